Source: an optimization exercise on an open RTL-to-GDS flow (aim: small area, a short achievable clock period and few clock cycles per item). Production flows keep margins and buffers that such runs may drop. Only simulation tests tie the RTL to the original design; equivalence was not proved. The runs stand in the order in which they began. Some may have run side by side, so a run need not build on the results above it, and the first need not be the original design. Not every run is shown, and edits may drop behaviour that the tests do not exercise. Power and IR drop assume default switching activity.

==> design.v <==
module flow_steer (
    input  wire         clk,
    input  wire         rst,
    input  wire         in_valid,
    output wire         in_ready,
    input  wire [31:0]  in_seed,
    input  wire [4:0]   in_hash_sel,     
    input  wire         in_mode,         
    input  wire [7:0]   in_aff_mask,
    input  wire [7:0]   in_online_mask,
    input  wire         in_tunnel,
    input  wire [23:0]  in_vni,
    input  wire         o_has_mac,
    input  wire [95:0]  o_mac,
    input  wire         o_has_ip,
    input  wire         o_v6,
    input  wire [127:0] o_src,
    input  wire [127:0] o_dst,
    input  wire [7:0]   o_proto,
    input  wire         o_has_ports,
    input  wire [31:0]  o_ports,
    input  wire         o_frag,
    input  wire         i_has_mac,
    input  wire [95:0]  i_mac,
    input  wire         i_has_ip,
    input  wire         i_v6,
    input  wire [127:0] i_src,
    input  wire [127:0] i_dst,
    input  wire [7:0]   i_proto,
    input  wire         i_has_ports,
    input  wire [31:0]  i_ports,
    input  wire         i_frag,
    output reg          out_valid,
    input  wire         out_ready,
    output reg  [31:0]  out_hash,
    output reg  [2:0]   out_region,
    output reg          out_drop
);
    localparam MAXB = 40;                
    localparam S_IDLE = 3'd0;
    localparam S_CRC  = 3'd1;
    localparam S_MOD  = 3'd2;
    localparam S_FIN  = 3'd3;
    localparam S_OUT  = 3'd4;
    reg [2:0]          state;
    reg [8*MAXB-1:0]   msg;              
    reg [5:0]          len;
    reg [5:0]          cnt;
    reg [31:0]         crc;
    reg [7:0]          cand;
    reg                mode;
    assign in_ready = (state == S_IDLE);
    reg               use_inner;
    reg               l_has_mac, l_has_ip, l_v6, l_has_ports, l_frag;
    reg [95:0]        l_mac;
    reg [127:0]       l_src, l_dst;
    reg [7:0]         l_proto;
    reg [31:0]        l_ports;
    reg [8*MAXB-1:0]  asm_msg;
    reg [5:0]         asm_len;
    always @(*) begin
        use_inner   = in_hash_sel[3] & in_tunnel;
        l_has_mac   = use_inner ? i_has_mac   : o_has_mac;
        l_mac       = use_inner ? i_mac       : o_mac;
        l_has_ip    = use_inner ? i_has_ip    : o_has_ip;
        l_v6        = use_inner ? i_v6        : o_v6;
        l_src       = use_inner ? i_src       : o_src;
        l_dst       = use_inner ? i_dst       : o_dst;
        l_proto     = use_inner ? i_proto     : o_proto;
        l_has_ports = use_inner ? i_has_ports : o_has_ports;
        l_ports     = use_inner ? i_ports     : o_ports;
        l_frag      = use_inner ? i_frag      : o_frag;
        asm_msg = {8*MAXB{1'b0}};
        asm_len = 6'd0;
        if (!l_has_ip) begin
            if (l_has_mac) begin
                asm_msg = (asm_msg << 96) | {224'd0, l_mac};
                asm_len = asm_len + 6'd12;
            end
        end else begin
            if (in_hash_sel[0]) begin
                if (l_v6) begin
                    asm_msg = (asm_msg << 256) | {64'd0, l_src, l_dst};
                    asm_len = asm_len + 6'd32;
                end else begin
                    asm_msg = (asm_msg << 64) | {256'd0, l_src[31:0], l_dst[31:0]};
                    asm_len = asm_len + 6'd8;
                end
            end
            if (in_hash_sel[1]) begin
                asm_msg = (asm_msg << 8) | {312'd0, l_proto};
                asm_len = asm_len + 6'd1;
            end
            if (in_hash_sel[2] && l_has_ports && !l_frag) begin
                asm_msg = (asm_msg << 32) | {288'd0, l_ports};
                asm_len = asm_len + 6'd4;
            end
            if (in_hash_sel[4] && in_tunnel) begin
                asm_msg = (asm_msg << 24) | {296'd0, in_vni};
                asm_len = asm_len + 6'd3;
            end
        end
        asm_msg = asm_msg << (8 * (MAXB - asm_len));
    end
    function [31:0] crc_byte;
        input [31:0] c;
        input [7:0]  b;
        integer i;
        begin
            crc_byte = c ^ {24'd0, b};
            for (i = 0; i < 8; i = i + 1)
                crc_byte = crc_byte[0] ? ((crc_byte >> 1) ^ 32'h82F63B78)
                                       : (crc_byte >> 1);
        end
    endfunction
    reg  [3:0]  n_cand;                  
    reg  [3:0]  in_n_cand;
    reg  [31:0] hsh;                     
    reg  [3:0]  rem;                     
    reg  [2:0]  step;
    reg  [4:0]  r_next;
    reg  [3:0]  k;
    reg  [3:0]  seen;
    reg  [2:0]  pick;
    reg         found;
    integer     j;
    always @(*) begin
        in_n_cand = 4'd0;
        for (j = 0; j < 8; j = j + 1)
            in_n_cand = in_n_cand + {3'd0, in_aff_mask[j] & in_online_mask[j]};
        r_next = {1'b0, rem};
        for (j = 3; j >= 0; j = j - 1) begin
            r_next = {r_next[3:0], hsh[28 + j]};
            if (r_next >= {1'b0, n_cand})
                r_next = r_next - {1'b0, n_cand};
        end
        k     = mode ? 4'd0 : rem;
        seen  = 4'd0;
        pick  = 3'd0;
        found = 1'b0;
        for (j = 0; j < 8; j = j + 1) begin
            if (cand[j] && !found) begin
                if (seen == k) begin
                    pick  = j[2:0];
                    found = 1'b1;
                end
                seen = seen + 4'd1;
            end
        end
    end
    always @(posedge clk) begin
        if (rst) begin
            state     <= S_IDLE;
            out_valid <= 1'b0;
        end else begin
            case (state)
                S_IDLE: if (in_valid) begin
                    msg   <= asm_msg;
                    len   <= asm_len;
                    cnt   <= 6'd0;
                    crc   <= in_seed;
                    cand  <= in_aff_mask & in_online_mask;
                    n_cand <= in_n_cand;
                    mode  <= in_mode;
                    state <= S_CRC;
                end
                S_CRC: begin
                    if (cnt == len) begin
                        hsh      <= ~crc;
                        out_hash <= ~crc;
                        rem      <= 4'd0;
                        step     <= 3'd0;
                        state    <= S_MOD;
                    end else begin
                        crc <= crc_byte(crc, msg[8*MAXB-1 -: 8]);
                        msg <= msg << 8;
                        cnt <= cnt + 6'd1;
                    end
                end
                S_MOD: begin
                    if (n_cand != 4'd0)
                        rem <= r_next[3:0];
                    hsh  <= hsh << 4;
                    step <= step + 3'd1;
                    if (step == 3'd7)
                        state <= S_FIN;
                end
                S_FIN: begin
                    out_drop   <= (cand == 8'd0);
                    out_region <= (cand == 8'd0) ? 3'd0 : pick;
                    out_valid  <= 1'b1;
                    state      <= S_OUT;
                end
                S_OUT: if (out_ready) begin
                    out_valid <= 1'b0;
                    state     <= S_IDLE;
                end
                default: state <= S_IDLE;
            endcase
        end
    end
endmodule
==> run.sh <==
#!/bin/bash
# synth_recipe.tcl (not shown) runs the flow's synth.tcl, then flattens the netlist and writes it again
# the make line also repeats each setting of config.mk as NAME=value (left out here)
make -C /OpenROAD-flow-scripts/flow DESIGN_CONFIG=/design/flow/config.mk WORK_HOME=/design/flow/orfs CLKGATE_MAP_FILE= SYNTH_SCRIPT=/design/flow/synth_recipe.tcl finish
==> config.mk <==
export PLATFORM = sky130hd
export DESIGN_NAME = flow_steer
export DESIGN_NICKNAME = flow_steer
export VERILOG_FILES = /design/flow/design.v
export SDC_FILE = /design/flow/constraint.sdc
export NUM_CORES = 4
export LEC_CHECK = 0
export CAP_MARGIN = 20
export CORE_AREA = 5 5 415 415
export DIE_AREA = 0 0 420 420
export SLEW_MARGIN = 20
==> constraint.sdc <==
create_clock -name core_clock -period 10.0 [get_ports {clk}]
set_input_delay 2.0000 -clock core_clock [delete_from_list [all_inputs] [get_ports {clk}]]
set_output_delay 2.0000 -clock core_clock [all_outputs]
set_load 0.01 [all_outputs]
==> summary.md, run 1 <==
| Metric | Value |
|---|---|
| Netlist cell types | 112 |
| Slowest CP cell | a211oi_2 |
| Reg-to-Reg Start | n_cand[1] |
| # IOs | 915 |
| Die height | 420 um |
| Ratio of cells with drive above 1 in the final layout | 0.116 |
| Synthesized area | 0.0529 mm^2 |
| Synth area leaders | edfxtp_1 (26%), mux2i_1 (14%), mux4_2 (7.9%) |
| Setup Crit Path Kind | in -> reg |
| WL/cell | 47.1 um |
| Area growth, synth to finish | 25.6% |
| Post-synth ARST share | 0 |
| Setup Viol. Count Final | 0 |
| PD cells | 163 mW/mm^2 |
| Port Buffer Count | 914 |
| GPL Wtd Cong | 1.13 |
| Critical Path End Type | flip-flop |
| Delay-heaviest family, CP | compound AO/OA/AOI/OAI gates |
| Status | complete, no violations |
| Clock Sinks | 456 |
| RSZ-0062 raised after global routing | no |
| Clk buf depth | 3 |
| Final WS setup | 1910 ps |
| Slew Limit Fails | 0 |
| Postcts setup bufs | 0 |
| ANT nets after route | 0 |
| Period utilisation layout | 0.809 |
| CP cell instances | buf_2 -> buf_4 -> nand2_8 -> buf_12 -> buf_4 -> and2_0 -> a2111oi_0 -> o21ai_0 -> and2_1 -> o21ai_0 -> a31oi_1 -> a21oi_1 -> a211oi_2 -> a21oi_1 -> o21ai_0 |
| Nets@finish | 7705 |
| Fmax | 0.124 GHz |
| GRT overflow | 0 |
| Syn Nets | 7067 |
| CTS tree | done |
| Synth area leader | edfxtp_1 |
| Total core area | 0.167 mm^2 |
| Crit path required time | 10450 ps |
| Leakage | 24.8 nW |
| Worst hold margin | 525 ps |
| Least-Margin Pin Slew | 1290 ps |
| Initial Util | 0.316 |
| Via count | 63100 |
| Synth Area per Inst | 8.60 um^2 |
| WP buf/inv | 4 |
| Pre-antenna DRT Iters | 9 |
| Cells after Synth | 6151 |
| Die width | 420 um |
| GR Util All Layers | 0.462 |
| Post-synth EDFFs | 452 |
| Sequential area share after synthesis | 0.258 |
| Setup WS pre-CTS | 1690 ps |
| DP Cell Count | 8943 |
| Post-synth top flop | edfxtp_1 |
| Final wirelength | 427000 um |
| Final Hold Vio Count | 0 |
| Max-slew headroom | 0.137 |
| H-tree depth | 2 |
| Max Cap Viol | 0 |
| Post-route setup TNS | 0 ps |
| Maximum VDD drop | 0.000168 V |
| CP Max Fanout | 80 |
| CP max stage delay | 1150 ps |
| #FFs+latches synth | 456 |
| Global-route wire length before repair | 553000 um |
| Clk slew on worst S/H paths | 80 ps |
| DP HPWL | 350000 um |
| Initial antenna violation count | 60 |
| Min-delay worst type | reg -> reg |
| Final min period | 8090 ps |
| Num CTS Buffers | 47 |
| Largest net degree at the start of global routing | 147 |
| Non-Filler Instances | 9063 |
| Yosys warning count | 1 |
| Die Area | 0.176 mm^2 |
| Hold path startpoint | msg[138] |
| Post_cts resized | 0 |
| Skew final | 50.4 ps |
| Worst-skew pair later-pin latency | 640 ps |
| Site Rows | 150 |
| Startpoint Class | input pin |
| Arr. time, crit path | 8540 ps |
| Top cell by count, worst path | o21ai_0 |
| Critical path origin | in_tunnel |
| Vias/cell | 6.97 |
| DRC | 0 |
| CTS root buf | clkbuf_16 |
| Yosys top cell area share | 0.257 |
| Vias in the first global route | 58600 |
| Hold_buf cts | 0 |
| Initial DRC count | 11400 |
==> cells by family after synthesis <==
kind of cell               synth area share
AOI/OAI and AO/OA                     0.275
and+or+nand+nor                       0.141
muxes                                 0.235
buffers and inverters                0.0597
DFF                                   0.258
xor gates and xnor gates             0.0211
adders and majority gates            0.0104
==> report_power, final <==
group / leakage (nW) / internal [mW] / switching (mW)
Combinational: 19.7 / 2.01 / 4.31
Sequential: 4.35 / 2.40 / 0.101
Clock: 0.792 / 1.09 / 0.910
Total: 24.8 / 5.50 / 5.32
==> flip-flops by register name (all words and copies together) (netlist names), 3 cells and up <==
signal	flops
hsh	32
crc	32
n_cand	4
cand	8
rem	4
out_region	3
len	6
state	3
out_hash	32
cnt	6
step	3
msg	320
==> worst register-to-register path, delay by kind of cell, from the launching register on <==
| family | cells | cell delay [ps] |
|---|---|---|
| flops | 1 | 480 |
| compound gates | 16 | 3540 |
| mux | 1 | 240 |
| fa+ha+maj | 4 | 1280 |
| buf+inv | 2 | 410 |
| simple gates | 7 | 870 |
==> through the flow <==
stage	area, um^2	total power, mW	util
after detailed placement	64600	8.50	0.386
after global routing	66400	10.9	0.397
after floorplan	52900	5.65	-
after CTS	66300	10.5	0.396
after global placement	64600	8.50	0.386
final	66400	10.8	0.397
==> Yosys cell counts (all sizes together), types with 74 or more instances <==
| cell type | number |
|---|---|
| inv | 83 |
| a22oi | 253 |
| edfxtp | 452 |
| o21ai | 458 |
| nor2 | 412 |
| a211oi | 90 |
| buf | 330 |
| mux2i | 717 |
| mux2 | 95 |
| clkbuf | 283 |
| a22o | 105 |
| a21oi | 406 |
| xnor2 | 96 |
| a221oi | 77 |
| mux4 | 185 |
| nand3 | 118 |
| nand2 | 881 |
| and3 | 74 |
| o22ai | 83 |
| nor3 | 78 |
==> per-layer routing <==
| layer | up-vias | wire [um] | global-route usage |
|---|---|---|---|
| met2 | 5481 | 172000 | 0.650 |
| li1 | 25100 | - | - |
| met3 | 1092 | 49400 | 0.129 |
| met1 | 31400 | 168000 | 0.609 |
| met5 | - | 165 | 0 |
| met4 | 22 | 38300 | 0.319 |
==> layout make-up <==
class	count	area, um^2
Fill cell	17100	101000
Multi-Input combinational cell	4997	36400
Sequential cell	456	13700
Timing Repair Buffer	1202	11500
Tap cell	2204	2760
Clock buffer	51	1190
Clock inverter	36	473
Inverter	85	335
Antenna cell	32	80.1
==> placed cells by master (no fill, tap or decap), types with 53 or more instances in the layout <==
master,synthesis,routed
a211oi_1,87,86
a21oi_1,403,397
a221oi_1,76,76
a22o_1,105,105
a22oi_1,252,252
a31oi_1,56,53
and3_1,73,73
buf_4,44,270
clkdlybuf4s50_1,0,907
edfxtp_1,452,452
inv_1,79,78
mux2_2,95,95
mux2i_1,717,713
mux4_2,185,185
nand2_1,877,871
nand3_1,118,118
nor2_1,406,393
nor3_1,75,74
o211ai_1,66,66
o21ai_0,427,418
o221ai_1,61,61
o22ai_1,83,82
xnor2_1,93,90
==> path summary, 6_finish.rpt <==
kind / endpoint / slack, ps / depth (start not counted)
worst max register to register: rem[1] / 2910 / 30
worst min register to register: msg[146] / 520 / 2
worst min-delay path: msg[146] / 520 / 2
worst max-delay path: msg[75] / 1910 / 15
Testbench counts, summed over its fixed seeds: cycles 87,335, items 3,200.
==> inputs of run 2 (changes only) <==
==> design.v (replaced) <==
module flow_steer (
    input  wire         clk,
    input  wire         rst,
    input  wire         in_valid,
    output reg          in_ready,
    input  wire [31:0]  in_seed,
    input  wire [4:0]   in_hash_sel,     
    input  wire         in_mode,         
    input  wire [7:0]   in_aff_mask,
    input  wire [7:0]   in_online_mask,
    input  wire         in_tunnel,
    input  wire [23:0]  in_vni,
    input  wire         o_has_mac,
    input  wire [95:0]  o_mac,
    input  wire         o_has_ip,
    input  wire         o_v6,
    input  wire [127:0] o_src,
    input  wire [127:0] o_dst,
    input  wire [7:0]   o_proto,
    input  wire         o_has_ports,
    input  wire [31:0]  o_ports,
    input  wire         o_frag,
    input  wire         i_has_mac,
    input  wire [95:0]  i_mac,
    input  wire         i_has_ip,
    input  wire         i_v6,
    input  wire [127:0] i_src,
    input  wire [127:0] i_dst,
    input  wire [7:0]   i_proto,
    input  wire         i_has_ports,
    input  wire [31:0]  i_ports,
    input  wire         i_frag,
    output reg          out_valid,
    input  wire         out_ready,
    output reg  [31:0]  out_hash,
    output reg  [2:0]   out_region,
    output reg          out_drop
);
    localparam K_TAIL = 3'd0;
    localparam K_SLO  = 3'd1;    
    localparam K_DHI  = 3'd2;    
    localparam K_DLO  = 3'd3;    
    localparam K_MLO  = 3'd4;    
    wire        c_inner   = in_hash_sel[3] & in_tunnel;
    wire        c_has_ip  = c_inner ? i_has_ip : o_has_ip;
    wire        c_has_mac = c_inner ? i_has_mac : o_has_mac;
    wire        c_v6      = c_inner ? i_v6 : o_v6;
    wire        c_hports  = c_inner ? (i_has_ports & ~i_frag) : (o_has_ports & ~o_frag);
    wire        c_addr    = c_has_ip & in_hash_sel[0];
    wire        c_p       = c_has_ip & in_hash_sel[1];
    wire        c_q       = c_has_ip & in_hash_sel[2] & c_hports;
    wire        c_v       = c_has_ip & in_hash_sel[4] & in_tunnel;
    wire        c_tail    = c_p | c_q | c_v;
    wire        c_first   = c_addr | (~c_has_ip & c_has_mac);
    reg  [2:0]  c_nch;
    always @(*) begin
        if (!c_has_ip)      c_nch = c_has_mac ? 3'd2 : 3'd1;
        else if (!c_addr)   c_nch = 3'd1;
        else if (c_v6)      c_nch = c_tail ? 3'd5 : 3'd4;
        else                c_nch = c_tail ? 3'd2 : 3'd1;
    end
    wire [7:0]  c_cand0   = in_aff_mask & in_online_mask;
    wire [7:0]  c_cand    = in_mode ? (c_cand0 & (~c_cand0 + 8'd1)) : c_cand0;
    reg         known;           
    reg  [2:0]  ph;              
    reg  [2:0]  r_nch;
    reg         r_first, r_inner, r_v6, r_addr, r_ismac, r_p, r_q, r_v;
    reg  [7:0]  r_cand;
    reg  [31:0] seedr;
    wire        inner = known ? r_inner : c_inner;
    wire [127:0] L_src   = inner ? i_src   : o_src;
    wire [127:0] L_dst   = inner ? i_dst   : o_dst;
    wire [95:0]  L_mac   = inner ? i_mac   : o_mac;
    wire [7:0]   L_proto = inner ? i_proto : o_proto;
    wire [31:0]  L_ports = inner ? i_ports : o_ports;
    reg  [63:0] tailw;
    reg  [3:0]  tailk;
    always @(*) begin
        tailw = 64'd0;
        tailk = {3'd0, r_p} + {1'b0, r_q, 2'b00} + (r_v ? 4'd3 : 4'd0);
        if (r_v) tailw[63:40] = {in_vni[7:0], in_vni[15:8], in_vni[23:16]};
        if (r_q) begin
            if (r_v) tailw[39:8]  = {L_ports[7:0], L_ports[15:8], L_ports[23:16], L_ports[31:24]};
            else     tailw[63:32] = {L_ports[7:0], L_ports[15:8], L_ports[23:16], L_ports[31:24]};
        end
        if (r_p) case ({r_v, r_q})
            2'b00: tailw[63:56] = L_proto;
            2'b01: tailw[31:24] = L_proto;
            2'b10: tailw[39:32] = L_proto;
            2'b11: tailw[7:0]   = L_proto;
        endcase
    end
    function [63:0] bswap64;
        input [63:0] x;
        integer i;
        for (i = 0; i < 8; i = i + 1) bswap64[8*i +: 8] = x[63-8*i -: 8];
    endfunction
    reg  [2:0]  kind;
    always @(*) begin
        kind = K_TAIL;
        if (r_ismac)     kind = K_MLO;
        else if (r_addr && r_v6) case (ph)
            3'd1: kind = K_SLO;
            3'd2: kind = K_DHI;
            3'd3: kind = K_DLO;
            default: kind = K_TAIL;
        endcase
    end
    reg  [63:0] fwin;
    reg  [3:0]  fk;
    always @(*) begin
        if (!known || (ph == 3'd0 && r_first)) begin
            fk = 4'd8;
            if (!c_has_ip)   fwin = bswap64(L_mac[95:32]);
            else if (c_v6)   fwin = bswap64(L_src[127:64]);
            else             fwin = bswap64({L_src[31:0], L_dst[31:0]});
        end else case (kind)
            K_SLO:   begin fwin = bswap64(L_src[63:0]);   fk = 4'd8; end
            K_DHI:   begin fwin = bswap64(L_dst[127:64]); fk = 4'd8; end
            K_DLO:   begin fwin = bswap64(L_dst[63:0]);   fk = 4'd8; end
            K_MLO:   begin fwin = bswap64({32'd0, L_mac[31:0]}); fk = 4'd4; end
            default: begin fwin = tailw; fk = tailk; end
        endcase
    end
    reg  [63:0] win;
    reg  [3:0]  wk;
    reg         wv, wfirst, wlast;
    reg  [31:0] c;
    reg         cdone;
    reg  [7:0]  bcand;
    wire        b_go = wv & ~cdone;
    function [31:0] crc64;
        input [63:0] x;
        integer i, j;
        reg [31:0] s;
        begin
            s = 32'd0;
            for (i = 0; i < 8; i = i + 1) begin
                s = s ^ {24'd0, x[8*i +: 8]};
                for (j = 0; j < 8; j = j + 1)
                    s = s[0] ? ((s >> 1) ^ 32'h82F63B78) : (s >> 1);
            end
            crc64 = s;
        end
    endfunction
    wire [31:0] cin = wfirst ? seedr : c;
    reg  [63:0] inj;
    reg  [31:0] ovh;
    always @(*) begin
        inj = ({32'd0, cin} << (8 * (8 - wk)));
        ovh = (wk < 4'd4) ? (cin >> (8 * wk)) : 32'd0;
    end
    wire [31:0] b_out = crc64(win ^ inj) ^ ovh;
    reg         hocc, hv;
    reg  [7:0]  ocand;
    reg  [1:0]  inflight;
    wire        take   = out_valid & out_ready;
    wire        h_free = ~hocc | take;
    wire        b_done = b_go & wlast;
    wire [7:0]  cur_cand = wfirst ? r_cand : bcand;
    wire        has_next = known ? (ph < r_nch) : c_first;
    wire        wfree    = ~wv | b_go;
    wire [2:0]  ph_c     = known ? ph : 3'd0;
    wire [2:0]  nch_c    = known ? r_nch : c_nch;
    wire        fetch    = in_valid & has_next & wfree & ((ph_c + 3'd1 < nch_c) | in_ready);
    wire        acc      = in_valid & in_ready;
    wire [2:0]  ph_n     = known ? ph + {2'd0, fetch} : {2'd0, fetch};
    wire [2:0]  nch_n    = known ? r_nch : c_nch;
    wire        cdone_n  = cdone ? ~h_free : (b_done & ~h_free);
    wire        wv_n     = fetch | (wv & ~b_go);
    wire [1:0]  infl_n   = inflight + {1'b0, acc} - {1'b0, take};
    function [1:0] mod3;
        input [31:0] h;
        integer i;
        reg [5:0] s;
        reg [3:0] t;
        begin
            s = 6'd0;
            for (i = 0; i < 16; i = i + 1) s = s + {4'd0, h[2*i +: 2]};
            t = {2'd0, s[5:4]} + {2'd0, s[3:2]} + {2'd0, s[1:0]};
            case (t)
                4'd0, 4'd3, 4'd6, 4'd9: mod3 = 2'd0;
                4'd1, 4'd4, 4'd7:       mod3 = 2'd1;
                default:                mod3 = 2'd2;
            endcase
        end
    endfunction
    function [2:0] mod5;
        input [31:0] h;
        integer i;
        reg [6:0] s;
        reg [4:0] t;
        begin
            s = 7'd0;
            for (i = 0; i < 8; i = i + 1) s = s + {3'd0, h[4*i +: 4]};
            t = {2'd0, s[6:4]} + {1'd0, s[3:0]};    
            mod5 = t % 5;
        end
    endfunction
    function [2:0] mod7;
        input [31:0] h;
        integer i;
        reg [6:0] s;
        reg [4:0] t;
        begin
            s = {5'd0, h[31:30]};
            for (i = 0; i < 10; i = i + 1) s = s + {4'd0, h[3*i +: 3]};
            t = {4'd0, s[6]} + {2'd0, s[5:3]} + {2'd0, s[2:0]};   
            mod7 = t % 7;
        end
    endfunction
    reg  [3:0]  n;
    reg  [2:0]  kk, pick;
    reg  [3:0]  seen;
    reg         found;
    integer     j;
    always @(*) begin
        n = 4'd0;
        for (j = 0; j < 8; j = j + 1) n = n + {3'd0, ocand[j]};
        case (n)
            4'd2: kk = {2'd0, out_hash[0]};
            4'd3: kk = {1'b0, mod3(out_hash)};
            4'd4: kk = {1'b0, out_hash[1:0]};
            4'd5: kk = mod5(out_hash);
            4'd6: kk = (mod3(out_hash) == 2'd0) ? {2'd0, out_hash[0]} * 3'd3 :
                       (mod3(out_hash) == 2'd1) ? (out_hash[0] ? 3'd1 : 3'd4) :
                                                  (out_hash[0] ? 3'd5 : 3'd2);
            4'd7: kk = mod7(out_hash);
            4'd8: kk = out_hash[2:0];
            default: kk = 3'd0;
        endcase
        seen  = 4'd0;
        pick  = 3'd0;
        found = 1'b0;
        for (j = 0; j < 8; j = j + 1) begin
            if (ocand[j] && !found) begin
                if (seen[2:0] == kk) begin
                    pick  = j[2:0];
                    found = 1'b1;
                end
                seen = seen + 4'd1;
            end
        end
    end
    always @(posedge clk) begin
        if (rst) begin
            known     <= 1'b0;
            ph        <= 3'd0;
            in_ready  <= 1'b0;
            wv        <= 1'b0;
            cdone     <= 1'b0;
            hocc      <= 1'b0;
            hv        <= 1'b0;
            out_valid <= 1'b0;
            inflight  <= 2'd0;
        end else begin
            if (acc) begin
                known <= 1'b0;
                ph    <= 3'd0;
            end else if (in_valid) begin
                known <= 1'b1;
                ph    <= ph_n;
            end
            if (in_valid & ~known) begin
                r_nch   <= c_nch;
                r_first <= c_first;
                r_inner <= c_inner;
                r_v6    <= c_v6;
                r_addr  <= c_addr;
                r_ismac <= ~c_has_ip & c_has_mac;
                r_p     <= c_p;
                r_q     <= c_q;
                r_v     <= c_v;
                r_cand  <= c_cand;
                seedr   <= in_seed;
            end
            in_ready <= in_valid & ~acc & (ph_n >= nch_n - 3'd1) &
                        ~cdone_n & (infl_n < 2'd2) &
                        ((ph_n == nch_n) | ~wv_n | ~cdone_n);
            inflight <= infl_n;
            if (fetch) begin
                win    <= fwin;
                wk     <= fk;
                wfirst <= ph_c == 3'd0;
                wlast  <= ph_n == nch_n;
            end
            wv <= wv_n;
            if (b_go) begin
                c <= b_out;
                if (wfirst) bcand <= r_cand;
            end
            if (b_done & ~h_free) cdone <= 1'b1;
            else if (cdone & h_free) cdone <= 1'b0;
            if (b_done & h_free) begin
                out_hash <= ~b_out;
                ocand    <= cur_cand;
            end else if (cdone & h_free) begin
                out_hash <= ~c;
                ocand    <= bcand;
            end
            if ((b_done | cdone) & h_free) begin
                hocc <= 1'b1;
                hv   <= 1'b1;
            end else if (take) begin
                hocc <= 1'b0;
            end
            if (take) out_valid <= 1'b0;
            if (hv) begin
                hv         <= 1'b0;
                out_valid  <= 1'b1;
                out_drop   <= (ocand == 8'd0);
                out_region <= pick;
            end
        end
    end
endmodule
==> summary.md, run 2 <==
| Metric | Value |
|---|---|
| Synth area leader | edfxtp_1 |
| GRT overflow | 0 (unchanged) |
| Critical path origin | out_hash[3] |
| DP Cell Count | 6993 (-22%) |
| RR Endpoint | out_region[0] |
| DP HPWL | 197000 um (-44%) |
| Reg-to-Reg Start | out_hash[3] |
| Most common cell after layout, fill and taps aside | clkdlybuf4s50_1 |
| Non-Filler Instances | 7171 (-21%) |
| Post-synth EDFFs | 205 (-55%) |
| Min-delay worst type | reg -> reg |
| CTS tree | done |
| # IOs | 915 (unchanged) |
| Ratio of cells with drive above 1 in the final layout | 0.190 (+0.0742) |
| Final Hold Vio Count | 0 (unchanged) |
| Clk buf depth | 3 (unchanged) |
| GPL Wtd Cong | 1.00 (-12%) |
| Total core area | 0.167 mm^2 (unchanged) |
| Clk slew on worst S/H paths | 70 ps (about the same) |
| Status | finished with violations |
| Initial DRC count | 3176 (-72%) |
| Cells after Synth | 3553 (-42%) |
| Delay-heaviest family, CP | buffers and inverters |
| Die Area | 0.176 mm^2 (unchanged) |
| #FFs+latches synth | 217 (-52%) |
| Yosys warning count | 1 (unchanged) |
| Setup Crit Path Kind | reg -> reg |
| Die height | 420 um (unchanged) |
| Most frequent cells in the layout | clkdlybuf4s50_1 (914), buf_4 (594), nand2_1 (488) |
| WL/cell | 31.5 um (-33%) |
| Slew Limit Fails | 0 (unchanged) |
| Global-route wire length before repair | 299000 um (-46%) |
| Post-synth top flop | edfxtp_1 |
| Arr. time, crit path | 11640 ps (+3100 ps) |
| Max-slew headroom | 0.210 (+0.0726) |
| Vias/cell | 4.79 (-31%) |
| Site Rows | 150 (unchanged) |
| Final min period | 11200 ps (+3110 ps) |
| Synth Area per Inst | 9.47 um^2 (+10%) |
| Nets@finish | 5915 (-23%) |
| Via count | 34300 (-46%) |
| RSZ-0062 raised after global routing | yes |
| Critical Path End Type | flip-flop |
| Layout check faults | negative setup slack |
| Num CTS Buffers | 30 (-36%) |
| Final wirelength | 226000 um (-47%) |
| Die width | 420 um (unchanged) |
| Number of flip-flops in the largest register | 64 (-80%) |
| R2R setup slack | -1200 ps (-4110 ps) |
| Slowest CP cell | fa_1 |
| Netlist cell types | 87 (-22%) |
| Crit path required time | 10440 ps (about the same) |
| Initial Util | 0.201 (-0.115) |
| Post-synth ARST share | 0 (unchanged) |
| Least-Margin Pin Slew | 1150 ps (-137 ps) |
| Period utilisation layout | 1.12 (+0.311) |
| DRC | 0 (unchanged) |
| Clock Sinks | 217 (-52%) |
| Skew final | 38.2 ps (-12.3 ps) |
| Worst path depth | 60 (+45) |
| WP buf/inv | 33 (+29) |
| Initial antenna violation count | 102 (+70%) |
| CTS root buf | clkbuf_16 |
| Worst hold margin | 450 ps (-75.0 ps) |
| Synthesized area | 0.0336 mm^2 (-36%) |
| GR Util All Layers | 0.246 (-0.217) |
| H-tree depth | 1 (-1) |
| Vias in the first global route | 35200 (-40%) |
| Worst-skew pair later-pin latency | 620 ps (-20 ps) |
| Largest net degree at the start of global routing | 109 (-26%) |
| Setup Viol. Count Final | 3 (+3) |
| Synth area leaders | edfxtp_1 (18%), xnor3_1 (12%), xnor2_1 (11%) |
| Worst setup path endpoint | out_region[0] |
| Commonest cells post-synth | nand2_1 (492), xnor2_1 (436), mux2i_1 (223) |
| Yosys top cell area share | 0.183 (-0.0737) |
| Max Cap Viol | 0 (unchanged) |
| CP max stage delay | 550 ps (-600 ps) |
| CP Max Fanout | 4 (-95%) |
| Syn Nets | 4584 (-35%) |
| Startpoint Class | flip-flop |
| Final WS setup | -1200 ps (-3110 ps) |
| Port Buffer Count | 914 (unchanged) |
| Top cell by count, worst path | buf_4 |
| Fmax | 0.0893 GHz (-28%) |
| Top reg by flops | win |
| Sequential area share after synthesis | 0.190 (-0.0681) |
| Pre-antenna DRT Iters | 7 (-2) |
| FF-to-FF path depth | 60 (+100%) |
| Area growth, synth to finish | 52.7% |
| ANT nets after route | 0 (unchanged) |
| Most frequent cell after synthesis | nand2_1 |
run 2: cell types whose count changed after synthesis, sizes merged, moves of 172 or more:
cell	delta
a22oi	-239
buf	-284
o21ai	-309
nor2	-202
edfxtp	-247
a21oi	-227
nand2	-389
mux4	-172
mux2i	-494
xnor2	+379
xnor3	+202
run 2: logic make-up after synthesis:
group           share of synthesized area
buf+inv                            0.0429
simple gates                        0.118
xor+xnor                            0.337
compound gates                      0.142
flops                               0.190
mux                                0.0952
fa+ha+maj                          0.0756
run 2: stage by stage:
step | instance area [um^2] | setup slack (ps) | util | setup TNS (ps)
floorplan | 33900 | -1010 | - | -2860
global placement | 49300 | -973 | 0.295 | -2780
detailed placement | 49300 | -1270 | 0.295 | -3660
CTS | 50800 | -808 | 0.304 | -2380
global route | 51300 | -1580 | 0.307 | -4780
finish | 51400 | -1200 | 0.307 | -3450
run 2: final cells by class:
class / count / area [um^2]
antenna: 59 / 148
clock buffer: 32 / 758
clock inverter: 24 / 283
fill: 17600 / 116000
inverter: 149 / 561
multi-input combinational: 2963 / 26600
sequential: 217 / 6400
tap: 2204 / 2760
timing repair buffer: 1523 / 13900
run 2: how the worst min path moves through the flow:
stage / startpoint / endpoint / cells after the start
floorplan: hv / hv / 1
detailed placement: hv / hv / 1
global route: hv / hv / 1
global placement: hv / hv / 1
finish: hv / hv / 1
CTS: hv / hv / 1
run 2: what timing repair did:
item / 4_1_cts / 5_1_grt
setup buffers: 42 / 22
hold buffers: 0 / 0
pin swaps: 33 / 54
resized for setup: 31 / 45
endpoints found under the setup margin: 3 / 28
run 2: per-layer routing:
metal  vias to the layer above  share of wire  track usage
met5                         -        0.00094            0
met3                       405          0.057       0.0423
met1                     17000           0.37        0.274
met4                        36          0.081        0.164
met2                      1540           0.49        0.428
li1                      15400              -            -
Testbench counts for the RTL of run 2, summed over its fixed seeds: cycles 8,206, items 3,200.
Power of run 2 is not shown: default switching activity piles up to over one toggle a cycle in this logic, so the estimate is an artifact.
==> inputs of run 3 (changes only) <==
==> design.v (replaced) <==
module flow_steer (
    input  wire         clk,
    input  wire         rst,
    input  wire         in_valid,
    output reg          in_ready,
    input  wire [31:0]  in_seed,
    input  wire [4:0]   in_hash_sel,     
    input  wire         in_mode,         
    input  wire [7:0]   in_aff_mask,
    input  wire [7:0]   in_online_mask,
    input  wire         in_tunnel,
    input  wire [23:0]  in_vni,
    input  wire         o_has_mac,
    input  wire [95:0]  o_mac,
    input  wire         o_has_ip,
    input  wire         o_v6,
    input  wire [127:0] o_src,
    input  wire [127:0] o_dst,
    input  wire [7:0]   o_proto,
    input  wire         o_has_ports,
    input  wire [31:0]  o_ports,
    input  wire         o_frag,
    input  wire         i_has_mac,
    input  wire [95:0]  i_mac,
    input  wire         i_has_ip,
    input  wire         i_v6,
    input  wire [127:0] i_src,
    input  wire [127:0] i_dst,
    input  wire [7:0]   i_proto,
    input  wire         i_has_ports,
    input  wire [31:0]  i_ports,
    input  wire         i_frag,
    output reg          out_valid,
    input  wire         out_ready,
    output reg  [31:0]  out_hash,
    output reg  [2:0]   out_region,
    output reg          out_drop
);
    wire        c_inner   = in_hash_sel[3] & in_tunnel;
    wire        c_has_ip  = c_inner ? i_has_ip : o_has_ip;
    wire        c_has_mac = c_inner ? i_has_mac : o_has_mac;
    wire        c_v6      = c_inner ? i_v6 : o_v6;
    wire        c_hports  = c_inner ? (i_has_ports & ~i_frag) : (o_has_ports & ~o_frag);
    wire        c_addr    = c_has_ip & in_hash_sel[0];
    wire        c_p       = c_has_ip & in_hash_sel[1];
    wire        c_q       = c_has_ip & in_hash_sel[2] & c_hports;
    wire        c_v       = c_has_ip & in_hash_sel[4] & in_tunnel;
    wire        c_tail    = c_p | c_q | c_v;
    wire        c_ismac   = ~c_has_ip & c_has_mac;
    wire        c_first   = c_addr | c_ismac;    
    reg  [2:0]  c_nch;                           
    always @(*) begin
        if (!c_has_ip)      c_nch = c_has_mac ? 3'd2 : 3'd1;
        else if (!c_addr)   c_nch = 3'd1;
        else if (c_v6)      c_nch = c_tail ? 3'd5 : 3'd4;
        else                c_nch = c_tail ? 3'd2 : 3'd1;
    end
    wire [7:0]  c_cand0   = in_aff_mask & in_online_mask;
    wire [7:0]  c_cand    = in_mode ? (c_cand0 & (~c_cand0 + 8'd1)) : c_cand0;
    reg         r_inner, r_v6, r_addr, r_ismac, r_first, r_p, r_q, r_v;
    reg  [2:0]  r_nch;
    reg  [7:0]  r_cand;
    reg  [31:0] wseed;
    always @(posedge clk) begin
        r_inner <= c_inner;
        r_v6    <= c_v6;
        r_addr  <= c_addr;
        r_ismac <= c_ismac;
        r_first <= c_first;
        r_p     <= c_p;
        r_q     <= c_q;
        r_v     <= c_v;
        r_nch   <= c_nch;
        r_cand  <= c_cand;
        wseed   <= in_seed;
    end
    reg         known;           
    reg  [2:0]  ph;              
    wire [2:0]  ph_c   = known ? ph : 3'd0;
    wire [2:0]  nch_c  = known ? r_nch : c_nch;
    wire        first_c = known ? r_first : c_first;
    wire        k_first = (ph_c == 3'd0) & first_c;
    wire        k_slo   = known & r_addr & r_v6 & (ph == 3'd1);
    wire        k_dhi   = known & r_addr & r_v6 & (ph == 3'd2);
    wire        k_dlo   = known & r_addr & r_v6 & (ph == 3'd3);
    wire        k_mlo   = known & r_ismac & (ph == 3'd1);
    wire        k_tail  = known & ~k_first & ~k_slo & ~k_dhi & ~k_dlo & ~k_mlo;
    function [63:0] bswap64;         
        input [63:0] x;
        integer i;
        for (i = 0; i < 8; i = i + 1) bswap64[8*i +: 8] = x[63-8*i -: 8];
    endfunction
    function [31:0] bswap32;
        input [31:0] x;
        integer i;
        for (i = 0; i < 4; i = i + 1) bswap32[8*i +: 8] = x[31-8*i -: 8];
    endfunction
    wire        f_o    = k_first & ~c_inner;
    wire        f_i    = k_first &  c_inner;
    wire        f_o6   = f_o &  o_has_ip &  o_v6;
    wire        f_o4   = f_o &  o_has_ip & ~o_v6;
    wire        f_om   = f_o & ~o_has_ip;
    wire        f_i6   = f_i &  i_has_ip &  i_v6;
    wire        f_i4   = f_i &  i_has_ip & ~i_v6;
    wire        f_im   = f_i & ~i_has_ip;
    wire        ko     = ~r_inner;
    wire        ki     =  r_inner;
    wire        t_o    = k_tail & ko;
    wire        t_i    = k_tail & ki;
    wire        tp7    = r_p & ~r_v & ~r_q;      
    wire        tp3    = r_p & ~r_v &  r_q;      
    wire        tp4    = r_p &  r_v & ~r_q;      
    wire        tp0    = r_p &  r_v &  r_q;      
    wire        tq4    = r_q & ~r_v;             
    wire        tq1    = r_q &  r_v;             
    wire [63:0] f_data =
          ({64{f_o6}}  & bswap64(o_src[127:64]))
        | ({64{f_o4}}  & bswap64({o_src[31:0], o_dst[31:0]}))
        | ({64{f_om}}  & bswap64(o_mac[95:32]))
        | ({64{f_i6}}  & bswap64(i_src[127:64]))
        | ({64{f_i4}}  & bswap64({i_src[31:0], i_dst[31:0]}))
        | ({64{f_im}}  & bswap64(i_mac[95:32]))
        | ({64{k_slo & ko}} & bswap64(o_src[63:0]))
        | ({64{k_slo & ki}} & bswap64(i_src[63:0]))
        | ({64{k_dhi & ko}} & bswap64(o_dst[127:64]))
        | ({64{k_dhi & ki}} & bswap64(i_dst[127:64]))
        | ({64{k_dlo & ko}} & bswap64(o_dst[63:0]))
        | ({64{k_dlo & ki}} & bswap64(i_dst[63:0]))
        | ({64{k_mlo & ko}} & {bswap32(o_mac[31:0]), 32'd0})
        | ({64{k_mlo & ki}} & {bswap32(i_mac[31:0]), 32'd0})
        | ({64{k_tail & r_v}} & {bswap32({8'd0, in_vni}), 32'd0})
        | ({64{t_o & tq4}} & {bswap32(o_ports), 32'd0})
        | ({64{t_i & tq4}} & {bswap32(i_ports), 32'd0})
        | ({64{t_o & tq1}} & {24'd0, bswap32(o_ports), 8'd0})
        | ({64{t_i & tq1}} & {24'd0, bswap32(i_ports), 8'd0})
        | ({64{t_o & tp7}} & {o_proto, 56'd0})
        | ({64{t_i & tp7}} & {i_proto, 56'd0})
        | ({64{t_o & tp4}} & {24'd0, o_proto, 32'd0})
        | ({64{t_i & tp4}} & {24'd0, i_proto, 32'd0})
        | ({64{t_o & tp3}} & {32'd0, o_proto, 24'd0})
        | ({64{t_i & tp3}} & {32'd0, i_proto, 24'd0})
        | ({64{t_o & tp0}} & {56'd0, o_proto})
        | ({64{t_i & tp0}} & {56'd0, i_proto});
    wire [3:0]  tk = {3'd0, r_p} + {1'b0, r_q, 2'b00} + {2'b00, r_v, r_v};
    wire [8:0]  f_off;
    assign f_off[0] = k_first | k_slo | k_dhi | k_dlo | (k_tail & (tk == 4'd8));
    assign f_off[1] = k_tail & (tk == 4'd7);
    assign f_off[2] = 1'b0;
    assign f_off[3] = k_tail & (tk == 4'd5);
    assign f_off[4] = k_mlo | (k_tail & (tk == 4'd4));
    assign f_off[5] = k_tail & (tk == 4'd3);
    assign f_off[6] = 1'b0;
    assign f_off[7] = k_tail & (tk == 4'd1);
    assign f_off[8] = k_tail & (tk == 4'd0);
    reg  [63:0] win;
    reg  [8:0]  woff;
    reg         wv, wfirst, wlast;
    reg  [31:0] c;
    reg         cdone;
    reg  [7:0]  bcand;
    wire        take   = out_valid & out_ready;
    wire        h_free = ~out_valid | take;
    wire        b_go   = wv & (~cdone | h_free);
    wire        move   = cdone & h_free;
    wire [31:0] cin = wfirst ? wseed : c;
    reg  [63:0] inj;
    reg  [31:0] ovh;
    integer     oi;
    always @(*) begin
        inj = 64'd0;
        for (oi = 0; oi <= 8; oi = oi + 1)
            if (woff[oi]) inj = inj | ({32'd0, cin} << (8 * oi));
        ovh = ({32{woff[8]}} & cin)
            | ({32{woff[7]}} & {8'd0, cin[31:8]})
            | ({32{woff[5]}} & {24'd0, cin[31:24]});
    end
    wire [63:0] bx = win ^ inj;
    wire [31:0] b_out;
    wire bt64 = bx[18] ^ bx[38];
    wire bt65 = bx[32] ^ bx[55];
    wire bt66 = bx[0] ^ bx[11];
    wire bt67 = bx[33] ^ bx[52];
    wire bt68 = bx[34] ^ bx[57];
    wire bt69 = bx[1] ^ bx[12];
    wire bt70 = bx[13] ^ bx[58];
    wire bt71 = bx[28] ^ bx[47];
    wire bt72 = bx[29] ^ bx[48];
    wire bt73 = bx[14] ^ bx[61];
    wire bt74 = bx[30] ^ bx[35];
    wire bt75 = bx[15] ^ bx[62];
    wire bt76 = bx[31] ^ bx[50];
    wire bt77 = bx[36] ^ bx[45];
    wire bt78 = bx[53] ^ bx[54];
    wire bt79 = bx[27] ^ bx[46];
    wire bt80 = bx[40] ^ bx[49];
    wire bt81 = bx[24] ^ bx[43];
    wire bt82 = bx[25] ^ bx[44];
    wire bt83 = bx[26] ^ bt65;
    wire bt84 = bx[2] ^ bx[60];
    wire bt85 = bx[16] ^ bx[41];
    wire bt86 = bx[21] ^ bx[37];
    wire bt87 = bx[22] ^ bx[59];
    wire bt88 = bx[17] ^ bx[42];
    wire bt89 = bx[4] ^ bx[63];
    wire bt90 = bx[39] ^ bt72;
    wire bt91 = bx[5] ^ bx[10];
    wire bt92 = bx[56] ^ bt64;
    wire bt93 = bx[3] ^ bt73;
    wire bt94 = bx[23] ^ bt69;
    wire bt95 = bx[51] ^ bt70;
    wire bt96 = bx[19] ^ bt68;
    wire bt97 = bt66 ^ bt71;
    wire bt98 = bt67 ^ bt79;
    wire bt99 = bx[7] ^ bt80;
    wire bt100 = bx[20] ^ bt77;
    wire bt101 = bx[8] ^ bt81;
    wire bt102 = bx[9] ^ bt82;
    wire bt103 = bt78 ^ bt85;
    wire bt104 = bx[6] ^ bt74;
    wire bt105 = bt75 ^ bt83;
    wire bt106 = bx[55] ^ bt87;
    wire bt107 = bt86 ^ bt91;
    wire bt108 = bt88 ^ bt90;
    wire bt109 = bx[57] ^ bx[59];
    wire bt110 = bx[16] ^ bt89;
    wire bt111 = bx[23] ^ bt76;
    wire bt112 = bt92 ^ bt97;
    wire bt113 = bt98 ^ bt107;
    wire bt114 = bt64 ^ bt84;
    wire bt115 = bx[24] ^ bx[39];
    wire bt116 = bx[42] ^ bt93;
    wire bt117 = bt84 ^ bt95;
    wire bt118 = bx[12] ^ bx[13];
    wire bt119 = bx[14] ^ bx[34];
    wire bt120 = bx[60] ^ bt102;
    wire bt121 = bt67 ^ bt119;
    wire bt122 = bx[56] ^ bt78;
    wire bt123 = bx[17] ^ bt113;
    wire bt124 = bx[36] ^ bt85;
    wire bt125 = bx[43] ^ bt106;
    wire bt126 = bx[37] ^ bx[58];
    wire bt127 = bx[44] ^ bx[53];
    wire bt128 = bt94 ^ bt104;
    wire bt129 = bx[4] ^ bt74;
    wire bt130 = bx[21] ^ bt81;
    wire bt131 = bx[41] ^ bt70;
    wire bt132 = bx[54] ^ bt100;
    wire bt133 = bx[61] ^ bt94;
    wire bt134 = bt75 ^ bt131;
    wire bt135 = bt99 ^ bt114;
    wire bt136 = bx[1] ^ bx[46];
    wire bt137 = bx[8] ^ bt76;
    wire bt138 = bx[30] ^ bx[62];
    wire bt139 = bx[63] ^ bt136;
    wire bt140 = bx[6] ^ bt110;
    wire bt141 = bx[11] ^ bx[25];
    wire bt142 = bt95 ^ bt111;
    wire bt143 = bt96 ^ bt100;
    wire bt144 = bx[51] ^ bt118;
    wire bt145 = bx[10] ^ bx[15];
    wire bt146 = bx[38] ^ bt87;
    wire bt147 = bt101 ^ bt146;
    wire bt148 = bx[15] ^ bx[22];
    wire bt149 = bx[40] ^ bt83;
    wire bt150 = bx[26] ^ bx[31];
    wire bt151 = bx[47] ^ bt66;
    wire bt152 = bx[58] ^ bt64;
    wire bt153 = bx[29] ^ bt88;
    wire bt154 = bx[41] ^ bt98;
    wire bt155 = bt90 ^ bt112;
    wire bt156 = bt124 ^ bt155;
    wire bt157 = bx[20] ^ bt80;
    wire bt158 = bt87 ^ bt157;
    wire bt159 = bt108 ^ bt126;
    wire bt160 = bx[0] ^ bt109;
    wire bt161 = bx[19] ^ bt132;
    wire bt162 = bt130 ^ bt160;
    wire bt163 = bt133 ^ bt134;
    wire bt164 = bx[5] ^ bt65;
    wire bt165 = bt82 ^ bt86;
    wire bt166 = bt116 ^ bt117;
    wire bt167 = bt138 ^ bt166;
    wire bt168 = bx[9] ^ bx[28];
    wire bt169 = bx[18] ^ bt105;
    wire bt170 = bt140 ^ bt142;
    wire bt171 = bx[0] ^ bt68;
    wire bt172 = bx[14] ^ bx[48];
    wire bt173 = bx[22] ^ bt115;
    wire bt174 = bx[36] ^ bt144;
    wire bt175 = bt89 ^ bt172;
    wire bt176 = bx[17] ^ bx[35];
    wire bt177 = bt68 ^ bt93;
    wire bt178 = bt71 ^ bt72;
    wire bt179 = bx[3] ^ bx[49];
    wire bt180 = bx[50] ^ bt68;
    wire bt181 = bx[61] ^ bt105;
    wire bt182 = bx[27] ^ bt120;
    wire bt183 = bx[7] ^ bt117;
    wire bt184 = bx[27] ^ bx[45];
    wire bt185 = bx[33] ^ bt92;
    wire bt186 = bx[63] ^ bt73;
    wire bt187 = bt103 ^ bt148;
    wire bt188 = bt149 ^ bt185;
    wire bt189 = bt82 ^ bt101;
    wire bt190 = bt150 ^ bt151;
    wire bt191 = bt152 ^ bt190;
    wire bt192 = bx[39] ^ bt66;
    wire bt193 = bt102 ^ bt192;
    wire bt194 = bx[63] ^ bt94;
    wire bt195 = bx[16] ^ bt67;
    wire bt196 = bx[18] ^ bt83;
    wire bt197 = bt74 ^ bt195;
    wire bt198 = bt97 ^ bt153;
    wire bt199 = bt101 ^ bt196;
    wire bt200 = bx[38] ^ bt103;
    wire bt201 = bx[51] ^ bt69;
    wire bt202 = bx[52] ^ bt76;
    wire bt203 = bt104 ^ bt106;
    wire bt204 = bx[10] ^ bx[31];
    wire bt205 = bt108 ^ bt122;
    wire bt206 = bx[2] ^ bt99;
    wire bt207 = bx[3] ^ bt137;
    wire bt208 = bx[12] ^ bx[42];
    wire bt209 = bx[55] ^ bt96;
    wire bt210 = bx[9] ^ bx[35];
    wire bt211 = bt86 ^ bt88;
    wire bt212 = bt89 ^ bt154;
    wire bt213 = bt210 ^ bt211;
    wire bt214 = bx[10] ^ bx[21];
    wire bt215 = bx[13] ^ bt77;
    wire bt216 = bx[59] ^ bt214;
    wire bt217 = bt103 ^ bt121;
    wire bt218 = ovh[0];
    wire bt219 = ovh[1];
    wire bt220 = ovh[2];
    wire bt221 = ovh[3];
    wire bt222 = ovh[4];
    wire bt223 = ovh[5];
    wire bt224 = ovh[6];
    wire bt225 = ovh[7];
    wire bt226 = ovh[8];
    wire bt227 = ovh[9];
    wire bt228 = ovh[10];
    wire bt229 = ovh[11];
    wire bt230 = ovh[12];
    wire bt231 = ovh[13];
    wire bt232 = ovh[14];
    wire bt233 = ovh[15];
    wire bt234 = ovh[16];
    wire bt235 = ovh[17];
    wire bt236 = ovh[18];
    wire bt237 = ovh[19];
    wire bt238 = ovh[20];
    wire bt239 = ovh[21];
    wire bt240 = ovh[22];
    wire bt241 = ovh[23];
    wire bt242 = ovh[24];
    wire bt243 = ovh[25];
    wire bt244 = ovh[26];
    wire bt245 = ovh[27];
    wire bt246 = ovh[28];
    wire bt247 = ovh[29];
    wire bt248 = ovh[30];
    wire bt249 = ovh[31];
  wire bt250 = bt70 ^ bt84;
  wire bt251 = bt96 ^ bt218;
  wire bt252 = bt250 ^ bt125;
  wire bt253 = bt251 ^ bt123;
  wire bt254 = bt252 ^ bt156;
  wire bt255 = bt253 ^ bt254;
  wire bt256 = bx[60] ^ bt127;
  wire bt257 = bt93 ^ bt96;
  wire bt258 = bt219 ^ bt256;
  wire bt259 = bt112 ^ bt128;
  wire bt260 = bt158 ^ bt257;
  wire bt261 = bt258 ^ bt159;
  wire bt262 = bt259 ^ bt260;
  wire bt263 = bt261 ^ bt262;
  wire bt264 = bt76 ^ bt90;
  wire bt265 = bt129 ^ bt220;
  wire bt266 = bt135 ^ bt162;
  wire bt267 = bt264 ^ bt265;
  wire bt268 = bt161 ^ bt163;
  wire bt269 = bt266 ^ bt267;
  wire bt270 = bt268 ^ bt269;
  wire bt271 = bx[19] ^ bt115;
  wire bt272 = bt124 ^ bt137;
  wire bt273 = bt139 ^ bt164;
  wire bt274 = bt165 ^ bt221;
  wire bt275 = bt271 ^ bt158;
  wire bt276 = bt272 ^ bt273;
  wire bt277 = bt274 ^ bt275;
  wire bt278 = bt276 ^ bt167;
  wire bt279 = bt277 ^ bt278;
  wire bt280 = bx[40] ^ bt79;
  wire bt281 = bt91 ^ bt141;
  wire bt282 = bt168 ^ bt90;
  wire bt283 = bt222 ^ bt280;
  wire bt284 = bt281 ^ bt116;
  wire bt285 = bt143 ^ bt282;
  wire bt286 = bt283 ^ bt169;
  wire bt287 = bt170 ^ bt284;
  wire bt288 = bt285 ^ bt286;
  wire bt289 = bt287 ^ bt288;
  wire bt290 = bx[20] ^ bt104;
  wire bt291 = bt171 ^ bt173;
  wire bt292 = bt175 ^ bt223;
  wire bt293 = bt105 ^ bt135;
  wire bt294 = bt174 ^ bt290;
  wire bt295 = bt291 ^ bt292;
  wire bt296 = bt293 ^ bt294;
  wire bt297 = bt295 ^ bt296;
  wire bt298 = bx[8] ^ bt141;
  wire bt299 = bt145 ^ bt176;
  wire bt300 = bt111 ^ bt139;
  wire bt301 = bt178 ^ bt224;
  wire bt302 = bt298 ^ bt299;
  wire bt303 = bt125 ^ bt135;
  wire bt304 = bt177 ^ bt300;
  wire bt305 = bt301 ^ bt302;
  wire bt306 = bt303 ^ bt304;
  wire bt307 = bt305 ^ bt306;
  wire bt308 = bx[23] ^ bx[44];
  wire bt309 = bt168 ^ bt179;
  wire bt310 = bt308 ^ bt129;
  wire bt311 = bt144 ^ bt180;
  wire bt312 = bt225 ^ bt309;
  wire bt313 = bt147 ^ bt310;
  wire bt314 = bt311 ^ bt312;
  wire bt315 = bt123 ^ bt181;
  wire bt316 = bt313 ^ bt314;
  wire bt317 = bt315 ^ bt316;
  wire bt318 = bx[29] ^ bx[35];
  wire bt319 = bx[53] ^ bx[62];
  wire bt320 = bt77 ^ bt91;
  wire bt321 = bt318 ^ bt319;
  wire bt322 = bt121 ^ bt173;
  wire bt323 = bt226 ^ bt320;
  wire bt324 = bt321 ^ bt112;
  wire bt325 = bt322 ^ bt323;
  wire bt326 = bt170 ^ bt182;
  wire bt327 = bt324 ^ bt325;
  wire bt328 = bt326 ^ bt327;
  wire bt329 = bx[25] ^ bx[47];
  wire bt330 = bt184 ^ bt329;
  wire bt331 = bt130 ^ bt186;
  wire bt332 = bt227 ^ bt330;
  wire bt333 = bt128 ^ bt187;
  wire bt334 = bt331 ^ bt332;
  wire bt335 = bt183 ^ bt188;
  wire bt336 = bt333 ^ bt334;
  wire bt337 = bt335 ^ bt336;
  wire bt338 = bx[7] ^ bx[23];
  wire bt339 = bx[29] ^ bx[54];
  wire bt340 = bx[60] ^ bt75;
  wire bt341 = bt338 ^ bt339;
  wire bt342 = bt107 ^ bt228;
  wire bt343 = bt340 ^ bt341;
  wire bt344 = bt116 ^ bt189;
  wire bt345 = bt342 ^ bt343;
  wire bt346 = bt191 ^ bt344;
  wire bt347 = bt345 ^ bt346;
  wire bt348 = bx[19] ^ bx[30];
  wire bt349 = bx[48] ^ bt69;
  wire bt350 = bt184 ^ bt348;
  wire bt351 = bt229 ^ bt349;
  wire bt352 = bt350 ^ bt140;
  wire bt353 = bt147 ^ bt193;
  wire bt354 = bt351 ^ bt181;
  wire bt355 = bt352 ^ bt353;
  wire bt356 = bt354 ^ bt355;
  wire bt357 = bx[41] ^ bx[52];
  wire bt358 = bx[62] ^ bt72;
  wire bt359 = bt86 ^ bt357;
  wire bt360 = bt99 ^ bt102;
  wire bt361 = bt230 ^ bt358;
  wire bt362 = bt359 ^ bt125;
  wire bt363 = bt143 ^ bt194;
  wire bt364 = bt360 ^ bt361;
  wire bt365 = bt191 ^ bt362;
  wire bt366 = bt363 ^ bt364;
  wire bt367 = bt365 ^ bt366;
  wire bt368 = bx[5] ^ bx[49];
  wire bt369 = bt127 ^ bt368;
  wire bt370 = bt100 ^ bt180;
  wire bt371 = bt231 ^ bt369;
  wire bt372 = bt194 ^ bt197;
  wire bt373 = bt198 ^ bt370;
  wire bt374 = bt371 ^ bt199;
  wire bt375 = bt372 ^ bt373;
  wire bt376 = bt374 ^ bt375;
  wire bt377 = bx[45] ^ bx[57];
  wire bt378 = bt91 ^ bt115;
  wire bt379 = bt377 ^ bt97;
  wire bt380 = bt201 ^ bt202;
  wire bt381 = bt232 ^ bt378;
  wire bt382 = bt120 ^ bt200;
  wire bt383 = bt203 ^ bt379;
  wire bt384 = bt380 ^ bt381;
  wire bt385 = bt382 ^ bt383;
  wire bt386 = bt384 ^ bt385;
  wire bt387 = bx[6] ^ bx[46];
  wire bt388 = bx[52] ^ bt77;
  wire bt389 = bt141 ^ bt204;
  wire bt390 = bt387 ^ bt233;
  wire bt391 = bt388 ^ bt389;
  wire bt392 = bt133 ^ bt149;
  wire bt393 = bt390 ^ bt391;
  wire bt394 = bt183 ^ bt205;
  wire bt395 = bt392 ^ bt393;
  wire bt396 = bt394 ^ bt395;
  wire bt397 = bx[11] ^ bx[37];
  wire bt398 = bx[47] ^ bt109;
  wire bt399 = bt118 ^ bt138;
  wire bt400 = bt397 ^ bt93;
  wire bt401 = bt122 ^ bt234;
  wire bt402 = bt398 ^ bt399;
  wire bt403 = bt154 ^ bt206;
  wire bt404 = bt400 ^ bt401;
  wire bt405 = bt402 ^ bt199;
  wire bt406 = bt403 ^ bt404;
  wire bt407 = bt405 ^ bt406;
  wire bt408 = bx[33] ^ bx[38];
  wire bt409 = bt71 ^ bt208;
  wire bt410 = bt408 ^ bt122;
  wire bt411 = bt175 ^ bt235;
  wire bt412 = bt409 ^ bt134;
  wire bt413 = bt207 ^ bt209;
  wire bt414 = bt410 ^ bt411;
  wire bt415 = bt182 ^ bt412;
  wire bt416 = bt413 ^ bt414;
  wire bt417 = bt415 ^ bt416;
  wire bt418 = bx[26] ^ bx[32];
  wire bt419 = bx[49] ^ bx[51];
  wire bt420 = bt73 ^ bt148;
  wire bt421 = bt418 ^ bt419;
  wire bt422 = bt114 ^ bt151;
  wire bt423 = bt236 ^ bt420;
  wire bt424 = bt421 ^ bt213;
  wire bt425 = bt422 ^ bt423;
  wire bt426 = bt161 ^ bt212;
  wire bt427 = bt424 ^ bt425;
  wire bt428 = bt426 ^ bt427;
  wire bt429 = bx[3] ^ bx[20];
  wire bt430 = bx[50] ^ bx[53];
  wire bt431 = bx[56] ^ bt66;
  wire bt432 = bt84 ^ bt109;
  wire bt433 = bt429 ^ bt430;
  wire bt434 = bt153 ^ bt237;
  wire bt435 = bt431 ^ bt432;
  wire bt436 = bt433 ^ bt434;
  wire bt437 = bt435 ^ bt163;
  wire bt438 = bt436 ^ bt437;
  wire bt439 = bx[18] ^ bx[54];
  wire bt440 = bt69 ^ bt439;
  wire bt441 = bt110 ^ bt238;
  wire bt442 = bt440 ^ bt162;
  wire bt443 = bt441 ^ bt442;
  wire bt444 = bt167 ^ bt443;
  wire bt445 = bx[1] ^ bx[33];
  wire bt446 = bt75 ^ bt79;
  wire bt447 = bt89 ^ bt204;
  wire bt448 = bt445 ^ bt165;
  wire bt449 = bt239 ^ bt446;
  wire bt450 = bt447 ^ bt177;
  wire bt451 = bt448 ^ bt449;
  wire bt452 = bt450 ^ bt451;
  wire bt453 = bt156 ^ bt452;
  wire bt454 = bx[42] ^ bx[43];
  wire bt455 = bx[56] ^ bx[60];
  wire bt456 = bt69 ^ bt74;
  wire bt457 = bt80 ^ bt454;
  wire bt458 = bt455 ^ bt215;
  wire bt459 = bt216 ^ bt240;
  wire bt460 = bt456 ^ bt457;
  wire bt461 = bt458 ^ bt459;
  wire bt462 = bt460 ^ bt169;
  wire bt463 = bt212 ^ bt461;
  wire bt464 = bt462 ^ bt463;
  wire bt465 = bx[55] ^ bt127;
  wire bt466 = bt152 ^ bt186;
  wire bt467 = bt202 ^ bt216;
  wire bt468 = bt241 ^ bt465;
  wire bt469 = bt108 ^ bt466;
  wire bt470 = bt467 ^ bt468;
  wire bt471 = bt469 ^ bt470;
  wire bt472 = bx[2] ^ bx[30];
  wire bt473 = bt65 ^ bt75;
  wire bt474 = bt77 ^ bt80;
  wire bt475 = bt472 ^ bt95;
  wire bt476 = bt171 ^ bt178;
  wire bt477 = bt242 ^ bt473;
  wire bt478 = bt474 ^ bt200;
  wire bt479 = bt475 ^ bt476;
  wire bt480 = bt477 ^ bt123;
  wire bt481 = bt478 ^ bt479;
  wire bt482 = bt480 ^ bt481;
  wire bt483 = bx[11] ^ bt71;
  wire bt484 = bt76 ^ bt179;
  wire bt485 = bt92 ^ bt139;
  wire bt486 = bt243 ^ bt483;
  wire bt487 = bt484 ^ bt203;
  wire bt488 = bt217 ^ bt485;
  wire bt489 = bt486 ^ bt159;
  wire bt490 = bt487 ^ bt488;
  wire bt491 = bt489 ^ bt490;
  wire bt492 = bx[11] ^ bx[28];
  wire bt493 = bx[32] ^ bt208;
  wire bt494 = bt492 ^ bt99;
  wire bt495 = bt129 ^ bt244;
  wire bt496 = bt493 ^ bt113;
  wire bt497 = bt142 ^ bt187;
  wire bt498 = bt494 ^ bt495;
  wire bt499 = bt496 ^ bt497;
  wire bt500 = bt498 ^ bt499;
  wire bt501 = bx[6] ^ bt111;
  wire bt502 = bt164 ^ bt245;
  wire bt503 = bt147 ^ bt174;
  wire bt504 = bt198 ^ bt217;
  wire bt505 = bt501 ^ bt502;
  wire bt506 = bt503 ^ bt504;
  wire bt507 = bt505 ^ bt506;
  wire bt508 = bx[7] ^ bx[13];
  wire bt509 = bx[15] ^ bx[18];
  wire bt510 = bx[37] ^ bx[51];
  wire bt511 = bt65 ^ bt81;
  wire bt512 = bt508 ^ bt509;
  wire bt513 = bt510 ^ bt121;
  wire bt514 = bt246 ^ bt511;
  wire bt515 = bt512 ^ bt120;
  wire bt516 = bt128 ^ bt513;
  wire bt517 = bt514 ^ bt205;
  wire bt518 = bt515 ^ bt516;
  wire bt519 = bt517 ^ bt518;
  wire bt520 = bt73 ^ bt78;
  wire bt521 = bt145 ^ bt150;
  wire bt522 = bt92 ^ bt215;
  wire bt523 = bt247 ^ bt520;
  wire bt524 = bt521 ^ bt189;
  wire bt525 = bt197 ^ bt206;
  wire bt526 = bt209 ^ bt522;
  wire bt527 = bt523 ^ bt524;
  wire bt528 = bt525 ^ bt526;
  wire bt529 = bt527 ^ bt528;
  wire bt530 = bx[14] ^ bx[56];
  wire bt531 = bt79 ^ bt126;
  wire bt532 = bt176 ^ bt530;
  wire bt533 = bt103 ^ bt248;
  wire bt534 = bt531 ^ bt532;
  wire bt535 = bt105 ^ bt143;
  wire bt536 = bt193 ^ bt207;
  wire bt537 = bt533 ^ bt534;
  wire bt538 = bt535 ^ bt536;
  wire bt539 = bt537 ^ bt538;
  wire bt540 = bx[58] ^ bt71;
  wire bt541 = bt79 ^ bt109;
  wire bt542 = bt145 ^ bt110;
  wire bt543 = bt201 ^ bt249;
  wire bt544 = bt540 ^ bt541;
  wire bt545 = bt132 ^ bt213;
  wire bt546 = bt542 ^ bt543;
  wire bt547 = bt544 ^ bt188;
  wire bt548 = bt545 ^ bt546;
  wire bt549 = bt547 ^ bt548;
    assign b_out = {bt549, bt539, bt529, bt519, bt507, bt500, bt491, bt482, bt471, bt464, bt453, bt444, bt438, bt428, bt417, bt407, bt396, bt386, bt376, bt367, bt356, bt347, bt337, bt328, bt317, bt307, bt297, bt289, bt279, bt270, bt263, bt255};
    wire [31:0] hh = ~c;
    wire m7_1 = hh[0] ^ hh[3] ^ hh[6];
    wire m7_2 = (hh[0] & hh[3]) | (hh[0] & hh[6]) | (hh[3] & hh[6]);
    wire m7_3 = hh[9] ^ hh[12] ^ hh[15];
    wire m7_4 = (hh[9] & hh[12]) | (hh[9] & hh[15]) | (hh[12] & hh[15]);
    wire m7_5 = hh[18] ^ hh[21] ^ hh[24];
    wire m7_6 = (hh[18] & hh[21]) | (hh[18] & hh[24]) | (hh[21] & hh[24]);
    wire m7_7 = hh[1] ^ hh[4] ^ hh[7];
    wire m7_8 = (hh[1] & hh[4]) | (hh[1] & hh[7]) | (hh[4] & hh[7]);
    wire m7_9 = hh[10] ^ hh[13] ^ hh[16];
    wire m7_10 = (hh[10] & hh[13]) | (hh[10] & hh[16]) | (hh[13] & hh[16]);
    wire m7_11 = hh[19] ^ hh[22] ^ hh[25];
    wire m7_12 = (hh[19] & hh[22]) | (hh[19] & hh[25]) | (hh[22] & hh[25]);
    wire m7_13 = hh[2] ^ hh[5] ^ hh[8];
    wire m7_14 = (hh[2] & hh[5]) | (hh[2] & hh[8]) | (hh[5] & hh[8]);
    wire m7_15 = hh[11] ^ hh[14] ^ hh[17];
    wire m7_16 = (hh[11] & hh[14]) | (hh[11] & hh[17]) | (hh[14] & hh[17]);
    wire m7_17 = hh[20] ^ hh[23] ^ hh[26];
    wire m7_18 = (hh[20] & hh[23]) | (hh[20] & hh[26]) | (hh[23] & hh[26]);
    wire m7_19 = m7_1 ^ m7_3 ^ m7_5;
    wire m7_20 = (m7_1 & m7_3) | (m7_1 & m7_5) | (m7_3 & m7_5);
    wire m7_21 = hh[27] ^ hh[30] ^ m7_14;
    wire m7_22 = (hh[27] & hh[30]) | (hh[27] & m7_14) | (hh[30] & m7_14);
    wire m7_23 = m7_2 ^ m7_4 ^ m7_6;
    wire m7_24 = (m7_2 & m7_4) | (m7_2 & m7_6) | (m7_4 & m7_6);
    wire m7_25 = m7_7 ^ m7_9 ^ m7_11;
    wire m7_26 = (m7_7 & m7_9) | (m7_7 & m7_11) | (m7_9 & m7_11);
    wire m7_27 = m7_8 ^ m7_10 ^ m7_12;
    wire m7_28 = (m7_8 & m7_10) | (m7_8 & m7_12) | (m7_10 & m7_12);
    wire m7_29 = m7_13 ^ m7_15 ^ m7_17;
    wire m7_30 = (m7_13 & m7_15) | (m7_13 & m7_17) | (m7_15 & m7_17);
    wire m7_31 = m7_19 ^ m7_21 ^ m7_16;
    wire m7_32 = (m7_19 & m7_21) | (m7_19 & m7_16) | (m7_21 & m7_16);
    wire m7_33 = m7_18 ^ m7_28 ^ m7_30;
    wire m7_34 = (m7_18 & m7_28) | (m7_18 & m7_30) | (m7_28 & m7_30);
    wire m7_35 = m7_20 ^ m7_22 ^ m7_23;
    wire m7_36 = (m7_20 & m7_22) | (m7_20 & m7_23) | (m7_22 & m7_23);
    wire m7_37 = m7_25 ^ hh[28] ^ hh[31];
    wire m7_38 = (m7_25 & hh[28]) | (m7_25 & hh[31]) | (hh[28] & hh[31]);
    wire m7_39 = m7_24 ^ m7_26 ^ m7_27;
    wire m7_40 = (m7_24 & m7_26) | (m7_24 & m7_27) | (m7_26 & m7_27);
    wire m7_41 = m7_31 ^ m7_33 ^ m7_40;
    wire m7_42 = (m7_31 & m7_33) | (m7_31 & m7_40) | (m7_33 & m7_40);
    wire m7_43 = m7_32 ^ m7_34 ^ m7_35;
    wire m7_44 = (m7_32 & m7_34) | (m7_32 & m7_35) | (m7_34 & m7_35);
    wire m7_45 = m7_36 ^ m7_38 ^ m7_39;
    wire m7_46 = (m7_36 & m7_38) | (m7_36 & m7_39) | (m7_38 & m7_39);
    wire m7_47 = m7_42 ^ m7_43 ^ m7_37;
    wire m7_48 = (m7_42 & m7_43) | (m7_42 & m7_37) | (m7_43 & m7_37);
    wire m7_49 = m7_44 ^ m7_45 ^ m7_29;
    wire m7_50 = (m7_44 & m7_45) | (m7_44 & m7_29) | (m7_45 & m7_29);
    wire m7_51 = m7_41 ^ m7_46 ^ m7_50;
    wire m7_52 = (m7_41 & m7_46) | (m7_41 & m7_50) | (m7_46 & m7_50);
    wire m7_53 = m7_48 ^ m7_49 ^ hh[29];
    wire m7_54 = (m7_48 & m7_49) | (m7_48 & hh[29]) | (m7_49 & hh[29]);
    wire m15_1 = hh[0] ^ hh[4] ^ hh[8];
    wire m15_2 = (hh[0] & hh[4]) | (hh[0] & hh[8]) | (hh[4] & hh[8]);
    wire m15_3 = hh[12] ^ hh[16] ^ hh[20];
    wire m15_4 = (hh[12] & hh[16]) | (hh[12] & hh[20]) | (hh[16] & hh[20]);
    wire m15_5 = hh[1] ^ hh[5] ^ hh[9];
    wire m15_6 = (hh[1] & hh[5]) | (hh[1] & hh[9]) | (hh[5] & hh[9]);
    wire m15_7 = hh[13] ^ hh[17] ^ hh[21];
    wire m15_8 = (hh[13] & hh[17]) | (hh[13] & hh[21]) | (hh[17] & hh[21]);
    wire m15_9 = hh[2] ^ hh[6] ^ hh[10];
    wire m15_10 = (hh[2] & hh[6]) | (hh[2] & hh[10]) | (hh[6] & hh[10]);
    wire m15_11 = hh[14] ^ hh[18] ^ hh[22];
    wire m15_12 = (hh[14] & hh[18]) | (hh[14] & hh[22]) | (hh[18] & hh[22]);
    wire m15_13 = hh[3] ^ hh[7] ^ hh[11];
    wire m15_14 = (hh[3] & hh[7]) | (hh[3] & hh[11]) | (hh[7] & hh[11]);
    wire m15_15 = hh[15] ^ hh[19] ^ hh[23];
    wire m15_16 = (hh[15] & hh[19]) | (hh[15] & hh[23]) | (hh[19] & hh[23]);
    wire m15_17 = m15_1 ^ m15_3 ^ hh[24];
    wire m15_18 = (m15_1 & m15_3) | (m15_1 & hh[24]) | (m15_3 & hh[24]);
    wire m15_19 = hh[28] ^ m15_14 ^ m15_16;
    wire m15_20 = (hh[28] & m15_14) | (hh[28] & m15_16) | (m15_14 & m15_16);
    wire m15_21 = m15_2 ^ m15_4 ^ m15_5;
    wire m15_22 = (m15_2 & m15_4) | (m15_2 & m15_5) | (m15_4 & m15_5);
    wire m15_23 = m15_7 ^ hh[25] ^ hh[29];
    wire m15_24 = (m15_7 & hh[25]) | (m15_7 & hh[29]) | (hh[25] & hh[29]);
    wire m15_25 = m15_6 ^ m15_8 ^ m15_9;
    wire m15_26 = (m15_6 & m15_8) | (m15_6 & m15_9) | (m15_8 & m15_9);
    wire m15_27 = m15_11 ^ hh[26] ^ hh[30];
    wire m15_28 = (m15_11 & hh[26]) | (m15_11 & hh[30]) | (hh[26] & hh[30]);
    wire m15_29 = m15_10 ^ m15_12 ^ m15_13;
    wire m15_30 = (m15_10 & m15_12) | (m15_10 & m15_13) | (m15_12 & m15_13);
    wire m15_31 = m15_15 ^ hh[27] ^ hh[31];
    wire m15_32 = (m15_15 & hh[27]) | (m15_15 & hh[31]) | (hh[27] & hh[31]);
    wire m15_33 = m15_17 ^ m15_19 ^ m15_30;
    wire m15_34 = (m15_17 & m15_19) | (m15_17 & m15_30) | (m15_19 & m15_30);
    wire m15_35 = m15_18 ^ m15_20 ^ m15_21;
    wire m15_36 = (m15_18 & m15_20) | (m15_18 & m15_21) | (m15_20 & m15_21);
    wire m15_37 = m15_22 ^ m15_24 ^ m15_25;
    wire m15_38 = (m15_22 & m15_24) | (m15_22 & m15_25) | (m15_24 & m15_25);
    wire m15_39 = m15_26 ^ m15_28 ^ m15_29;
    wire m15_40 = (m15_26 & m15_28) | (m15_26 & m15_29) | (m15_28 & m15_29);
    wire m15_41 = m15_33 ^ m15_32 ^ m15_40;
    wire m15_42 = (m15_33 & m15_32) | (m15_33 & m15_40) | (m15_32 & m15_40);
    wire m15_43 = m15_34 ^ m15_35 ^ m15_23;
    wire m15_44 = (m15_34 & m15_35) | (m15_34 & m15_23) | (m15_35 & m15_23);
    wire m15_45 = m15_36 ^ m15_37 ^ m15_27;
    wire m15_46 = (m15_36 & m15_37) | (m15_36 & m15_27) | (m15_37 & m15_27);
    wire m15_47 = m15_38 ^ m15_39 ^ m15_31;
    wire m15_48 = (m15_38 & m15_39) | (m15_38 & m15_31) | (m15_39 & m15_31);
    wire [2:0] x7 = {m7_53, m7_52, m7_51};
    wire [2:0] y7 = {1'b0, m7_47, m7_54};
    wire [3:0] x15 = {m15_46, m15_44, m15_42, m15_41};
    wire [3:0] y15 = {m15_47, m15_45, m15_43, m15_48};
    wire [3:0]  s7  = {1'b0, x7} + {1'b0, y7};
    wire [4:0]  s15 = {1'b0, x15} + {1'b0, y15};
    reg  [2:0]  r7, r5;
    reg  [1:0]  r3;
    always @(*) begin
        r7 = s7 % 4'd7;
        r5 = s15 % 5'd5;
        r3 = s15 % 5'd3;
    end
    reg  [3:0]  n;
    reg  [2:0]  kcalc;
    integer     j;
    always @(*) begin
        n = 4'd0;
        for (j = 0; j < 8; j = j + 1) n = n + {3'd0, bcand[j]};
        case (n)
            4'd2: kcalc = {2'd0, hh[0]};
            4'd3: kcalc = {1'b0, r3};
            4'd4: kcalc = {1'b0, hh[1:0]};
            4'd5: kcalc = r5;
            4'd6: kcalc = (r3 == 2'd0) ? (hh[0] ? 3'd3 : 3'd0) :
                          (r3 == 2'd1) ? (hh[0] ? 3'd1 : 3'd4) :
                                         (hh[0] ? 3'd5 : 3'd2);
            4'd7: kcalc = r7;
            4'd8: kcalc = hh[2:0];
            default: kcalc = 3'd0;
        endcase
    end
    reg  [2:0]  cnt;
    reg  [2:0]  pick;
    always @(*) begin
        cnt  = 3'd0;
        pick = 3'd0;
        for (j = 0; j < 8; j = j + 1) begin
            if (bcand[j] && cnt == kcalc) pick = pick | j[2:0];
            cnt = cnt + {2'd0, bcand[j]};
        end
    end
    wire        has_next = (ph_c < nch_c) & (known | c_first);
    wire        wfree    = ~wv | b_go;
    wire        is_last  = (ph_c + 3'd1 == nch_c);
    wire        fetch    = in_valid & has_next & wfree & (~is_last | in_ready);
    wire        acc      = in_valid & in_ready;
    wire [2:0]  ph_n     = ph_c + {2'd0, fetch};
    wire        cdone_n  = b_go ? wlast : (cdone & ~h_free);
    wire        ov_n     = move | (out_valid & ~take);
    always @(posedge clk) begin
        if (fetch) begin
            win    <= f_data;
            woff   <= f_off;
            wfirst <= (ph_c == 3'd0);
            wlast  <= is_last;
        end
        if (b_go) begin
            c <= b_out;
            if (wfirst) bcand <= r_cand;
        end
        if (move) begin
            out_hash   <= hh;
            out_region <= pick;
            out_drop   <= (bcand == 8'd0);
        end
    end
    always @(posedge clk) begin
        if (rst) begin
            known     <= 1'b0;
            ph        <= 3'd0;
            in_ready  <= 1'b0;
            wv        <= 1'b0;
            cdone     <= 1'b0;
            out_valid <= 1'b0;
        end else begin
            known     <= in_valid & ~acc;
            ph        <= (in_valid & ~acc) ? ph_n : 3'd0;
            in_ready  <= in_valid & ~acc & (ph_n + 3'd1 >= nch_c) & (~cdone_n | ~ov_n);
            wv        <= fetch | (wv & ~b_go);
            cdone     <= cdone_n;
            out_valid <= ov_n;
        end
    end
endmodule
--- a/config.mk
+++ b/config.mk
@@ -7,5 +7,5 @@
 export LEC_CHECK = 0
 export CAP_MARGIN = 20
-export CORE_AREA = 5 5 415 415
-export DIE_AREA = 0 0 420 420
+export CORE_MARGIN = 2
+export CORE_UTILIZATION = 50
 export SLEW_MARGIN = 20
==> summary.md, run 3 <==
| Metric | Value |
|---|---|
| Post-synth ARST share | 0 (unchanged) |
| Synthesized area | 0.0222 mm^2 (-34%) |
| Run Error | [ERROR PPL-0024] Number of IO pins (915) exceeds maximum number of available positions (770). Increase the die perimeter from 858.20um to 1244.40um. |
| Yosys top cell area share | 0.202 (+0.0188) |
| Post-synth top flop | edfxtp_1 |
| Die height | 215 um (-49%) |
| Simple logic cell fraction of the synthesized area | 0.0840 (-0.0340) |
| Xor/xnor share of the synthesized area | 0.220 (-0.116) |
| Netlist cell types | 89 (+2.3%) |
| Site Rows | 77 (-49%) |
| Post-synthesis compound-gate area fraction | 0.235 (+0.0938) |
| Status | stopped before the end |
| Main combinational cell family by area after synthesis | compound AO/OA/AOI/OAI gates |
| Cells after Synth | 2357 (-34%) |
| Post-synth EDFFs | 149 (-27%) |
| Area share of fa/ha/maj cells after synthesis | 0.0804 (+0.00478) |
| Initial Util | 0.503 (+0.302) |
| Synth area leader | edfxtp_1 |
| Die width | 215 um (-49%) |
| Synth area leaders | edfxtp_1 (20%), xnor2_1 (16%), a22oi_1 (6.3%) |
| Most frequent cell after synthesis | xnor2_1 |
| Synth Area per Inst | 9.40 um^2 (-0.65%) |
| Yosys warning count | 1 (unchanged) |
| Syn Nets | 3341 (-27%) |
| Sequential area share after synthesis | 0.255 (+0.0650) |
| Post-synthesis mux area share | 0.0791 (-0.0160) |
| Commonest cells post-synth | xnor2_1 (408), a22oi_1 (185), edfxtp_1 (149) |
| Exit stage | 3_2_place_iop |
| #FFs+latches synth | 208 (-4.1%) |
[run 3: cell types whose count changed after synthesis, sizes merged, moves of 56 or more]
| cell | previous run | this run |
|---|---|---|
| a222oi | 14 | 81 |
| clkbuf | 178 | 113 |
| edfxtp | 205 | 149 |
| a22oi | 14 | 185 |
| nand2 | 492 | 129 |
| a21oi | 179 | 91 |
| xnor3 | 202 | 1 |
| nor2 | 210 | 75 |
| mux2i | 223 | 110 |
[run 3: cell families after synthesis]
| kind of cell | after synthesis |
|---|---|
| AO/OA/AOI/OAI | 693 |
| XOR/XNOR | 543 |
| flip-flops | 208 |
| buffers and inverters | 263 |
| adder cells (fa/ha/maj) | 107 |
| AND/OR/NAND/NOR | 384 |
| multiplexers | 159 |
Testbench counts for the RTL of run 3, summed over its fixed seeds: cycles 8,206, items 3,200.
==> inputs of run 4 (changes only) <==
--- a/design.v
+++ b/design.v
@@ -43,4 +43,6 @@
     wire        c_hports  = c_inner ? (i_has_ports & ~i_frag) : (o_has_ports & ~o_frag);
     wire        c_addr    = c_has_ip & in_hash_sel[0];
+    wire        c_a6      = c_addr & c_v6;
+    wire        c_a4      = c_addr & ~c_v6;
     wire        c_p       = c_has_ip & in_hash_sel[1];
     wire        c_q       = c_has_ip & in_hash_sel[2] & c_hports;
@@ -49,21 +51,15 @@
     wire        c_ismac   = ~c_has_ip & c_has_mac;
     wire        c_first   = c_addr | c_ismac;    
-    reg  [2:0]  c_nch;                           
-    always @(*) begin
-        if (!c_has_ip)      c_nch = c_has_mac ? 3'd2 : 3'd1;
-        else if (!c_addr)   c_nch = 3'd1;
-        else if (c_v6)      c_nch = c_tail ? 3'd5 : 3'd4;
-        else                c_nch = c_tail ? 3'd2 : 3'd1;
-    end
+    wire        c_two     = (c_a4 & c_tail) | c_ismac;           
+    wire        c_fetch0  = c_a6 | c_two;        
     wire [7:0]  c_cand0   = in_aff_mask & in_online_mask;
     wire [7:0]  c_cand    = in_mode ? (c_cand0 & (~c_cand0 + 8'd1)) : c_cand0;
-    reg         r_inner, r_v6, r_addr, r_ismac, r_first, r_p, r_q, r_v;
-    reg  [2:0]  r_nch;
+    reg         r_inner, r_a6, r_a4, r_ismac, r_first, r_p, r_q, r_v;
     reg  [7:0]  r_cand;
     reg  [31:0] wseed;
     always @(posedge clk) begin
         r_inner <= c_inner;
-        r_v6    <= c_v6;
-        r_addr  <= c_addr;
+        r_a6    <= c_a6;
+        r_a4    <= c_a4;
         r_ismac <= c_ismac;
         r_first <= c_first;
@@ -71,19 +67,16 @@
         r_q     <= c_q;
         r_v     <= c_v;
-        r_nch   <= c_nch;
         r_cand  <= c_cand;
         wseed   <= in_seed;
     end
     reg         known;           
-    reg  [2:0]  ph;              
-    wire [2:0]  ph_c   = known ? ph : 3'd0;
-    wire [2:0]  nch_c  = known ? r_nch : c_nch;
-    wire        first_c = known ? r_first : c_first;
-    wire        k_first = (ph_c == 3'd0) & first_c;
-    wire        k_slo   = known & r_addr & r_v6 & (ph == 3'd1);
-    wire        k_dhi   = known & r_addr & r_v6 & (ph == 3'd2);
-    wire        k_dlo   = known & r_addr & r_v6 & (ph == 3'd3);
-    wire        k_mlo   = known & r_ismac & (ph == 3'd1);
-    wire        k_tail  = known & ~k_first & ~k_slo & ~k_dhi & ~k_dlo & ~k_mlo;
+    reg  [4:0]  ph;              
+    reg  [5:0]  rem;             
+    wire        k_first = ~known | (ph[0] & r_first);
+    wire        k_slo   = known & r_a6 & ph[1];
+    wire        k_dhi   = known & r_a6 & ph[2];
+    wire        k_dlo   = known & r_a6 & ph[3];
+    wire        k_mlo   = known & r_ismac & ph[1];
+    wire        k_tail  = known & ((r_a6 & ph[4]) | (r_a4 & ph[1]) | (~r_first & ph[0]));
     function [63:0] bswap64;         
         input [63:0] x;
@@ -156,11 +149,15 @@
     reg  [8:0]  woff;
     reg         wv, wfirst, wlast;
-    reg  [31:0] c;
+    reg  [31:0] c;               
     reg         cdone;
     reg  [7:0]  bcand;
+    reg         rv;
+    reg  [31:0] rhash;
+    reg  [5:0]  rp7;
+    reg  [7:0]  rp15;
+    reg  [7:0]  rcand;
     wire        take   = out_valid & out_ready;
-    wire        h_free = ~out_valid | take;
-    wire        b_go   = wv & (~cdone | h_free);
-    wire        move   = cdone & h_free;
+    wire        r_move = rv & (~out_valid | out_ready);
+    wire        c_move = cdone & (~rv | ~out_valid | out_ready);
     wire [31:0] cin = wfirst ? wseed : c;
     reg  [63:0] inj;
@@ -771,65 +768,157 @@
     wire [3:0] x15 = {m15_46, m15_44, m15_42, m15_41};
     wire [3:0] y15 = {m15_47, m15_45, m15_43, m15_48};
-    wire [3:0]  s7  = {1'b0, x7} + {1'b0, y7};
-    wire [4:0]  s15 = {1'b0, x15} + {1'b0, y15};
-    reg  [2:0]  r7, r5;
-    reg  [1:0]  r3;
-    always @(*) begin
-        r7 = s7 % 4'd7;
-        r5 = s15 % 5'd5;
-        r3 = s15 % 5'd3;
-    end
-    reg  [3:0]  n;
-    reg  [2:0]  kcalc;
-    integer     j;
+    wire [3:0]  s7  = {1'b0, rp7[5:3]} + {1'b0, rp7[2:0]};
+    wire [4:0]  s15 = {1'b0, rp15[7:4]} + {1'b0, rp15[3:0]};
+    reg  [6:0]  o7;              
+    reg  [4:0]  o5;              
+    reg  [2:0]  o3;              
     always @(*) begin
-        n = 4'd0;
-        for (j = 0; j < 8; j = j + 1) n = n + {3'd0, bcand[j]};
-        case (n)
-            4'd2: kcalc = {2'd0, hh[0]};
-            4'd3: kcalc = {1'b0, r3};
-            4'd4: kcalc = {1'b0, hh[1:0]};
-            4'd5: kcalc = r5;
-            4'd6: kcalc = (r3 == 2'd0) ? (hh[0] ? 3'd3 : 3'd0) :
-                          (r3 == 2'd1) ? (hh[0] ? 3'd1 : 3'd4) :
-                                         (hh[0] ? 3'd5 : 3'd2);
-            4'd7: kcalc = r7;
-            4'd8: kcalc = hh[2:0];
-            default: kcalc = 3'd0;
+        case (s7)
+            4'd0: o7 = 7'b0000001;
+            4'd1: o7 = 7'b0000010;
+            4'd2: o7 = 7'b0000100;
+            4'd3: o7 = 7'b0001000;
+            4'd4: o7 = 7'b0010000;
+            4'd5: o7 = 7'b0100000;
+            4'd6: o7 = 7'b1000000;
+            4'd7: o7 = 7'b0000001;
+            4'd8: o7 = 7'b0000010;
+            4'd9: o7 = 7'b0000100;
+            4'd10: o7 = 7'b0001000;
+            4'd11: o7 = 7'b0010000;
+            4'd12: o7 = 7'b0100000;
+            4'd13: o7 = 7'b1000000;
+            4'd14: o7 = 7'b0000001;
+            default: o7 = 7'b0000001;
+        endcase
+        case (s15)
+            5'd0: begin o5 = 5'b00001; o3 = 3'b001; end
+            5'd1: begin o5 = 5'b00010; o3 = 3'b010; end
+            5'd2: begin o5 = 5'b00100; o3 = 3'b100; end
+            5'd3: begin o5 = 5'b01000; o3 = 3'b001; end
+            5'd4: begin o5 = 5'b10000; o3 = 3'b010; end
+            5'd5: begin o5 = 5'b00001; o3 = 3'b100; end
+            5'd6: begin o5 = 5'b00010; o3 = 3'b001; end
+            5'd7: begin o5 = 5'b00100; o3 = 3'b010; end
+            5'd8: begin o5 = 5'b01000; o3 = 3'b100; end
+            5'd9: begin o5 = 5'b10000; o3 = 3'b001; end
+            5'd10: begin o5 = 5'b00001; o3 = 3'b010; end
+            5'd11: begin o5 = 5'b00010; o3 = 3'b100; end
+            5'd12: begin o5 = 5'b00100; o3 = 3'b001; end
+            5'd13: begin o5 = 5'b01000; o3 = 3'b010; end
+            5'd14: begin o5 = 5'b10000; o3 = 3'b100; end
+            5'd15: begin o5 = 5'b00001; o3 = 3'b001; end
+            5'd16: begin o5 = 5'b00010; o3 = 3'b010; end
+            5'd17: begin o5 = 5'b00100; o3 = 3'b100; end
+            5'd18: begin o5 = 5'b01000; o3 = 3'b001; end
+            5'd19: begin o5 = 5'b10000; o3 = 3'b010; end
+            5'd20: begin o5 = 5'b00001; o3 = 3'b100; end
+            5'd21: begin o5 = 5'b00010; o3 = 3'b001; end
+            5'd22: begin o5 = 5'b00100; o3 = 3'b010; end
+            5'd23: begin o5 = 5'b01000; o3 = 3'b100; end
+            5'd24: begin o5 = 5'b10000; o3 = 3'b001; end
+            5'd25: begin o5 = 5'b00001; o3 = 3'b010; end
+            5'd26: begin o5 = 5'b00010; o3 = 3'b100; end
+            5'd27: begin o5 = 5'b00100; o3 = 3'b001; end
+            5'd28: begin o5 = 5'b01000; o3 = 3'b010; end
+            5'd29: begin o5 = 5'b10000; o3 = 3'b100; end
+            5'd30: begin o5 = 5'b00001; o3 = 3'b001; end
+            default: begin o5 = 5'b00001; o3 = 3'b001; end
         endcase
     end
-    reg  [2:0]  cnt;
+    reg  [8:0]  rn;
+    wire [7:0]  kh;
+    wire        h0 = rhash[0];
+    wire [7:0]  k2 = {6'd0, h0, ~h0};
+    wire [7:0]  k4 = 8'd1 << rhash[1:0];
+    wire [7:0]  k8 = 8'd1 << rhash[2:0];
+    wire [7:0]  k6 = {2'b00,
+                      o3[2] &  h0,       
+                      o3[1] & ~h0,       
+                      o3[0] &  h0,       
+                      o3[2] & ~h0,       
+                      o3[1] &  h0,       
+                      o3[0] & ~h0};      
+    assign kh = ({8{rn[0] | rn[1]}} & 8'd1)
+              | ({8{rn[2]}} & k2)
+              | ({8{rn[3]}} & {5'd0, o3})
+              | ({8{rn[4]}} & k4)
+              | ({8{rn[5]}} & {3'd0, o5})
+              | ({8{rn[6]}} & k6)
+              | ({8{rn[7]}} & {1'b0, o7})
+              | ({8{rn[8]}} & k8);
     reg  [2:0]  pick;
+    reg  [2:0]  cnt;
+    reg  [7:0]  match;
+    integer     j;
     always @(*) begin
-        cnt  = 3'd0;
-        pick = 3'd0;
+        cnt   = 3'd0;
+        match = 8'd0;
         for (j = 0; j < 8; j = j + 1) begin
-            if (bcand[j] && cnt == kcalc) pick = pick | j[2:0];
-            cnt = cnt + {2'd0, bcand[j]};
+            match[j] = rcand[j] & kh[cnt];
+            cnt = cnt + {2'd0, rcand[j]};
         end
+        pick = {match[4] | match[5] | match[6] | match[7],
+                match[2] | match[3] | match[6] | match[7],
+                match[1] | match[3] | match[5] | match[7]};
     end
-    wire        has_next = (ph_c < nch_c) & (known | c_first);
-    wire        wfree    = ~wv | b_go;
-    wire        is_last  = (ph_c + 3'd1 == nch_c);
-    wire        fetch    = in_valid & has_next & wfree & (~is_last | in_ready);
+    reg  [3:0]  bn;
+    reg  [8:0]  bn_oh;
+    always @(*) begin
+        bn = 4'd0;
+        for (j = 0; j < 8; j = j + 1) bn = bn + {3'd0, bcand[j]};
+        bn_oh = 9'd1 << bn;
+    end
+    function [2:0] wc_next;      
+        input wv_, wlast_, cdone_, rv_, ov_;
+        reg   rm, cm;
+        begin
+            rm = rv_ & ~ov_;
+            cm = cdone_ & (~rv_ | rm);
+            wc_next = {wv_ ? wlast_ : (cdone_ & ~cm), cm | (rv_ & ~rm), rm | ov_};
+        end
+    endfunction
+    wire [2:0]  nx   = wc_next(wv, wlast, cdone, rv, out_valid);
+    wire        safe = ~nx[2] | ~nx[1] | ~nx[0];
+    wire        fetch    = in_valid & safe &
+                           (known ? (~rem[0] & (~rem[1] | in_ready)) : c_fetch0);
+    wire        is_last  = known & rem[1];
     wire        acc      = in_valid & in_ready;
-    wire [2:0]  ph_n     = ph_c + {2'd0, fetch};
-    wire        cdone_n  = b_go ? wlast : (cdone & ~h_free);
-    wire        ov_n     = move | (out_valid & ~take);
+    reg  [5:0]  rem_n;
+    always @(*) begin
+        if (known)
+            rem_n = fetch ? {1'b0, rem[5:1]} : rem;
+        else if (c_a6)
+            rem_n = c_tail ? (fetch ? 6'b010000 : 6'b100000)
+                           : (fetch ? 6'b001000 : 6'b010000);
+        else if (c_two)
+            rem_n = fetch ? 6'b000010 : 6'b000100;
+        else
+            rem_n = 6'b000010;
+    end
+    wire [4:0]  ph_n = known ? (fetch ? {ph[3:0], 1'b0} : ph)
+                             : (fetch ? 5'b00010 : 5'b00001);
+    wire [2:0]  nx2  = wc_next(fetch, is_last, nx[2], nx[1], nx[0]);
+    wire        safe2 = ~nx2[2] | ~nx2[1] | ~nx2[0];
     always @(posedge clk) begin
-        if (fetch) begin
-            win    <= f_data;
-            woff   <= f_off;
-            wfirst <= (ph_c == 3'd0);
-            wlast  <= is_last;
-        end
-        if (b_go) begin
+        win    <= f_data;
+        woff   <= f_off;
+        wfirst <= ~known | ph[0];
+        wlast  <= is_last;
+        if (wv) begin
             c <= b_out;
             if (wfirst) bcand <= r_cand;
         end
-        if (move) begin
-            out_hash   <= hh;
+        if (c_move) begin
+            rhash <= hh;
+            rp7   <= {x7, y7};
+            rp15  <= {x15, y15};
+            rcand <= bcand;
+            rn    <= bn_oh;
+        end
+        if (r_move) begin
+            out_hash   <= rhash;
             out_region <= pick;
-            out_drop   <= (bcand == 8'd0);
+            out_drop   <= (rcand == 8'd0);
         end
     end
@@ -837,16 +926,20 @@
         if (rst) begin
             known     <= 1'b0;
-            ph        <= 3'd0;
+            ph        <= 5'b00001;
+            rem       <= 6'b000001;
             in_ready  <= 1'b0;
             wv        <= 1'b0;
             cdone     <= 1'b0;
+            rv        <= 1'b0;
             out_valid <= 1'b0;
         end else begin
             known     <= in_valid & ~acc;
-            ph        <= (in_valid & ~acc) ? ph_n : 3'd0;
-            in_ready  <= in_valid & ~acc & (ph_n + 3'd1 >= nch_c) & (~cdone_n | ~ov_n);
-            wv        <= fetch | (wv & ~b_go);
-            cdone     <= cdone_n;
-            out_valid <= ov_n;
+            ph        <= (in_valid & ~acc) ? ph_n : 5'b00001;
+            rem       <= rem_n;
+            in_ready  <= in_valid & ~acc & rem_n[1] & safe2;
+            wv        <= fetch;
+            cdone     <= wv ? wlast : (cdone & ~c_move);
+            rv        <= c_move | (rv & ~r_move);
+            out_valid <= r_move | (out_valid & ~take);
         end
     end
==> flow/run.sh (new file) <==
#!/bin/bash
# The standard layout (standard.sh: ORFS synthesis to finish), with the
# port buffers that global placement inserts made of the smallest buffer cell
# instead of the cell the resizer picks by default. Every port still gets its
# own buffer. make's full output goes to flow.log in this folder.
set -euo pipefail
export BUFFER_PORTS_ARGS="-buffer_cell sky130_fd_sc_hd__buf_1"
bash standard.sh > flow.log 2>&1
==> standard.sh (new file) <==
#!/bin/bash
# synth_recipe.tcl (not shown) runs the flow's synth.tcl, then flattens the netlist and writes it again
# the make line also repeats each setting of config.mk as NAME=value (left out here)
make -C /OpenROAD-flow-scripts/flow DESIGN_CONFIG=/design/flow/config.mk WORK_HOME=/design/flow/orfs CLKGATE_MAP_FILE= SYNTH_SCRIPT=/design/flow/synth_recipe.tcl "${@:-finish}"
--- a/config.mk
+++ b/config.mk
@@ -7,5 +7,6 @@
 export LEC_CHECK = 0
 export CAP_MARGIN = 20
-export CORE_MARGIN = 2
-export CORE_UTILIZATION = 50
+export CORE_AREA = 5 5 315 315
+export DIE_AREA = 0 0 320 320
+export PLACE_DENSITY = 0.45
 export SLEW_MARGIN = 20
removed: run.sh
==> summary.md, run 4 <==
| Metric | Value |
|---|---|
| Status | complete, no violations |
| Yosys warning count | 1 (unchanged) |
| Die width | 320 um (+49%) |
| Vias/cell | 5.76 |
| Site Rows | 113 (+47%) |
| Slowest CP cell | a222oi_1 |
| Cell internal pwr | 5.40 mW |
| Net load switching power | 4.37 mW |
| DP Cell Count | 4503 |
| Fill cells | 10500 |
| Die Area | 0.102 mm^2 |
| Slew Limit Fails | 0 |
| GR Util All Layers | 0.382 |
| Post-route setup TNS | 0 ps |
| DRC | 0 |
| Max-slew headroom | 0.156 |
| Global-route wire length before repair | 261000 um |
| Total core area | 0.0952 mm^2 |
| Maximum VDD drop | 0.000370 V |
| # IOs | 915 |
| Period utilisation layout | 0.483 |
| Post-synth ARST share | 0 (unchanged) |
| Top cell by count, worst path | xnor2_1 |
| Delay-heaviest family, CP | XOR/XNOR gates |
| Port Buffer Count | 914 |
| Min-delay worst type | reg -> reg |
| WL/cell | 44.0 um |
| Clock share of power | 0.139 |
| Non-Filler Instances | 4707 |
| Top reg by flops | win |
| Arr. time, crit path | 5140 ps |
| Commonest cells post-synth | xnor2_1 (396), a22oi_1 (219), nand2_1 (195) |
| Post_cts resized | 0 |
| CP max stage delay | 830 ps |
| Cells after Synth | 2385 (+1.2%) |
| Startpoint Class | flip-flop |
| Postcts setup bufs | 0 |
| Critical path origin | wfirst |
| Hold_buf cts | 0 |
| #FFs+latches synth | 276 (+33%) |
| Clk slew on worst S/H paths | 60 ps |
| DP HPWL | 179000 um |
| Crit path required time | 10300 ps |
| Initial DRC count | 5138 |
| H-tree depth | 2 |
| CP cell instances | buf_4 -> mux2_2 -> a222oi_1 -> xnor2_1 -> xnor2_2 -> xor2_1 -> xnor2_1 -> xor2_1 -> xnor2_1 -> xnor2_1 |
| Area growth, synth to finish | 29.6% |
| Max Cap Viol | 0 |
| Most frequent cells in the layout | buf_1 (912), xnor2_1 (395), a22oi_1 (219) |
| Hold path startpoint | r_cand[2] |
| Total Power | 9.78 mW |
| R2R setup slack | 5170 ps |
| Post-layout util | 0.309 |
| Final wirelength | 207000 um |
| Largest net degree at the start of global routing | 63 |
| Combinational power share | 0.649 |
| Final Hold Vio Count | 0 |
| Least-Margin Pin Slew | 1260 ps |
| WP buf/inv | 1 |
| Most frequent cell after synthesis | xnor2_1 |
| Setup Viol. Count Final | 0 |
| Final min period | 4830 ps |
| Num CTS Buffers | 36 |
| Worst-skew pair later-pin latency | 580 ps |
| Nets@finish | 4242 |
| Synthesized area | 0.0227 mm^2 (+2.3%) |
| Sequential area share after synthesis | 0.305 (+0.0496) |
| Yosys top cell area share | 0.183 (-0.0190) |
| GPL Wtd Cong | 1.12 |
| CP Max Fanout | 44 |
| Syn Nets | 3351 (+0.30%) |
| CTS tree | done |
| Post-synth top flop | edfxtp_1 |
| Pre-antenna DRT Iters | 12 |
| Vias in the first global route | 25400 |
| Most common cell after layout, fill and taps aside | buf_1 |
| Synth Area per Inst | 9.50 um^2 (+1.1%) |
| Setup Crit Path Kind | reg -> reg |
| Reg-to-Reg Start | wfirst |
| Synth area leader | edfxtp_1 |
| Post-synth EDFFs | 138 (-7.4%) |
| Fmax | 0.207 GHz |
| Synth area leaders | edfxtp_1 (18%), xnor2_1 (15%), dfxtp_1 (12%) |
| ANT nets after route | 0 |
| Ratio of cells with drive above 1 in the final layout | 0.0612 |
| Number of flip-flops in the largest register | 64 |
| Netlist cell types | 72 (-19%) |
| Sw Share | 0.447 |
| RSZ-0062 raised after global routing | no |
| Seq pwr share | 0.211 |
| Initial Util | 0.238 (-0.265) |
| Clock Sinks | 276 |
| Critical Path End Type | flip-flop |
| Skew final | 28.6 ps |
| GRT overflow | 0 |
| Die height | 320 um (+49%) |
| Initial antenna violation count | 220 |
| PD cells | 333 mW/mm^2 |
| CTS root buf | clkbuf_16 |
| Leakage | 10.1 nW |
| Via count | 27100 |
| Clk buf depth | 3 |
[run 4: changes by cell type after synthesis, moves of 24 or more]
cell,delta
a22oi_1,+34
nand4_1,+30
a222oi_1,+24
nand2_1,+66
o21ai_0,-29
dfxtp_1,+79
[run 4: cell type report]
class | instances | area, um^2 | share of cell area
Clock buffer | 45 | 966 | 0.0329
Sequential cell | 276 | 6910 | 0.235
Inverter | 125 | 469 | 0.0160
Timing Repair Buffer | 983 | 3950 | 0.135
Multi-Input combinational cell | 1854 | 14900 | 0.508
Antenna cell | 140 | 350 | 0.0119
Clock inverter | 19 | 233 | 0.00792
Tap cell | 1265 | 1580 | 0.0539
[run 4: worst paths after layout]
kind | endpoint | depth (start not counted)
worst max-delay path | c[5] | 10
worst min-delay path | bcand[2] | 0
worst min register to register | bcand[2] | 0
worst max register to register | c[5] | 10
[run 4: per-layer routing]
layer	share of wire	global-route usage	wire (um)	up-vias
met5	0.0025	0	515	-
met4	0.058	0.208	12100	82
met3	0.15	0.198	30900	463
met2	0.39	0.512	81200	2246
met1	0.40	0.492	82200	13400
li1	-	-	-	10900
[run 4: power by group through the flow]
stage	combinational (mW)	sequential, mW	clock [mW]
final	6.35	2.06	1.36
after global routing	6.92	2.07	1.43
after CTS	6.33	2.06	1.39
after detailed placement	6.32	2.09	0
after global placement	6.30	2.09	0
after floorplan	4.41	1.96	0
[run 4: logic make-up after synthesis]
kind of cell | after synthesis | synth area share
adders and majority gates | 89 | 0.0687
and+or+nand+nor | 478 | 0.0958
DFF | 276 | 0.305
muxes | 130 | 0.0610
buffers and inverters | 255 | 0.0429
AOI/OAI and AO/OA | 630 | 0.214
xor gates and xnor gates | 527 | 0.213
[run 4: stage by stage]
| stage | cell area [um^2] | hold WS [ps] | worst slack, ps |
|---|---|---|---|
| 2_1_floorplan | 22700 | 386 | 2820 |
| 3_3_place_gp | 27800 | 387 | 5150 |
| 3_5_place_dp | 27800 | 390 | 5150 |
| 4_1_cts | 29000 | 404 | 5340 |
| 5_1_grt | 29200 | 416 | 5130 |
| 6_report | 29400 | 406 | 5170 |
Testbench counts for the RTL of run 4, summed over its fixed seeds: cycles 8,214, items 3,200.
==> inputs of run 5 (changes only) <==
==> run.sh (new file) <==
#!/bin/bash
# synth_recipe.tcl (not shown) runs the flow's synth.tcl, then flattens the netlist and writes it again
# the make line also repeats each setting of config.mk as NAME=value (left out here)
make -C /OpenROAD-flow-scripts/flow DESIGN_CONFIG=/design/flow/config.mk WORK_HOME=/design/flow/orfs CLKGATE_MAP_FILE= SYNTH_SCRIPT=/design/flow/synth_recipe.tcl finish
removed: flow/run.sh
removed: standard.sh
==> summary.md, run 5 <==
| Metric | Value |
|---|---|
| Least-Margin Pin Slew | 1230 ps (-36.6 ps) |
| Slew Limit Fails | 0 (unchanged) |
| Worst-skew pair later-pin latency | 570 ps (about the same) |
| Synth area leader | edfxtp_1 |
| WL/cell | 46.6 um (+6.1%) |
| # IOs | 915 (unchanged) |
| Synth Area per Inst | 9.50 um^2 (unchanged) |
| Die height | 320 um (unchanged) |
| Vias/cell | 5.77 (+0.11%) |
| Syn Nets | 3351 (unchanged) |
| PD cells | 300 mW/mm^2 (-10%) |
| Most frequent cell after synthesis | xnor2_1 |
| RSZ-0062 raised after global routing | no |
| Post-synth ARST share | 0 (unchanged) |
| Initial Util | 0.238 (unchanged) |
| Reg-to-Reg Start | wfirst |
| Nets@finish | 4257 (+0.35%) |
| GR Util All Layers | 0.402 (+0.0202) |
| Max Cap Viol | 0 (unchanged) |
| Port Buffer Count | 914 (unchanged) |
| FF-to-FF path depth | 10 (unchanged) |
| Sw Share | 0.453 (+0.00548) |
| Most frequent cells in the layout | clkdlybuf4s50_1 (912), xnor2_1 (390), a22oi_1 (219) |
| Setup Viol. Count Final | 0 (unchanged) |
| Most common cell after layout, fill and taps aside | clkdlybuf4s50_1 |
| Final Hold Vio Count | 0 (unchanged) |
| DP HPWL | 188000 um (+4.8%) |
| Fmax | 0.188 GHz (-9.1%) |
| Area growth, synth to finish | 55.2% |
| Final min period | 5320 ps (+486 ps) |
| Post-synth top flop | edfxtp_1 |
| Dpl cell area | 0.0337 mm^2 (+21%) |
| Largest net degree at the start of global routing | 63 (unchanged) |
| Hold_buf cts | 0 (unchanged) |
| Leakage | 12.7 nW (+26%) |
| Final wirelength | 217000 um (+4.9%) |
| Die width | 320 um (unchanged) |
| Ratio of cells with drive above 1 in the final layout | 0.0711 (+0.00991) |
| CP Max Fanout | 44 (unchanged) |
| Initial antenna violation count | 122 (-45%) |
| ANT nets after route | 0 (unchanged) |
| Sequential area share after synthesis | 0.305 (unchanged) |
| Die Area | 0.102 mm^2 (unchanged) |
| Post-synth EDFFs | 138 (unchanged) |
| Min-delay worst type | reg -> reg |
| Clock Sinks | 276 (unchanged) |
| Skew final | 24.3 ps (-4.29 ps) |
| Num CTS Buffers | 37 (+2.8%) |
| Crit path required time | 10290 ps (about the same) |
| GRT overflow | 0 (unchanged) |
| Clk buf depth | 3 (unchanged) |
| Via count | 26900 (-1.0%) |
| Pre-antenna DRT Iters | 10 (-2) |
| Final Instance Area | 0.0352 mm^2 (+20%) |
| Postcts setup bufs | 0 (unchanged) |
| Worst hold path depth | 0 (unchanged) |
| Hold path startpoint | r_cand[0] |
| Clock share of power | 0.138 (about the same) |
| Status | complete, no violations |
| Initial DRC count | 4564 (-11%) |
| Seq pwr share | 0.198 (-0.013) |
| Yosys top cell area share | 0.183 (unchanged) |
| Arr. time, crit path | 5610 ps (+470 ps) |
| DRC | 0 (unchanged) |
| H-tree depth | 2 (unchanged) |
| Non-Filler Instances | 4654 (-1.1%) |
| Critical Path End Type | flip-flop |
| Commonest cells post-synth | xnor2_1 (396), a22oi_1 (219), nand2_1 (195) |
| Net load switching power | 4.77 mW (+9.1%) |
| Period utilisation layout | 0.532 (+0.0486) |
| Cell internal pwr | 5.77 mW (+6.7%) |
| #FFs+latches synth | 276 (unchanged) |
| Vias in the first global route | 26300 (+3.8%) |
| Combinational power share | 0.664 (+0.015) |
| Post_cts resized | 0 (unchanged) |
| Maximum VDD drop | 0.000717 V (+94%) |
| Number of flip-flops in the largest register | 64 (unchanged) |
| WHS Endpoint | bcand[0] |
| Global-route wire length before repair | 274000 um (+5.0%) |
| Post-route setup TNS | 0 ps (unchanged) |
| Setup Crit Path Kind | reg -> reg |
| CTS tree | done |
| Site Rows | 113 (unchanged) |
| Cells after Synth | 2385 (unchanged) |
| Total core area | 0.0952 mm^2 (unchanged) |
| Synthesized area | 0.0227 mm^2 (unchanged) |
| Max-slew headroom | 0.175 (+0.0194) |
| Startpoint Class | flip-flop |
| Yosys warning count | 1 (unchanged) |
| Netlist cell types | 72 (unchanged) |
| GPL Wtd Cong | 1.12 (+0.44%) |
| DP Cell Count | 4517 (+0.31%) |
| Synth area leaders | edfxtp_1 (18%), xnor2_1 (15%), dfxtp_1 (12%) |
| Clk slew on worst S/H paths | 60 ps (about the same) |
| Top reg by flops | win |
| R2R setup slack | 4680 ps (-490 ps) |
| RR Endpoint | c[22] |
| CTS root buf | clkbuf_16 |
## run 5: cell counts after synthesis
No cell type changed its count.
## run 5: worst max-delay path, stage by stage, from the launching register on
cell and delay [ps]:
dfxtp_1 300, buf_4 300, o21ai_1 1000, a222oi_1 210
xnor2_1 340, xnor2_1 940, xnor2_1 270, xor2_1 830
xnor2_1 200, xnor2_1 450, xnor2_1 130
## run 5: worst max-delay path by stage
stage / start / endpoint / slack, ps / depth (start not counted)
floorplan: out_ready / rcand[0] / 2820 / 2
global placement: in_hash_sel[3] / rem[3] / 4650 / 15
detailed placement: in_hash_sel[3] / rem[3] / 4660 / 15
CTS: wfirst / c[22] / 4960 / 10
global route: wfirst / c[22] / 4840 / 10
finish: wfirst / c[22] / 4680 / 10
## run 5: area by class of cell
type | instances | area [um^2]
fill | 9673 | 60000
timing repair buffer | 997 | 9760
multi-input combinational | 1854 | 14900
clock inverter | 25 | 323
tap | 1265 | 1580
inverter | 125 | 469
antenna | 69 | 173
sequential | 276 | 6910
clock buffer | 43 | 1010
## run 5: cell families after synthesis
| family | Yosys count | share of synthesized area |
|---|---|---|
| AOI/OAI and AO/OA | 630 | 0.214 |
| xor gates and xnor gates | 527 | 0.213 |
| adders and majority gates | 89 | 0.0687 |
| buffers and inverters | 255 | 0.0429 |
| DFF | 276 | 0.305 |
| muxes | 130 | 0.0610 |
| and+or+nand+nor | 478 | 0.0958 |
## run 5: through the flow
step                      setup slack (ps)  hold WS (ps)  total power [mW]  utilization
after global routing                  4840           415              11.1        0.369
after global placement                4650           393              9.09        0.354
after CTS                             4960           404              10.6        0.368
after floorplan                       2820           386              6.37            -
after detailed placement              4660           389              9.08        0.354
final                                 4680           403              10.5        0.370
## run 5: power by group through the flow
| stage | clock network [mW] | logic (mW) | registers, mW |
|---|---|---|---|
| 2_1_floorplan | 0 | 4.41 | 1.96 |
| 3_3_place_gp | 0 | 6.97 | 2.11 |
| 3_5_place_dp | 0 | 6.97 | 2.11 |
| 5_1_grt | 1.53 | 7.48 | 2.08 |
| 4_1_cts | 1.48 | 7.01 | 2.09 |
| 6_report | 1.46 | 7.00 | 2.08 |
## run 5: routing by layer
metal,global-route usage,share of wire
met2,0.567,0.41
met1,0.532,0.41
met3,0.171,0.13
met4,0.185,0.051
met5,0,0.0015
==> inputs of run 6 (changes only) <==
--- a/design.v
+++ b/design.v
@@ -56,4 +56,5 @@
     wire [7:0]  c_cand    = in_mode ? (c_cand0 & (~c_cand0 + 8'd1)) : c_cand0;
     reg         r_inner, r_a6, r_a4, r_ismac, r_first, r_p, r_q, r_v;
+    reg         r_a6t, r_two, r_one;
     reg  [7:0]  r_cand;
     reg  [31:0] wseed;
@@ -68,9 +69,11 @@
         r_v     <= c_v;
         r_cand  <= c_cand;
+        r_a6t   <= c_a6 & c_tail;
+        r_two   <= c_two;
+        r_one   <= ~c_a6 & ~c_two;
         wseed   <= in_seed;
     end
     reg         known;           
     reg  [4:0]  ph;              
-    reg  [5:0]  rem;             
     wire        k_first = ~known | (ph[0] & r_first);
     wire        k_slo   = known & r_a6 & ph[1];
@@ -147,5 +150,5 @@
     assign f_off[8] = k_tail & (tk == 4'd0);
     reg  [63:0] win;
-    reg  [8:0]  woff;
+    reg  [8:0]  woff, wsoff;
     reg         wv, wfirst, wlast;
     reg  [31:0] c;               
@@ -160,5 +163,4 @@
     wire        r_move = rv & (~out_valid | out_ready);
     wire        c_move = cdone & (~rv | ~out_valid | out_ready);
-    wire [31:0] cin = wfirst ? wseed : c;
     reg  [63:0] inj;
     reg  [31:0] ovh;
@@ -167,8 +169,9 @@
         inj = 64'd0;
         for (oi = 0; oi <= 8; oi = oi + 1)
-            if (woff[oi]) inj = inj | ({32'd0, cin} << (8 * oi));
-        ovh = ({32{woff[8]}} & cin)
-            | ({32{woff[7]}} & {8'd0, cin[31:8]})
-            | ({32{woff[5]}} & {24'd0, cin[31:24]});
+            inj = inj | ({64{woff[oi]}}  & ({32'd0, c} << (8 * oi)))
+                      | ({64{wsoff[oi]}} & ({32'd0, wseed} << (8 * oi)));
+        ovh = ({32{woff[8]}} & c) | ({32{wsoff[8]}} & wseed)
+            | ({32{woff[7]}} & {8'd0, c[31:8]}) | ({32{wsoff[7]}} & {8'd0, wseed[31:8]})
+            | ({32{woff[5]}} & {24'd0, c[31:24]}) | ({32{wsoff[5]}} & {24'd0, wseed[31:24]});
     end
     wire [63:0] bx = win ^ inj;
@@ -848,26 +851,23 @@
               | ({8{rn[7]}} & {1'b0, o7})
               | ({8{rn[8]}} & k8);
-    reg  [2:0]  pick;
-    reg  [2:0]  cnt;
-    reg  [7:0]  match;
+    wire [2:0]  pc1 = {2'd0, rcand[0]};
+    wire [2:0]  pc2 = {1'b0, rcand[0] & rcand[1], rcand[0] ^ rcand[1]};
+    wire [2:0]  pc3 = {2'd0, rcand[0]} + {2'd0, rcand[1]} + {2'd0, rcand[2]};
+    wire [2:0]  pc4 = pc2 + {1'b0, rcand[2] & rcand[3], rcand[2] ^ rcand[3]};
+    wire [2:0]  pc5 = pc4 + {2'd0, rcand[4]};
+    wire [2:0]  pc6 = pc4 + {1'b0, rcand[4] & rcand[5], rcand[4] ^ rcand[5]};
+    wire [2:0]  pc7 = pc4 + {2'd0, rcand[4]} + {2'd0, rcand[5]} + {2'd0, rcand[6]};
+    wire [7:0]  match = rcand & {kh[pc7], kh[pc6], kh[pc5], kh[pc4],
+                                 kh[pc3], kh[pc2], kh[pc1], kh[0]};
+    wire [2:0]  pick = {match[4] | match[5] | match[6] | match[7],
+                        match[2] | match[3] | match[6] | match[7],
+                        match[1] | match[3] | match[5] | match[7]};
     integer     j;
-    always @(*) begin
-        cnt   = 3'd0;
-        match = 8'd0;
-        for (j = 0; j < 8; j = j + 1) begin
-            match[j] = rcand[j] & kh[cnt];
-            cnt = cnt + {2'd0, rcand[j]};
-        end
-        pick = {match[4] | match[5] | match[6] | match[7],
-                match[2] | match[3] | match[6] | match[7],
-                match[1] | match[3] | match[5] | match[7]};
-    end
-    reg  [3:0]  bn;
-    reg  [8:0]  bn_oh;
-    always @(*) begin
-        bn = 4'd0;
-        for (j = 0; j < 8; j = j + 1) bn = bn + {3'd0, bcand[j]};
-        bn_oh = 9'd1 << bn;
-    end
+    wire [1:0]  bq0 = {1'b0, bcand[0]} + {1'b0, bcand[1]};
+    wire [1:0]  bq1 = {1'b0, bcand[2]} + {1'b0, bcand[3]};
+    wire [1:0]  bq2 = {1'b0, bcand[4]} + {1'b0, bcand[5]};
+    wire [1:0]  bq3 = {1'b0, bcand[6]} + {1'b0, bcand[7]};
+    wire [3:0]  bcn = ({2'b00, bq0} + {2'b00, bq1}) + ({2'b00, bq2} + {2'b00, bq3});
+    wire [8:0]  bn_oh = 9'd1 << bcn;
     function [2:0] wc_next;      
         input wv_, wlast_, cdone_, rv_, ov_;
@@ -881,20 +881,13 @@
     wire [2:0]  nx   = wc_next(wv, wlast, cdone, rv, out_valid);
     wire        safe = ~nx[2] | ~nx[1] | ~nx[0];
-    wire        fetch    = in_valid & safe &
-                           (known ? (~rem[0] & (~rem[1] | in_ready)) : c_fetch0);
-    wire        is_last  = known & rem[1];
+    wire        rem1 = (r_a6 & r_a6t & ph[4]) | (r_a6 & ~r_a6t & ph[3]) |
+                       (r_two & ph[1]) | (r_one & ph[0]);
+    wire        rem2 = (r_a6 & r_a6t & ph[3]) | (r_a6 & ~r_a6t & ph[2]) |
+                       (r_two & ph[0]);
+    wire        fetch    = in_valid & safe & (known ? (~rem1 | in_ready) : c_fetch0);
+    wire        is_last  = known & rem1;
     wire        acc      = in_valid & in_ready;
-    reg  [5:0]  rem_n;
-    always @(*) begin
-        if (known)
-            rem_n = fetch ? {1'b0, rem[5:1]} : rem;
-        else if (c_a6)
-            rem_n = c_tail ? (fetch ? 6'b010000 : 6'b100000)
-                           : (fetch ? 6'b001000 : 6'b010000);
-        else if (c_two)
-            rem_n = fetch ? 6'b000010 : 6'b000100;
-        else
-            rem_n = 6'b000010;
-    end
+    wire        rem1_n   = known ? ((rem1 & ~fetch) | (rem2 & fetch))
+                                 : (~c_a6 & ~c_two) | (c_two & fetch);
     wire [4:0]  ph_n = known ? (fetch ? {ph[3:0], 1'b0} : ph)
                              : (fetch ? 5'b00010 : 5'b00001);
@@ -903,5 +896,6 @@
     always @(posedge clk) begin
         win    <= f_data;
-        woff   <= f_off;
+        woff   <= (known & ~ph[0]) ? f_off : 9'd0;
+        wsoff  <= (known & ~ph[0]) ? 9'd0 : f_off;
         wfirst <= ~known | ph[0];
         wlast  <= is_last;
@@ -927,5 +921,4 @@
             known     <= 1'b0;
             ph        <= 5'b00001;
-            rem       <= 6'b000001;
             in_ready  <= 1'b0;
             wv        <= 1'b0;
@@ -936,6 +929,5 @@
             known     <= in_valid & ~acc;
             ph        <= (in_valid & ~acc) ? ph_n : 5'b00001;
-            rem       <= rem_n;
-            in_ready  <= in_valid & ~acc & rem_n[1] & safe2;
+            in_ready  <= in_valid & ~acc & rem1_n & safe2;
             wv        <= fetch;
             cdone     <= wv ? wlast : (cdone & ~c_move);
==> flow/run.sh (new file) <==
#!/bin/bash
# The standard layout (standard.sh: ORFS synthesis to finish), with the
# port buffers that global placement inserts made of the smallest buffer cell
# instead of the cell the resizer picks by default. Every port still gets its
# own buffer. make's full output goes to flow.log in this folder.
set -euo pipefail
export BUFFER_PORTS_ARGS="-buffer_cell sky130_fd_sc_hd__buf_1"
bash standard.sh > flow.log 2>&1
==> standard.sh (new file) <==
#!/bin/bash
# synth_recipe.tcl (not shown) runs the flow's synth.tcl, then flattens the netlist and writes it again
# the make line also repeats each setting of config.mk as NAME=value (left out here)
make -C /OpenROAD-flow-scripts/flow DESIGN_CONFIG=/design/flow/config.mk WORK_HOME=/design/flow/orfs CLKGATE_MAP_FILE= SYNTH_SCRIPT=/design/flow/synth_recipe.tcl "${@:-finish}"
removed: run.sh
==> summary.md, run 6 <==
| Metric | Value |
|---|---|
| Syn Nets | 3526 (+5.2%) |
| Period utilisation layout | 0.444 (-0.0875) |
| Most frequent cells in the layout | buf_1 (912), a22oi_1 (357), xnor2_1 (310) |
| Most common cell after layout, fill and taps aside | buf_1 |
| Post_cts resized | 0 (unchanged) |
| Site Rows | 113 (unchanged) |
| Via count | 29300 (+9.1%) |
| Max-slew headroom | 0.205 (+0.0298) |
| Reg-to-Reg Start | r_inner |
| Hold path startpoint | r_cand[1] |
| PD cells | 337 mW/mm^2 (+12%) |
| Final min period | 4440 ps (-875 ps) |
| Synth Area per Inst | 9.74 um^2 (+2.4%) |
| Most frequent cell after synthesis | a22oi_1 |
| GR Util All Layers | 0.423 (+0.0211) |
| Crit path required time | 10410 ps (+120 ps) |
| Total core area | 0.0952 mm^2 (unchanged) |
| CTS tree | done |
| Min-delay worst type | reg -> reg |
| Netlist cell types | 75 (+4.2%) |
| Final wirelength | 229000 um (+5.6%) |
| Global-route wire length before repair | 287000 um (+4.7%) |
| CP max stage delay | 980 ps (-20 ps) |
| Max Cap Viol | 0 (unchanged) |
| Post-synth EDFFs | 138 (unchanged) |
| Final Instance Area | 0.0313 mm^2 (-11%) |
| Dpl cell area | 0.0297 mm^2 (-12%) |
| Startpoint Class | flip-flop |
| Initial antenna violation count | 180 (+48%) |
| Final Hold Vio Count | 0 (unchanged) |
| Synth area leader | edfxtp_1 |
| ANT nets after route | 0 (unchanged) |
| Die height | 320 um (unchanged) |
| Initial DRC count | 5177 (+13%) |
| Fill cells | 10200 (+5.8%) |
| Slowest CP cell | a22oi_1 |
| Vias/cell | 6.10 (+5.8%) |
| GRT overflow | 0 (unchanged) |
| Status | complete, no violations |
| Maximum VDD drop | 0.000324 V (-55%) |
| Final WS setup | 5560 ps (+875 ps) |
| Nets@finish | 4349 (+2.2%) |
| CP cell instances | inv_1 -> nand2_1 -> nor2_4 -> buf_4 -> buf_4 -> a22oi_1 -> nand3_1 -> a221oi_1 -> nand3_1 |
| Sequential area share after synthesis | 0.280 (-0.0244) |
| Yosys top cell area share | 0.166 (-0.0166) |
| Least-Margin Pin Slew | 1190 ps (-35.9 ps) |
| Total Power | 10.5 mW (about the same) |
| Largest net degree at the start of global routing | 65 (+3.2%) |
| Skew final | 18.9 ps (-5.45 ps) |
| Post-route setup TNS | 0 ps (unchanged) |
| Num CTS Buffers | 37 (unchanged) |
| Yosys warning count | 1 (unchanged) |
| Pre-antenna DRT Iters | 9 (-1) |
| Worst hold path depth | 0 (unchanged) |
| R2R setup slack | 5560 ps (+880 ps) |
| Initial Util | 0.262 (+0.0237) |
| Number of flip-flops in the largest register | 64 (unchanged) |
| Clk slew on worst S/H paths | 60 ps (about the same) |
| Top reg by flops | win |
| Commonest cells post-synth | a22oi_1 (357), xnor2_1 (311), nand3_1 (165) |
| Critical Path End Type | flip-flop |
| Die width | 320 um (unchanged) |
| Ratio of cells with drive above 1 in the final layout | 0.0879 (+0.0168) |
| Post-synth top flop | dfxtp_1 |
| H-tree depth | 2 (unchanged) |
| Synthesized area | 0.0249 mm^2 (+10%) |
| Vias in the first global route | 26900 (+2.4%) |
| Slew Limit Fails | 0 (unchanged) |
| Port Buffer Count | 914 (unchanged) |
| Area growth, synth to finish | 25.6% |
| Post-synth ARST share | 0 (unchanged) |
| CTS root buf | clkbuf_16 |
| DP HPWL | 198000 um (+5.4%) |
| Die Area | 0.102 mm^2 (unchanged) |
| GPL Wtd Cong | 1.08 (-3.6%) |
| Setup WS pre-CTS | 5520 ps (+864 ps) |
| DRC | 0 (unchanged) |
| Arr. time, crit path | 4850 ps (-760 ps) |
| Fmax | 0.225 GHz (+20%) |
| Synth area leaders | edfxtp_1 (17%), dfxtp_1 (11%), xnor2_1 (11%) |
| Setup Crit Path Kind | reg -> reg |
| #FFs+latches synth | 280 (+1.4%) |
| Hold_buf cts | 0 (unchanged) |
| # IOs | 915 (unchanged) |
| FF-to-FF path depth | 9 (-1) |
| CP Max Fanout | 35 (-20%) |
| RSZ-0062 raised after global routing | no |
| Critical path origin | r_inner |
| Clk buf depth | 3 (unchanged) |
| Setup Viol. Count Final | 0 (unchanged) |
| Leakage | 10.7 nW (-16%) |
| Clock Sinks | 280 (+1.4%) |
| WL/cell | 47.7 um (+2.4%) |
| Postcts setup bufs | 0 (unchanged) |
| Cells after Synth | 2560 (+7.3%) |
| Worst-skew pair later-pin latency | 570 ps (about the same) |
[run 6: worst paths after layout]
| path | end |
|---|---|
| worst max-delay path | win[17] |
| worst min-delay path | bcand[1] |
| worst max register to register | win[17] |
| worst min register to register | bcand[1] |
[run 6: layer usage]
layer  share of wire  GRT usage  wire length [um]
met1            0.39      0.542             88900
met2            0.41      0.588             93300
met5          0.0013          0               289
met4           0.071      0.263             16400
met3            0.13      0.176             30300
[run 6: report_power, final]
group | internal, mW | leakage [nW] | switching (mW)
logic | 2.86 | 7.57 | 3.96
registers | 1.86 | 2.45 | 0.400
clock network | 0.890 | 0.652 | 0.578
[run 6: cell type report]
class / count / area, um^2 / share of cell area
timing repair buffer: 965 / 3820 / 0.122
antenna: 124 / 310 / 0.00991
clock inverter: 17 / 258 / 0.00823
inverter: 122 / 458 / 0.0146
tap: 1265 / 1580 / 0.0506
clock buffer: 51 / 1070 / 0.0342
sequential: 280 / 6990 / 0.223
multi-input combinational: 1977 / 16800 / 0.537
[run 6: logic make-up (layout without fill, tap and decap cells)]
group,after synthesis,count (layout),synth area share
AND/OR/NAND/NOR,461,461,0.0861
AO/OA/AOI/OAI,778,778,0.240
flip-flops,280,280,0.280
other,0,124,0
multiplexers,124,124,0.0509
XOR/XNOR,525,525,0.230
adder cells (fa/ha/maj),89,89,0.0631
buffers and inverters,303,1155,0.0495
[run 6: critical path, delay by kind of cell, from the launching register on]
family                 cells  cell delay [ps]
AOI/OAI and AO/OA          2             1730
DFF                        1              750
buffers and inverters      3              960
and+or+nand+nor            4              750
[run 6: per-stage QoR]
| stage | hold slack (ps) | cells | util |
|---|---|---|---|
| detailed placement | 389 | 4609 | 0.312 |
| CTS | 400 | 4677 | 0.326 |
| floorplan | 386 | 2560 | - |
| global route | 408 | 4742 | 0.327 |
| global placement | 388 | 4609 | 0.312 |
| finish | 401 | 4801 | 0.329 |
Testbench counts for the RTL of run 6, summed over its fixed seeds: cycles 8,214, items 3,200.
==> inputs of run 7 (changes only) <==
--- a/design.v
+++ b/design.v
@@ -58,5 +58,4 @@
     reg         r_a6t, r_two, r_one;
     reg  [7:0]  r_cand;
-    reg  [31:0] wseed;
     always @(posedge clk) begin
         r_inner <= c_inner;
@@ -72,5 +71,4 @@
         r_two   <= c_two;
         r_one   <= ~c_a6 & ~c_two;
-        wseed   <= in_seed;
     end
     reg         known;           
@@ -150,5 +148,5 @@
     assign f_off[8] = k_tail & (tk == 4'd0);
     reg  [63:0] win;
-    reg  [8:0]  woff, wsoff;
+    reg  [8:0]  woff;
     reg         wv, wfirst, wlast;
     reg  [31:0] c;               
@@ -169,9 +167,8 @@
         inj = 64'd0;
         for (oi = 0; oi <= 8; oi = oi + 1)
-            inj = inj | ({64{woff[oi]}}  & ({32'd0, c} << (8 * oi)))
-                      | ({64{wsoff[oi]}} & ({32'd0, wseed} << (8 * oi)));
-        ovh = ({32{woff[8]}} & c) | ({32{wsoff[8]}} & wseed)
-            | ({32{woff[7]}} & {8'd0, c[31:8]}) | ({32{wsoff[7]}} & {8'd0, wseed[31:8]})
-            | ({32{woff[5]}} & {24'd0, c[31:24]}) | ({32{wsoff[5]}} & {24'd0, wseed[31:24]});
+            inj = inj | ({64{woff[oi]}} & ({32'd0, c} << (8 * oi)));
+        ovh = ({32{woff[8]}} & c)
+            | ({32{woff[7]}} & {8'd0, c[31:8]})
+            | ({32{woff[5]}} & {24'd0, c[31:24]});
     end
     wire [63:0] bx = win ^ inj;
@@ -887,4 +884,5 @@
     wire        fetch    = in_valid & safe & (known ? (~rem1 | in_ready) : c_fetch0);
     wire        is_last  = known & rem1;
+    wire        ld_seed  = fetch & known & ph[0] & ~r_first;
     wire        acc      = in_valid & in_ready;
     wire        rem1_n   = known ? ((rem1 & ~fetch) | (rem2 & fetch))
@@ -895,7 +893,6 @@
     wire        safe2 = ~nx2[2] | ~nx2[1] | ~nx2[0];
     always @(posedge clk) begin
-        win    <= f_data;
-        woff   <= (known & ~ph[0]) ? f_off : 9'd0;
-        wsoff  <= (known & ~ph[0]) ? 9'd0 : f_off;
+        win    <= f_data ^ {32'd0, {32{k_first}} & in_seed};
+        woff   <= k_first ? 9'd0 : f_off;
         wfirst <= ~known | ph[0];
         wlast  <= is_last;
@@ -903,4 +900,6 @@
             c <= b_out;
             if (wfirst) bcand <= r_cand;
+        end else if (ld_seed) begin
+            c <= in_seed;
         end
         if (c_move) begin
@@ -929,5 +928,5 @@
             known     <= in_valid & ~acc;
             ph        <= (in_valid & ~acc) ? ph_n : 5'b00001;
-            in_ready  <= in_valid & ~acc & rem1_n & safe2;
+            in_ready  <= in_valid & ~acc & rem1_n & safe & safe2;
             wv        <= fetch;
             cdone     <= wv ? wlast : (cdone & ~c_move);
==> summary.md, run 7 <==
| Metric | Value |
|---|---|
| Status | complete, no violations |
| Post-layout util | 0.301 (-0.0275) |
| Dpl cell area | 0.0272 mm^2 (-8.2%) |
| Final WS setup | 5520 ps (-40.3 ps) |
| Detail Route met3 WL | 33900 um (+12%) |
| Largest net degree at the start of global routing | 65 (unchanged) |
| Die Area | 0.102 mm^2 (unchanged) |
| Arr. time, crit path | 5040 ps (+190 ps) |
| ANT nets after route | 0 (unchanged) |
| Max-slew headroom | 0.241 (+0.0353) |
| Worst-skew pair later-pin latency | 630 ps (+60 ps) |
| Total Power | 7.56 mW (-28%) |
| Most frequent cells in the layout | buf_1 (914), xnor2_1 (393), nand2_1 (241) |
| Num CTS Buffers | 31 (-16%) |
| Crit path required time | 10560 ps (+150 ps) |
| Clk buf depth | 3 (unchanged) |
| Post_cts resized | 0 (unchanged) |
| Net load switching power | 3.61 mW (-27%) |
| Slew Limit Fails | 0 (unchanged) |
| Via count | 28000 (-4.4%) |
| Vias in the first global route | 26100 (-3.2%) |
| Leakage | 9.56 nW (-10%) |
| GRT overflow | 0 (unchanged) |
| Most frequent cell after synthesis | xnor2_1 |
| Clock share of power | 0.161 (+0.022) |
| Critical Path End Type | flip-flop |
| Ratio of cells with drive above 1 in the final layout | 0.0634 (-0.0245) |
| Synthesized area | 0.0220 mm^2 (-12%) |
| Final wirelength | 232000 um (+1.1%) |
| Simple logic cell fraction of the synthesized area | 0.105 (+0.0191) |
| Postcts setup bufs | 0 (unchanged) |
| Pre-antenna DRT Iters | 12 (+3) |
| Main combinational cell family by area after synthesis | XOR/XNOR gates |
| Post-synth ARST share | 0 (unchanged) |
| Die width | 320 um (unchanged) |
| Number of flip-flops in the largest register | 64 (unchanged) |
| Initial antenna violation count | 224 (+24%) |
| Die height | 320 um (unchanged) |
| Yosys warning count | 1 (unchanged) |
| Post-synth EDFFs | 138 (unchanged) |
| Metal2 WL | 92300 um (-1.0%) |
| Top reg by flops | win |
| Maximum VDD drop | 0.000201 V (-38%) |
| Nets@finish | 4223 (-2.9%) |
| Startpoint Class | input pin |
| Cells after Synth | 2391 (-6.6%) |
| Setup WS pre-CTS | 5000 ps (-520 ps) |
| Final Hold Vio Count | 0 (unchanged) |
| Worst hold margin | 401 ps (+0.121 ps) |
| Non-Filler Instances | 4704 (-2.0%) |
| RSZ-0062 raised after global routing | no |
| WL/cell | 49.2 um (+3.1%) |
| Sw Share | 0.477 (+0.00906) |
| # IOs | 915 (unchanged) |
| Period utilisation layout | 0.448 (+0.00403) |
| Most common cell after layout, fill and taps aside | buf_1 |
| CTS tree | done |
| CTS root buf | clkbuf_16 |
| Total core area | 0.0952 mm^2 (unchanged) |
| Xor/xnor share of the synthesized area | 0.230 (about the same) |
| PD cells | 263 mW/mm^2 (-22%) |
| Area growth, synth to finish | 30.1% |
| Yosys top cell area share | 0.188 (+0.0217) |
| Site Rows | 113 (unchanged) |
| Synth Area per Inst | 9.22 um^2 (-5.3%) |
| DR top layer | met5 |
| Met1 WL | 88700 um (-0.26%) |
| #FFs+latches synth | 241 (-14%) |
| Post-route setup TNS | 0 ps (unchanged) |
| Netlist cell types | 64 (-15%) |
| Global-route wire length before repair | 287000 um (+0.25%) |
| Setup Viol. Count Final | 0 (unchanged) |
| Skew final | 46.9 ps (+28.0 ps) |
| Commonest cells post-synth | xnor2_1 (396), nand2_1 (241), a22oi_1 (225) |
| Fmax | 0.223 GHz (-0.90%) |
| Synth area leaders | edfxtp_1 (19%), xnor2_1 (16%), dfxtp_1 (9.4%) |
| Min-delay worst type | reg -> reg |
| Clk slew on worst S/H paths | 60 ps (about the same) |
| Initial Util | 0.232 (-0.0302) |
| Max Cap Viol | 0 (unchanged) |
| DRC | 0 (unchanged) |
| GPL Wtd Cong | 1.08 (-0.12%) |
| Vias/cell | 5.95 (-2.5%) |
| Area share of fa/ha/maj cells after synthesis | 0.0713 (+0.00822) |
| H-tree depth | 1 (-1) |
| Post-synth top flop | edfxtp_1 |
| Sequential area share after synthesis | 0.281 (+0.00115) |
| Final Instance Area | 0.0287 mm^2 (-8.4%) |
| Final min period | 4480 ps (+40.3 ps) |
| DP Cell Count | 4489 (-2.6%) |
| CP Max Fanout | 64 (+83%) |
| Combinational power share | 0.659 (+0.013) |
| Clock Sinks | 241 (-14%) |
| Least-Margin Pin Slew | 1130 ps (-61.1 ps) |
| Synth area leader | edfxtp_1 |
| Hold_buf cts | 0 (unchanged) |
| DP HPWL | 201000 um (+1.7%) |
| Cell internal pwr | 3.95 mW (-30%) |
| Post-synthesis mux area share | 0.0360 (-0.0149) |
| Initial DRC count | 5667 (+9.5%) |
| GR Util All Layers | 0.428 (+0.00472) |
| Fill cells | 10500 (+2.4%) |
| Syn Nets | 3357 (-4.8%) |
| Port Buffer Count | 914 (unchanged) |
| Setup Crit Path Kind | in -> reg |
| Seq pwr share | 0.179 (-0.035) |
| Post-synthesis compound-gate area fraction | 0.225 (-0.0151) |
## run 7: cell types whose count changed after synthesis, sizes merged, moves of 30 or more
cell,delta
a22oi,-133
nand2,+105
a222oi,+89
nand3,-63
mux2i,-61
o21ai,-54
a221oi,-48
xnor2,+42
dfxtp,-39
buf,-30
## run 7: layer usage
metal | GRT usage | vias up
met3 | 0.214 | 529
met2 | 0.593 | 2570
met1 | 0.533 | 14000
li1 | - | 10900
met5 | 0 | -
met4 | 0.249 | 58
## run 7: kinds of logic after synthesis
group           count (synthesis)
simple gates                  520
flops                         241
mux                            69
fa+ha+maj                      89
buf+inv                       294
compound gates                625
xor+xnor                      553
## run 7: cell type report
cell class	count	area (um^2)	share of cell area
Sequential cell	241	6210	0.216
Inverter	134	503	0.0175
Timing Repair Buffer	993	4020	0.140
Clock inverter	18	264	0.00920
Multi-Input combinational cell	1856	14900	0.519
Tap cell	1265	1580	0.0552
Clock buffer	40	810	0.0282
Antenna cell	157	393	0.0137
## run 7: worst paths after layout
| path | cells past startpoint | to | start | slack [ps] |
|---|---|---|---|---|
| worst max-delay path | 10 | win[27] | in_tunnel | 5520 |
| worst min-delay path | 0 | bcand[2] | r_cand[2] | 400 |
| worst min register to register | 0 | bcand[2] | r_cand[2] | 400 |
| worst max register to register | 11 | rp7[5] | c[1] | 5610 |
## run 7: critical path: stages
cell and delay [ps]:
buf_1 90, nand2_1 130, clkinv_1 260, and2_1 260, nor2b_4 130, buf_4 370
a221oi_1 820, nand4_1 380, a221oi_1 430, xor2_1 170
## run 7: power groups by stage
| stage | Combinational, mW | Clock, mW | Sequential, mW |
|---|---|---|---|
| global placement | 4.95 | 0 | 1.36 |
| finish | 4.98 | 1.22 | 1.35 |
| floorplan | 3.24 | 0 | 1.27 |
| global route | 5.20 | 1.27 | 1.35 |
| CTS | 4.95 | 1.23 | 1.34 |
| detailed placement | 4.94 | 0 | 1.36 |
Testbench counts for the RTL of run 7, summed over its fixed seeds: cycles 8,214, items 3,200.
==> inputs of run 8 (changes only) <==
==> flow/run.sh (replaced) <==
#!/bin/bash
# The standard layout (standard.sh: ORFS synthesis to finish) with two
# changes to how the layout is optimised: the port buffers that global
# placement inserts are the smallest buffer cell (every port still gets its
# own buffer), and the resizer's timing repair aims for 6.5 ns of setup slack
# against the design's unchanged 10 ns clock. make's full output goes to
# flow.log in this folder.
set -euo pipefail
export BUFFER_PORTS_ARGS="-buffer_cell sky130_fd_sc_hd__buf_1"
export SETUP_SLACK_MARGIN=6.5
bash standard.sh > flow.log 2>&1
==> summary.md, run 8 <==
| Metric | Value |
|---|---|
| Slowest CP cell | fa_2 |
| Clock Sinks | 241 (unchanged) |
| Least-Margin Pin Slew | 1090 ps (-37.8 ps) |
| Sw Share | 0.451 (-0.0259) |
| Most frequent cell after synthesis | xnor2_1 |
| Non-Filler Instances | 4809 (+2.2%) |
| Slew Limit Fails | 0 (unchanged) |
| Vias in the first global route | 26000 (-0.46%) |
| Num CTS Buffers | 34 (+9.7%) |
| Fmax | 0.264 GHz (+18%) |
| Number of flip-flops in the largest register | 64 (unchanged) |
| Global-route wire length before repair | 276000 um (-3.9%) |
| Clock share of power | 0.155 (-0.006) |
| Port Buffer Count | 914 (unchanged) |
| Area growth, synth to finish | 46.4% |
| # IOs | 915 (unchanged) |
| Ratio of cells with drive above 1 in the final layout | 0.174 (+0.111) |
| GRT overflow | 0 (unchanged) |
| DP Cell Count | 4492 (+0.067%) |
| WL/cell | 46.1 um (-6.4%) |
| Commonest cells post-synth | xnor2_1 (396), nand2_1 (241), a22oi_1 (225) |
| Via count | 28300 (+0.91%) |
| Final min period | 3790 ps (-692 ps) |
| GR Util All Layers | 0.409 (-0.0191) |
| Synth area leader | edfxtp_1 |
| Pre-antenna DRT Iters | 10 (-2) |
| RSZ-0062 raised after global routing | yes |
| Sequential area share after synthesis | 0.281 (unchanged) |
| FF-to-FF path depth | 12 (+1) |
| Clk buf depth | 3 (unchanged) |
| Cell internal pwr | 4.42 mW (+12%) |
| Worst hold path depth | 0 (unchanged) |
| Hold path startpoint | r_cand[2] |
| Skew final | 41.8 ps (-5.15 ps) |
| Syn Nets | 3357 (unchanged) |
| Most common cell after layout, fill and taps aside | buf_1 |
| Post-synth top flop | edfxtp_1 |
| Reg-to-Reg Start | rp15[4] |
| Leakage | 11.2 nW (+18%) |
| Site Rows | 113 (unchanged) |
| Largest net degree at the start of global routing | 65 (unchanged) |
| Combinational power share | 0.683 (+0.024) |
| Setup Crit Path Kind | reg -> reg |
| GPL Wtd Cong | 1.13 (+4.7%) |
| Final Hold Vio Count | 0 (unchanged) |
| Post-synth EDFFs | 138 (unchanged) |
| Period utilisation layout | 0.379 (-0.0692) |
| DRC | 0 (unchanged) |
| Final wirelength | 222000 um (-4.3%) |
| Max-slew headroom | 0.266 (+0.0254) |
| Initial Util | 0.232 (unchanged) |
| ANT nets after route | 0 (unchanged) |
| Total core area | 0.0952 mm^2 (unchanged) |
| Min-delay worst type | reg -> reg |
| #FFs+latches synth | 241 (unchanged) |
| Die width | 320 um (unchanged) |
| Cells after Synth | 2391 (unchanged) |
| Crit path required time | 10330 ps (-230 ps) |
| Synthesized area | 0.0220 mm^2 (unchanged) |
| Startpoint Class | flip-flop |
| Nets@finish | 4369 (+3.5%) |
| Worst hold margin | 382 ps (-19.2 ps) |
| Die height | 320 um (unchanged) |
| Die Area | 0.102 mm^2 (unchanged) |
| Yosys warning count | 1 (unchanged) |
| Status | complete, no violations |
| PD cells | 250 mW/mm^2 (-5.2%) |
| Total Power | 8.06 mW (+6.7%) |
| Maximum VDD drop | 0.000160 V (-20%) |
| DP HPWL | 188000 um (-6.5%) |
| Clk slew on worst S/H paths | 70 ps (about the same) |
| Hold_buf cts | 0 (unchanged) |
| Worst-skew pair later-pin latency | 580 ps (-50 ps) |
| Max Cap Viol | 0 (unchanged) |
| Critical path origin | rp15[4] |
| Top reg by flops | win |
| CP max stage delay | 540 ps (-280 ps) |
| Dpl cell area | 0.0276 mm^2 (+1.4%) |
| Netlist cell types | 64 (unchanged) |
| Most frequent cells in the layout | buf_1 (912), xnor2_1 (310), nand2_1 (235) |
| Critical Path End Type | flip-flop |
| Arr. time, crit path | 4120 ps (-920 ps) |
| Net load switching power | 3.64 mW (+0.87%) |
| Initial DRC count | 5501 (-2.9%) |
| Post-route setup TNS | 0 ps (unchanged) |
| Synth Area per Inst | 9.22 um^2 (unchanged) |
| Initial antenna violation count | 202 (-9.8%) |
| CP Max Fanout | 5 (-92%) |
| H-tree depth | 2 (+1) |
| Final Instance Area | 0.0323 mm^2 (+13%) |
| Seq pwr share | 0.161 (-0.018) |
| Setup Viol. Count Final | 0 (unchanged) |
| Top cell by count, worst path | mux4_2 |
| Post-synth ARST share | 0 (unchanged) |
| CP cell instances | ha_2 -> inv_2 -> fa_2 -> ha_4 -> mux2_4 -> mux4_2 -> and2_4 -> a311o_2 -> mux4_2 -> buf_4 -> a22oi_2 -> nand3_1 |
| Synth area leaders | edfxtp_1 (19%), xnor2_1 (16%), dfxtp_1 (9.4%) |
| CTS tree | done |
| CTS root buf | clkbuf_16 |
| Yosys top cell area share | 0.188 (unchanged) |
| Vias/cell | 5.88 (-1.3%) |
==> run 8: cell counts after synthesis <==
Identical to the previous run, type by type.
==> run 8: layout make-up <==
cell class              count  area (um^2)
inverters                 134          523
clock buffers              45          922
diodes                    117          293
flip-flops and latches    241         6210
fillers                 10300        62900
multi-input cells        1858        17100
clock inverters            15          178
well taps                1265         1580
repair buffers           1134         5480
==> run 8: final timing paths <==
kind / slack (ps) / end
worst max-delay path: 6210 / out_region[1]
worst min-delay path: 380 / bcand[2]
worst max register to register: 6210 / out_region[1]
worst min register to register: 380 / bcand[2]
==> run 8: metal layers <==
metal / track usage / vias to the layer above / wire length, um
li1: - / 11100 / -
met1: 0.533 / 14100 / 86000
met2: 0.561 / 2497 / 86400
met3: 0.191 / 517 / 33500
met4: 0.212 / 82 / 15200
met5: 0 / - / 541
==> run 8: power groups by stage <==
| stage | Clock (mW) | Sequential [mW] | Combinational [mW] |
|---|---|---|---|
| floorplan | 0 | 1.27 | 3.28 |
| detailed placement | 0 | 1.35 | 4.75 |
| global placement | 0 | 1.35 | 4.76 |
| global route | 1.30 | 1.30 | 5.76 |
| finish | 1.25 | 1.30 | 5.51 |
| CTS | 1.27 | 1.29 | 5.17 |
==> run 8: cells by family (layout without fill, tap and decap cells) <==
| kind of cell | count (synthesis) | after routing | share of synthesized area |
|---|---|---|---|
| xor+xnor | 553 | 553 | 0.230 |
| compound gates | 625 | 625 | 0.225 |
| flops | 241 | 241 | 0.281 |
| fa+ha+maj | 89 | 89 | 0.0713 |
| mux | 69 | 69 | 0.0360 |
| other cells | 0 | 117 | 0 |
| simple gates | 520 | 522 | 0.105 |
| buf+inv | 294 | 1328 | 0.0511 |
==> run 8: timing repair <==
item                                    in CTS  in global routing
pin swaps                                   38                 72
resized for setup                          196                 95
cloned                                       3                  2
endpoints found under the setup margin      99                 76
setup buffers                               78                 57
==> run 8: critical path: cells and delay by family, from the launching register on <==
| family | cells | cell delay, ps |
|---|---|---|
| mux | 3 | 1240 |
| fa+ha+maj | 3 | 970 |
| compound gates | 2 | 500 |
| flops | 1 | 380 |
| simple gates | 2 | 260 |
| buf+inv | 2 | 220 |
==> run 8: per-stage QoR <==
step	setup WS, ps	utilization
2_1_floorplan	6300	-
3_3_place_gp	5200	0.290
3_5_place_dp	5160	0.290
4_1_cts	6220	0.325
5_1_grt	6140	0.337
6_report	6210	0.339
==> inputs of run 9 (changes only) <==
==> flow/run.sh (replaced) <==
#!/bin/bash
# The standard layout (standard.sh: ORFS synthesis to finish) with two
# changes to how the layout is optimised: the port buffers that global
# placement inserts are the smallest buffer cell (every port still gets its
# own buffer), and the resizer's timing repair aims for 6.2 ns of setup slack
# against the design's unchanged 10 ns clock. make's full output goes to
# flow.log in this folder.
set -euo pipefail
export BUFFER_PORTS_ARGS="-buffer_cell sky130_fd_sc_hd__buf_1"
export SETUP_SLACK_MARGIN=6.2
bash standard.sh > flow.log 2>&1
==> summary.md, run 9 <==
| Metric | Value |
|---|---|
| Top reg by flops | win |
| Initial DRC count | 5401 (-1.8%) |
| DRC | 0 (unchanged) |
| GPL Wtd Cong | 1.15 (+1.7%) |
| CTS tree | done |
| ANT nets after route | 0 (unchanged) |
| WL/cell | 47.9 um (+3.9%) |
| Post-synth top flop | edfxtp_1 |
| FF-to-FF path depth | 10 (-2) |
| Final wirelength | 229000 um (+3.4%) |
| CP Max Fanout | 37 (+32) |
| Via count | 28300 (+0.29%) |
| Commonest cells post-synth | xnor2_1 (396), nand2_1 (241), a22oi_1 (225) |
| Setup Viol. Count Final | 0 (unchanged) |
| GRT overflow | 0 (unchanged) |
| Most frequent cell after synthesis | xnor2_1 |
| Yosys warning count | 1 (unchanged) |
| Arr. time, crit path | 4360 ps (+240 ps) |
| Multi-input gate area | 0.0156 mm^2 (-8.6%) |
| Netlist cell types | 64 (unchanged) |
| #FFs+latches synth | 241 (unchanged) |
| Worst hold path depth | 0 (unchanged) |
| Clk buf depth | 3 (unchanged) |
| Number of flip-flops in the largest register | 64 (unchanged) |
| Min-delay worst type | reg -> reg |
| Post-synth EDFFs | 138 (unchanged) |
| Skew final | 27.1 ps (-14.7 ps) |
| Max Cap Viol | 0 (unchanged) |
| # IOs | 915 (unchanged) |
| Vias/cell | 5.92 (+0.73%) |
| Setup WS pre-CTS | 5080 ps (-83.1 ps) |
| Synth area leader | edfxtp_1 |
| Leakage | 10.3 nW (-8.4%) |
| Least-Margin Pin Slew | 1100 ps (+8.26 ps) |
| Cells after Synth | 2391 (unchanged) |
| Site Rows | 113 (unchanged) |
| Sequential area share after synthesis | 0.281 (unchanged) |
| Startpoint Class | flip-flop |
| Die height | 320 um (unchanged) |
| Num CTS Buffers | 34 (unchanged) |
| Slew Limit Fails | 0 (unchanged) |
| Die Area | 0.102 mm^2 (unchanged) |
| Initial Util | 0.232 (unchanged) |
| DP HPWL | 197000 um (+4.5%) |
| Area taken by flip-flops and latches | 0.00621 mm^2 (about the same) |
| CTS root buf | clkbuf_16 |
| Crit path required time | 10480 ps (+150 ps) |
| Nets@finish | 4306 (-1.4%) |
| Status | complete, no violations |
| Most common cell after layout, fill and taps aside | buf_1 |
| Max-slew headroom | 0.260 (-0.00555) |
| Vias in the first global route | 25900 (-0.15%) |
| Synth Area per Inst | 9.22 um^2 (unchanged) |
| Port Buffer Count | 914 (unchanged) |
| Critical Path End Type | flip-flop |
| GR Util All Layers | 0.422 (+0.0127) |
| Final WS setup | 6120 ps (-85.2 ps) |
| Yosys top cell area share | 0.188 (unchanged) |
| Initial antenna violation count | 248 (+23%) |
| Post-route setup TNS | 0 ps (unchanged) |
| PD cells | 254 mW/mm^2 (+1.8%) |
| Global-route wire length before repair | 282000 um (+2.1%) |
| H-tree depth | 2 (unchanged) |
| Most frequent cells in the layout | buf_1 (914), xnor2_1 (366), nand2_1 (238) |
| Total core area | 0.0952 mm^2 (unchanged) |
| Largest net degree at the start of global routing | 65 (unchanged) |
| Synthesized area | 0.0220 mm^2 (unchanged) |
| Clk slew on worst S/H paths | 60 ps (about the same) |
| Ratio of cells with drive above 1 in the final layout | 0.114 (-0.0604) |
| Die width | 320 um (unchanged) |
| Syn Nets | 3357 (unchanged) |
| Post-synth ARST share | 0 (unchanged) |
| Pre-antenna DRT Iters | 10 (unchanged) |
| Fill cells | 10500 (+1.8%) |
| RSZ-0062 raised after global routing | yes |
| Fmax | 0.258 GHz (-2.2%) |
| Maximum VDD drop | 0.000152 V (-5.3%) |
| Final Hold Vio Count | 0 (unchanged) |
| Hold_buf cts | 0 (unchanged) |
| Worst-skew pair later-pin latency | 560 ps (-20 ps) |
| Area growth, synth to finish | 37.3% |
| Final min period | 3880 ps (+85.2 ps) |
| Clock Sinks | 241 (unchanged) |
| Setup Crit Path Kind | reg -> reg |
| Period utilisation layout | 0.388 (+0.00852) |
| Synth area leaders | edfxtp_1 (19%), xnor2_1 (16%), dfxtp_1 (9.4%) |
## run 9: final timing paths
kind / startpoint / to / slack [ps]
max: r_inner / win[5] / 6120
min: r_cand[0] / bcand[0] / 400
max reg2reg: r_inner / win[5] / 6120
min reg2reg: r_cand[0] / bcand[0] / 400
## run 9: timing repair
action	CTS	global route
setup buffers	66	11
gates resized for setup	63	69
cloned	0	1
endpoints found under the setup margin	68	65
pin swaps	10	24
## run 9: where the power goes
group          switching, mW  total (mW)  internal (mW)  leakage, nW
clock                  0.509        1.30          0.788        0.564
combinational           2.97        5.10           2.14         7.61
sequential            0.0824        1.30           1.21         2.11
total                   3.56        7.70           4.14         10.3
## run 9: kinds of logic (layout without fill, tap and decap cells)
kind of cell    Yosys count  after routing  share of synthesized area
buf+inv                 294           1268                     0.0511
simple gates            520            520                      0.105
fa+ha+maj                89             89                     0.0713
flops                   241            241                      0.281
mux                      69             69                     0.0360
compound gates          625            625                      0.225
xor+xnor                553            553                      0.230
other cells               0            158                          0
## run 9: area by class of cell
class / count / area share
diodes: 158 / 0.0131
clock buffers: 49 / 0.0323
clock inverters: 12 / 0.00632
inverters: 134 / 0.0169
multi-input cells: 1856 / 0.516
flip-flops and latches: 241 / 0.205
well taps: 1265 / 0.0523
repair buffers: 1073 / 0.158
## run 9: critical path, stage by stage, from the launching register on
cell and delay (ps):
dfxtp_2 620, inv_1 220, nand2_1 380, nor2_4 220, buf_4 350, a22oi_1 730, nand3_1 220, a221oi_2 430
nand3_1 130, a221oi_1 260, xor2_1 160
## run 9: per-stage QoR
step	hold WS, ps	instance area, um^2	instances	power [mW]	utilization
floorplan	386	22100	2391	4.52	-
global placement	389	27200	4491	6.15	0.286
detailed placement	391	27200	4491	6.14	0.286
CTS	406	29400	4618	7.55	0.309
global route	412	30100	4708	7.97	0.316
finish	404	30300	4788	7.70	0.318
## run 9: metal layers
metal  vias up  share of wire  track usage  wire, um
met4        90          0.078        0.266     18000
met1     14000           0.38        0.520     86900
met5         -         0.0027            0       629
li1      11000              -            -         -
met3       573           0.15        0.230     35300
met2      2706           0.39        0.566     88300
==> inputs of run 10 (changes only) <==
==> flow/run.sh (replaced) <==
#!/bin/bash
# The standard layout (standard.sh: ORFS synthesis to finish) with two
# changes to how the layout is optimised: the port buffers that global
# placement inserts are the smallest buffer cell (every port still gets its
# own buffer), and the resizer's timing repair aims for 6.0 ns of setup slack
# against the design's unchanged 10 ns clock. make's full output goes to
# flow.log in this folder.
set -euo pipefail
export BUFFER_PORTS_ARGS="-buffer_cell sky130_fd_sc_hd__buf_1"
export SETUP_SLACK_MARGIN=6.0
bash standard.sh > flow.log 2>&1
==> summary.md, run 10 <==
| Metric | Value |
|---|---|
| RSZ-0062 raised after global routing | yes |
| Port Buffer Count | 914 (unchanged) |
| Die width | 320 um (unchanged) |
| Final Instance Area | 0.0292 mm^2 (-3.6%) |
| Ratio of cells with drive above 1 in the final layout | 0.0841 (-0.0294) |
| Commonest cells post-synth | xnor2_1 (396), nand2_1 (241), a22oi_1 (225) |
| Pre-antenna DRT Iters | 14 (+4) |
| PD cells | 255 mW/mm^2 (+0.48%) |
| CP cell instances | a222oi_1 -> xnor2_1 -> xnor2_1 -> xnor2_1 -> xor2_1 -> xnor2_1 -> xnor2_1 -> xnor2_1 -> a21oi_1 |
| CTS root buf | clkbuf_16 |
| Die height | 320 um (unchanged) |
| CTS tree | done |
| H-tree depth | 1 (-1) |
| # IOs | 915 (unchanged) |
| Yosys top cell area share | 0.188 (unchanged) |
| CP max stage delay | 790 ps (+60 ps) |
| Post-synth top flop | edfxtp_1 |
| Setup Viol. Count Final | 0 (unchanged) |
| Min-delay worst type | reg -> reg |
| Final wirelength | 229000 um (-0.13%) |
| Critical Path End Type | flip-flop |
| Setup Crit Path Kind | reg -> reg |
| Synth area leader | edfxtp_1 |
| GPL Wtd Cong | 1.09 (-5.3%) |
| Most common cell after layout, fill and taps aside | buf_1 |
| GR Util All Layers | 0.421 (-0.000774) |
| Num CTS Buffers | 31 (-8.8%) |
| CP Max Fanout | 9 (-76%) |
| Least-Margin Pin Slew | 1230 ps (+125 ps) |
| Clk slew on worst S/H paths | 60 ps (about the same) |
| Fill cells | 10600 (+1.1%) |
| Final Hold Vio Count | 0 (unchanged) |
| Post-route setup TNS | 0 ps (unchanged) |
| Arr. time, crit path | 4380 ps (+20 ps) |
| Total core area | 0.0952 mm^2 (unchanged) |
| Hold_buf cts | 0 (unchanged) |
| Site Rows | 113 (unchanged) |
| Initial antenna violation count | 224 (-9.7%) |
| Clk buf depth | 3 (unchanged) |
| WP buf/inv | 0 (-2) |
| Vias/cell | 5.94 (+0.32%) |
| Die Area | 0.102 mm^2 (unchanged) |
| WL/cell | 48.4 um (+1.1%) |
| Initial Util | 0.232 (unchanged) |
| Sequential area share after synthesis | 0.281 (unchanged) |
| Top cell by count, worst path | xnor2_1 |
| Most frequent cells in the layout | buf_1 (914), xnor2_1 (382), nand2_1 (240) |
| Dpl cell area | 0.0271 mm^2 (-0.30%) |
| Clock Sinks | 241 (unchanged) |
| Largest net degree at the start of global routing | 65 (unchanged) |
| Crit path required time | 10310 ps (-170 ps) |
| GRT overflow | 0 (unchanged) |
| Synth Area per Inst | 9.22 um^2 (unchanged) |
| Status | complete, no violations |
| Yosys warning count | 1 (unchanged) |
| Max-slew headroom | 0.179 (-0.0811) |
| Top reg by flops | win |
| Initial DRC count | 5860 (+8.5%) |
| Via count | 28100 (-0.86%) |
| Period utilisation layout | 0.407 (+0.0190) |
| Slew Limit Fails | 0 (unchanged) |
| Most frequent cell after synthesis | xnor2_1 |
| #FFs+latches synth | 241 (unchanged) |
| ANT nets after route | 0 (unchanged) |
| Skew final | 35.4 ps (+8.32 ps) |
| Maximum VDD drop | 0.000168 V (+11%) |
| Leakage | 9.83 nW (-4.5%) |
| Nets@finish | 4260 (-1.1%) |
| Global-route wire length before repair | 283000 um (+0.24%) |
| Worst-skew pair later-pin latency | 620 ps (+60 ps) |
| Max Cap Viol | 0 (unchanged) |
| DRC | 0 (unchanged) |
| Slowest CP cell | xnor2_1 |
| DP HPWL | 197000 um (+0.18%) |
| Startpoint Class | flip-flop |
| Area growth, synth to finish | 32.4% |
| Post-synth ARST share | 0 (unchanged) |
| Synthesized area | 0.0220 mm^2 (unchanged) |
| Synth area leaders | edfxtp_1 (19%), xnor2_1 (16%), dfxtp_1 (9.4%) |
| Fmax | 0.246 GHz (-4.7%) |
| Netlist cell types | 64 (unchanged) |
| Number of flip-flops in the largest register | 64 (unchanged) |
| Post-synth EDFFs | 138 (unchanged) |
| Vias in the first global route | 25800 (-0.34%) |
| Cells after Synth | 2391 (unchanged) |
| Final min period | 4070 ps (+190 ps) |
| Syn Nets | 3357 (unchanged) |
| Delay-heaviest family, CP | XOR/XNOR gates |
==> run 10: cell counts after synthesis <==
Identical to the previous run, type by type.
==> run 10: final timing paths <==
kind / from / end / slack [ps] / cells after the start
setup / recovery: c[5] / c[10] / 5930 / 9
hold / removal: r_cand[7] / bcand[7] / 400 / 0
setup reg to reg: c[5] / c[10] / 5930 / 9
hold reg to reg: r_cand[7] / bcand[7] / 400 / 0
==> run 10: logic make-up after synthesis <==
| family | synth area share |
|---|---|
| muxes | 0.0360 |
| xor gates and xnor gates | 0.230 |
| AOI/OAI and AO/OA | 0.225 |
| DFF | 0.281 |
| buffers and inverters | 0.0511 |
| adders and majority gates | 0.0713 |
| and+or+nand+nor | 0.105 |
==> run 10: routing by layer <==
layer | part of all wire | vias up | global-route usage
met5 | 0.0020 | - | 0
met4 | 0.074 | 70 | 0.253
met3 | 0.15 | 547 | 0.205
met2 | 0.39 | 2626 | 0.577
met1 | 0.38 | 14000 | 0.529
li1 | - | 10900 | -
==> run 10: timing repair <==
item / in CTS / in global routing
pin swaps: 1 / 5
resized for setup: 18 / 23
setup endpoints to repair: 25 / 41
gates cloned: 0 / 0
setup buffers: 33 / 16
==> run 10: layout make-up <==
class                      instances  area (um^2)  area share
multi-input combinational       1856        15100       0.518
sequential                       241         6210       0.213
timing repair buffer            1030         4340       0.149
tap                             1265         1580      0.0542
clock buffer                      36          795      0.0272
inverter                         134          503      0.0172
antenna                          149          373      0.0128
clock inverter                    21          262     0.00896
==> run 10: worst register-to-register path: stages (launching register included) <==
cell and delay [ps]:
edfxtp_1 780, a222oi_1 220, xnor2_1 800, xnor2_1 500, xnor2_1 420, xor2_1 320
xnor2_1 140, xnor2_1 150, xnor2_1 330, a21oi_1 130
==> run 10: stage by stage <==
stage          hold WS [ps]  power [mW]  std cells  setup WS, ps  utilization
5_1_grt                 411        7.71       4652          5930        0.305
3_5_place_dp            391        6.11       4477          5250        0.285
2_1_floorplan           386        4.51       2391          6010            -
4_1_cts                 404        7.36       4567          5930        0.300
6_report                401        7.46       4732          5930        0.307
3_3_place_gp            388        6.14       4476          5280        0.285
==> run 10: power breakdown <==
group,switching [mW],internal [mW],leakage [nW]
sequential,0.0989,1.21,2.11
combinational,2.91,2.04,7.22
clock,0.497,0.700,0.503
total,3.50,3.96,9.83
==> inputs of run 11 (changes only) <==
==> flow/run.sh (replaced) <==
#!/bin/bash
# The standard layout (standard.sh: ORFS synthesis to finish) with two
# changes to how the layout is optimised: the port buffers that global
# placement inserts are the smallest buffer cell (every port still gets its
# own buffer), and the resizer's timing repair aims for 6.2 ns of setup slack
# against the design's unchanged 10 ns clock. make's full output goes to
# flow.log in this folder.
set -euo pipefail
export BUFFER_PORTS_ARGS="-buffer_cell sky130_fd_sc_hd__buf_1"
export SETUP_SLACK_MARGIN=6.2
bash standard.sh > flow.log 2>&1
--- a/config.mk
+++ b/config.mk
@@ -8,4 +8,5 @@
 export CAP_MARGIN = 20
 export CORE_AREA = 5 5 315 315
+export CTS_BUF_LIST = sky130_fd_sc_hd__clkbuf_8
 export DIE_AREA = 0 0 320 320
 export PLACE_DENSITY = 0.45
==> summary.md, run 11 <==
| Metric | Value |
|---|---|
| CTS root buf | clkbuf_8 |
| Area growth, synth to finish | 36.5% |
| Worst-skew pair later-pin latency | 670 ps (+50 ps) |
| Initial DRC count | 5596 (-4.5%) |
| PD cells | 249 mW/mm^2 (-2.5%) |
| Max Cap Viol | 0 (unchanged) |
| Clk slew on worst S/H paths | 80 ps (+20 ps) |
| DP HPWL | 197000 um (-0.18%) |
| DP Cell Count | 4491 (+0.31%) |
| Most common cell after layout, fill and taps aside | buf_1 |
| CP Max Fanout | 37 (+28) |
| Top reg by flops | win |
| Post-layout util | 0.316 (+0.00944) |
| Crit path required time | 10560 ps (+250 ps) |
| Number of flip-flops in the largest register | 64 (unchanged) |
| Initial Util | 0.232 (unchanged) |
| Most frequent cell after synthesis | xnor2_1 |
| Global-route wire length before repair | 282000 um (-0.10%) |
| Clock Sinks | 241 (unchanged) |
| Dpl cell area | 0.0272 mm^2 (+0.30%) |
| Port Buffer Count | 914 (unchanged) |
| Period utilisation layout | 0.392 (-0.0146) |
| Sequential area share after synthesis | 0.281 (unchanged) |
| Netlist cell types | 64 (unchanged) |
| Final wirelength | 229000 um (about the same) |
| Leakage | 10.3 nW (+5.0%) |
| Commonest cells post-synth | xnor2_1 (396), nand2_1 (241), a22oi_1 (225) |
| Post-synth EDFFs | 138 (unchanged) |
| Die height | 320 um (unchanged) |
| Initial antenna violation count | 237 (+5.8%) |
| Critical Path End Type | flip-flop |
| Cells after Synth | 2391 (unchanged) |
| GPL Wtd Cong | 1.15 (+5.6%) |
| Startpoint Class | flip-flop |
| Post-route setup TNS | 0 ps (unchanged) |
| Die width | 320 um (unchanged) |
| Setup Crit Path Kind | reg -> reg |
| Maximum VDD drop | 0.000157 V (-6.4%) |
| Setup Viol. Count Final | 0 (unchanged) |
| H-tree depth | 2 (+1) |
| Die Area | 0.102 mm^2 (unchanged) |
| Max-slew headroom | 0.302 (+0.123) |
| WL/cell | 47.4 um (-1.9%) |
| Area taken by flip-flops and latches | 0.00621 mm^2 (about the same) |
| Yosys warning count | 1 (unchanged) |
| Worst hold margin | 404 ps (+3.16 ps) |
| ANT nets after route | 0 (unchanged) |
| Total core area | 0.0952 mm^2 (unchanged) |
| Ratio of cells with drive above 1 in the final layout | 0.119 (+0.0354) |
| Min-delay worst type | reg -> reg |
| Least-Margin Pin Slew | 1040 ps (-187 ps) |
| Site Rows | 113 (unchanged) |
| Multi-input gate area | 0.0156 mm^2 (+3.0%) |
| GR Util All Layers | 0.422 (+0.00116) |
| Synthesized area | 0.0220 mm^2 (unchanged) |
| Clk buf depth | 3 (unchanged) |
| Final Instance Area | 0.0301 mm^2 (+3.1%) |
| GRT overflow | 0 (unchanged) |
| DRC | 0 (unchanged) |
| Fmax | 0.255 GHz (+3.7%) |
| Num CTS Buffers | 46 (+48%) |
| Vias in the first global route | 26200 (+1.3%) |
| Slew Limit Fails | 0 (unchanged) |
| Via count | 28400 (+0.94%) |
| RSZ-0062 raised after global routing | yes |
| Pre-antenna DRT Iters | 12 (-2) |
| Synth area leaders | edfxtp_1 (19%), xnor2_1 (16%), dfxtp_1 (9.4%) |
| Most frequent cells in the layout | buf_1 (914), xnor2_1 (365), nand2_1 (238) |
| Yosys top cell area share | 0.188 (unchanged) |
| Status | complete, no violations |
| CTS tree | done |
| Synth area leader | edfxtp_1 |
| #FFs+latches synth | 241 (unchanged) |
| Largest net degree at the start of global routing | 65 (unchanged) |
| Synth Area per Inst | 9.22 um^2 (unchanged) |
| Arr. time, crit path | 4480 ps (+100 ps) |
| Skew final | 51.9 ps (+16.5 ps) |
| Syn Nets | 3357 (unchanged) |
| Final Hold Vio Count | 0 (unchanged) |
| Vias/cell | 5.88 (-1.0%) |
| Hold_buf cts | 0 (unchanged) |
| # IOs | 915 (unchanged) |
| Fill cells | 10500 (-0.80%) |
| Post-synth ARST share | 0 (unchanged) |
| Nets@finish | 4326 (+1.5%) |
| Post-synth top flop | edfxtp_1 |
| Non-Filler Instances | 4826 (+2.0%) |
| Final min period | 3920 ps (-146 ps) |
-- run 11: cell types whose count changed in the layout (fill, tap and decap cells not counted), moves of 7 or more --
cell       previous run  this run
diode_2             149       163
clkbuf_16            31         1
inv_1               133       141
clkbuf_8              0        56
xnor2_2              26        37
xnor2_1             382       365
buf_4               111       150
buf_6                 2         9
-- run 11: logic make-up after synthesis --
group | share of synthesized area
mux | 0.0360
fa+ha+maj | 0.0713
compound gates | 0.225
xor+xnor | 0.230
buf+inv | 0.0511
flops | 0.281
simple gates | 0.105
-- run 11: where the power goes --
part	internal, mW	switching, mW
clock	0.590	0.506
combinational	2.14	2.97
sequential	1.21	0.0805
total	3.94	3.56
-- run 11: worst paths after layout --
| path | start | to | slack [ps] | cells past startpoint |
|---|---|---|---|---|
| max | r_inner | win[27] | 6080 | 10 |
| min reg2reg | r_cand[0] | bcand[0] | 400 | 0 |
| max reg2reg | r_inner | win[27] | 6080 | 10 |
| min | r_cand[0] | bcand[0] | 400 | 0 |
-- run 11: what timing repair did --
item                                    4_1_cts  5_1_grt
gates cloned                                  0        1
pin swaps                                    10       21
endpoints found under the setup margin       54       53
endpoints found under the hold margin         0        0
resized for setup                            53       73
setup buffers                                74       11
-- run 11: cell type report --
| type | count | share of cell area |
|---|---|---|
| Clock buffer | 56 | 0.0256 |
| Timing Repair Buffer | 1081 | 0.160 |
| Sequential cell | 241 | 0.206 |
| Multi-Input combinational cell | 1856 | 0.518 |
| Tap cell | 1265 | 0.0526 |
| Inverter | 134 | 0.0170 |
| Clock inverter | 30 | 0.00740 |
| Antenna cell | 163 | 0.0136 |
-- run 11: worst max-delay path: stages, from the launching register on --
cell      delay, ps
dfxtp_2         620
inv_1           220
nand2_1         400
nor2_4          230
buf_4           350
a22oi_1         310
nand3_1         340
a221oi_1        380
nand4_1         330
a221oi_1        390
xor2_1          170
-- run 11: through the flow --
step / total power [mW] / setup WS (ps)
global route: 7.77 / 6150
finish: 7.50 / 6080
global placement: 6.15 / 5110
detailed placement: 6.14 / 5080
CTS: 7.35 / 6130
floorplan: 4.52 / 6200
-- run 11: routing by layer --
| metal | global-route usage | vias up | routed length [um] |
|---|---|---|---|
| li1 | - | 11000 | - |
| met1 | 0.524 | 14000 | 86800 |
| met2 | 0.568 | 2703 | 89400 |
| met3 | 0.225 | 531 | 35400 |
| met4 | 0.263 | 74 | 16800 |
| met5 | 0 | - | 476 |
==> inputs of run 12 (changes only) <==
--- a/design.v
+++ b/design.v
@@ -827,5 +827,10 @@
         endcase
     end
-    reg  [8:0]  rn;
+    wire [1:0]  rq0 = {1'b0, rcand[0]} + {1'b0, rcand[1]};
+    wire [1:0]  rq1 = {1'b0, rcand[2]} + {1'b0, rcand[3]};
+    wire [1:0]  rq2 = {1'b0, rcand[4]} + {1'b0, rcand[5]};
+    wire [1:0]  rq3 = {1'b0, rcand[6]} + {1'b0, rcand[7]};
+    wire [3:0]  rcn = ({2'b00, rq0} + {2'b00, rq1}) + ({2'b00, rq2} + {2'b00, rq3});
+    wire [8:0]  rn = 9'd1 << rcn;
     wire [7:0]  kh;
     wire        h0 = rhash[0];
@@ -861,10 +866,4 @@
                         match[1] | match[3] | match[5] | match[7]};
     integer     j;
-    wire [1:0]  bq0 = {1'b0, bcand[0]} + {1'b0, bcand[1]};
-    wire [1:0]  bq1 = {1'b0, bcand[2]} + {1'b0, bcand[3]};
-    wire [1:0]  bq2 = {1'b0, bcand[4]} + {1'b0, bcand[5]};
-    wire [1:0]  bq3 = {1'b0, bcand[6]} + {1'b0, bcand[7]};
-    wire [3:0]  bcn = ({2'b00, bq0} + {2'b00, bq1}) + ({2'b00, bq2} + {2'b00, bq3});
-    wire [8:0]  bn_oh = 9'd1 << bcn;
     function [2:0] wc_next;      
         input wv_, wlast_, cdone_, rv_, ov_;
@@ -908,5 +907,4 @@
             rp15  <= {x15, y15};
             rcand <= bcand;
-            rn    <= bn_oh;
         end
         if (r_move) begin
--- a/config.mk
+++ b/config.mk
@@ -8,5 +8,4 @@
 export CAP_MARGIN = 20
 export CORE_AREA = 5 5 315 315
-export CTS_BUF_LIST = sky130_fd_sc_hd__clkbuf_8
 export DIE_AREA = 0 0 320 320
 export PLACE_DENSITY = 0.45
==> summary.md, run 12 <==
| Metric | Value |
|---|---|
| Status | complete, no violations |
| FF-to-FF path depth | 17 (+7) |
| Final min period | 4790 ps (+868 ps) |
| Netlist cell types | 76 (+19%) |
| Synth area leaders | edfxtp_1 (17%), xnor2_1 (14%), a22oi_1 (9.7%) |
| Sequential area share after synthesis | 0.264 (-0.0170) |
| Arr. time, crit path | 5120 ps (+640 ps) |
| Via count | 27800 (-2.0%) |
| Crit path required time | 10330 ps (-230 ps) |
| Synth Area per Inst | 9.49 um^2 (+2.9%) |
| Hold path startpoint | r_cand[1] |
| Max Cap Viol | 0 (unchanged) |
| Synthesized area | 0.0224 mm^2 (+1.8%) |
| CTS tree | done |
| ANT nets after route | 0 (unchanged) |
| Clk slew on worst S/H paths | 60 ps (-20 ps) |
| RR Endpoint | out_region[0] |
| Yosys top cell area share | 0.173 (-0.0154) |
| WHS Endpoint | bcand[1] |
| #FFs+latches synth | 232 (-3.7%) |
| GRT overflow | 0 (unchanged) |
| Synth area leader | edfxtp_1 |
| Most frequent cell after synthesis | xnor2_1 |
| Max-slew headroom | 0.209 (-0.0936) |
| Area growth, synth to finish | 34.1% |
| Post-route setup TNS | 0 ps (unchanged) |
| PD cells | 248 mW/mm^2 (-0.45%) |
| Die width | 320 um (unchanged) |
| Clk buf depth | 3 (unchanged) |
| Min-delay worst type | reg -> reg |
| Most frequent cells in the layout | buf_1 (914), xnor2_1 (324), a22oi_1 (289) |
| CTS root buf | clkbuf_16 |
| Least-Margin Pin Slew | 1180 ps (+139 ps) |
| Worst hold margin | 410 ps (+6.08 ps) |
| Skew final | 21.9 ps (-30.0 ps) |
| Final Hold Vio Count | 0 (unchanged) |
| Worst-skew pair later-pin latency | 610 ps (-60 ps) |
| Post-synth top flop | edfxtp_1 |
| Fmax | 0.209 GHz (-18%) |
| Maximum VDD drop | 0.000116 V (-26%) |
| Vias in the first global route | 25900 (-1.1%) |
| GPL Wtd Cong | 1.16 (+0.51%) |
| Total core area | 0.0952 mm^2 (unchanged) |
| Commonest cells post-synth | xnor2_1 (349), a22oi_1 (289), nand2_1 (153) |
| Setup Viol. Count Final | 0 (unchanged) |
| Reg-to-Reg Start | rcand[3] |
| Period utilisation layout | 0.479 (+0.0868) |
| Initial antenna violation count | 239 (+0.84%) |
| # IOs | 915 (unchanged) |
| CP Max Fanout | 6 (-84%) |
| Ratio of cells with drive above 1 in the final layout | 0.119 (-0.000269) |
| Vias/cell | 5.89 (+0.20%) |
| Top reg by flops | win |
| Post-layout util | 0.316 (about the same) |
| Cells after Synth | 2366 (-1.0%) |
| Pre-antenna DRT Iters | 10 (-2) |
| GR Util All Layers | 0.420 (-0.00217) |
| Most common cell after layout, fill and taps aside | buf_1 |
| Site Rows | 113 (unchanged) |
| RSZ-0062 raised after global routing | yes |
| Fill cells | 10500 (-0.11%) |
| DRC | 0 (unchanged) |
| Post-synth EDFFs | 129 (-6.5%) |
| Die height | 320 um (unchanged) |
| Syn Nets | 3332 (-0.74%) |
| Number of flip-flops in the largest register | 64 (unchanged) |
| Clock Sinks | 232 (-3.7%) |
| Post-synth ARST share | 0 (unchanged) |
| R2R setup slack | 5210 ps (-870 ps) |
| Leakage | 10.3 nW (-0.41%) |
| Die Area | 0.102 mm^2 (unchanged) |
| Initial Util | 0.236 (+0.00418) |
| Global-route wire length before repair | 282000 um (-0.11%) |
| Yosys warning count | 1 (unchanged) |
| H-tree depth | 1 (-1) |
| Critical Path End Type | flip-flop |
| Nets@finish | 4253 (-1.7%) |
| Initial DRC count | 5039 (-10%) |
| Hold_buf cts | 0 (unchanged) |
| Setup Crit Path Kind | reg -> reg |
| Startpoint Class | flip-flop |
| DP HPWL | 194000 um (-1.3%) |
| Port Buffer Count | 914 (unchanged) |
| Largest net degree at the start of global routing | 65 (unchanged) |
| Worst hold path depth | 0 (unchanged) |
| Final wirelength | 228000 um (-0.57%) |
| Slew Limit Fails | 0 (unchanged) |
| WL/cell | 48.2 um (+1.6%) |
| Num CTS Buffers | 31 (-33%) |
==> run 12: changes by cell type in the layout (fill, tap and decap cells not counted), moves of 22 or more <==
cell / delta
buf_4: -33
nand2_1: -90
mux2i_1: +30
xnor2_2: +22
inv_1: -30
xnor2_1: -41
a222oi_1: -51
a22oi_1: +71
clkbuf_8: -53
clkbuf_16: +31
==> run 12: timing repair <==
item,4_1_cts,5_1_grt
setup endpoints to repair,61,54
setup buffers,68,12
gates resized for setup,68,34
pin swaps,13,6
cloned,0,0
==> run 12: layer usage <==
metal	wire, um	part of all wire	GRT usage
met1	88600	0.39	0.533
met2	89400	0.39	0.570
met3	32500	0.14	0.196
met4	16600	0.073	0.260
met5	516	0.0023	0.0190
==> run 12: cell type report <==
cell class              count  area (um^2)  share of cell area
multi-input cells        1847        16100               0.535
flip-flops and latches    232         5940               0.197
repair buffers           1055         4690               0.156
well taps                1265         1580              0.0526
clock buffers              38          837              0.0278
inverters                 120          459              0.0153
diodes                    152          380              0.0126
clock inverters            13          104             0.00345
==> run 12: worst max-delay path by stage <==
stage               startpoint             to  cells after the start
floorplan             rcand[1]  out_region[1]                     18
global placement      rcand[3]  out_region[2]                     17
detailed placement    rcand[3]  out_region[2]                     17
CTS                   rcand[3]  out_region[2]                     16
global route          rcand[3]  out_region[0]                     17
finish                rcand[3]  out_region[0]                     17
==> run 12: kinds of logic after synthesis <==
kind of cell / count (synthesis) / synth area share
flip-flops: 232 / 0.264
adder cells (fa/ha/maj): 89 / 0.0700
buffers and inverters: 287 / 0.0501
AO/OA/AOI/OAI: 674 / 0.234
AND/OR/NAND/NOR: 443 / 0.0918
XOR/XNOR: 546 / 0.244
multiplexers: 95 / 0.0464
==> run 12: metrics by stage <==
step,cells,total power [mW],cell area [um^2],setup slack (ps)
finish,4722,7.46,30100,5210
global route,4639,7.76,29900,5000
CTS,4558,7.35,29400,5190
detailed placement,4439,6.11,27400,4700
global placement,4437,6.11,27400,4620
floorplan,2366,4.59,22500,5390
==> run 12: power by group <==
part | switching (mW) | leakage (nW) | internal, mW | total, mW
registers | 0.0807 | 2.03 | 1.17 | 1.25
logic | 2.91 | 7.78 | 2.21 | 5.12
clock network | 0.477 | 0.465 | 0.612 | 1.09
==> run 12: critical path, stage by stage, from the launching register on <==
cell	delay (ps)
edfxtp_1	440
fa_1	550
inv_1	50
fa_1	460
fa_1	510
inv_2	50
ha_4	150
inv_2	50
fa_2	500
nor2b_4	170
o2111a_1	260
o31ai_2	190
o41a_1	200
o21a_1	190
nand2_2	80
mux4_2	470
nand2_2	100
nand4_1	100
Testbench counts for the RTL of run 12, summed over its fixed seeds: cycles 8,214, items 3,200.

==> afterwards: timing with drivers on the ports <==
How much do the figures lean on ideal ports? The routed layouts below were timed once more, with nothing changed but the port constraints.
Step 1 sets driving cells, clkbuf_16 on the clock port and buf_2 on the other inputs (assumed; they add their load-dependent delay and slew).
Step 2 also shifts input and output timing later by t, the mid clock arrival at the registers, as if the neighbouring blocks saw the same clock.
Slacks: no drivers / after step 1 / after step 2; pairs: no drivers / after step 1.
| run | t (ns) | setup WS [ns] | latest minus earliest clock arrival (ns) | worst slew at a driven data input, ns | pins driven straight from the clock port |
|---|---|---|---|---|---|
| run 1 | 0.683 | 1.914 / 1.951 / 1.268 | 0.052 / 0.052 | 0.29 | 1 |
| run 2 | 0.678 | -1.200 / -1.200 / -1.200 | 0.038 / 0.038 | 0.34 | 1 |
| run 4 | 0.628 | 5.168 / 5.168 / 5.038 | 0.029 / 0.030 | 0.36 | 1 |
| run 5 | 0.631 | 4.683 / 4.683 / 4.534 | 0.026 / 0.026 | 0.36 | 1 |
| run 6 | 0.629 | 5.558 / 5.558 / 5.383 | 0.022 / 0.022 | 0.37 | 1 |
| run 7 | 0.662 | 5.518 / 5.549 / 4.886 | 0.050 / 0.051 | 0.38 | 1 |
| run 8 | 0.621 | 6.209 / 6.209 / 5.856 | 0.045 / 0.044 | 0.34 | 1 |
| run 9 | 0.609 | 6.124 / 6.124 / 5.626 | 0.033 / 0.032 | 0.35 | 1 |
| run 10 | 0.669 | 5.934 / 5.934 / 5.301 | 0.036 / 0.035 | 0.48 | 1 |
| run 11 | 0.705 | 6.080 / 6.080 / 5.466 | 0.052 / 0.052 | 0.40 | 1 |
| run 12 | 0.662 | 5.212 / 5.212 / 5.212 | 0.022 / 0.022 | 0.38 | 1 |
The setup slack of run 1, which loses most, moves by +0.037 ns with the drivers and by -0.646 ns with both steps.
